From an optimization exercise on the open Yosys and OpenROAD flow, aimed at small area, a short achievable clock period and few clock cycles per item; shortcuts taken in it are not production practice.
Function was checked by simulation only, so behaviour that the tests miss may differ from the original.
Order is by start time. A run may have started before the one above it ended, and the first run may already hold edits.
Not every run is shown, and edits may drop behaviour that the tests do not exercise.
Power and IR drop assume default switching activity.

`flow/run.sh`:
```
#!/bin/bash
# synth_recipe.tcl (not shown) runs the flow's synth.tcl, then flattens the netlist and writes it again
# the make line also repeats each setting of config.mk as NAME=value (left out here)
make -C /OpenROAD-flow-scripts/flow DESIGN_CONFIG=/design/flow/config.mk WORK_HOME=/design/flow/orfs CLKGATE_MAP_FILE= SYNTH_SCRIPT=/design/flow/synth_recipe.tcl finish
```
`flow/config.mk`:
```
export PLATFORM = sky130hd
export DESIGN_NAME = elc_recon
export DESIGN_NICKNAME = elc_recon
export VERILOG_FILES = /design/flow/design.v
export SDC_FILE = /design/flow/constraint.sdc
export NUM_CORES = 4
export LEC_CHECK = 0
export CAP_MARGIN = 20
export CORE_MARGIN = 2
export CORE_UTILIZATION = 40
export SLEW_MARGIN = 20
```
`flow/constraint.sdc`:
```
create_clock -name core_clock -period 20.0 [get_ports {clk}]
set_input_delay 4.0000 -clock core_clock [delete_from_list [all_inputs] [get_ports {clk}]]
set_output_delay 4.0000 -clock core_clock [all_outputs]
set_load 0.01 [all_outputs]
```
`flow/design.v`:
```
module elc_recon (
    input  wire        clk,
    input  wire        rst,
    input  wire        in_valid,
    output wire        in_ready,
    input  wire [17:0] in_data,
    output reg         out_valid,
    input  wire        out_ready,
    output reg  [15:0] out_data,
    output reg         out_last
);
    localparam [2:0] S_HDR  = 3'd0,
                     S_LVL  = 3'd1,
                     S_VERT = 3'd2,
                     S_PRED = 3'd3,
                     S_OUT  = 3'd4;
    reg [2:0] state;
    reg [5:0] cnt;
    reg [5:0] q;
    reg [1:0] dcode;
    reg       cbf;
    reg       split;
    reg [3:0] cbf4;
    reg signed [23:0] coef [0:63];    
    reg signed [23:0] emat [0:63];    
    reg        [15:0] pred [0:63];    
    function signed [23:0] clip24;
        input signed [47:0] v;
        begin
            if (v > 48'sd8388607)
                clip24 = 24'sd8388607;
            else if (v < -48'sd8388608)
                clip24 = -24'sd8388608;
            else
                clip24 = v[23:0];
        end
    endfunction
    function signed [7:0] tcoef;
        input       sp;
        input [2:0] k;
        input [2:0] i;
        reg signed [7:0] t8, t4;
        begin
            case ({k, i})
                6'o00, 6'o01, 6'o02, 6'o03, 6'o04, 6'o05, 6'o06, 6'o07: t8 = 8'sd45;
                6'o10: t8 = 8'sd65;  6'o11: t8 = 8'sd51;  6'o12: t8 = 8'sd34;  6'o13: t8 = 8'sd13;
                6'o14: t8 = -8'sd13; 6'o15: t8 = -8'sd34; 6'o16: t8 = -8'sd51; 6'o17: t8 = -8'sd65;
                6'o20: t8 = 8'sd59;  6'o21: t8 = 8'sd24;  6'o22: t8 = -8'sd24; 6'o23: t8 = -8'sd59;
                6'o24: t8 = -8'sd59; 6'o25: t8 = -8'sd24; 6'o26: t8 = 8'sd24;  6'o27: t8 = 8'sd59;
                6'o30: t8 = 8'sd51;  6'o31: t8 = -8'sd13; 6'o32: t8 = -8'sd65; 6'o33: t8 = -8'sd34;
                6'o34: t8 = 8'sd34;  6'o35: t8 = 8'sd65;  6'o36: t8 = 8'sd13;  6'o37: t8 = -8'sd51;
                6'o40: t8 = 8'sd45;  6'o41: t8 = -8'sd45; 6'o42: t8 = -8'sd45; 6'o43: t8 = 8'sd45;
                6'o44: t8 = 8'sd45;  6'o45: t8 = -8'sd45; 6'o46: t8 = -8'sd45; 6'o47: t8 = 8'sd45;
                6'o50: t8 = 8'sd34;  6'o51: t8 = -8'sd65; 6'o52: t8 = 8'sd13;  6'o53: t8 = 8'sd51;
                6'o54: t8 = -8'sd51; 6'o55: t8 = -8'sd13; 6'o56: t8 = 8'sd65;  6'o57: t8 = -8'sd34;
                6'o60: t8 = 8'sd24;  6'o61: t8 = -8'sd59; 6'o62: t8 = 8'sd59;  6'o63: t8 = -8'sd24;
                6'o64: t8 = -8'sd24; 6'o65: t8 = 8'sd59;  6'o66: t8 = -8'sd59; 6'o67: t8 = 8'sd24;
                6'o70: t8 = 8'sd13;  6'o71: t8 = -8'sd34; 6'o72: t8 = 8'sd51;  6'o73: t8 = -8'sd65;
                6'o74: t8 = 8'sd65;  6'o75: t8 = -8'sd51; 6'o76: t8 = 8'sd34;  6'o77: t8 = -8'sd13;
                default: t8 = 8'sd0;
            endcase
            case ({k[1:0], i[1:0]})
                4'h0, 4'h1, 4'h2, 4'h3: t4 = 8'sd32;
                4'h4: t4 = 8'sd42;  4'h5: t4 = 8'sd17;  4'h6: t4 = -8'sd17; 4'h7: t4 = -8'sd42;
                4'h8: t4 = 8'sd32;  4'h9: t4 = -8'sd32; 4'ha: t4 = -8'sd32; 4'hb: t4 = 8'sd32;
                4'hc: t4 = 8'sd17;  4'hd: t4 = -8'sd42; 4'he: t4 = 8'sd42;  4'hf: t4 = -8'sd17;
                default: t4 = 8'sd0;
            endcase
            if (!sp)
                tcoef = t8;
            else if (k[2] == i[2])
                tcoef = t4;
            else
                tcoef = 8'sd0;
        end
    endfunction
    wire [6:0] qe = {1'b0, q} + (dcode == 2'd0 ? 7'd0 :
                                 dcode == 2'd1 ? 7'd12 : 7'd36);
    wire [4:0] qn = qe / 7'd6;
    wire [2:0] qm = qe % 7'd6;
    reg [7:0] ls;
    always @(*) begin
        case (qm)
            3'd0:    ls = 8'd64;
            3'd1:    ls = 8'd72;
            3'd2:    ls = 8'd81;
            3'd3:    ls = 8'd91;
            3'd4:    ls = 8'd102;
            default: ls = 8'd114;
        endcase
    end
    wire signed [17:0] level   = in_data;
    wire signed [26:0] lprod   = level * $signed({1'b0, ls});
    wire signed [47:0] lshift  = $signed({{21{lprod[26]}}, lprod}) <<< qn;
    wire signed [47:0] lround  = (lshift + 48'sd128) >>> 8;
    wire signed [23:0] dq      = clip24(lround);
    wire [2:0] hi = cnt[5:3];
    wire [2:0] lo = cnt[2:0];
    reg signed [39:0] vacc;
    reg signed [39:0] hacc;
    integer j;
    always @(*) begin
        vacc = 40'sd0;
        hacc = 40'sd0;
        for (j = 0; j < 8; j = j + 1) begin
            vacc = vacc + tcoef(split, j[2:0], lo) * coef[{hi, j[2:0]}];
            hacc = hacc + tcoef(split, j[2:0], lo) * emat[{j[2:0], hi}];
        end
    end
    wire signed [47:0] vext = vacc;
    wire signed [47:0] hext = hacc;
    wire signed [47:0] vrnd = split ? (vext + 48'sd32) >>> 6 : (vext + 48'sd64) >>> 7;
    wire signed [47:0] hrnd = split ? (hext + 48'sd32) >>> 6 : (hext + 48'sd64) >>> 7;
    wire signed [23:0] vval = clip24(vrnd);
    wire signed [23:0] hval = clip24(hrnd);
    wire [1:0]         quad   = {hi[2], lo[2]};
    wire               coded  = cbf && (!split || cbf4[quad]);
    wire signed [23:0] resid  = coded ? hval : 24'sd0;
    wire signed [25:0] recon  = $signed({10'd0, pred[cnt]}) + resid;
    wire        [15:0] maxval = dcode == 2'd0 ? 16'h03ff :
                                dcode == 2'd1 ? 16'h0fff : 16'hffff;
    wire        [15:0] sample = recon < 26'sd0                     ? 16'd0  :
                                recon > $signed({10'd0, maxval})   ? maxval :
                                recon[15:0];
    assign in_ready = (state == S_HDR) || (state == S_LVL) || (state == S_PRED);
    wire in_fire   = in_valid && in_ready;
    wire out_free  = !out_valid || out_ready;
    always @(posedge clk) begin
        if (rst) begin
            state     <= S_HDR;
            cnt       <= 6'd0;
            out_valid <= 1'b0;
            out_last  <= 1'b0;
        end else begin
            if (out_valid && out_ready)
                out_valid <= 1'b0;
            case (state)
                S_HDR: if (in_fire) begin
                    q     <= in_data[5:0];
                    dcode <= in_data[7:6];
                    cbf   <= in_data[8];
                    split <= in_data[9];
                    cbf4  <= in_data[13:10];
                    cnt   <= 6'd0;
                    state <= in_data[8] ? S_LVL : S_PRED;
                end
                S_LVL: if (in_fire) begin
                    coef[cnt] <= dq;
                    cnt       <= cnt + 6'd1;
                    if (cnt == 6'd63)
                        state <= S_VERT;
                end
                S_VERT: begin
                    emat[cnt] <= vval;
                    cnt       <= cnt + 6'd1;
                    if (cnt == 6'd63)
                        state <= S_PRED;
                end
                S_PRED: if (in_fire) begin
                    pred[cnt] <= in_data[15:0];
                    cnt       <= cnt + 6'd1;
                    if (cnt == 6'd63)
                        state <= S_OUT;
                end
                S_OUT: if (out_free) begin
                    out_valid <= 1'b1;
                    out_data  <= sample;
                    out_last  <= (cnt == 6'd63);
                    cnt       <= cnt + 6'd1;
                    if (cnt == 6'd63)
                        state <= S_HDR;
                end
                default: state <= S_HDR;
            endcase
        end
    end
endmodule
```
==> results.sh, run 1 <==
export IMPL_path_common_cell="fa_1"
export IMPL_synth_area_per_cell_um2=14.34
export IMPL_firstDrtPassIters=7
export IMPL_skew_ns=0.09344
export IMPL_min_to="state[0]"
export IMPL_worstSetupPathType="reg -> reg"
export IMPL_ant_nets=0
export IMPL_hold_violations=0
export IMPL_use_met2_pct=40.48
export IMPL_synth_compound_area_share_pct=2.213
export IMPL_drv_slew=0
export IMPL_synth_simple_area_share_pct=6.646
export IMPL_crit_path_max_fanout=43
export IMPL_cts_hold_buf=0
export IMPL_grt_pass1_vias=163900
export IMPL_yosysSeqAreaShare_pct=46.03
export IMPL_grt_start_max_net_pins=96
export IMPL_vias_per_cell=5.541
export IMPL_gr_usage_met1_pct=36.76
export IMPL_synth_fp_nets=22800
export IMPL_final_nets=23150
export IMPL_maxCapViolCount=0
export IMPL_core_area_um2=672300
export IMPL_clkLatencyLatePin_ns=1.10
export IMPL_min_period_ns=19.19
export IMPL_tightest_slew_ns=1.171
export IMPL_synthDistinctLibCells=120
export IMPL_vias=157900
export IMPL_cts_sinks=4143
export IMPL_drive_gt1_share_pct=15.91
export IMPL_synthAdderAreaFrac_pct=27.43
export IMPL_ioPinCount=41
export IMPL_setup_ws_ns=0.8059
export IMPL_grt_pass1_wl_um=1259000
export IMPL_async_reset_ff_share_pct=0
export IMPL_track_usage_pct=26.16
export IMPL_ys_seq_elements=4143
export IMPL_route_detailed_drc=0
export IMPL_endpoint_kind="flip-flop"
export IMPL_tritoncts="done"
export IMPL_synth_commonest_cells="4126 x edfxtp_1, 3272 x fa_1, 3161 x inv_1, 1697 x nand2_1, 1147 x nor2_1"
export IMPL_portBuffers=40
export IMPL_reg2reg_depth=67
export IMPL_synth_xor_area_share_pct=0.7779
export IMPL_place_gp_congestion=1.012
export IMPL_synth_comb_area_leader="adder cells"
export IMPL_startpoint_type="flip-flop"
export IMPL_crit_path_max_incr_delay_ns=0.74
export IMPL_design_die_area_um2=681300
export IMPL_ff2ff_setup_slack_ns=0.81
export IMPL_tns_ns=0
export IMPL_dpl_hpwl_um=669800
export IMPL_min_from="state[0]"
export IMPL_crit_required_ns=20.76
export IMPL_syn_inst=18820
export IMPL_fillCellCount=59850
export IMPL_area_delta_synth_final_pct=10.95
export IMPL_die_width_um=825.4
export IMPL_yosysWarningCount=1
export IMPL_grt_busiest_layer="met2"
export IMPL_grtUsageMet3_pct=4.678
export IMPL_h_tree_depth=5
export IMPL_status="no timing/DRC/antenna violations"
export IMPL_fin_crit_sh_pct=95.97
export IMPL_syn_area_um2=269900
export IMPL_synthTopCellsByArea="edfxtp_1 46%, fa_1 24%, mux4_2 9.2%"
export IMPL_synth_ff_type="edfxtp_1"
export IMPL_synth_top_cell_area_share_pct=45.91
export IMPL_hold_path_class="reg -> reg"
export IMPL_pre_cts_ws_ns=0.5348
export IMPL_antenna_found_initial=60
export IMPL_min_path_cells=2
export IMPL_muxShareOfSynthArea_pct=11.40
export IMPL_worst_path_max_delay_cell="fa_1"
export IMPL_synth_edff_count=4126
export IMPL_fmax_ghz=0.05210
export IMPL_multi_input_area_um2=132800
export IMPL_synth_top_cell_by_area="edfxtp_1"
export IMPL_rows=301
export IMPL_relSlewSlack_pct=19.73
export IMPL_wl_um=890700
export IMPL_seq_area_um2=124300
export IMPL_start_util_pct=40.15
export IMPL_drt_iter0_markers=17660
export IMPL_synth_most_common_cell="edfxtp_1"
export IMPL_clock_root_buffer="clkbuf_16"
export IMPL_reg2reg_to="out_data[1]"
export IMPL_wl_per_cell_um=31.26
export IMPL_crit_arrival_ns=19.96
export IMPL_clk_path_buf_depth=4
export IMPL_die_y_um=825.4
export IMPL_worst_setup_hold_path_clk_slew_ns=0.06
export IMPL_gr_total_overflow=0
export IMPL_numCtsBuffers=423
export IMPL_final_setup_viol_count=0
-- critical path: cells and delay by family (launching register included) --
kind | cells | cell delay (ns)
AOI/OAI and AO/OA | 16 | 3.07
xor gates and xnor gates | 2 | 0.50
adders and majority gates | 13 | 6.45
buffers and inverters | 15 | 2.40
DFF | 1 | 0.73
muxes | 2 | 0.33
and+or+nand+nor | 19 | 5.19
-- layout make-up --
class,count,area share [%]
multi-input cells,10760,44.34
flip-flops and latches,4143,41.50
inverters,3168,3.974
well taps,8938,3.735
clock buffers,521,3.686
repair buffers,678,1.915
clock inverters,259,0.8324
diodes,21,0.01755
-- flip-flops by register name (all words and copies together) (netlist names), named ones only --
register and count:
q 6, out_data 16, pred 1024, cnt 6
cbf 1, dcode 2, coef 1536, cbf4 4
out_valid 1, emat 1536, state 3, split 1
out_last 1
-- stage by stage --
step | instances | utilization (%) | area [µm²] | hold WS (ns)
2_1_floorplan | 18820 | - | 269900 | 0.5358
3_3_place_gp | 27670 | 42.46 | 285400 | 0.5704
3_5_place_dp | 27670 | 42.47 | 285500 | 0.5910
4_1_cts | 28450 | 44.48 | 299000 | 0.6003
5_1_grt | 28470 | 44.53 | 299400 | 0.6499
6_report | 28490 | 44.54 | 299400 | 0.6151
-- layout by cell type, fill, tap and decap left out, drive strengths merged, types with 28 or more instances in the layout --
master,Yosys,routed
a211oi,44,44
or3,158,158
buf,249,654
and3,42,42
nor2b,160,160
mux4,1107,1107
nor2,1148,1148
xnor2,169,169
mux2i,291,291
clkinv,4,206
a21o,51,51
or2,125,125
nand2b,117,117
xor2,69,69
nor3,98,98
bufinv,0,28
nand4,49,49
nor4,37,37
and2,184,184
edfxtp,4126,4126
fa,3272,3272
nand2,1698,1698
nand3,118,118
clkbuf,502,521
o21ai,237,238
o211ai,36,36
ha,681,681
a21oi,250,250
mux2,260,260
inv,3164,3179
-- worst max path at each step --
stage | startpoint | end | cells after the start
after global routing | cnt[1] | out_data[1] | 71
after floorplan | cnt[1] | out_data[11] | 70
after CTS | cnt[1] | out_data[1] | 65
final | flip-flop | out_data[1] | 67
after detailed placement | cnt[1] | out_data[5] | 65
after global placement | cnt[1] | out_data[6] | 67
-- what timing repair did --
action / CTS / global route
endpoints found under the hold margin: 0 / 0
endpoints found under the setup margin: 0 / 16
setup buffers: 0 / 17
gates resized for setup: 0 / 25
-- metal layers --
layer | vias up | wire [µm] | part of all wire [%]
li1 | 64730 | - | -
met1 | 85250 | 369400 | 41
met2 | 6613 | 403900 | 45
met5 | - | 173 | 0.019
met4 | 24 | 45300 | 5.1
met3 | 1235 | 71970 | 8.1
-- cells by family after synthesis --
logic type	Yosys count
adder cells (fa/ha/maj)	3953
XOR/XNOR	238
AO/OA/AOI/OAI	907
buffers and inverters	3919
multiplexers	1658
flip-flops	4143
AND/OR/NAND/NOR	4005
Testbench counts, summed over its fixed seeds: cycles 75,720, blocks 320.
Power of run 1 is not shown: default switching activity piles up to over one toggle a cycle in this logic, so the estimate is an artifact.
==> run 2, diff against run 1 <==
==> flow/design.v (replaced) <==
module elc_recon (
    input  wire        clk,
    input  wire        rst,
    input  wire        in_valid,
    output reg         in_ready,
    input  wire [17:0] in_data,
    output wire        out_valid,
    input  wire        out_ready,
    output wire [15:0] out_data,
    output wire        out_last
);
    integer k;
    reg [3:0] ph;
    wire [3:0] ph_p1 = (ph == 4'd8) ? 4'd0 : ph + 4'd1;
    function [3:0] m9inc;            
        input [3:0] a;
        m9inc = (a == 4'd8) ? 4'd0 : a + 4'd1;
    endfunction
    function [3:0] m9dec;            
        input [3:0] a;
        m9dec = (a == 4'd0) ? 4'd8 : a - 4'd1;
    endfunction
    localparam [1:0] I_HDR = 2'd0, I_LVL = 2'd1, I_PRED = 2'd2;
    reg [1:0] ist;
    reg [5:0] icnt;
    reg       icbf;       
    reg [3:0] lag;        
    wire fire = in_valid & in_ready;
    reg        iv;
    reg [1:0]  ik;
    reg [5:0]  iidx;
    reg [17:0] idat;
    reg       cbf, split;
    reg [3:0] cbf4;
    reg [1:0] dcode;
    reg [6:0] ls;
    reg [4:0] qn;
    wire [6:0] h_qe = {1'b0, idat[5:0]} + (idat[7:6] == 2'd0 ? 7'd0 :
                                           idat[7:6] == 2'd1 ? 7'd12 : 7'd36);
    reg [4:0] h_n;
    reg [6:0] h_ls;
    always @(*) begin
        h_n = h_qe / 7'd6;
        case (h_qe % 7'd6)
            7'd0:    h_ls = 7'd64;
            7'd1:    h_ls = 7'd72;
            7'd2:    h_ls = 7'd81;
            7'd3:    h_ls = 7'd91;
            7'd4:    h_ls = 7'd102;
            default: h_ls = 7'd114;
        endcase
    end
    reg               pv;
    reg        [5:0]  pidx;
    reg signed [24:0] pprod;
    wire signed [24:0] l_prod = $signed(idat) * $signed({1'b0, ls});
    wire signed [40:0] d_shl  = {{16{pprod[24]}}, pprod} <<< qn;
    wire signed [32:0] d_rnd  = d_shl[40:8] + {32'd0, d_shl[7]};
    wire        [23:0] d_val  = (d_rnd[32:23] == 10'h000 || d_rnd[32:23] == 10'h3ff)
                                ? d_rnd[23:0]
                                : (d_rnd[32] ? 24'h800000 : 24'h7fffff);
    reg        [23:0] z;
    reg               zv, zh, zrst, zlast, zu7;
    reg        [2:0]  zr;
    reg signed [33:0] acc [0:7];
    wire [215:0] ring [0:7];
    wire [23:0]  ring_tap [0:7];
    wire [23:0] e_val [0:7];
    wire [16:0] r_val [0:7];
    genvar gi;
    generate
        for (gi = 0; gi < 8; gi = gi + 1) begin : g_lane
            wire [33:0] a = acc[gi];
            assign e_val[gi] = (a[33:30] == 4'h0 || a[33:30] == 4'hf) ? a[30:7]
                               : (a[33] ? 24'h800000 : 24'h7fffff);
            assign r_val[gi] = (a[33:23] == 11'h000 || a[33:23] == 11'h7ff) ? a[23:7]
                               : (a[33] ? 17'h10000 : 17'h0ffff);
        end
    endgenerate
    reg wr;       
    reg wr7;      
    generate
        for (gi = 0; gi < 8; gi = gi + 1) begin : g_ring
            reg [215:0] r;
            always @(posedge clk)
                r <= {wr ? e_val[gi] : r[23:0], r[215:24]};
            assign ring[gi] = r;
            assign ring_tap[gi] = r[24*((gi + 8) % 9) +: 24];
        end
    endgenerate
    reg       vdone;      
    reg [3:0] rt;         
    reg [2:0] hrow;       
    reg       hrun;
    reg [2:0] hj;
    reg       hdone;      
    reg [2:0] arow;       
    reg [152:0] rr;
    reg         rvalid;
    reg [2:0]   rrow;
    reg [3:0]   hi;       
    reg [3:0]   rused;    
    reg        q0v, q1v, q2v;
    reg [16:0] q0, q1, q2;       
    assign out_valid = q0v;
    assign out_data  = q0[15:0];
    assign out_last  = q0[16];
    wire inr_pred = iv && (ik == I_PRED);
    wire free_end = !rvalid || (rused + {3'd0, inr_pred} == 4'd8);
    wire load     = hdone && free_end;
    wire fire_lvl  = fire && (ist == I_LVL);
    wire fire_pred = fire && (ist == I_PRED);
    wire       hdone_n  = (hdone && !load) || (zv && zh && zlast);
    wire       rvalid_n = rvalid || load;
    wire [3:0] rused_n  = load ? 4'd0 : rused + {3'd0, inr_pred};
    wire [3:0] hi_n     = load ? 4'd0 : m9inc(hi);
    wire [2:0] rrow_n   = load ? arow : rrow;
    wire [2:0] arow_n   = (zv && zh && zlast) ? (hrow - 3'd1) : arow;
    wire       load_n   = hdone_n && (!rvalid_n || (rused_n + {3'd0, fire_pred} == 4'd8));
    wire accs_ok = !hdone_n || load_n;
    wire hstart  = vdone && !hrun && (ph == rt) && accs_ok;
    wire hread   = hstart || hrun;
    reg [1:0] ist_n;
    reg [5:0] icnt_n;
    reg       icbf_n;
    always @(*) begin
        ist_n  = ist;
        icnt_n = icnt;
        icbf_n = icbf;
        if (fire) begin
            case (ist)
                I_HDR: begin
                    ist_n  = in_data[8] ? I_LVL : I_PRED;
                    icbf_n = in_data[8];
                    icnt_n = 6'd0;
                end
                I_LVL: begin
                    icnt_n = icnt + 6'd1;
                    if (icnt == 6'd63) ist_n = I_PRED;
                end
                default: begin
                    icnt_n = icnt + 6'd1;
                    if (icnt == 6'd63) ist_n = I_HDR;
                end
            endcase
        end
    end
    wire [3:0] lag_n = fire_lvl ? 4'd0 : m9inc(lag);
    wire       pop   = q0v && out_ready;
    wire [1:0] occ   = {1'b0, q0v} + {1'b0, q1v} + {1'b0, q2v};
    wire [1:0] occ_n = occ - {1'b0, pop} + {1'b0, inr_pred};
    wire [3:0] hi_nn   = load_n ? 4'd0 : m9inc(hi_n);
    wire [2:0] rrow_nn = load_n ? arow_n : rrow_n;
    wire       rv_nn   = rvalid_n || load_n;
    wire       credit  = ({1'b0, occ_n} + {2'b0, fire_pred}) <= 3'd2;
    reg ready_n;
    always @(*) begin
        case (ist_n)
            I_HDR:   ready_n = 1'b1;
            I_LVL:   ready_n = (icnt_n == 6'd0) || (lag_n == 4'd0);
            default: ready_n = credit && (!icbf_n ||
                               (rv_nn && hi_nn == {1'b0, icnt_n[2:0]} &&
                                rrow_nn == icnt_n[5:3]));
        endcase
    end
    wire signed [23:0] zs  = z;
    wire signed [31:0] z1  = zs;
    wire signed [31:0] z3  = z1 + (z1 <<< 1);
    wire signed [31:0] z5  = z1 + (z1 <<< 2);
    wire signed [31:0] z13 = z5 + (z1 <<< 3);
    wire signed [31:0] z17 = z1 + (z1 <<< 4);
    wire signed [31:0] z34 = z17 <<< 1;
    wire signed [31:0] z51 = z3 + (z3 <<< 4);
    wire signed [31:0] z45 = z5 + (z5 <<< 3);
    wire signed [31:0] z59 = (z1 <<< 6) - z5;
    wire signed [31:0] z65 = (z1 <<< 6) + z1;
    wire signed [31:0] z24 = z3 <<< 3;
    wire signed [31:0] z64 = z1 <<< 6;
    wire signed [31:0] z84 = (z5 <<< 2) + (z1 <<< 6);
    function [3:0] magsel;           
        input       sp;
        input [2:0] r;
        input [1:0] i;
        reg [7:0] m;
        begin
            if (!sp) begin
                case ({r, i})
                    5'o00, 5'o01, 5'o02, 5'o03: m = 45;
                    5'o04: m = 65; 5'o05: m = 51; 5'o06: m = 34; 5'o07: m = 13;
                    5'o10: m = 59; 5'o11: m = 24; 5'o12: m = 24; 5'o13: m = 59;
                    5'o14: m = 51; 5'o15: m = 13; 5'o16: m = 65; 5'o17: m = 34;
                    5'o20, 5'o21, 5'o22, 5'o23: m = 45;
                    5'o24: m = 34; 5'o25: m = 65; 5'o26: m = 13; 5'o27: m = 51;
                    5'o30: m = 24; 5'o31: m = 59; 5'o32: m = 59; 5'o33: m = 24;
                    5'o34: m = 13; 5'o35: m = 34; 5'o36: m = 51; 5'o37: m = 65;
                    default: m = 0;
                endcase
            end else begin
                case ({r[1:0], i})
                    4'h0, 4'h1, 4'h2, 4'h3, 4'h8, 4'h9, 4'ha, 4'hb: m = 64;
                    4'h4, 4'h7, 4'hd, 4'he: m = 84;
                    default: m = 34;
                endcase
            end
            case (m)
                13: magsel = 1;  24: magsel = 2;  34: magsel = 3;
                45: magsel = 4;  51: magsel = 5;  59: magsel = 6;
                65: magsel = 7;  64: magsel = 8;  84: magsel = 9;
                default: magsel = 0;
            endcase
        end
    endfunction
    function lneg;
        input       sp;
        input [2:0] r;
        input [2:0] kk;
        reg [7:0] row8;
        reg [3:0] row4;
        begin
            case (r)
                3'd0: row8 = 8'b00000000;
                3'd1: row8 = 8'b11110000;
                3'd2: row8 = 8'b00111100;
                3'd3: row8 = 8'b10001110;
                3'd4: row8 = 8'b01100110;
                3'd5: row8 = 8'b10110010;
                3'd6: row8 = 8'b01011010;
                default: row8 = 8'b10101010;
            endcase
            case (r[1:0])
                2'd0: row4 = 4'b0000;
                2'd1: row4 = 4'b1100;
                2'd2: row4 = 4'b0110;
                default: row4 = 4'b1010;
            endcase
            lneg = sp ? row4[kk[1:0]] : row8[kk];
        end
    endfunction
    reg [31:0] q_slot [0:3];
    always @(*) begin
        for (k = 0; k < 4; k = k + 1) begin
            case (magsel(split, zr, k[1:0]))
                4'd1:    q_slot[k] = z13;
                4'd2:    q_slot[k] = z24;
                4'd3:    q_slot[k] = z34;
                4'd4:    q_slot[k] = z45;
                4'd5:    q_slot[k] = z51;
                4'd6:    q_slot[k] = z59;
                4'd7:    q_slot[k] = z65;
                4'd8:    q_slot[k] = z64;
                default: q_slot[k] = z84;
            endcase
        end
    end
    reg [33:0] acc_n [0:7];
    always @(*) begin
        for (k = 0; k < 8; k = k + 1) begin : lanes
            reg        act, ng;
            reg [33:0] base, addend;
            reg [34:0] sum;
            act    = zv && (!split || (zr[2] == k[2]));
            ng     = act && lneg(split, zr, k[2:0]);
            base   = (zv && zrst) ? 34'd64 : acc[k];
            addend = act ? {{2{q_slot[(k < 4) ? k : 7 - k][31]}}, q_slot[(k < 4) ? k : 7 - k]}
                         : 34'd0;
            sum    = {base, 1'b1} + {addend ^ {34{ng}}, ng};
            acc_n[k] = sum[34:1];
        end
    end
    wire [2:0]  sx = iidx[2:0];
    wire [2:0]  sy = iidx[5:3];
    wire        coded = cbf && (!split || cbf4[{sy[2], sx[2]}]);
    wire [16:0] res   = coded ? rr[16:0] : 17'd0;
    wire signed [17:0] recon = $signed({2'b00, idat[15:0]}) + $signed({res[16], res});
    wire [15:0] maxval = dcode == 2'd0 ? 16'h03ff : dcode == 2'd1 ? 16'h0fff : 16'hffff;
    wire [15:0] sample = recon[17] ? 16'd0 :
                         (recon[16] || recon[15:0] > maxval) ? maxval : recon[15:0];
    wire [16:0] qin = {iidx == 6'd63, sample};
    always @(posedge clk) begin
        idat  <= in_data;
        pprod <= l_prod;
        z     <= pv ? d_val : ring_tap[hrow];
        for (k = 0; k < 8; k = k + 1)
            acc[k] <= acc_n[k];
        rr <= load ? {r_val[0], r_val[7], r_val[6], r_val[5], r_val[4],
                      r_val[3], r_val[2], r_val[1], r_val[0]}
                   : {rr[16:0], rr[152:17]};
        if (iv && ik == I_HDR) begin
            cbf   <= idat[8];
            split <= idat[9];
            cbf4  <= idat[13:10];
            dcode <= idat[7:6];
            ls    <= h_ls;
            qn    <= h_n;
        end
        iidx <= icnt;
        ik   <= ist;
        pidx <= iidx;
        zr   <= pv ? pidx[2:0] : 3'd7 - hj;
        zrst <= pv ? (pidx[2:0] == 3'd0) : (hj == 3'd0);
        zlast <= pv ? (pidx[2:0] == 3'd7) : (hj == 3'd7);
        zu7  <= pidx[5:3] == 3'd7;
        zh   <= !pv;
        if (rst) begin
            ph       <= 4'd0;
            ist      <= I_HDR;
            icnt     <= 6'd0;
            icbf     <= 1'b0;
            lag      <= 4'd0;
            in_ready <= 1'b0;
            iv       <= 1'b0;
            pv       <= 1'b0;
            zv       <= 1'b0;
            wr       <= 1'b0;
            wr7      <= 1'b0;
            vdone    <= 1'b0;
            rt       <= 4'd0;
            hrow     <= 3'd0;
            hrun     <= 1'b0;
            hj       <= 3'd0;
            hdone    <= 1'b0;
            arow     <= 3'd0;
            rvalid   <= 1'b0;
            rrow     <= 3'd0;
            hi       <= 4'd0;
            rused    <= 4'd0;
            q0v      <= 1'b0;
            q1v      <= 1'b0;
            q2v      <= 1'b0;
        end else begin
            ph       <= ph_p1;
            ist      <= ist_n;
            icnt     <= icnt_n;
            icbf     <= icbf_n;
            lag      <= lag_n;
            in_ready <= ready_n;
            iv       <= fire;
            pv       <= iv && (ik == I_LVL);
            zv       <= pv || hread;
            wr       <= zv && !zh && zlast;
            wr7      <= zv && !zh && zlast && zu7;
            if (wr7) begin
                vdone <= 1'b1;
                rt    <= ph_p1;
                hrow  <= 3'd0;
            end
            if (hread) begin
                hj   <= hj + 3'd1;
                hrun <= hstart ? 1'b1 : (hj != 3'd7);
                if (hstart)
                    rt <= m9dec(rt);
                if (!hstart && hj == 3'd7) begin
                    hrow <= hrow + 3'd1;
                    if (hrow == 3'd7) vdone <= 1'b0;
                end
            end
            hdone <= hdone_n;
            arow  <= arow_n;
            rvalid <= rvalid_n;
            rused  <= rused_n;
            hi     <= hi_n;
            rrow   <= rrow_n;
            case ({pop, inr_pred})
                2'b01: begin
                    if (!q0v)      begin q0v <= 1'b1; q0 <= qin; end
                    else if (!q1v) begin q1v <= 1'b1; q1 <= qin; end
                    else           begin q2v <= 1'b1; q2 <= qin; end
                end
                2'b10: begin
                    q0v <= q1v; q0 <= q1;
                    q1v <= q2v; q1 <= q2;
                    q2v <= 1'b0;
                end
                2'b11: begin
                    if (q1v) begin q0 <= q1; end
                    else     begin q0 <= qin; end
                    if (q2v) begin q1 <= q2; end
                    else     begin q1 <= qin; end
                    q1v <= q1v;
                    q2  <= qin;
                    q2v <= q2v;
                end
                default: ;
            endcase
        end
    end
endmodule
==> results.sh, run 2 <==
export IMPL_status="no timing/DRC/antenna violations"
export IMPL_crit_path_max_incr_delay_ns=1.04
export IMPL_fin_crit_sh_pct=50.80
export IMPL_crit_required_ns=20.73
export IMPL_path_common_cell="a21oi_1"
export IMPL_ioPinCount=41
export IMPL_drv_slew=0
export IMPL_firstDrtPassIters=7
export IMPL_syn_inst=10210
export IMPL_synth_top_cell_by_area="dfxtp_1"
export IMPL_p_leak_uw=0.04722
export IMPL_crit_buf_inv=2
export IMPL_worst_setup_hold_path_clk_slew_ns=0.06
export IMPL_fmax_ghz=0.09843
export IMPL_ys_seq_elements=2365
export IMPL_clock_root_buffer="clkbuf_16"
export IMPL_final_setup_viol_count=0
export IMPL_grt_start_max_net_pins=186
export IMPL_crit_arrival_ns=10.89
export IMPL_clkLatencyLatePin_ns=0.91
export IMPL_largestRegisters="g_ring.r x1728, acc x272, rr x153"
export IMPL_wl_per_cell_um=26.42
export IMPL_startpoint_type="flip-flop"
export IMPL_largest_reg_flops=1728
export IMPL_die_width_um=503.7
export IMPL_hold_path_class="reg -> reg"
export IMPL_sw_frac_of_total_pct=30.13
export IMPL_final_common_cell="dfxtp_1"
export IMPL_cts_resized_gates=0
export IMPL_h_tree_depth=4
export IMPL_tightest_slew_ns=1.294
export IMPL_wl_um=363300
export IMPL_p_sw_uw=3654
export IMPL_synth_ff_type="dfxtp_1"
export IMPL_final_cell_mix="2293 x dfxtp_1, 916 x nor2_1, 893 x a21oi_1"
export IMPL_cts_sinks=2365
export IMPL_pwr_share_comb_pct=18.8
export IMPL_synth_area_per_cell_um2=9.788
export IMPL_tritoncts="done"
export IMPL_gr_total_overflow=0
export IMPL_p_per_area_nw_per_um2=107.8
export IMPL_core_area_um2=248400
export IMPL_synth_top_cell_area_share_pct=45.99
export IMPL_rows=183
export IMPL_antenna_found_initial=31
export IMPL_route_detailed_drc=0
export IMPL_dpl_hpwl_um=274100
export IMPL_p_int_uw=8474
export IMPL_endpoint_kind="flip-flop"
export IMPL_max_vdd_ir_drop_mv=0.1029
export IMPL_design_die_area_um2=253700
export IMPL_area_delta_synth_final_pct=12.60
export IMPL_sequentialPowerShare_pct=44.1
export IMPL_syn_area_um2=99890
export IMPL_vias_per_cell=5.721
export IMPL_synthDistinctLibCells=119
export IMPL_clk_path_buf_depth=3
export IMPL_rsz0062_at_grt="no"
export IMPL_stdcell_count=13750
export IMPL_min_period_ns=10.16
export IMPL_portBuffers=40
export IMPL_numCtsBuffers=227
export IMPL_cp_top_family="compound AO/OA/AOI/OAI gates"
export IMPL_track_usage_pct=27.63
export IMPL_hold_violations=0
export IMPL_synth_most_common_cell="dfxtp_1"
export IMPL_synth_edff_count=70
export IMPL_maxCapViolCount=0
export IMPL_worstSetupPathType="reg -> reg"
export IMPL_ant_nets=0
export IMPL_synth_fp_nets=10910
export IMPL_grt_pass1_vias=74290
export IMPL_async_reset_ff_share_pct=0
export IMPL_vias=78660
export IMPL_synthTopCellsByArea="dfxtp_1 46%, ha_1 7.3%, a21oi_1 4.5%"
export IMPL_yosysSeqAreaShare_pct=48.10
export IMPL_worst_path_max_delay_cell="o31ai_1"
export IMPL_die_y_um=503.7
export IMPL_place_gp_congestion=1.032
export IMPL_start_util_pct=40.21
export IMPL_post_place_cells=13320
export IMPL_largest_register="g_ring.r"
export IMPL_grt_pass1_wl_um=519400
export IMPL_final_nets=10920
export IMPL_cts_setup_buffers=0
export IMPL_p_clk_share_pct=37.1
export IMPL_relSlewSlack_pct=13.73
export IMPL_crit_path_max_fanout=25
export IMPL_skew_ns=0.1129
export IMPL_cts_hold_buf=0
export IMPL_tns_ns=0
export IMPL_yosysWarningCount=4
export IMPL_synth_commonest_cells="2295 x dfxtp_1, 925 x nor2_1, 896 x a21oi_1, 626 x nand2_1, 581 x ha_1"
export IMPL_drt_iter0_markers=8435
export IMPL_drive_gt1_share_pct=7.946
## run 2: changes by cell type in the layout (fill, tap and decap cells not counted), sizes merged, moves of 228 or more
cell / change
a21oi: +646
buf: -458
dfxtp: +2278
edfxtp: -4056
fa: -3167
inv: -2875
mux4: -1070
nand2: -1072
o21ai: +304
xnor2: +228
## run 2: final timing paths
kind / depth (start not counted) / slack (ns) / end / from
worst max-delay path: 39 / 9.84 / acc[4][33] / z[0]
worst min-delay path: 0 / 0.28 / g_ring[0].r[42] / g_ring[0].r[66]
worst max register to register: 39 / 9.84 / acc[4][33] / z[0]
worst min register to register: 0 / 0.28 / g_ring[0].r[42] / g_ring[0].r[66]
## run 2: stage by stage
step | area, µm² | total power [µW] | hold WS [ns] | setup slack (ns) | util (%)
after floorplan | 99890 | 6841 | 0.3096 | 12.43 | -
after global placement | 104300 | 7660 | 0.3095 | 10.18 | 41.98
after detailed placement | 104300 | 7691 | 0.3121 | 10.19 | 42.00
after CTS | 112400 | 12180 | 0.2707 | 10.14 | 45.25
after global routing | 112400 | 12630 | 0.2768 | 9.536 | 45.26
final | 112500 | 12130 | 0.2761 | 9.841 | 45.27
## run 2: logic make-up after synthesis
kind of cell	Yosys count	share of synthesized area, %
buffers and inverters	750	2.951
AOI/OAI and AO/OA	2772	17.91
muxes	257	3.146
and+or+nand+nor	2816	13.59
xor gates and xnor gates	560	4.924
DFF	2365	48.10
adders and majority gates	686	9.382
## run 2: area by class of cell
type	instances	area (µm²)
antenna	12	30.03
clock buffer	306	6449
clock inverter	116	1635
fill	23250	136000
inverter	295	1107
multi-input combinational	7091	49160
sequential	2365	48050
tap	3330	4167
timing repair buffer	235	1873
## run 2: power by group through the flow
stage               logic, µW  registers, µW  clock network, µW
CTS                      2260           5350               4580
detailed placement       2240           5450                  0
global route             2490           5370               4780
finish                   2280           5350               4500
global placement         2210           5450                  0
floorplan                1600           5240                  0
## run 2: worst register-to-register path, delay by kind of cell (launching register included)
family | cells | cell delay [ns]
mux | 1 | 0.22
xor+xnor | 3 | 0.78
flops | 1 | 0.31
compound gates | 18 | 4.73
fa+ha+maj | 4 | 1.51
simple gates | 11 | 2.21
buf+inv | 2 | 0.33
## run 2: per-layer routing
metal | share of wire, % | vias up | wire (µm) | global-route usage (%)
met2 | 42 | 3467 | 153900 | 41.36
met5 | 0.038 | - | 138 | 0
li1 | - | 36310 | - | -
met4 | 5.3 | 18 | 19170 | 12.78
met1 | 44 | 38070 | 158300 | 37.45
met3 | 8.8 | 798 | 31810 | 6.693
Testbench counts for the RTL of run 2, summed over its fixed seeds: cycles 41,537, blocks 320.
==> run 3, diff against run 2 <==
==> flow/design.v (replaced) <==
module elc_recon (
    input  wire        clk,
    input  wire        rst,
    input  wire        in_valid,
    output reg         in_ready,
    input  wire [17:0] in_data,
    output wire        out_valid,
    input  wire        out_ready,
    output wire [15:0] out_data,
    output wire        out_last
);
    integer k;
    function [3:0] m9inc;            
        input [3:0] a;
        m9inc = (a == 4'd8) ? 4'd0 : a + 4'd1;
    endfunction
    function [3:0] m9dec;            
        input [3:0] a;
        m9dec = (a == 4'd0) ? 4'd8 : a - 4'd1;
    endfunction
    reg [3:0] ph;
    localparam [1:0] I_HDR = 2'd0, I_LVL = 2'd1, I_PRED = 2'd2;
    reg [1:0] ist;
    reg [5:0] icnt;
    reg       icbf;       
    reg [3:0] lag;        
    wire fire = in_valid & in_ready;
    reg        iv;
    reg [1:0]  ik;
    reg [5:0]  iidx;
    reg [17:0] idat;
    reg       cbf, split;
    reg [3:0] cbf4;
    reg [1:0] dcode;
    reg [6:0] ls;
    reg [4:0] qn;
    reg [7:0] rnd;        
    wire [6:0] h_qe = {1'b0, idat[5:0]} + (idat[7:6] == 2'd0 ? 7'd0 :
                                           idat[7:6] == 2'd1 ? 7'd12 : 7'd36);
    reg [4:0] h_n;
    reg [6:0] h_ls;
    always @(*) begin
        h_n = h_qe / 7'd6;
        case (h_qe % 7'd6)
            7'd0:    h_ls = 7'd64;
            7'd1:    h_ls = 7'd72;
            7'd2:    h_ls = 7'd81;
            7'd3:    h_ls = 7'd91;
            7'd4:    h_ls = 7'd102;
            default: h_ls = 7'd114;
        endcase
    end
    wire [7:0] h_rnd = (h_n < 5'd8) ? (8'd1 << (3'd7 - h_n[2:0])) : 8'd0;
    function [51:0] csa;             
        input [25:0] a, b, c;
        reg   [25:0] cy;
        begin
            cy  = (a & b) | (a & c) | (b & c);
            csa = {cy[24:0], 1'b0, a ^ b ^ c};
        end
    endfunction
    wire [25:0] lx = {{8{idat[17]}}, idat};
    wire [25:0] pp0 = ls[0] ? lx        : 26'd0;
    wire [25:0] pp1 = ls[1] ? lx << 1   : 26'd0;
    wire [25:0] pp2 = ls[2] ? lx << 2   : 26'd0;
    wire [25:0] pp3 = ls[3] ? lx << 3   : 26'd0;
    wire [25:0] pp4 = ls[4] ? lx << 4   : 26'd0;
    wire [25:0] pp5 = ls[5] ? lx << 5   : 26'd0;
    wire [25:0] pp6 = ls[6] ? lx << 6   : 26'd0;
    wire [25:0] pp7 = {18'd0, rnd};
    wire [51:0] k1 = csa(pp0, pp1, pp2);
    wire [51:0] c2 = csa(pp3, pp4, pp5);
    wire [51:0] c3 = csa(k1[25:0], k1[51:26], c2[25:0]);
    wire [51:0] c4 = csa(c2[51:26], pp6, pp7);
    wire [51:0] c5 = csa(c3[25:0], c3[51:26], c4[25:0]);
    wire [51:0] c6 = csa(c5[25:0], c5[51:26], c4[51:26]);
    reg               pv;
    reg        [5:0]  pidx;
    reg        [25:0] ps, pc;
    wire [25:0]        d_p   = ps + pc;
    wire signed [40:0] d_shl = {{15{d_p[25]}}, d_p} <<< qn;
    wire        [32:0] d_sh  = d_shl[40:8];
    wire        [23:0] d_val = (d_sh[32:23] == 10'h000 || d_sh[32:23] == 10'h3ff)
                               ? d_sh[23:0]
                               : (d_sh[32] ? 24'h800000 : 24'h7fffff);
    reg        [23:0] z;
    reg               zv, zh, zrst, zlast, zu7;
    reg        [2:0]  zr;
    reg signed [33:0] acc [0:7];
    wire [23:0] ring_tap [0:7];
    wire [23:0] e_val [0:7];
    wire [16:0] r_val [0:7];
    genvar gi;
    generate
        for (gi = 0; gi < 8; gi = gi + 1) begin : g_lane
            wire [33:0] a = acc[gi];
            assign e_val[gi] = (a[33:30] == 4'h0 || a[33:30] == 4'hf) ? a[30:7]
                               : (a[33] ? 24'h800000 : 24'h7fffff);
            assign r_val[gi] = (a[33:23] == 11'h000 || a[33:23] == 11'h7ff) ? a[23:7]
                               : (a[33] ? 17'h10000 : 17'h0ffff);
        end
    endgenerate
    reg wr;       
    reg wr7;      
    generate
        for (gi = 0; gi < 8; gi = gi + 1) begin : g_ring
            reg [215:0] r;
            always @(posedge clk)
                r <= {wr ? e_val[gi] : r[23:0], r[215:24]};
            assign ring_tap[gi] = r[24*((gi + 8) % 9) +: 24];
        end
    endgenerate
    reg       vdone;      
    reg [3:0] rt;         
    reg [2:0] hrow;       
    reg       hrun;
    reg [2:0] hj;
    reg       hdone;      
    reg [2:0] arow;       
    reg [152:0] rr;
    reg         rvalid;
    reg [2:0]   rrow;
    reg [3:0]   hi;       
    reg [3:0]   rused;    
    reg [31:0] g0, g1, g2, g3;
    reg [1:0]  lsel [0:7];
    reg [7:0]  lact, lneg;
    reg        sv, sh, srst, slast, su7;
    reg        q0v, q1v, q2v;
    reg [16:0] q0, q1, q2;       
    assign out_valid = q0v;
    assign out_data  = q0[15:0];
    assign out_last  = q0[16];
    wire inr_pred = iv && (ik == I_PRED);
    wire s_lastent = sv && sh && slast;      
    wire free_end = !rvalid || (rused + {3'd0, inr_pred} == 4'd8);
    wire load     = hdone && free_end;
    wire       hdone_n  = (hdone && !load) || s_lastent;
    wire       rvalid_n = rvalid || load;
    wire [3:0] rused_n  = load ? 4'd0 : rused + {3'd0, inr_pred};
    wire [3:0] hi_n     = load ? 4'd0 : m9inc(hi);
    wire [2:0] rrow_n   = load ? arow : rrow;
    wire [2:0] arow_n   = s_lastent ? (hrow - 3'd1) : arow;
    function load_next;
        input fp;
        load_next = hdone_n && (!rvalid_n || (rused_n + {3'd0, fp} == 4'd8));
    endfunction
    wire zfirst  = zv && zh && zrst;
    wire pfire_ok = (ist == I_PRED);
    wire commit1 = !hdone_n || load_next(pfire_ok);
    wire commit0 = !hdone_n || load_next(1'b0);
    wire commit  = fire ? commit1 : commit0;
    wire abort   = zfirst && !commit;
    wire zok     = zv && !abort;
    wire hstart  = vdone && !hrun && (ph == rt);
    wire hread   = hstart || hrun;
    reg [1:0] ist_n;
    reg [5:0] icnt_n;
    reg       icbf_n;
    always @(*) begin
        ist_n  = ist;
        icnt_n = icnt;
        icbf_n = icbf;
        if (fire) begin
            case (ist)
                I_HDR: begin
                    ist_n  = in_data[8] ? I_LVL : I_PRED;
                    icbf_n = in_data[8];
                    icnt_n = 6'd0;
                end
                I_LVL: begin
                    icnt_n = icnt + 6'd1;
                    if (icnt == 6'd63) ist_n = I_PRED;
                end
                default: begin
                    icnt_n = icnt + 6'd1;
                    if (icnt == 6'd63) ist_n = I_HDR;
                end
            endcase
        end
    end
    wire [3:0] lag_n = (fire && ist == I_LVL) ? 4'd0 : m9inc(lag);
    wire       pop = q0v && out_ready;
    wire       take  = !q0v || out_ready;           
    wire       popq  = take && q1v;                 
    wire       pushq = inr_pred && !(take && !q1v);   
    wire [1:0] occ = {1'b0, q0v} + {1'b0, q1v} + {1'b0, q2v};
    function ready_fn;
        input f, p;
        reg [1:0] st;
        reg [5:0] cn;
        reg       cb, fp, ld;
        reg [3:0] lg, hn;
        reg [2:0] rw, on;
        begin
            fp = f && (ist == I_PRED);
            st = ist;
            cn = icnt;
            cb = icbf;
            if (f) begin
                case (ist)
                    I_HDR: begin
                        st = in_data[8] ? I_LVL : I_PRED;
                        cb = in_data[8];
                        cn = 6'd0;
                    end
                    I_LVL: begin
                        cn = icnt + 6'd1;
                        if (icnt == 6'd63) st = I_PRED;
                    end
                    default: begin
                        cn = icnt + 6'd1;
                        if (icnt == 6'd63) st = I_HDR;
                    end
                endcase
            end
            lg = (f && ist == I_LVL) ? 4'd0 : m9inc(lag);
            ld = load_next(fp);
            hn = ld ? 4'd0 : m9inc(hi_n);
            rw = ld ? arow_n : rrow_n;
            on = {1'b0, occ} - {2'b0, p} + {2'b0, inr_pred} + {2'b0, fp};
            case (st)
                I_HDR:   ready_fn = 1'b1;
                I_LVL:   ready_fn = (cn == 6'd0) || (lg == 4'd0);
                default: ready_fn = (on <= 3'd2) && (!cb ||
                                    ((rvalid_n || ld) && hn == {1'b0, cn[2:0]} &&
                                     rw == cn[5:3]));
            endcase
        end
    endfunction
    wire ready_n = fire ? (pop ? ready_fn(1'b1, 1'b1) : ready_fn(1'b1, 1'b0))
                        : (pop ? ready_fn(1'b0, 1'b1) : ready_fn(1'b0, 1'b0));
    wire [31:0] zz = {{8{z[23]}}, z};
    reg  [5:0]  zc;
    wire [2:0]  zr_n = pv ? pidx[2:0] : 3'd7 - hj;
    wire [5:0]  zc_n = split ? {zr_n[0], zr_n[0], !zr_n[0], 3'b000}
                             : {zr_n[0], 2'b00, !zr_n[0] && zr_n[1], zr_n[0],
                                !zr_n[0] && !zr_n[1]};
    wire [31:0] a0 = zc[0] ? zz << 5 : zz << 6;
    wire [31:0] b0 = ({32{zc[0]}} & (zz << 3)) | ({32{zc[4]}} & (zz << 4));
    wire [31:0] c0 = {32{zc[0] | zc[2] | zc[4]}} & (zz << 2);
    wire [31:0] d0 = {32{zc[0] | zc[1] | zc[2]}} & zz;
    wire        s0 = zc[2];
    wire [31:0] a1 = zc[5] ? zz << 5 : zz << 4;
    wire [31:0] b1 = zc[5] ? zz << 4 : zz << 3;
    wire [31:0] c1 = {32{zc[5]}} & (zz << 1);
    wire [31:0] d1 = {32{zc[5]}} & zz;
    function [63:0] csa32;           
        input [31:0] a, b, c;
        reg   [31:0] cy;
        begin
            cy    = (a & b) | (a & c) | (b & c);
            csa32 = {cy[30:0], 1'b0, a ^ b ^ c};
        end
    endfunction
    wire [63:0] ga = csa32(a0, b0, c0 ^ {32{s0}});
    wire [63:0] gb = csa32(ga[31:0], {ga[63:33], s0}, d0 ^ {32{s0}});
    wire [63:0] gc = {gb[63:33], s0, gb[31:0]};
    wire [31:0] g0_n = gc[31:0] + gc[63:32];
    wire [63:0] gd = csa32(a1, b1, c1);
    wire [63:0] ge = csa32(gd[31:0], gd[63:32], d1);
    wire [31:0] g1_n = ge[31:0] + ge[63:32];
    wire [31:0] g2_n = (zz << 5) + (zz << 1);
    wire [63:0] gf = csa32(zz << 3, zz << 2, zz);
    wire [31:0] g3_n = gf[31:0] + gf[63:32];
    function [1:0] gsel;
        input       sp;
        input [2:0] r;
        input [1:0] i;
        reg   [7:0] p;
        begin
            if (sp)
                p = r[0] ? (r[1] ? 8'b10_00_00_10 : 8'b00_10_10_00) : 8'b0;
            else case (r)
                3'd1:    p = 8'b11_10_01_00;
                3'd2:    p = 8'b00_01_01_00;
                3'd3:    p = 8'b10_00_11_01;
                3'd5:    p = 8'b01_11_00_10;
                3'd6:    p = 8'b01_00_00_01;
                3'd7:    p = 8'b00_01_10_11;
                default: p = 8'b0;
            endcase
            gsel = p[2*i +: 2];
        end
    endfunction
    function negsel;
        input       sp;
        input [2:0] r;
        input [2:0] kk;
        reg [7:0] row8;
        reg [3:0] row4;
        begin
            case (r)
                3'd0: row8 = 8'b00000000;
                3'd1: row8 = 8'b11110000;
                3'd2: row8 = 8'b00111100;
                3'd3: row8 = 8'b10001110;
                3'd4: row8 = 8'b01100110;
                3'd5: row8 = 8'b10110010;
                3'd6: row8 = 8'b01011010;
                default: row8 = 8'b10101010;
            endcase
            case (r[1:0])
                2'd0: row4 = 4'b0000;
                2'd1: row4 = 4'b1100;
                2'd2: row4 = 4'b0110;
                default: row4 = 4'b1010;
            endcase
            negsel = sp ? row4[kk[1:0]] : row8[kk];
        end
    endfunction
    reg [33:0] acc_n [0:7];
    always @(*) begin
        for (k = 0; k < 8; k = k + 1) begin : lanes
            reg [31:0] g;
            reg [33:0] base, addend;
            reg [34:0] sum;
            case (lsel[k])
                2'd0:    g = g0;
                2'd1:    g = g1;
                2'd2:    g = g2;
                default: g = g3;
            endcase
            base   = srst ? 34'd64 : acc[k];
            addend = lact[k] ? {{2{g[31]}}, g} : 34'd0;
            sum    = {base, 1'b1} + {addend ^ {34{lneg[k]}}, lneg[k]};
            acc_n[k] = sum[34:1];
        end
    end
    wire [2:0]  sx = iidx[2:0];
    wire [2:0]  sy = iidx[5:3];
    wire        coded = cbf && (!split || cbf4[{sy[2], sx[2]}]);
    wire [16:0] res   = coded ? rr[16:0] : 17'd0;
    wire [17:0] recon = {2'b00, idat[15:0]} + {res[16], res};
    wire        over  = recon[16] || (dcode != 2'd2 && recon[15:12] != 4'd0) ||
                        (dcode == 2'd0 && recon[11:10] != 2'd0);
    wire [15:0] maxval = dcode == 2'd0 ? 16'h03ff : dcode == 2'd1 ? 16'h0fff : 16'hffff;
    wire [15:0] sample = recon[17] ? 16'd0 : over ? maxval : recon[15:0];
    wire [16:0] qin = {iidx == 6'd63, sample};
    always @(posedge clk) begin
        idat <= in_data;
        ps   <= c6[25:0];
        pc   <= c6[51:26];
        z    <= pv ? d_val : ring_tap[hrow];
        g0   <= g0_n;
        g1   <= g1_n;
        g2   <= g2_n;
        g3   <= g3_n;
        for (k = 0; k < 8; k = k + 1) begin
            lsel[k] <= gsel(split, zr, (k < 4) ? k[1:0] : 2'd3 - k[1:0]);
            lact[k] <= zok && (!split || (zr[2] == k[2]));
            lneg[k] <= zok && (!split || (zr[2] == k[2])) && negsel(split, zr, k[2:0]);
            acc[k]  <= acc_n[k];
        end
        rr <= load ? {r_val[0], r_val[7], r_val[6], r_val[5], r_val[4],
                      r_val[3], r_val[2], r_val[1], r_val[0]}
                   : {rr[16:0], rr[152:17]};
        if (iv && ik == I_HDR) begin
            cbf   <= idat[8];
            split <= idat[9];
            cbf4  <= idat[13:10];
            dcode <= idat[7:6];
            ls    <= h_ls;
            qn    <= h_n;
            rnd   <= h_rnd;
        end
        iidx  <= icnt;
        ik    <= ist;
        pidx  <= iidx;
        zr    <= zr_n;
        zc    <= zc_n;
        zrst  <= pv ? (pidx[2:0] == 3'd0) : (hj == 3'd0);
        zlast <= pv ? (pidx[2:0] == 3'd7) : (hj == 3'd7);
        zu7   <= pidx[5:3] == 3'd7;
        zh    <= !pv;
        sh    <= zh;
        srst  <= zok && zrst;
        slast <= zlast;
        su7   <= zu7;
        if (rst) begin
            ph       <= 4'd0;
            ist      <= I_HDR;
            icnt     <= 6'd0;
            icbf     <= 1'b0;
            lag      <= 4'd0;
            in_ready <= 1'b0;
            iv       <= 1'b0;
            pv       <= 1'b0;
            zv       <= 1'b0;
            sv       <= 1'b0;
            wr       <= 1'b0;
            wr7      <= 1'b0;
            vdone    <= 1'b0;
            rt       <= 4'd0;
            hrow     <= 3'd0;
            hrun     <= 1'b0;
            hj       <= 3'd0;
            hdone    <= 1'b0;
            arow     <= 3'd0;
            rvalid   <= 1'b0;
            rrow     <= 3'd0;
            hi       <= 4'd0;
            rused    <= 4'd0;
            q0v      <= 1'b0;
            q1v      <= 1'b0;
            q2v      <= 1'b0;
        end else begin
            ph       <= m9inc(ph);
            ist      <= ist_n;
            icnt     <= icnt_n;
            icbf     <= icbf_n;
            lag      <= lag_n;
            in_ready <= ready_n;
            iv       <= fire;
            pv       <= iv && (ik == I_LVL);
            zv       <= pv || (hread && !abort);
            sv       <= zv && !abort;
            wr       <= sv && !sh && slast;
            wr7      <= sv && !sh && slast && su7;
            if (wr7) begin
                vdone <= 1'b1;
                rt    <= m9inc(ph);
                hrow  <= 3'd0;
            end
            if (abort) begin
                hrun <= 1'b0;
                hj   <= 3'd0;
            end else begin
                if (zfirst)
                    rt <= m9dec(rt);
                if (hread) begin
                    hj   <= hj + 3'd1;
                    hrun <= (hj != 3'd7);
                    if (hj == 3'd7) begin
                        hrow <= hrow + 3'd1;
                        if (hrow == 3'd7) vdone <= 1'b0;
                    end
                end
            end
            hdone <= hdone_n;
            arow  <= arow_n;
            rvalid <= rvalid_n;
            rused  <= rused_n;
            hi     <= hi_n;
            rrow   <= rrow_n;
            if (take)
                q0v <= q1v || inr_pred;
            if (popq) begin
                q1v <= q2v || pushq;
                q2v <= q2v && pushq;
            end else if (pushq) begin
                q1v <= 1'b1;
                q2v <= q1v;
            end
        end
    end
    always @(posedge clk) begin
        if (take)
            q0 <= q1v ? q1 : qin;
        if (popq) begin
            q1 <= q2v ? q2 : qin;
            q2 <= qin;
        end else if (pushq) begin
            if (!q1v) q1 <= qin;
            q2 <= qin;
        end
    end
endmodule
==> results.sh, run 3 <==
export IMPL_area_delta_synth_final_pct=13.12
export IMPL_hold_violations=0
export IMPL_synth_area_per_cell_um2=10.52
export IMPL_crit_arrival_ns=7.59
export IMPL_h_tree_depth=5
export IMPL_firstDrtPassIters=6
export IMPL_track_usage_pct=22.19
export IMPL_final_common_cell="dfxtp_1"
export IMPL_cts_hold_buf=0
export IMPL_drt_iter0_markers=6030
export IMPL_crit_path_max_fanout=31
export IMPL_numCtsBuffers=275
export IMPL_clock_root_buffer="clkbuf_16"
export IMPL_skew_ns=0.1141
export IMPL_rsz0062_at_grt="no"
export IMPL_grt_start_max_net_pins=132
export IMPL_fmax_ghz=0.1486
export IMPL_final_cell_mix="2446 x dfxtp_1, 793 x nor2_1, 724 x a21oi_1"
export IMPL_min_from="g_ring[1].r[44]"
export IMPL_worstSetupPathType="reg -> reg"
export IMPL_syn_inst=9486
export IMPL_power_uw=12820
export IMPL_core_area_um2=248200
export IMPL_crit_required_ns=20.86
export IMPL_drive_gt1_share_pct=8.349
export IMPL_place_gp_congestion=0.9776
export IMPL_synthDistinctLibCells=104
export IMPL_max_vdd_ir_drop_mv=0.09209
export IMPL_tns_ns=0
export IMPL_grt_pass1_vias=66860
export IMPL_design_die_area_um2=253400
export IMPL_die_y_um=503.4
export IMPL_ys_seq_elements=2542
export IMPL_antenna_found_initial=22
export IMPL_vias=69600
export IMPL_gr_total_overflow=0
export IMPL_synth_edff_count=78
export IMPL_wl_per_cell_um=21.90
export IMPL_grt_pass1_wl_um=424300
export IMPL_cp_startpoint="zr[0]"
export IMPL_clk_path_buf_depth=4
export IMPL_dpl_hpwl_um=213900
export IMPL_yosysWarningCount=4
export IMPL_p_leak_uw=0.04743
export IMPL_synth_commonest_cells="2464 x dfxtp_1, 797 x nor2_1, 724 x a21oi_1, 647 x nand2_1, 527 x xnor2_1"
export IMPL_vias_per_cell=5.342
export IMPL_hold_path_class="reg -> reg"
export IMPL_crit_reg2reg_launch="zr[0]"
export IMPL_wl_um=285300
export IMPL_cts_resized_gates=0
export IMPL_largestRegisters="g_ring.r x1728, acc x272, rr x153"
export IMPL_maxCapViolCount=0
export IMPL_yosysSeqAreaShare_pct=51.80
export IMPL_clkLatencyLatePin_ns=0.99
export IMPL_final_nets=10230
export IMPL_status="no timing/DRC/antenna violations"
export IMPL_worst_path_max_delay_cell="clkinv_1"
export IMPL_worst_setup_hold_path_clk_slew_ns=0.06
export IMPL_portBuffers=40
export IMPL_final_setup_viol_count=0
export IMPL_die_width_um=503.4
export IMPL_ioPinCount=41
export IMPL_cts_setup_buffers=0
export IMPL_endpoint_kind="flip-flop"
export IMPL_ant_nets=0
export IMPL_fin_crit_sh_pct=33.65
export IMPL_async_reset_ff_share_pct=0
export IMPL_largest_register="g_ring.r"
export IMPL_crit_path_max_incr_delay_ns=1.09
export IMPL_synth_most_common_cell="dfxtp_1"
export IMPL_tightest_slew_ns=1.145
export IMPL_path_cells="clkinv_1 > nor2_1 > fa_1 > inv_1 > fa_1 > inv_1 > ha_1 > a21o_1 > a21oi_1 > o21bai_1 > a21oi_1 > o21bai_1 > a21oi_1 > o21bai_1 > a211oi_1 > o21ai_0 > a31oi_1 > o21bai_1 > a21oi_1 > xnor2_1"
export IMPL_startpoint_type="flip-flop"
export IMPL_drv_slew=0
export IMPL_p_per_area_nw_per_um2=113.6
export IMPL_synthTopCellsByArea="dfxtp_1 49%, ha_1 6.1%, xnor2_1 4.6%"
export IMPL_synth_ff_type="dfxtp_1"
export IMPL_largest_reg_flops=1728
export IMPL_route_detailed_drc=0
export IMPL_synth_fp_nets=10220
export IMPL_min_period_ns=6.730
export IMPL_tritoncts="done"
export IMPL_synth_top_cell_by_area="dfxtp_1"
export IMPL_relSlewSlack_pct=23.59
export IMPL_synth_top_cell_area_share_pct=49.45
export IMPL_syn_area_um2=99750
export IMPL_cts_sinks=2542
export IMPL_rows=183
export IMPL_start_util_pct=40.19
==> run 3: logic make-up after synthesis <==
logic type      after synthesis  share of synthesized area [%]
compound gates             2069                          13.16
simple gates               2609                          12.52
other cells                   1                       0.003759
xor+xnor                    630                          5.545
flops                      2542                          51.80
fa+ha+maj                   708                          10.57
buf+inv                     720                          2.746
mux                         207                          3.654
==> run 3: worst paths after layout <==
path / endpoint / slack [ns] / depth (start not counted)
min: g_ring[1].r[20] / 0.25 / 0
max reg2reg: g1[24] / 13.27 / 20
max: g1[24] / 13.27 / 20
min reg2reg: g_ring[1].r[20] / 0.25 / 0
==> run 3: critical path: cells and delay by family (launching register included) <==
family,cells,cell delay (ns)
simple gates,1,0.64
buf+inv,3,1.25
compound gates,12,2.48
flops,1,1.01
xor+xnor,1,0.14
fa+ha+maj,3,1.16
==> run 3: cell type report <==
cell class / instances / area, µm²
timing repair buffer: 143 / 1182
inverter: 317 / 1190
sequential: 2542 / 51710
clock inverter: 94 / 1291
antenna: 9 / 22.52
fill: 23120 / 135400
multi-input combinational: 6224 / 45410
clock buffer: 370 / 7869
tap: 3330 / 4167
==> run 3: routing by layer <==
layer	routed length (µm)	up-vias	GRT usage (%)
li1	-	32820	-
met1	129500	34040	30.85
met2	122700	2212	33.46
met3	20530	508	4.560
met4	12450	20	9.288
met5	151	-	0
==> run 3: per-stage QoR <==
step                std cells  util [%]  hold WS [ns]  setup slack [ns]  cell area, µm²
detailed placement      12560     41.76        0.3121             13.28          103600
global route            13020     45.46        0.2508             12.70          112800
finish                  13030     45.46        0.2507             13.27          112800
CTS                     13020     45.45        0.2452             13.38          112800
global placement        12550     41.75        0.3095             13.34          103600
floorplan                9486         -        0.3096             12.39           99750
==> run 3: report_power, final <==
part	internal [µW]	total, µW	switching (µW)	leakage, µW
sequential	5320	5520	202	0.0208
clock	3100	5140	2040	0.00447
combinational	786	2170	1380	0.0221
total	9200	12800	3620	0.0474
Testbench counts for the RTL of run 3, summed over its fixed seeds: cycles 42,075, blocks 320.
==> run 4, diff against run 3 <==
--- a/flow/design.v
+++ b/flow/design.v
@@ -120,12 +120,12 @@
     reg [152:0] rr;
     reg         rvalid;
     reg [2:0]   rrow;
-    reg [3:0]   hi;       
-    reg [3:0]   rused;    
+    reg         rdone;    
+    reg [3:0]   pd;       
     reg [31:0] g0, g1, g2, g3;
     reg [1:0]  lsel [0:7];
     reg [7:0]  lact, lneg;
-    reg        sv, sh, srst, slast, su7;
+    reg        sv, sh, srst, slast, su7, sfirst;
     reg        q0v, q1v, q2v;
     reg [16:0] q0, q1, q2;       
     assign out_valid = q0v;
@@ -133,25 +133,23 @@
     assign out_last  = q0[16];
     wire inr_pred = iv && (ik == I_PRED);
     wire s_lastent = sv && sh && slast;      
-    wire free_end = !rvalid || (rused + {3'd0, inr_pred} == 4'd8);
-    wire load     = hdone && free_end;
+    wire last_use = inr_pred && (iidx[2:0] == 3'd7);
+    wire rfree    = !rvalid || rdone || last_use;
+    wire load     = hdone && rfree;
     wire       hdone_n  = (hdone && !load) || s_lastent;
     wire       rvalid_n = rvalid || load;
-    wire [3:0] rused_n  = load ? 4'd0 : rused + {3'd0, inr_pred};
-    wire [3:0] hi_n     = load ? 4'd0 : m9inc(hi);
+    wire       rdone_n  = !load && (rdone || last_use);
     wire [2:0] rrow_n   = load ? arow : rrow;
     wire [2:0] arow_n   = s_lastent ? (hrow - 3'd1) : arow;
     function load_next;
         input fp;
-        load_next = hdone_n && (!rvalid_n || (rused_n + {3'd0, fp} == 4'd8));
+        load_next = hdone_n && (!rvalid_n || rdone_n || (fp && icnt[2:0] == 3'd7));
     endfunction
-    wire zfirst  = zv && zh && zrst;
-    wire pfire_ok = (ist == I_PRED);
-    wire commit1 = !hdone_n || load_next(pfire_ok);
-    wire commit0 = !hdone_n || load_next(1'b0);
-    wire commit  = fire ? commit1 : commit0;
-    wire abort   = zfirst && !commit;
+    reg  abort;
     wire zok     = zv && !abort;
+    wire sfirst_n = zok && zh && zrst;
+    wire abort_n = sfirst_n && hdone_n && rvalid_n && !rdone_n &&
+                   !(fire && ist == I_PRED && icnt[2:0] == 3'd7);
     wire hstart  = vdone && !hrun && (ph == rt);
     wire hread   = hstart || hrun;
     reg [1:0] ist_n;
@@ -190,7 +188,8 @@
         reg [1:0] st;
         reg [5:0] cn;
         reg       cb, fp, ld;
-        reg [3:0] lg, hn;
+        reg [3:0] lg;
+        reg       dz;
         reg [2:0] rw, on;
         begin
             fp = f && (ist == I_PRED);
@@ -216,15 +215,14 @@
             end
             lg = (f && ist == I_LVL) ? 4'd0 : m9inc(lag);
             ld = load_next(fp);
-            hn = ld ? 4'd0 : m9inc(hi_n);
+            dz = ld || (fp ? (pd == 4'd0) : (pd == 4'd8));
             rw = ld ? arow_n : rrow_n;
             on = {1'b0, occ} - {2'b0, p} + {2'b0, inr_pred} + {2'b0, fp};
             case (st)
                 I_HDR:   ready_fn = 1'b1;
                 I_LVL:   ready_fn = (cn == 6'd0) || (lg == 4'd0);
                 default: ready_fn = (on <= 3'd2) && (!cb ||
-                                    ((rvalid_n || ld) && hn == {1'b0, cn[2:0]} &&
-                                     rw == cn[5:3]));
+                                    ((rvalid_n || ld) && dz && rw == cn[5:3]));
             endcase
         end
     endfunction
@@ -348,8 +346,8 @@
         g3   <= g3_n;
         for (k = 0; k < 8; k = k + 1) begin
             lsel[k] <= gsel(split, zr, (k < 4) ? k[1:0] : 2'd3 - k[1:0]);
-            lact[k] <= zok && (!split || (zr[2] == k[2]));
-            lneg[k] <= zok && (!split || (zr[2] == k[2])) && negsel(split, zr, k[2:0]);
+            lact[k] <= zok && !abort_n && (!split || (zr[2] == k[2]));
+            lneg[k] <= zok && !abort_n && (!split || (zr[2] == k[2])) && negsel(split, zr, k[2:0]);
             acc[k]  <= acc_n[k];
         end
         rr <= load ? {r_val[0], r_val[7], r_val[6], r_val[5], r_val[4],
@@ -374,7 +372,8 @@
         zu7   <= pidx[5:3] == 3'd7;
         zh    <= !pv;
         sh    <= zh;
-        srst  <= zok && zrst;
+        srst  <= zok && zrst && !abort_n;
+        sfirst <= sfirst_n;
         slast <= zlast;
         su7   <= zu7;
         if (rst) begin
@@ -390,6 +389,7 @@
             sv       <= 1'b0;
             wr       <= 1'b0;
             wr7      <= 1'b0;
+            abort    <= 1'b0;
             vdone    <= 1'b0;
             rt       <= 4'd0;
             hrow     <= 3'd0;
@@ -399,8 +399,8 @@
             arow     <= 3'd0;
             rvalid   <= 1'b0;
             rrow     <= 3'd0;
-            hi       <= 4'd0;
-            rused    <= 4'd0;
+            rdone    <= 1'b0;
+            pd       <= 4'd0;
             q0v      <= 1'b0;
             q1v      <= 1'b0;
             q2v      <= 1'b0;
@@ -417,6 +417,7 @@
             sv       <= zv && !abort;
             wr       <= sv && !sh && slast;
             wr7      <= sv && !sh && slast && su7;
+            abort    <= abort_n;
             if (wr7) begin
                 vdone <= 1'b1;
                 rt    <= m9inc(ph);
@@ -426,7 +427,7 @@
                 hrun <= 1'b0;
                 hj   <= 3'd0;
             end else begin
-                if (zfirst)
+                if (sfirst)
                     rt <= m9dec(rt);
                 if (hread) begin
                     hj   <= hj + 3'd1;
@@ -440,8 +441,9 @@
             hdone <= hdone_n;
             arow  <= arow_n;
             rvalid <= rvalid_n;
-            rused  <= rused_n;
-            hi     <= hi_n;
+            rdone  <= rdone_n;
+            pd     <= (load_next(fire && ist == I_PRED)) ? 4'd0 :
+                      (fire && ist == I_PRED) ? pd : m9inc(pd);
             rrow   <= rrow_n;
             if (take)
                 q0v <= q1v || inr_pred;
==> results.sh, run 4 <==
export IMPL_status="no timing/DRC/antenna violations"
export IMPL_synth_commonest_cells="2463 x dfxtp_1, 809 x nor2_1, 701 x a21oi_1, 700 x nand2_1, 534 x xnor2_1"
export IMPL_track_usage_pct=22.56
export IMPL_final_nets=10210
export IMPL_yosysSeqAreaShare_pct=51.99
export IMPL_grt_start_max_net_pins=237
export IMPL_max_vdd_ir_drop_mv=0.09431
export IMPL_drv_slew=0
export IMPL_synth_edff_count=78
export IMPL_core_area_um2=246400
export IMPL_ioPinCount=41
export IMPL_largestRegisters="g_ring.r x1728, acc x272, rr x153"
export IMPL_path_common_cell="a21o_1"
export IMPL_die_width_um=502.4
export IMPL_yosysWarningCount=4
export IMPL_p_leak_uw=0.04708
export IMPL_synth_fp_nets=10180
export IMPL_p_per_area_nw_per_um2=118.3
export IMPL_power_uw=13310
export IMPL_dpl_hpwl_um=216500
export IMPL_cts_resized_gates=0
export IMPL_fin_crit_sh_pct=34.29
export IMPL_vias=69060
export IMPL_syn_inst=9452
export IMPL_final_cell_mix="2445 x dfxtp_1, 802 x nor2_1, 701 x a21oi_1"
export IMPL_worst_path_max_delay_cell="dfxtp_1"
export IMPL_ys_seq_elements=2541
export IMPL_tritoncts="done"
export IMPL_crit_path_max_incr_delay_ns=1.03
export IMPL_numCtsBuffers=280
export IMPL_endpoint_kind="flip-flop"
export IMPL_tns_ns=0
export IMPL_sw_frac_of_total_pct=29.17
export IMPL_cts_sinks=2541
export IMPL_clock_root_buffer="clkbuf_16"
export IMPL_relSlewSlack_pct=16.22
export IMPL_p_int_uw=9425
export IMPL_synth_ff_type="dfxtp_1"
export IMPL_min_period_ns=6.858
export IMPL_final_common_cell="dfxtp_1"
export IMPL_tightest_slew_ns=1.247
export IMPL_p_clk_share_pct=38.3
export IMPL_hold_violations=0
export IMPL_drt_iter0_markers=5861
export IMPL_fillCellCount=22850
export IMPL_largest_register="g_ring.r"
export IMPL_gr_total_overflow=0
export IMPL_hold_path_class="reg -> reg"
export IMPL_worst_setup_hold_path_clk_slew_ns=0.06
export IMPL_sequentialPowerShare_pct=43.1
export IMPL_wl_per_cell_um=22.21
export IMPL_synthTopCellsByArea="dfxtp_1 50%, ha_1 6.0%, xnor2_1 4.7%"
export IMPL_area_delta_synth_final_pct=13.16
export IMPL_portBuffers=40
export IMPL_fmax_ghz=0.1458
export IMPL_p_sw_uw=3881
export IMPL_ff2ff_setup_slack_ns=13.14
export IMPL_skew_ns=0.1114
export IMPL_clk_path_buf_depth=4
export IMPL_synth_area_per_cell_um2=10.51
export IMPL_die_y_um=502.4
export IMPL_synthDistinctLibCells=102
export IMPL_async_reset_ff_share_pct=0
export IMPL_worstSetupPathType="reg -> reg"
export IMPL_synth_top_cell_area_share_pct=49.63
export IMPL_route_detailed_drc=0
export IMPL_synth_most_common_cell="dfxtp_1"
export IMPL_start_util_pct=40.32
export IMPL_final_setup_viol_count=0
export IMPL_drive_gt1_share_pct=8.523
export IMPL_grt_pass1_vias=67280
export IMPL_wl_um=288400
export IMPL_grt_pass1_wl_um=428800
export IMPL_crit_required_ns=20.77
export IMPL_firstDrtPassIters=7
export IMPL_antenna_found_initial=18
export IMPL_rows=182
export IMPL_rsz0062_at_grt="no"
export IMPL_h_tree_depth=5
export IMPL_crit_path_max_fanout=33
export IMPL_syn_area_um2=99350
export IMPL_place_gp_congestion=0.9848
export IMPL_maxCapViolCount=0
export IMPL_largest_reg_flops=1728
export IMPL_path_cells="clkinv_1 > nor2_1 > a21o_1 > fa_1 > inv_1 > fa_1 > inv_1 > ha_1 > a21o_1 > a21oi_1 > o21bai_1 > a21o_1 > a31oi_1 > o21ai_0 > o41a_1 > a211o_1 > nand3_1 > nand2_1 > a41o_1 > o41ai_1 > xnor2_1"
export IMPL_synth_top_cell_by_area="dfxtp_1"
export IMPL_ant_nets=0
export IMPL_startpoint_type="flip-flop"
export IMPL_pwr_share_comb_pct=18.6
export IMPL_vias_per_cell=5.317
export IMPL_clkLatencyLatePin_ns=0.98
export IMPL_cts_hold_buf=0
export IMPL_crit_arrival_ns=7.62
export IMPL_design_die_area_um2=252400
export IMPL_cts_setup_buffers=0
run 4: cell type report:
type	count	area, µm²	share of cell area [%]
antenna	9	22.52	0.02003
tap	3312	4144	3.686
inverter	307	1152	1.025
clock buffer	380	7931	7.055
multi-input combinational	6205	45120	40.13
clock inverter	88	1150	1.023
timing repair buffer	147	1225	1.090
sequential	2541	51680	45.97
run 4: cell families after synthesis:
group / synth area share [%]
other cells: 0.003774
flops: 51.99
compound gates: 12.49
simple gates: 12.87
mux: 3.779
xor+xnor: 5.616
fa+ha+maj: 10.56
buf+inv: 2.699
run 4: per-layer routing:
metal | vias to the layer above | GRT usage [%] | routed length [µm]
met1 | 33650 | 31.31 | 132300
met2 | 2198 | 34.23 | 123800
met5 | - | 0 | 23
met3 | 525 | 3.885 | 18280
li1 | 32690 | - | -
met4 | 4 | 10.41 | 14110
run 4: power by group through the flow:
stage                     clock network [µW]  registers (µW)  logic [µW]
after global placement                     0            5830        2400
after floorplan                            0            5640        1820
after detailed placement                   0            5840        2440
after global routing                    5410            5760        2730
final                                   5100            5740        2470
after CTS                               5200            5730        2460
run 4: critical path, delay by kind of cell (launching register included):
kind            cells  cell delay (ns)
xor+xnor            1             0.14
buf+inv             3             1.16
fa+ha+maj           3             1.06
flops               1             1.03
simple gates        3             0.66
compound gates     11             2.66
run 4: per-stage QoR:
stage          util, %  worst slack [ns]  hold WS (ns)  instance area [µm²]  cells
3_3_place_gp     41.92             13.13        0.3095               103300  12510
6_report         45.63             13.14        0.2515               112400  12990
3_5_place_dp     41.93             13.22        0.3121               103300  12510
2_1_floorplan        -             12.40        0.3096                99350   9452
5_1_grt          45.62             12.55        0.2595               112400  12980
4_1_cts          45.61             13.19        0.2542               112400  12980
run 4: worst paths after layout:
| check | end | start | cells past startpoint |
|---|---|---|---|
| setup / recovery | g1[28] | zr[0] | 21 |
| hold reg to reg | g_ring[2].r[188] | g_ring[2].r[212] | 0 |
| setup reg to reg | g1[28] | zr[0] | 21 |
| hold / removal | g_ring[2].r[188] | g_ring[2].r[212] | 0 |
Testbench counts for the RTL of run 4, summed over its fixed seeds: cycles 42,075, blocks 320.
==> run 5, diff against run 4 <==
--- a/flow/design.v
+++ b/flow/design.v
@@ -87,19 +87,27 @@
     reg               zv, zh, zrst, zlast, zu7;
     reg        [2:0]  zr;
     reg signed [33:0] acc [0:7];
+    reg        [7:0]  accc;
     wire [23:0] ring_tap [0:7];
     wire [23:0] e_val [0:7];
     wire [16:0] r_val [0:7];
     genvar gi;
     generate
         for (gi = 0; gi < 8; gi = gi + 1) begin : g_lane
-            wire [33:0] a = acc[gi];
+            wire [33:0] a = {acc[gi][33:17] + {16'd0, accc[gi]}, acc[gi][16:0]};
             assign e_val[gi] = (a[33:30] == 4'h0 || a[33:30] == 4'hf) ? a[30:7]
                                : (a[33] ? 24'h800000 : 24'h7fffff);
             assign r_val[gi] = (a[33:23] == 11'h000 || a[33:23] == 11'h7ff) ? a[23:7]
                                : (a[33] ? 17'h10000 : 17'h0ffff);
         end
     endgenerate
+    reg       vdone;      
+    reg [3:0] rt;         
+    reg [2:0] hrow;       
+    reg       hrun;
+    reg [2:0] hj;
+    reg       hdone;      
+    reg [2:0] arow;       
     reg wr;       
     reg wr7;      
     generate
@@ -107,23 +115,23 @@
             reg [215:0] r;
             always @(posedge clk)
                 r <= {wr ? e_val[gi] : r[23:0], r[215:24]};
-            assign ring_tap[gi] = r[24*((gi + 8) % 9) +: 24];
+            if (gi == 0) begin : g_t0
+                assign ring_tap[gi] = (hj == 3'd7) ? r[24*5 +: 24] : r[24*4 +: 24];
+            end else begin : g_t
+                assign ring_tap[gi] = r[24*((gi + 3) % 9) +: 24];
+            end
         end
     endgenerate
-    reg       vdone;      
-    reg [3:0] rt;         
-    reg [2:0] hrow;       
-    reg       hrun;
-    reg [2:0] hj;
-    reg       hdone;      
-    reg [2:0] arow;       
     reg [152:0] rr;
     reg         rvalid;
     reg [2:0]   rrow;
     reg         rdone;    
     reg [3:0]   pd;       
-    reg [31:0] g0, g1, g2, g3;
-    reg [1:0]  lsel [0:7];
+    reg [31:0] g0s, g0c, g1s, g1c;
+    reg [23:0] zd;
+    reg [2:0]  ar;
+    reg        av, ah, arst, alast, au7;
+    reg [31:0] qs [0:3];
     reg [7:0]  lact, lneg;
     reg        sv, sh, srst, slast, su7, sfirst;
     reg        q0v, q1v, q2v;
@@ -147,10 +155,12 @@
     endfunction
     reg  abort;
     wire zok     = zv && !abort;
-    wire sfirst_n = zok && zh && zrst;
+    wire aok     = av && !abort;
+    wire sfirst_n = aok && ah && arst;
     wire abort_n = sfirst_n && hdone_n && rvalid_n && !rdone_n &&
                    !(fire && ist == I_PRED && icnt[2:0] == 3'd7);
-    wire hstart  = vdone && !hrun && (ph == rt);
+    wire z7      = zv && !zh && zlast && zu7;
+    wire hstart  = z7 || (vdone && !hrun && (ph == rt));
     wire hread   = hstart || hrun;
     reg [1:0] ist_n;
     reg [5:0] icnt_n;
@@ -230,7 +240,8 @@
                         : (pop ? ready_fn(1'b0, 1'b1) : ready_fn(1'b0, 1'b0));
     wire [31:0] zz = {{8{z[23]}}, z};
     reg  [5:0]  zc;
-    wire [2:0]  zr_n = pv ? pidx[2:0] : 3'd7 - hj;
+    wire [2:0]  zr_n = pv ? pidx[2:0] :
+                       (hrow == 3'd0) ? ((hj == 3'd7) ? 3'd7 : 3'd6 - hj) : 3'd7 - hj;
     wire [5:0]  zc_n = split ? {zr_n[0], zr_n[0], !zr_n[0], 3'b000}
                              : {zr_n[0], 2'b00, !zr_n[0] && zr_n[1], zr_n[0],
                                 !zr_n[0] && !zr_n[1]};
@@ -254,13 +265,25 @@
     wire [63:0] ga = csa32(a0, b0, c0 ^ {32{s0}});
     wire [63:0] gb = csa32(ga[31:0], {ga[63:33], s0}, d0 ^ {32{s0}});
     wire [63:0] gc = {gb[63:33], s0, gb[31:0]};
-    wire [31:0] g0_n = gc[31:0] + gc[63:32];
+    wire [31:0] zdd  = {{8{zd[23]}}, zd};
+    wire [31:0] g0   = g0s + g0c;
     wire [63:0] gd = csa32(a1, b1, c1);
     wire [63:0] ge = csa32(gd[31:0], gd[63:32], d1);
-    wire [31:0] g1_n = ge[31:0] + ge[63:32];
-    wire [31:0] g2_n = (zz << 5) + (zz << 1);
-    wire [63:0] gf = csa32(zz << 3, zz << 2, zz);
-    wire [31:0] g3_n = gf[31:0] + gf[63:32];
+    wire [31:0] g1   = g1s + g1c;
+    wire [31:0] g2   = (zdd << 5) + (zdd << 1);
+    wire [63:0] gf = csa32(zdd << 3, zdd << 2, zdd);
+    wire [31:0] g3   = gf[31:0] + gf[63:32];
+    reg  [31:0] qs_n [0:3];
+    always @(*) begin
+        for (k = 0; k < 4; k = k + 1) begin
+            case (gsel(split, ar, k[1:0]))
+                2'd0:    qs_n[k] = g0;
+                2'd1:    qs_n[k] = g1;
+                2'd2:    qs_n[k] = g2;
+                default: qs_n[k] = g3;
+            endcase
+        end
+    end
     function [1:0] gsel;
         input       sp;
         input [2:0] r;
@@ -308,21 +331,21 @@
         end
     endfunction
     reg [33:0] acc_n [0:7];
+    reg [7:0]  accc_n;
     always @(*) begin
         for (k = 0; k < 8; k = k + 1) begin : lanes
             reg [31:0] g;
-            reg [33:0] base, addend;
-            reg [34:0] sum;
-            case (lsel[k])
-                2'd0:    g = g0;
-                2'd1:    g = g1;
-                2'd2:    g = g2;
-                default: g = g3;
-            endcase
+            reg [33:0] base, addend, ax;
+            reg [18:0] slo;
+            reg [17:0] shi;
+            g = qs[(k < 4) ? k : 7 - k];
             base   = srst ? 34'd64 : acc[k];
             addend = lact[k] ? {{2{g[31]}}, g} : 34'd0;
-            sum    = {base, 1'b1} + {addend ^ {34{lneg[k]}}, lneg[k]};
-            acc_n[k] = sum[34:1];
+            ax     = addend ^ {34{lneg[k]}};
+            slo    = {1'b0, base[16:0], 1'b1} + {1'b0, ax[16:0], lneg[k]};
+            shi    = {base[33:17], 1'b1} + {ax[33:17], accc[k] && !srst};
+            acc_n[k] = {shi[17:1], slo[17:1]};
+            accc_n[k] = slo[18];
         end
     end
     wire [2:0]  sx = iidx[2:0];
@@ -340,16 +363,24 @@
         ps   <= c6[25:0];
         pc   <= c6[51:26];
         z    <= pv ? d_val : ring_tap[hrow];
-        g0   <= g0_n;
-        g1   <= g1_n;
-        g2   <= g2_n;
-        g3   <= g3_n;
+        g0s  <= gc[31:0];
+        g0c  <= gc[63:32];
+        g1s  <= ge[31:0];
+        g1c  <= ge[63:32];
+        zd   <= z;
+        ar   <= zr;
+        ah   <= zh;
+        arst <= zrst;
+        alast <= zlast;
+        au7  <= zu7;
+        for (k = 0; k < 4; k = k + 1)
+            qs[k] <= qs_n[k];
         for (k = 0; k < 8; k = k + 1) begin
-            lsel[k] <= gsel(split, zr, (k < 4) ? k[1:0] : 2'd3 - k[1:0]);
-            lact[k] <= zok && !abort_n && (!split || (zr[2] == k[2]));
-            lneg[k] <= zok && !abort_n && (!split || (zr[2] == k[2])) && negsel(split, zr, k[2:0]);
+            lact[k] <= aok && !abort_n && (!split || (ar[2] == k[2]));
+            lneg[k] <= aok && !abort_n && (!split || (ar[2] == k[2])) && negsel(split, ar, k[2:0]);
             acc[k]  <= acc_n[k];
         end
+        accc <= accc_n;
         rr <= load ? {r_val[0], r_val[7], r_val[6], r_val[5], r_val[4],
                       r_val[3], r_val[2], r_val[1], r_val[0]}
                    : {rr[16:0], rr[152:17]};
@@ -371,11 +402,11 @@
         zlast <= pv ? (pidx[2:0] == 3'd7) : (hj == 3'd7);
         zu7   <= pidx[5:3] == 3'd7;
         zh    <= !pv;
-        sh    <= zh;
-        srst  <= zok && zrst && !abort_n;
-        sfirst <= sfirst_n;
-        slast <= zlast;
-        su7   <= zu7;
+        sh    <= ah;
+        srst  <= aok && arst && !abort_n;
+        sfirst <= sfirst_n && !abort_n;
+        slast <= alast;
+        su7   <= au7;
         if (rst) begin
             ph       <= 4'd0;
             ist      <= I_HDR;
@@ -387,6 +418,7 @@
             pv       <= 1'b0;
             zv       <= 1'b0;
             sv       <= 1'b0;
+            av       <= 1'b0;
             wr       <= 1'b0;
             wr7      <= 1'b0;
             abort    <= 1'b0;
@@ -414,14 +446,14 @@
             iv       <= fire;
             pv       <= iv && (ik == I_LVL);
             zv       <= pv || (hread && !abort);
-            sv       <= zv && !abort;
+            av       <= zok;
+            sv       <= aok;
             wr       <= sv && !sh && slast;
             wr7      <= sv && !sh && slast && su7;
             abort    <= abort_n;
-            if (wr7) begin
+            if (z7) begin
                 vdone <= 1'b1;
-                rt    <= m9inc(ph);
-                hrow  <= 3'd0;
+                rt    <= ph;
             end
             if (abort) begin
                 hrun <= 1'b0;
--- a/flow/config.mk
+++ b/flow/config.mk
@@ -5,7 +5,9 @@
 export SDC_FILE = /design/flow/constraint.sdc
 export NUM_CORES = 4
 export LEC_CHECK = 0
-export CAP_MARGIN = 20
+export CAP_MARGIN = 60
 export CORE_MARGIN = 2
 export CORE_UTILIZATION = 40
-export SLEW_MARGIN = 20
+export CTS_CLUSTER_DIAMETER = 70
+export CTS_CLUSTER_SIZE = 24
+export SLEW_MARGIN = 60
==> results.sh, run 5 <==
export IMPL_status="no timing/DRC/antenna violations"
export IMPL_drt_iter0_markers=5836
export IMPL_final_area_um2=115500
export IMPL_synth_most_common_cell="dfxtp_1"
export IMPL_async_reset_ff_share_pct=0
export IMPL_ys_seq_elements=2699
export IMPL_p_sw_uw=3569
export IMPL_worstSetupPathType="reg -> out"
export IMPL_p_leak_uw=0.04845
export IMPL_hold_path_class="reg -> reg"
export IMPL_place_gp_congestion=0.9235
export IMPL_syn_area_um2=104700
export IMPL_clkLatencyLatePin_ns=0.90
export IMPL_cts_setup_buffers=0
export IMPL_track_usage_pct=21.81
export IMPL_synth_edff_count=78
export IMPL_synth_commonest_cells="2621 x dfxtp_1, 949 x nand2_1, 705 x nor2_1, 656 x a21oi_1, 532 x xnor2_1"
export IMPL_power_uw=11760
export IMPL_path_cells="clkdlybuf4s50_1"
export IMPL_cts_sinks=2699
export IMPL_skew_ns=0.09464
export IMPL_crit_buf_inv=1
export IMPL_fin_crit_sh_pct=29.09
export IMPL_route_detailed_drc=0
export IMPL_dpl_hpwl_um=223200
export IMPL_cp_top_family="buffers and inverters"
export IMPL_stdcell_count=13720
export IMPL_hold_violations=0
export IMPL_numCtsBuffers=171
export IMPL_final_setup_viol_count=0
export IMPL_post_place_cells=13460
export IMPL_synth_comb_area_leader="compound AO/OA/AOI/OAI gates"
export IMPL_synth_fp_nets=10970
export IMPL_sequentialPowerShare_pct=50.0
export IMPL_firstDrtPassIters=8
export IMPL_yosysWarningCount=5
export IMPL_clk_path_buf_depth=4
export IMPL_start_util_pct=40.27
export IMPL_ioPinCount=41
export IMPL_rows=187
export IMPL_largest_reg_flops=1728
export IMPL_endpoint_kind="output pin"
export IMPL_crit_path_max_incr_delay_ns=0.57
export IMPL_p_per_area_nw_per_um2=101.8
export IMPL_fmax_ghz=0.1719
export IMPL_met2_wirelength_um=134000
export IMPL_cts_hold_buf=0
export IMPL_wl_um=296400
export IMPL_grt_pass1_wl_um=437800
export IMPL_cts_resized_gates=0
export IMPL_ant_nets=0
export IMPL_die_width_um=515.6
export IMPL_drv_slew=0
export IMPL_synth_xor_area_share_pct=5.862
export IMPL_yosysSeqAreaShare_pct=52.36
export IMPL_crit_required_ns=16.00
export IMPL_design_die_area_um2=265800
export IMPL_muxShareOfSynthArea_pct=2.537
export IMPL_final_common_cell="dfxtp_1"
export IMPL_antenna_found_initial=37
export IMPL_clock_root_buffer="clkbuf_16"
export IMPL_syn_inst=10220
export IMPL_max_vdd_ir_drop_mv=0.08955
export IMPL_h_tree_depth=4
export IMPL_grt_pass1_vias=69470
export IMPL_wl_met3_um=17560
export IMPL_fillCellCount=24290
export IMPL_tightest_slew_ns=0.6609
export IMPL_tns_ns=0
export IMPL_synth_area_per_cell_um2=10.24
export IMPL_final_nets=10890
export IMPL_grt_start_max_net_pins=101
export IMPL_final_cell_mix="2579 x dfxtp_1, 945 x nand2_1, 688 x nor2_1"
export IMPL_synthDistinctLibCells=103
export IMPL_synth_compound_area_share_pct=12.78
export IMPL_synth_top_cell_area_share_pct=50.12
export IMPL_synth_top_cell_by_area="dfxtp_1"
export IMPL_p_clk_share_pct=31.0
export IMPL_portBuffers=40
export IMPL_tritoncts="done"
export IMPL_startpoint_type="flip-flop"
export IMPL_gr_total_overflow=0
export IMPL_core_area_um2=259900
export IMPL_maxCapViolCount=0
export IMPL_worst_path_max_delay_cell="clkdlybuf4s50_1"
export IMPL_vias=71800
export IMPL_area_delta_synth_final_pct=10.31
export IMPL_wl_per_cell_um=21.60
export IMPL_pwr_share_comb_pct=19.1
export IMPL_vias_per_cell=5.232
export IMPL_placed_area_um2=109900
export IMPL_synthTopCellsByArea="dfxtp_1 50%, ha_1 6.0%, fa_1 4.5%"
export IMPL_min_period_ns=5.819
export IMPL_largest_register="g_ring.r"
export IMPL_wl_met1_um=131600
export IMPL_crit_path_max_fanout=4
export IMPL_synth_simple_area_share_pct=12.77
export IMPL_drive_gt1_share_pct=7.646
export IMPL_synth_ff_type="dfxtp_1"
export IMPL_worst_setup_hold_path_clk_slew_ns=0.09
export IMPL_largestRegisters="g_ring.r x1728, acc x272, rr x153"
export IMPL_die_y_um=515.6
export IMPL_relSlewSlack_pct=55.74
export IMPL_route_top_layer_used="met5"
export IMPL_p_int_uw=8192
export IMPL_synthAdderAreaFrac_pct=10.43
export IMPL_sw_frac_of_total_pct=30.34
export IMPL_crit_arrival_ns=1.82
export IMPL_rsz0062_at_grt="no"
-- run 5: logic make-up (layout without fill, tap and decap cells) --
family | Yosys count | in the layout
compound gates | 2121 | 2121
xor+xnor | 699 | 699
fa+ha+maj | 733 | 733
buf+inv | 898 | 894
flops | 2699 | 2699
mux | 225 | 225
other cells | 1 | 13
simple gates | 2843 | 2843
-- run 5: path summary, 6_finish.rpt --
kind | start | to | slack (ns) | cells after the start
worst max register to register | split | q1[6] | 14.32 | 21
worst min-delay path | g_ring[7].r[82] | g_ring[7].r[58] | 0.27 | 0
worst max-delay path | q0v | out_valid | 14.18 | 1
worst min register to register | g_ring[7].r[82] | g_ring[7].r[58] | 0.27 | 0
-- run 5: area by class of cell --
class                   count  area [µm²]  share of cell area, %
well taps                3496        4374                  3.788
diodes                     12       30.03                0.02600
clock buffers             182        4415                  3.824
multi-input cells        6622       47350                  41.00
inverters                 448        1684                  1.458
repair buffers            194        1794                  1.554
clock inverters            70       949.7                 0.8224
flip-flops and latches   2699       54880                  47.52
-- run 5: layer usage --
layer | vias to the layer above | GRT usage, %
li1 | 34470 | -
met3 | 501 | 3.093
met4 | 4 | 8.793
met1 | 34810 | 29.26
met5 | - | 0
met2 | 2024 | 35.22
-- run 5: through the flow --
step                      utilization (%)  hold slack (ns)  worst slack, ns
after detailed placement            42.26           0.3121            13.60
final                               44.42           0.2667            14.18
after global routing                44.41           0.2610            13.79
after CTS                           44.33           0.2686            14.11
after global placement              41.83           0.3097            13.26
after floorplan                         -           0.3096            12.38
-- run 5: power by group through the flow --
stage	Combinational, µW	Sequential [µW]	Clock [µW]
2_1_floorplan	1560	5890	0
3_3_place_gp	2140	6000	0
3_5_place_dp	2210	6000	0
4_1_cts	2230	5880	3720
5_1_grt	2470	5900	3920
6_report	2240	5880	3640
Testbench counts for the RTL of run 5, summed over its fixed seeds: cycles 41,537, blocks 320.
==> run 6, diff against run 5 <==
--- a/flow/design.v
+++ b/flow/design.v
@@ -23,6 +23,9 @@
     reg [1:0] ist;
     reg [5:0] icnt;
     reg       icbf;       
+    reg       isplit;     
+    reg [3:0] icbf4;
+    reg       icod;       
     reg [3:0] lag;        
     wire fire = in_valid & in_ready;
     reg        iv;
@@ -76,13 +79,20 @@
     wire [51:0] c6 = csa(c5[25:0], c5[51:26], c4[51:26]);
     reg               pv;
     reg        [5:0]  pidx;
-    reg        [25:0] ps, pc;
-    wire [25:0]        d_p   = ps + pc;
+    reg        [12:0] ps, pc, plo;
+    reg               pcy;
+    wire       [13:0] p_lo  = c6[12:0] + c6[38:26];
+    wire [25:0]        d_p   = {ps + pc + {12'd0, pcy}, plo};
     wire signed [40:0] d_shl = {{15{d_p[25]}}, d_p} <<< qn;
     wire        [32:0] d_sh  = d_shl[40:8];
-    wire        [23:0] d_val = (d_sh[32:23] == 10'h000 || d_sh[32:23] == 10'h3ff)
-                               ? d_sh[23:0]
-                               : (d_sh[32] ? 24'h800000 : 24'h7fffff);
+    wire        [4:0]  d_m   = qn - 5'd8;
+    reg         [9:0]  d_msk;
+    always @(*) begin
+        for (k = 0; k < 10; k = k + 1)
+            d_msk[k] = (qn >= 5'd8) && (k + 15 + d_m >= 23);
+    end
+    wire               d_ovf = |((d_p[24:15] ^ {10{d_p[25]}}) & d_msk);
+    wire        [23:0] d_val = d_ovf ? (d_p[25] ? 24'h800000 : 24'h7fffff) : d_sh[23:0];
     reg        [23:0] z;
     reg               zv, zh, zrst, zlast, zu7;
     reg        [2:0]  zr;
@@ -350,7 +360,7 @@
     end
     wire [2:0]  sx = iidx[2:0];
     wire [2:0]  sy = iidx[5:3];
-    wire        coded = cbf && (!split || cbf4[{sy[2], sx[2]}]);
+    wire        coded = icod;
     wire [16:0] res   = coded ? rr[16:0] : 17'd0;
     wire [17:0] recon = {2'b00, idat[15:0]} + {res[16], res};
     wire        over  = recon[16] || (dcode != 2'd2 && recon[15:12] != 4'd0) ||
@@ -360,8 +370,10 @@
     wire [16:0] qin = {iidx == 6'd63, sample};
     always @(posedge clk) begin
         idat <= in_data;
-        ps   <= c6[25:0];
-        pc   <= c6[51:26];
+        plo  <= p_lo[12:0];
+        pcy  <= p_lo[13];
+        ps   <= c6[25:13];
+        pc   <= c6[51:39];
         z    <= pv ? d_val : ring_tap[hrow];
         g0s  <= gc[31:0];
         g0c  <= gc[63:32];
@@ -394,6 +406,11 @@
             rnd   <= h_rnd;
         end
         iidx  <= icnt;
+        icod  <= icbf && (!isplit || icbf4[{icnt[5], icnt[2]}]);
+        if (fire && ist == I_HDR) begin
+            isplit <= in_data[9];
+            icbf4  <= in_data[13:10];
+        end
         ik    <= ist;
         pidx  <= iidx;
         zr    <= zr_n;
==> flow/flow/run.sh (new file) <==
#!/bin/bash
# Layout: the standard flow, with the input and output port buffers made
# of sky130_fd_sc_hd__buf_4 cells instead of the cell buffer_ports picks by
# default (a delay buffer). Every port still gets its own buffer.
set -euo pipefail
export BUFFER_PORTS_ARGS="-buffer_cell sky130_fd_sc_hd__buf_4"
bash standard.sh > standard.log 2>&1
==> flow/standard.sh (new file) <==
#!/bin/bash
# synth_recipe.tcl (not shown) runs the flow's synth.tcl, then flattens the netlist and writes it again
# the make line also repeats each setting of config.mk as NAME=value (left out here)
make -C /OpenROAD-flow-scripts/flow DESIGN_CONFIG=/design/flow/config.mk WORK_HOME=/design/flow/orfs CLKGATE_MAP_FILE= SYNTH_SCRIPT=/design/flow/synth_recipe.tcl "${@:-finish}"
removed: flow/run.sh
==> results.sh, run 6 <==
export IMPL_tritoncts="done"
export IMPL_drv_slew=0
export IMPL_crit_required_ns=16.00
export IMPL_pwr_share_comb_pct=19.1
export IMPL_final_cell_mix="2560 x dfxtp_1, 773 x nand2_1, 580 x xnor2_1"
export IMPL_synth_comb_area_leader="simple AND/OR/NAND/NOR gates"
export IMPL_startpoint_type="flip-flop"
export IMPL_max_vdd_ir_drop_mv=0.09498
export IMPL_fin_crit_sh_pct=27.50
export IMPL_synth_ff_type="dfxtp_1"
export IMPL_grt_pass1_vias=68970
export IMPL_route_detailed_drc=0
export IMPL_yosysWarningCount=5
export IMPL_synth_simple_area_share_pct=12.25
export IMPL_cts_sinks=2690
export IMPL_final_common_cell="dfxtp_1"
export IMPL_synthDistinctLibCells=101
export IMPL_dpl_hpwl_um=220100
export IMPL_ant_nets=0
export IMPL_use_met2_pct=33.57
export IMPL_maxCapViolCount=0
export IMPL_fillCellCount=24410
export IMPL_clk_path_buf_depth=4
export IMPL_gr_usage_met1_pct=29.02
export IMPL_synth_xor_area_share_pct=6.363
export IMPL_design_die_area_um2=268000
export IMPL_grt_start_max_net_pins=88
export IMPL_seq_area_um2=54710
export IMPL_track_usage_pct=21.13
export IMPL_crit_arrival_ns=1.50
export IMPL_grt_busiest_layer="met2"
export IMPL_rsz0062_at_grt="no"
export IMPL_synth_edff_count=78
export IMPL_synth_most_common_cell="dfxtp_1"
export IMPL_p_leak_uw=0.04877
export IMPL_syn_area_um2=105500
export IMPL_synth_top_cell_by_area="dfxtp_1"
export IMPL_async_reset_ff_share_pct=0
export IMPL_cts_setup_buffers=0
export IMPL_largestRegisters="g_ring.r x1728, acc x272, rr x153"
export IMPL_holdWs_ns=0.2684
export IMPL_wl_per_cell_um=21.56
export IMPL_drive_gt1_share_pct=8.363
export IMPL_portBuffers=40
export IMPL_place_gp_congestion=0.9338
export IMPL_numCtsBuffers=168
export IMPL_yosysSeqAreaShare_pct=51.76
export IMPL_relSlewSlack_pct=56.65
export IMPL_largest_reg_flops=1728
export IMPL_synthTopCellsByArea="dfxtp_1 50%, ha_1 6.1%, xnor2_1 5.0%"
export IMPL_firstDrtPassIters=6
export IMPL_cts_resized_gates=0
export IMPL_cts_hold_buf=0
export IMPL_hold_violations=0
export IMPL_synth_top_cell_area_share_pct=49.54
export IMPL_antenna_found_initial=32
export IMPL_h_tree_depth=4
export IMPL_tns_ns=0
export IMPL_hold_path_class="reg -> reg"
export IMPL_die_width_um=517.7
export IMPL_min_period_ns=5.499
export IMPL_start_util_pct=40.20
export IMPL_crit_path_max_fanout=5
export IMPL_p_int_uw=8181
export IMPL_skew_ns=0.09733
export IMPL_p_per_area_nw_per_um2=100.9
export IMPL_largest_register="g_ring.r"
export IMPL_worst_setup_hold_path_clk_slew_ns=0.09
export IMPL_clkLatencyLatePin_ns=0.91
export IMPL_tightest_slew_ns=0.6376
export IMPL_die_y_um=517.7
export IMPL_p_clk_share_pct=30.7
export IMPL_synth_area_per_cell_um2=10.59
export IMPL_ys_seq_elements=2690
export IMPL_grt_pass1_wl_um=433900
export IMPL_worstSetupPathType="reg -> out"
export IMPL_clock_root_buffer="clkbuf_16"
export IMPL_area_delta_synth_final_pct=10.13
export IMPL_wl_um=291200
export IMPL_final_area_um2=116200
export IMPL_status="no timing/DRC/antenna violations"
export IMPL_final_nets=10680
export IMPL_p_sw_uw=3544
export IMPL_sw_frac_of_total_pct=30.23
export IMPL_syn_inst=9963
export IMPL_grtUsageMet3_pct=2.627
export IMPL_synth_commonest_cells="2612 x dfxtp_1, 774 x nand2_1, 608 x xnor2_1, 587 x a21oi_1, 580 x nor2_1"
export IMPL_multi_input_area_um2=48760
export IMPL_placed_area_um2=110700
export IMPL_vias_per_cell=5.244
export IMPL_final_setup_viol_count=0
export IMPL_synthAdderAreaFrac_pct=10.56
export IMPL_muxShareOfSynthArea_pct=4.276
export IMPL_endpoint_kind="output pin"
export IMPL_synth_compound_area_share_pct=11.84
export IMPL_vias=70830
export IMPL_rows=188
export IMPL_drt_iter0_markers=5499
export IMPL_synth_fp_nets=10730
export IMPL_fmax_ghz=0.1818
export IMPL_gr_total_overflow=0
export IMPL_ioPinCount=41
export IMPL_core_area_um2=262500
export IMPL_sequentialPowerShare_pct=50.2
## run 6: changes by cell type in the layout (fill, tap and decap cells not counted), sizes merged, moves of 39 or more
cell	delta
a211oi	-56
a21boi	-59
a21oi	-68
clkdlybuf4s50	-39
inv	-47
mux2	-43
mux2i	+115
mux4	+53
nand2	-175
nand2b	+41
nor2	-125
o21ai	-72
xnor2	+76
## run 6: through the flow
stage	util (%)	power (µW)	instances	setup slack (ns)
2_1_floorplan	-	7437	9963	13.84
4_1_cts	44.16	11790	13490	14.43
3_5_place_dp	42.18	8221	13250	14.08
5_1_grt	44.27	12240	13500	14.43
3_3_place_gp	41.74	8130	13200	14.09
6_report	44.28	11720	13510	14.50
## run 6: routing by layer
layer,wire (µm),vias to the layer above,share of wire (%)
met4,13620,2,4.7
met2,130600,1942,45
met3,14860,455,5.1
met5,30,-,0.010
met1,132100,34460,45
li1,-,33970,-
## run 6: path summary, 6_finish.rpt
| check | start | end | slack, ns | cells past startpoint |
|---|---|---|---|---|
| max reg2reg | ls[0] | plo[12] | 15.28 | 18 |
| max | q0v | out_valid | 14.50 | 2 |
| min reg2reg | g_ring[6].r[201] | g_ring[6].r[177] | 0.27 | 0 |
| min | g_ring[6].r[201] | g_ring[6].r[177] | 0.27 | 0 |
## run 6: worst max-delay path, stage by stage, from the launching register on
cell	delay (ns)
dfxtp_1	0.32
buf_4	0.18
buf_4	0.14
## run 6: power by group through the flow
stage / sequential (µW) / combinational [µW] / clock (µW)
after global routing: 5910 / 2460 / 3870
after detailed placement: 6010 / 2210 / 0
after global placement: 6000 / 2130 / 0
after CTS: 5890 / 2220 / 3680
final: 5890 / 2240 / 3590
after floorplan: 5860 / 1580 / 0
## run 6: logic make-up after synthesis
family	after synthesis
other	1
and+or+nand+nor	2642
buffers and inverters	814
AOI/OAI and AO/OA	1951
xor gates and xnor gates	765
muxes	350
adders and majority gates	750
DFF	2690
## run 6: cell type report
class                   instances  area share, %
diodes                          7        0.01507
multi-input cells            6459          41.95
clock inverters                65         0.7449
repair buffers                193          1.426
inverters                     398          1.285
clock buffers                 180          3.727
flip-flops and latches       2690          47.07
well taps                    3515          3.784
Testbench counts for the RTL of run 6, summed over its fixed seeds: cycles 41,537, blocks 320.
==> run 7, diff against run 6 <==
--- a/flow/design.v
+++ b/flow/design.v
@@ -25,6 +25,7 @@
     reg       icbf;       
     reg       isplit;     
     reg [3:0] icbf4;
+    reg       icb;        
     reg       icod;       
     reg [3:0] lag;        
     wire fire = in_valid & in_ready;
@@ -136,7 +137,7 @@
     reg         rvalid;
     reg [2:0]   rrow;
     reg         rdone;    
-    reg [3:0]   pd;       
+    reg [3:0]   hi;       
     reg [31:0] g0s, g0c, g1s, g1c;
     reg [23:0] zd;
     reg [2:0]  ar;
@@ -144,14 +145,35 @@
     reg [31:0] qs [0:3];
     reg [7:0]  lact, lneg;
     reg        sv, sh, srst, slast, su7, sfirst;
-    reg        q0v, q1v, q2v;
+    reg        q0v;              
+    reg  [1:0] qcnt;             
+    wire       q0e = qcnt != 2'd0;
+    wire       q1v = qcnt[1];
+    wire       q2v = qcnt == 2'd3;
     reg [16:0] q0, q1, q2;       
     assign out_valid = q0v;
     assign out_data  = q0[15:0];
     assign out_last  = q0[16];
-    wire inr_pred = iv && (ik == I_PRED);
+    function issc;
+        input [1:0] k;
+        input [5:0] x;
+        input       cb;
+        input [3:0] lg;
+        input [1:0] qc;
+        input       rv;
+        input [2:0] rw;
+        input [3:0] h;
+        case (k)
+            I_HDR:   issc = 1'b1;
+            I_LVL:   issc = (x == 6'd0) || (lg == 4'd0);
+            default: issc = (qc != 2'd3) &&
+                            (!cb || (rv && rw == x[5:3] && h == {1'b0, x[2:0]}));
+        endcase
+    endfunction
+    wire iss      = iv && issc(ik, iidx, icb, lag, qcnt, rvalid, rrow, hi);
+    wire inr_pred = iss && (ik == I_PRED);
     wire s_lastent = sv && sh && slast;      
-    wire last_use = inr_pred && (iidx[2:0] == 3'd7);
+    wire last_use = inr_pred && icb && (iidx[2:0] == 3'd7);
     wire rfree    = !rvalid || rdone || last_use;
     wire load     = hdone && rfree;
     wire       hdone_n  = (hdone && !load) || s_lastent;
@@ -159,16 +181,41 @@
     wire       rdone_n  = !load && (rdone || last_use);
     wire [2:0] rrow_n   = load ? arow : rrow;
     wire [2:0] arow_n   = s_lastent ? (hrow - 3'd1) : arow;
-    function load_next;
-        input fp;
-        load_next = hdone_n && (!rvalid_n || rdone_n || (fp && icnt[2:0] == 3'd7));
+    wire [3:0] hi_n     = load ? 4'd0 : m9inc(hi);
+    wire [3:0] lag_n    = (iss && ik == I_LVL) ? 4'd0 : m9inc(lag);
+    wire       pop   = q0e && out_ready;
+    wire       take  = !q0e || out_ready;           
+    wire       popq  = take && q1v;                 
+    wire       pushq = inr_pred && !(take && !q1v);   
+    wire [1:0] qcnt_n = pop ? qcnt - {1'b0, !inr_pred} : qcnt + {1'b0, inr_pred};
+    function [1:0] next_fn;
+        input f, p;
+        reg   [1:0] k, qc;
+        reg   [5:0] x;
+        reg         cb, v, is;
+        begin
+            if (f) begin
+                k = ist;  x = icnt;  cb = icbf;
+            end else begin
+                k = ik;   x = iidx;  cb = icb;
+            end
+            v  = f || (iv && !iss);
+            qc = p ? qcnt - {1'b0, !inr_pred} : qcnt + {1'b0, inr_pred};
+            is = v && issc(k, x, cb, lag_n, qc, rvalid_n, rrow_n, hi_n);
+            next_fn = {!v || is, is && k == I_PRED && cb && x[2:0] == 3'd7};
+        end
     endfunction
+    wire [1:0] nx = fire ? (pop ? next_fn(1'b1, 1'b1) : next_fn(1'b1, 1'b0))
+                         : (pop ? next_fn(1'b0, 1'b1) : next_fn(1'b0, 1'b0));
+    wire ready_n = nx[1];
     reg  abort;
     wire zok     = zv && !abort;
     wire aok     = av && !abort;
     wire sfirst_n = aok && ah && arst;
-    wire abort_n = sfirst_n && hdone_n && rvalid_n && !rdone_n &&
-                   !(fire && ist == I_PRED && icnt[2:0] == 3'd7);
+    wire [1:0] nx1 = next_fn(1'b1, 1'b0);
+    wire [1:0] nx0 = next_fn(1'b0, 1'b0);
+    wire lu_n    = fire ? nx1[0] : nx0[0];
+    wire abort_n = sfirst_n && hdone_n && rvalid_n && !rdone_n && !lu_n;
     wire z7      = zv && !zh && zlast && zu7;
     wire hstart  = z7 || (vdone && !hrun && (ph == rt));
     wire hread   = hstart || hrun;
@@ -197,57 +244,6 @@
             endcase
         end
     end
-    wire [3:0] lag_n = (fire && ist == I_LVL) ? 4'd0 : m9inc(lag);
-    wire       pop = q0v && out_ready;
-    wire       take  = !q0v || out_ready;           
-    wire       popq  = take && q1v;                 
-    wire       pushq = inr_pred && !(take && !q1v);   
-    wire [1:0] occ = {1'b0, q0v} + {1'b0, q1v} + {1'b0, q2v};
-    function ready_fn;
-        input f, p;
-        reg [1:0] st;
-        reg [5:0] cn;
-        reg       cb, fp, ld;
-        reg [3:0] lg;
-        reg       dz;
-        reg [2:0] rw, on;
-        begin
-            fp = f && (ist == I_PRED);
-            st = ist;
-            cn = icnt;
-            cb = icbf;
-            if (f) begin
-                case (ist)
-                    I_HDR: begin
-                        st = in_data[8] ? I_LVL : I_PRED;
-                        cb = in_data[8];
-                        cn = 6'd0;
-                    end
-                    I_LVL: begin
-                        cn = icnt + 6'd1;
-                        if (icnt == 6'd63) st = I_PRED;
-                    end
-                    default: begin
-                        cn = icnt + 6'd1;
-                        if (icnt == 6'd63) st = I_HDR;
-                    end
-                endcase
-            end
-            lg = (f && ist == I_LVL) ? 4'd0 : m9inc(lag);
-            ld = load_next(fp);
-            dz = ld || (fp ? (pd == 4'd0) : (pd == 4'd8));
-            rw = ld ? arow_n : rrow_n;
-            on = {1'b0, occ} - {2'b0, p} + {2'b0, inr_pred} + {2'b0, fp};
-            case (st)
-                I_HDR:   ready_fn = 1'b1;
-                I_LVL:   ready_fn = (cn == 6'd0) || (lg == 4'd0);
-                default: ready_fn = (on <= 3'd2) && (!cb ||
-                                    ((rvalid_n || ld) && dz && rw == cn[5:3]));
-            endcase
-        end
-    endfunction
-    wire ready_n = fire ? (pop ? ready_fn(1'b1, 1'b1) : ready_fn(1'b1, 1'b0))
-                        : (pop ? ready_fn(1'b0, 1'b1) : ready_fn(1'b0, 1'b0));
     wire [31:0] zz = {{8{z[23]}}, z};
     reg  [5:0]  zc;
     wire [2:0]  zr_n = pv ? pidx[2:0] :
@@ -363,13 +359,12 @@
     wire        coded = icod;
     wire [16:0] res   = coded ? rr[16:0] : 17'd0;
     wire [17:0] recon = {2'b00, idat[15:0]} + {res[16], res};
-    wire        over  = recon[16] || (dcode != 2'd2 && recon[15:12] != 4'd0) ||
+    wire        over  = recon[16] || (!dcode[1] && recon[15:12] != 4'd0) ||
                         (dcode == 2'd0 && recon[11:10] != 2'd0);
     wire [15:0] maxval = dcode == 2'd0 ? 16'h03ff : dcode == 2'd1 ? 16'h0fff : 16'hffff;
     wire [15:0] sample = recon[17] ? 16'd0 : over ? maxval : recon[15:0];
     wire [16:0] qin = {iidx == 6'd63, sample};
     always @(posedge clk) begin
-        idat <= in_data;
         plo  <= p_lo[12:0];
         pcy  <= p_lo[13];
         ps   <= c6[25:13];
@@ -396,7 +391,7 @@
         rr <= load ? {r_val[0], r_val[7], r_val[6], r_val[5], r_val[4],
                       r_val[3], r_val[2], r_val[1], r_val[0]}
                    : {rr[16:0], rr[152:17]};
-        if (iv && ik == I_HDR) begin
+        if (iss && ik == I_HDR) begin
             cbf   <= idat[8];
             split <= idat[9];
             cbf4  <= idat[13:10];
@@ -405,13 +400,17 @@
             qn    <= h_n;
             rnd   <= h_rnd;
         end
-        iidx  <= icnt;
-        icod  <= icbf && (!isplit || icbf4[{icnt[5], icnt[2]}]);
+        if (fire) begin
+            idat <= in_data;
+            ik   <= ist;
+            iidx <= icnt;
+            icb  <= icbf;
+            icod <= icbf && (!isplit || icbf4[{icnt[5], icnt[2]}]);
+        end
         if (fire && ist == I_HDR) begin
             isplit <= in_data[9];
             icbf4  <= in_data[13:10];
         end
-        ik    <= ist;
         pidx  <= iidx;
         zr    <= zr_n;
         zc    <= zc_n;
@@ -449,10 +448,9 @@
             rvalid   <= 1'b0;
             rrow     <= 3'd0;
             rdone    <= 1'b0;
-            pd       <= 4'd0;
+            hi       <= 4'd0;
             q0v      <= 1'b0;
-            q1v      <= 1'b0;
-            q2v      <= 1'b0;
+            qcnt     <= 2'd0;
         end else begin
             ph       <= m9inc(ph);
             ist      <= ist_n;
@@ -460,8 +458,8 @@
             icbf     <= icbf_n;
             lag      <= lag_n;
             in_ready <= ready_n;
-            iv       <= fire;
-            pv       <= iv && (ik == I_LVL);
+            iv       <= fire || (iv && !iss);
+            pv       <= iss && (ik == I_LVL);
             zv       <= pv || (hread && !abort);
             av       <= zok;
             sv       <= aok;
@@ -491,18 +489,10 @@
             arow  <= arow_n;
             rvalid <= rvalid_n;
             rdone  <= rdone_n;
-            pd     <= (load_next(fire && ist == I_PRED)) ? 4'd0 :
-                      (fire && ist == I_PRED) ? pd : m9inc(pd);
+            hi     <= hi_n;
             rrow   <= rrow_n;
-            if (take)
-                q0v <= q1v || inr_pred;
-            if (popq) begin
-                q1v <= q2v || pushq;
-                q2v <= q2v && pushq;
-            end else if (pushq) begin
-                q1v <= 1'b1;
-                q2v <= q1v;
-            end
+            q0v  <= inr_pred || qcnt[1] || (qcnt[0] && !out_ready);
+            qcnt <= qcnt_n;
         end
     end
     always @(posedge clk) begin
--- a/flow/config.mk
+++ b/flow/config.mk
@@ -7,7 +7,7 @@
 export LEC_CHECK = 0
 export CAP_MARGIN = 60
 export CORE_MARGIN = 2
-export CORE_UTILIZATION = 40
+export CORE_UTILIZATION = 45
 export CTS_CLUSTER_DIAMETER = 70
 export CTS_CLUSTER_SIZE = 24
 export SLEW_MARGIN = 60
==> results.sh, run 7 <==
export IMPL_holdWs_ns=0.2914
export IMPL_async_reset_ff_share_pct=0
export IMPL_worstSetupPathType="reg -> out"
export IMPL_pwr_share_comb_pct=21.5
export IMPL_synthDistinctLibCells=103
export IMPL_yosysWarningCount=5
export IMPL_synth_top_cell_by_area="dfxtp_1"
export IMPL_relSlewSlack_pct=54.72
export IMPL_cp_top_family="flip-flops"
export IMPL_rsz0062_at_grt="no"
export IMPL_route_detailed_drc=0
export IMPL_fillCellCount=20990
export IMPL_drt_iter0_markers=5825
export IMPL_ioPinCount=41
export IMPL_yosysSeqAreaShare_pct=52.20
export IMPL_sequentialPowerShare_pct=49.3
export IMPL_reg2reg_to="plo[12]"
export IMPL_grt_start_max_net_pins=86
export IMPL_cts_sinks=2691
export IMPL_tightest_slew_ns=0.6773
export IMPL_clkLatencyLatePin_ns=0.87
export IMPL_synth_top_cell_area_share_pct=49.17
export IMPL_syn_inst=9997
export IMPL_synth_edff_count=106
export IMPL_portBuffers=40
export IMPL_tns_ns=0
export IMPL_gr_total_overflow=0
export IMPL_min_path_cells=0
export IMPL_wl_um=299800
export IMPL_synth_commonest_cells="2585 x dfxtp_1, 883 x nand2_1, 645 x a21oi_1, 607 x nor2_1, 576 x xnor2_1"
export IMPL_sw_frac_of_total_pct=32.17
export IMPL_synth_most_common_cell="dfxtp_1"
export IMPL_synth_area_per_cell_um2=10.53
export IMPL_synth_ff_type="dfxtp_1"
export IMPL_vias_per_cell=5.441
export IMPL_area_delta_synth_final_pct=9.656
export IMPL_skew_ns=0.07858
export IMPL_crit_reg2reg_launch="ls[0]"
export IMPL_min_period_ns=5.379
export IMPL_path_cells="buf_4"
export IMPL_p_clk_share_pct=29.2
export IMPL_worst_setup_hold_path_clk_slew_ns=0.09
export IMPL_crit_path_max_incr_delay_ns=0.38
export IMPL_largestRegisters="g_ring.r x1728, acc x272, rr x153"
export IMPL_syn_area_um2=105200
export IMPL_drv_slew=0
export IMPL_numCtsBuffers=160
export IMPL_dpl_hpwl_um=229100
export IMPL_hold_violations=0
export IMPL_grtUsageMet3_pct=2.986
export IMPL_wl_per_cell_um=22.93
export IMPL_fin_crit_sh_pct=26.90
export IMPL_seq_area_um2=54970
export IMPL_p_per_area_nw_per_um2=107.2
export IMPL_final_core_util_pct=49.63
export IMPL_startpoint_type="flip-flop"
export IMPL_design_die_area_um2=237700
export IMPL_use_met2_pct=38.57
export IMPL_cts_hold_buf=0
export IMPL_min_to="slast"
export IMPL_drive_gt1_share_pct=8.456
export IMPL_cts_setup_buffers=0
export IMPL_ff2ff_setup_slack_ns=15.09
export IMPL_ys_seq_elements=2691
export IMPL_crit_required_ns=16.00
export IMPL_ant_nets=0
export IMPL_p_sw_uw=3980
export IMPL_rows=177
export IMPL_tritoncts="done"
export IMPL_largest_register="g_ring.r"
export IMPL_synthTopCellsByArea="dfxtp_1 49%, ha_1 6.0%, xnor2_1 4.8%"
export IMPL_core_area_um2=232500
export IMPL_vias=71120
export IMPL_min_from="alast"
export IMPL_crit_buf_inv=1
export IMPL_gr_usage_met1_pct=34.57
export IMPL_final_nets=10690
export IMPL_synth_fp_nets=10760
export IMPL_track_usage_pct=24.80
export IMPL_clk_path_buf_depth=3
export IMPL_fmax_ghz=0.1859
export IMPL_grt_pass1_vias=68340
export IMPL_hold_path_class="reg -> reg"
export IMPL_antenna_found_initial=27
export IMPL_max_vdd_ir_drop_mv=0.08593
export IMPL_clock_root_buffer="clkbuf_16"
export IMPL_largest_reg_flops=1728
export IMPL_final_setup_viol_count=0
export IMPL_p_leak_uw=0.04820
export IMPL_endpoint_kind="output pin"
export IMPL_crit_path_max_fanout=1
export IMPL_start_util_pct=45.26
export IMPL_maxCapViolCount=0
export IMPL_grt_pass1_wl_um=439800
export IMPL_reg2reg_depth=18
export IMPL_die_width_um=487.6
export IMPL_p_int_uw=8391
export IMPL_h_tree_depth=4
export IMPL_cts_resized_gates=0
export IMPL_multi_input_area_um2=48140
export IMPL_firstDrtPassIters=5
export IMPL_worst_path_max_delay_cell="edfxtp_1"
export IMPL_final_common_cell="dfxtp_1"
export IMPL_grt_busiest_layer="met2"
export IMPL_status="no timing/DRC/antenna violations"
export IMPL_final_cell_mix="2560 x dfxtp_1, 881 x nand2_1, 615 x a21oi_1"
export IMPL_crit_arrival_ns=1.38
export IMPL_place_gp_congestion=0.9399
export IMPL_die_y_um=487.6
-- run 7: cell count changes in the layout (fill, tap and decap cells not counted), sizes merged, moves of 23 or more --
cell / change
a31oi: +37
edfxtp: +28
a22oi: +27
nand2: +109
nor2: +27
mux2i: -69
dfxtp: -27
o21ai: -32
a21oi: +57
inv: -23
xnor2: -31
-- run 7: cells by family (layout without fill, tap and decap cells) --
group,after synthesis,count (layout),share of synthesized area [%]
AO/OA/AOI/OAI,1963,1963,11.77
AND/OR/NAND/NOR,2770,2770,12.79
other,1,14,0.003563
adder cells (fa/ha/maj),741,741,10.47
buffers and inverters,801,820,2.907
multiplexers,297,297,3.739
XOR/XNOR,733,733,6.115
flip-flops,2691,2691,52.20
-- run 7: worst max path at each step --
stage              start          end  slack, ns  cells after the start
6_report           q0[6]  out_data[6]      14.62                      1
4_1_cts            q0[6]  out_data[6]      14.54                      1
3_5_place_dp    in_valid      lneg[4]      14.23                      8
3_3_place_gp   out_ready        q1[1]      14.24                      6
2_1_floorplan  out_ready        q1[0]      13.44                      4
5_1_grt            q0[4]  out_data[4]      14.55                      1
-- run 7: power groups by stage --
| stage | Sequential (µW) | Clock, µW | Combinational, µW |
|---|---|---|---|
| floorplan | 6030 | 0 | 1720 |
| global placement | 6210 | 0 | 2530 |
| detailed placement | 6210 | 0 | 2610 |
| CTS | 6090 | 3700 | 2630 |
| global route | 6130 | 3900 | 2880 |
| finish | 6100 | 3620 | 2650 |
-- run 7: per-layer routing --
| metal | vias to the layer above | routed length, µm |
|---|---|---|
| met4 | 0 | 15140 |
| met2 | 1990 | 131600 |
| li1 | 34040 | - |
| met3 | 446 | 17330 |
| met5 | - | 0 |
| met1 | 34650 | 135700 |
-- run 7: area by class of cell --
| class | count | share of cell area (%) |
|---|---|---|
| Antenna cell | 13 | 0.02819 |
| Clock buffer | 171 | 3.605 |
| Clock inverter | 78 | 1.081 |
| Inverter | 384 | 1.251 |
| Multi-Input combinational cell | 6505 | 41.72 |
| Sequential cell | 2691 | 47.64 |
| Tap cell | 3043 | 3.299 |
| Timing Repair Buffer | 187 | 1.380 |
-- run 7: per-stage QoR --
stage	instances	total power, µW	setup slack [ns]	instance area, µm²
finish	13070	12370	14.62	115400
global route	13070	12910	14.55	115400
CTS	13050	12420	14.54	115100
detailed placement	12800	8823	14.23	109700
global placement	12770	8737	14.24	108700
floorplan	9997	7754	13.44	105200
Testbench counts for the RTL of run 7, summed over its fixed seeds: cycles 41,537, blocks 320.
==> run 8, diff against run 7 <==
==> flow/run.sh (new file) <==
#!/bin/bash
# synth_recipe.tcl (not shown) runs the flow's synth.tcl, then flattens the netlist and writes it again
# the make line also repeats each setting of config.mk as NAME=value (left out here)
make -C /OpenROAD-flow-scripts/flow DESIGN_CONFIG=/design/flow/config.mk WORK_HOME=/design/flow/orfs CLKGATE_MAP_FILE= SYNTH_SCRIPT=/design/flow/synth_recipe.tcl finish
removed: flow/flow/run.sh
removed: flow/standard.sh
==> results.sh, run 8 <==
export IMPL_synth_top_cell_by_area="dfxtp_1"
export IMPL_synth_area_per_cell_um2=10.53
export IMPL_tritoncts="done"
export IMPL_synthDistinctLibCells=103
export IMPL_track_usage_pct=24.71
export IMPL_wl_met3_um=13990
export IMPL_async_reset_ff_share_pct=0
export IMPL_wl_um=298500
export IMPL_final_area_um2=115500
export IMPL_synth_ff_type="dfxtp_1"
export IMPL_ff2ff_setup_slack_ns=15.01
export IMPL_min_period_ns=5.770
export IMPL_synth_edff_count=106
export IMPL_crit_arrival_ns=1.77
export IMPL_multi_input_area_um2=48190
export IMPL_ioPinCount=41
export IMPL_skew_ns=0.07480
export IMPL_cts_setup_buffers=0
export IMPL_route_detailed_drc=0
export IMPL_min_from="g_ring[7].r[76]"
export IMPL_route_top_layer_used="met5"
export IMPL_largest_reg_flops=1728
export IMPL_drv_slew=0
export IMPL_setup_ws_ns=14.23
export IMPL_ant_nets=0
export IMPL_tns_ns=0
export IMPL_cp_top_family="buffers and inverters"
export IMPL_crit_path_max_fanout=1
export IMPL_die_width_um=487.6
export IMPL_core_area_um2=232500
export IMPL_cts_sinks=2691
export IMPL_numCtsBuffers=160
export IMPL_crit_reg2reg_launch="idat[3]"
export IMPL_largest_register="g_ring.r"
export IMPL_portBuffers=40
export IMPL_die_y_um=487.6
export IMPL_path_cells="clkdlybuf4s50_1"
export IMPL_crit_path_max_incr_delay_ns=0.53
export IMPL_p_per_area_nw_per_um2=107.2
export IMPL_cts_resized_gates=0
export IMPL_place_gp_congestion=0.9453
export IMPL_crit_required_ns=16.00
export IMPL_hold_path_class="reg -> reg"
export IMPL_worst_setup_hold_path_clk_slew_ns=0.09
export IMPL_clkLatencyLatePin_ns=0.90
export IMPL_min_path_cells=0
export IMPL_rows=177
export IMPL_synth_fp_nets=10760
export IMPL_yosysWarningCount=5
export IMPL_final_cell_mix="2554 x dfxtp_1, 881 x nand2_1, 615 x a21oi_1"
export IMPL_rsz0062_at_grt="no"
export IMPL_vias_per_cell=5.435
export IMPL_cts_hold_buf=0
export IMPL_seq_area_um2=54980
export IMPL_relSlewSlack_pct=54.05
export IMPL_met2_wirelength_um=131500
export IMPL_worstSetupPathType="reg -> out"
export IMPL_h_tree_depth=4
export IMPL_syn_area_um2=105200
export IMPL_wl_met1_um=137100
export IMPL_grt_pass1_wl_um=438200
export IMPL_final_nets=10680
export IMPL_wl_per_cell_um=22.85
export IMPL_placed_area_um2=109700
export IMPL_drt_iter0_markers=6050
export IMPL_drive_gt1_share_pct=8.080
export IMPL_syn_inst=9997
export IMPL_min_to="g_ring[7].r[52]"
export IMPL_fillCellCount=20770
export IMPL_startpoint_type="flip-flop"
export IMPL_clk_path_buf_depth=3
export IMPL_gr_total_overflow=0
export IMPL_max_vdd_ir_drop_mv=0.09992
export IMPL_pre_cts_ws_ns=13.88
export IMPL_design_die_area_um2=237700
export IMPL_maxCapViolCount=0
export IMPL_status="no timing/DRC/antenna violations"
export IMPL_grt_start_max_net_pins=116
export IMPL_dpl_hpwl_um=228200
export IMPL_firstDrtPassIters=6
export IMPL_grt_pass1_vias=68130
export IMPL_antenna_found_initial=15
export IMPL_synth_most_common_cell="dfxtp_1"
export IMPL_crit_buf_inv=1
export IMPL_hold_violations=0
export IMPL_synth_commonest_cells="2585 x dfxtp_1, 883 x nand2_1, 645 x a21oi_1, 607 x nor2_1, 576 x xnor2_1"
export IMPL_ys_seq_elements=2691
export IMPL_synthTopCellsByArea="dfxtp_1 49%, ha_1 6.0%, xnor2_1 4.8%"
export IMPL_endpoint_kind="output pin"
export IMPL_reg2reg_depth=18
export IMPL_final_common_cell="dfxtp_1"
export IMPL_start_util_pct=45.26
export IMPL_tightest_slew_ns=0.6884
export IMPL_reg2reg_to="plo[12]"
export IMPL_worst_path_max_delay_cell="clkdlybuf4s50_1"
export IMPL_p_leak_uw=0.04808
export IMPL_vias=70980
export IMPL_fmax_ghz=0.1733
export IMPL_largestRegisters="g_ring.r x1728, acc x272, rr x153"
export IMPL_final_setup_viol_count=0
export IMPL_synth_top_cell_area_share_pct=49.17
export IMPL_area_delta_synth_final_pct=9.712
export IMPL_clock_root_buffer="clkbuf_16"
export IMPL_yosysSeqAreaShare_pct=52.20
export IMPL_fin_crit_sh_pct=28.85
-- run 8: cell type report --
cell class              count  share of cell area [%]
flip-flops and latches   2691                   47.62
inverters                 384                   1.251
multi-input cells        6505                   41.74
repair buffers            179                   1.368
clock inverters            78                   1.179
well taps                3043                   3.298
diodes                     18                 0.03901
clock buffers             163                   3.505
-- run 8: worst max path at each step --
| stage | start | slack [ns] | cells past startpoint | end |
|---|---|---|---|---|
| 2_1_floorplan | out_ready | 13.44 | 4 | q1[0] |
| 3_3_place_gp | out_ready | 13.18 | 6 | q1[6] |
| 3_5_place_dp | in_valid | 13.88 | 9 | lneg[4] |
| 4_1_cts | q0[7] | 14.15 | 1 | out_data[7] |
| 5_1_grt | q0[7] | 14.15 | 1 | out_data[7] |
| 6_report | q0[7] | 14.23 | 1 | out_data[7] |
-- run 8: per-layer routing --
metal	vias to the layer above	global-route usage (%)
li1	33980	-
met1	34710	34.48
met4	6	11.58
met2	1860	38.53
met3	424	2.496
met5	-	0
-- run 8: per-stage QoR --
stage	power, µW	cells	util, %	hold WS, ns
finish	12380	13060	49.65	0.2876
global route	12900	13050	49.64	0.3039
CTS	12410	13040	49.50	0.2854
detailed placement	8831	12790	47.17	0.3121
global placement	8740	12760	46.77	0.3096
floorplan	7754	9997	-	0.3096
-- run 8: report_power, final --
| group | switching (µW) | leakage [µW] | internal (µW) |
|---|---|---|---|
| registers | 380 | 0.0221 | 5740 |
| logic | 1660 | 0.0234 | 990 |
| clock network | 2000 | 0.00258 | 1610 |
-- run 8: cells by family (layout without fill, tap and decap cells) --
logic type / after synthesis / count (layout) / share of synthesized area (%)
multiplexers: 297 / 297 / 3.739
flip-flops: 2691 / 2691 / 52.20
AND/OR/NAND/NOR: 2770 / 2770 / 12.79
buffers and inverters: 801 / 804 / 2.907
AO/OA/AOI/OAI: 1963 / 1963 / 11.77
other: 1 / 19 / 0.003563
XOR/XNOR: 733 / 733 / 6.115
adder cells (fa/ha/maj): 741 / 741 / 10.47
-- run 8: worst reg2reg max path, cell delays in order, from the launching register on --
cell and delay (ns):
edfxtp_1 0.61, and2_1 0.29, fa_1 0.51, fa_1 0.59, inv_1 0.07, fa_1 0.51
inv_1 0.04, ha_1 0.33, fa_1 0.44, a21o_1 0.18, a21oi_1 0.22, o21bai_1 0.09
a21oi_1 0.23, nor2b_1 0.08, o21a_1 0.19, o21ai_0 0.15, nand2b_1 0.07, a21oi_1 0.19
xnor2_1 0.13
==> run 9, diff against run 8 <==
==> flow/flow/run.sh (new file) <==
#!/bin/bash
# Layout: the standard flow, with the input and output port buffers made
# of sky130_fd_sc_hd__buf_4 cells instead of the cell buffer_ports picks by
# default (a delay buffer). Every port still gets its own buffer.
set -euo pipefail
export BUFFER_PORTS_ARGS="-buffer_cell sky130_fd_sc_hd__buf_4"
bash standard.sh > standard.log 2>&1
==> flow/standard.sh (new file) <==
#!/bin/bash
# synth_recipe.tcl (not shown) runs the flow's synth.tcl, then flattens the netlist and writes it again
# the make line also repeats each setting of config.mk as NAME=value (left out here)
make -C /OpenROAD-flow-scripts/flow DESIGN_CONFIG=/design/flow/config.mk WORK_HOME=/design/flow/orfs CLKGATE_MAP_FILE= SYNTH_SCRIPT=/design/flow/synth_recipe.tcl "${@:-finish}"
--- a/flow/config.mk
+++ b/flow/config.mk
@@ -7,7 +7,7 @@
 export LEC_CHECK = 0
 export CAP_MARGIN = 60
 export CORE_MARGIN = 2
-export CORE_UTILIZATION = 45
+export CORE_UTILIZATION = 55
 export CTS_CLUSTER_DIAMETER = 70
 export CTS_CLUSTER_SIZE = 24
 export SLEW_MARGIN = 60
removed: flow/run.sh
==> results.sh, run 9 <==
export IMPL_status="no timing/DRC/antenna violations"
export IMPL_max_vdd_ir_drop_mv=0.09405
export IMPL_wl_per_cell_um=23.54
export IMPL_clkLatencyLatePin_ns=0.86
export IMPL_crit_path_max_fanout=1
export IMPL_drt_iter0_markers=6649
export IMPL_vias=71220
export IMPL_synth_top_cell_by_area="dfxtp_1"
export IMPL_relSlewSlack_pct=52.98
export IMPL_hold_path_class="reg -> reg"
export IMPL_grt_pass1_vias=67670
export IMPL_clk_path_buf_depth=3
export IMPL_synth_top_cell_area_share_pct=49.17
export IMPL_reg2reg_depth=18
export IMPL_pwr_share_comb_pct=21.7
export IMPL_worst_path_stages=1
export IMPL_yosysSeqAreaShare_pct=52.20
export IMPL_die_y_um=441.4
export IMPL_gr_total_overflow=0
export IMPL_synthTopCellsByArea="dfxtp_1 49%, ha_1 6.0%, xnor2_1 4.8%"
export IMPL_synth_compound_area_share_pct=11.77
export IMPL_final_nets=10690
export IMPL_vias_per_cell=5.675
export IMPL_h_tree_depth=4
export IMPL_track_usage_pct=29.89
export IMPL_min_path_cells=0
export IMPL_cts_setup_buffers=0
export IMPL_muxShareOfSynthArea_pct=3.739
export IMPL_crit_buf_inv=1
export IMPL_antenna_found_initial=32
export IMPL_endpoint_kind="output pin"
export IMPL_path_cells="buf_4"
export IMPL_drv_slew=0
export IMPL_final_cell_mix="2563 x dfxtp_1, 881 x nand2_1, 614 x a21oi_1"
export IMPL_setup_ws_ns=14.63
export IMPL_p_sw_uw=3925
export IMPL_synth_ff_type="dfxtp_1"
export IMPL_crit_arrival_ns=1.37
export IMPL_wl_um=295400
export IMPL_portBuffers=40
export IMPL_cts_sinks=2691
export IMPL_place_gp_congestion=0.9551
export IMPL_pre_cts_ws_ns=14.20
export IMPL_tns_ns=0
export IMPL_fmax_ghz=0.1861
export IMPL_grt_pass1_wl_um=432100
export IMPL_tritoncts="done"
export IMPL_largestRegisters="g_ring.r x1728, acc x272, rr x153"
export IMPL_synth_commonest_cells="2585 x dfxtp_1, 883 x nand2_1, 645 x a21oi_1, 607 x nor2_1, 576 x xnor2_1"
export IMPL_syn_inst=9997
export IMPL_route_detailed_drc=0
export IMPL_synth_fp_nets=10760
export IMPL_synth_area_per_cell_um2=10.53
export IMPL_p_per_area_nw_per_um2=106.8
export IMPL_fin_crit_sh_pct=26.87
export IMPL_yosysWarningCount=5
export IMPL_crit_required_ns=16.00
export IMPL_largest_reg_flops=1728
export IMPL_core_area_um2=190200
export IMPL_synth_comb_area_leader="simple AND/OR/NAND/NOR gates"
export IMPL_rsz0062_at_grt="no"
export IMPL_ioPinCount=41
export IMPL_synth_simple_area_share_pct=12.79
export IMPL_skew_ns=0.06305
export IMPL_area_delta_synth_final_pct=9.105
export IMPL_largest_register="g_ring.r"
export IMPL_crit_path_max_incr_delay_ns=0.38
export IMPL_maxCapViolCount=0
export IMPL_ant_nets=0
export IMPL_tightest_slew_ns=0.7033
export IMPL_final_setup_viol_count=0
export IMPL_start_util_pct=55.33
export IMPL_grt_start_max_net_pins=104
export IMPL_synth_most_common_cell="dfxtp_1"
export IMPL_min_period_ns=5.375
export IMPL_synth_xor_area_share_pct=6.115
export IMPL_final_common_cell="dfxtp_1"
export IMPL_cp_top_family="flip-flops"
export IMPL_startpoint_type="flip-flop"
export IMPL_p_leak_uw=0.04816
export IMPL_synthAdderAreaFrac_pct=10.47
export IMPL_sw_frac_of_total_pct=32.00
export IMPL_ys_seq_elements=2691
export IMPL_p_clk_share_pct=28.6
export IMPL_syn_area_um2=105200
export IMPL_rows=160
export IMPL_async_reset_ff_share_pct=0
export IMPL_p_int_uw=8339
export IMPL_design_die_area_um2=194900
export IMPL_dpl_hpwl_um=227200
export IMPL_firstDrtPassIters=7
export IMPL_clock_root_buffer="clkbuf_16"
export IMPL_synth_edff_count=106
export IMPL_worst_setup_hold_path_clk_slew_ns=0.09
export IMPL_cts_resized_gates=0
export IMPL_hold_violations=0
export IMPL_synthDistinctLibCells=103
export IMPL_drive_gt1_share_pct=8.532
export IMPL_worst_path_max_delay_cell="edfxtp_1"
export IMPL_numCtsBuffers=155
export IMPL_die_width_um=441.4
export IMPL_cts_hold_buf=0
export IMPL_worstSetupPathType="reg -> out"
export IMPL_sequentialPowerShare_pct=49.7
-- run 9: cell types whose count changed in the layout (fill, tap and decap cells not counted), sizes merged, moves of 3 or more --
| cell | change |
|---|---|
| clkinv | -20 |
| clkdlybuf4s50 | -39 |
| bufinv | +3 |
| buf | +49 |
| diode | +10 |
| clkbuf | +6 |
| inv | +9 |
-- run 9: layout make-up --
class,count,area [µm²]
antenna,28,70.07
tap,2511,3142
timing repair buffer,191,1687
multi-input combinational,6505,48360
sequential,2691,54970
fill,15930,75360
inverter,384,1444
clock buffer,169,4054
clock inverter,69,1094
-- run 9: final timing paths --
check / to / slack, ns / from
worst max register to register: plo[12] / 15.10 / idat[3]
worst min-delay path: g_ring[7].r[54] / 0.30 / g_ring[7].r[78]
worst min register to register: g_ring[7].r[54] / 0.30 / g_ring[7].r[78]
worst max-delay path: out_data[15] / 14.63 / q0[15]
-- run 9: cells by family (layout without fill, tap and decap cells) --
group,Yosys count,count (layout)
DFF,2691,2691
and+or+nand+nor,2770,2770
other,1,29
adders and majority gates,741,741
muxes,297,297
buffers and inverters,801,813
AOI/OAI and AO/OA,1963,1963
xor gates and xnor gates,733,733
-- run 9: power by group through the flow --
stage / sequential [µW] / combinational, µW / clock [µW]
floorplan: 6030 / 1720 / 0
global placement: 6200 / 2520 / 0
detailed placement: 6210 / 2600 / 0
CTS: 6090 / 2620 / 3580
global route: 6130 / 2870 / 3770
finish: 6100 / 2660 / 3510
-- run 9: through the flow --
stage	hold slack (ns)	power [µW]	cells	instance area, µm²	utilization (%)
floorplan	0.3096	7754	9997	105200	-
global placement	0.3095	8719	12220	108000	56.78
detailed placement	0.3121	8817	12270	109300	57.47
CTS	0.2984	12290	12510	114500	60.18
global route	0.3032	12760	12530	114800	60.35
finish	0.3023	12260	12550	114800	60.37
-- run 9: layer usage --
layer  GRT usage, %  vias up  share of wire (%)
met2          46.14     2109                 44
met5              0        -              0.039
met1          41.09    34570                 45
li1               -    34040                  -
met4          15.80       18                5.8
met3          3.871      486                5.6
==> run 10, diff against run 9 <==
--- a/flow/config.mk
+++ b/flow/config.mk
@@ -7,7 +7,7 @@
 export LEC_CHECK = 0
 export CAP_MARGIN = 60
 export CORE_MARGIN = 2
-export CORE_UTILIZATION = 55
+export CORE_UTILIZATION = 62
 export CTS_CLUSTER_DIAMETER = 70
 export CTS_CLUSTER_SIZE = 24
 export SLEW_MARGIN = 60
==> results.sh, run 10 <==
export IMPL_status="no timing/DRC/antenna violations"
export IMPL_rows=151
export IMPL_drv_slew=0
export IMPL_min_period_ns=5.357
export IMPL_skew_ns=0.07302
export IMPL_crit_buf_inv=1
export IMPL_sw_frac_of_total_pct=31.96
export IMPL_tritoncts="done"
export IMPL_fillCellCount=13050
export IMPL_final_setup_viol_count=0
export IMPL_p_sw_uw=3874
export IMPL_synthDistinctLibCells=103
export IMPL_post_place_cells=11960
export IMPL_startpoint_type="flip-flop"
export IMPL_largest_reg_flops=1728
export IMPL_yosysSeqAreaShare_pct=52.20
export IMPL_sequentialPowerShare_pct=50.4
export IMPL_stdcell_count=12210
export IMPL_cts_setup_buffers=0
export IMPL_crit_path_max_incr_delay_ns=0.38
export IMPL_p_per_area_nw_per_um2=106.4
export IMPL_worst_setup_hold_path_clk_slew_ns=0.08
export IMPL_ant_nets=0
export IMPL_cts_sinks=2691
export IMPL_fin_crit_sh_pct=26.78
export IMPL_setup_worst_path_end="out_data[15]"
export IMPL_maxCapViolCount=0
export IMPL_hold_violations=0
export IMPL_syn_area_um2=105200
export IMPL_synth_top_cell_by_area="dfxtp_1"
export IMPL_largest_register="g_ring.r"
export IMPL_cts_hold_buf=0
export IMPL_largestRegisters="g_ring.r x1728, acc x272, rr x153"
export IMPL_wl_um=283800
export IMPL_synth_area_per_cell_um2=10.53
export IMPL_clkLatencyLatePin_ns=0.86
export IMPL_ioPinCount=41
export IMPL_pwr_share_comb_pct=21.5
export IMPL_vias=71420
export IMPL_cts_resized_gates=0
export IMPL_final_core_util_pct=67.45
export IMPL_p_leak_uw=0.04789
export IMPL_vias_per_cell=5.848
export IMPL_drive_gt1_share_pct=8.135
export IMPL_route_detailed_drc=0
export IMPL_drt_iter0_markers=5984
export IMPL_crit_arrival_ns=1.36
export IMPL_die_width_um=416.0
export IMPL_rsz0062_at_grt="no"
export IMPL_yosysWarningCount=5
export IMPL_p_int_uw=8248
export IMPL_grt_pass1_vias=68500
export IMPL_wl_per_cell_um=23.24
export IMPL_numCtsBuffers=154
export IMPL_worst_path_stages=1
export IMPL_crit_path_max_fanout=1
export IMPL_final_nets=10670
export IMPL_p_clk_share_pct=28.0
export IMPL_crit_reg2reg_launch="idat[3]"
export IMPL_grt_start_max_net_pins=110
export IMPL_syn_inst=9997
export IMPL_track_usage_pct=32.36
export IMPL_design_die_area_um2=173000
export IMPL_ff2ff_setup_slack_ns=15.13
export IMPL_gr_total_overflow=0
export IMPL_place_gp_congestion=0.9710
export IMPL_reg2reg_to="plo[12]"
export IMPL_relSlewSlack_pct=53.64
export IMPL_final_common_cell="dfxtp_1"
export IMPL_h_tree_depth=4
export IMPL_die_y_um=416.0
export IMPL_endpoint_kind="output pin"
export IMPL_synth_ff_type="dfxtp_1"
export IMPL_ys_seq_elements=2691
export IMPL_path_cells="buf_4"
export IMPL_grt_pass1_wl_um=420900
export IMPL_fmax_ghz=0.1867
export IMPL_tns_ns=0
export IMPL_crit_required_ns=16.00
export IMPL_async_reset_ff_share_pct=0
export IMPL_clk_path_buf_depth=3
export IMPL_synth_most_common_cell="dfxtp_1"
export IMPL_clock_root_buffer="clkbuf_16"
export IMPL_hold_path_class="reg -> reg"
export IMPL_cp_top_family="flip-flops"
export IMPL_synth_edff_count=106
export IMPL_synth_fp_nets=10760
export IMPL_portBuffers=40
export IMPL_cp_startpoint="q0[15]"
export IMPL_antenna_found_initial=22
export IMPL_synthTopCellsByArea="dfxtp_1 49%, ha_1 6.0%, xnor2_1 4.8%"
export IMPL_worst_path_max_delay_cell="edfxtp_1"
export IMPL_area_delta_synth_final_pct=8.262
export IMPL_max_vdd_ir_drop_mv=0.09227
export IMPL_synth_commonest_cells="2585 x dfxtp_1, 883 x nand2_1, 645 x a21oi_1, 607 x nor2_1, 576 x xnor2_1"
export IMPL_firstDrtPassIters=7
export IMPL_worstSetupPathType="reg -> out"
export IMPL_reg2reg_depth=18
export IMPL_synth_top_cell_area_share_pct=49.17
export IMPL_start_util_pct=62.30
export IMPL_final_cell_mix="2558 x dfxtp_1, 880 x nand2_1, 614 x a21oi_1"
export IMPL_dpl_hpwl_um=216300
export IMPL_tightest_slew_ns=0.6954
export IMPL_core_area_um2=168900
-- run 10: cell families after synthesis --
logic type | share of synthesized area (%)
other cells | 0.003563
compound gates | 11.77
flops | 52.20
fa+ha+maj | 10.47
simple gates | 12.79
buf+inv | 2.907
mux | 3.739
xor+xnor | 6.115
-- run 10: per-stage QoR --
stage / power (µW) / worst slack, ns / instance area [µm²] / hold slack [ns]
floorplan: 7754 / 13.44 / 105200 / 0.3096
global placement: 8674 / 14.22 / 107600 / 0.3095
detailed placement: 8777 / 14.25 / 108600 / 0.3121
CTS: 12110 / 14.60 / 113600 / 0.3000
global route: 12600 / 14.59 / 113900 / 0.3083
finish: 12120 / 14.64 / 113900 / 0.3030
-- run 10: routing by layer --
metal / vias to the layer above / GRT usage, % / part of all wire, % / wire length (µm)
met5: - / 0 / 0.031 / 89
met4: 14 / 16.48 / 5.7 / 16120
met3: 551 / 5.086 / 6.5 / 18550
met2: 2333 / 50.71 / 45 / 126700
met1: 34530 / 43.63 / 43 / 122300
li1: 33990 / - / - / -
-- run 10: how the worst min path moves through the flow --
stage	from	end	cells after the start	slack [ns]
global route	g_ring[0].r[82]	g_ring[0].r[58]	0	0.31
CTS	g_ring[0].r[82]	g_ring[0].r[58]	0	0.30
finish	g_ring[0].r[82]	g_ring[0].r[58]	0	0.30
floorplan	zr[1]	ar[1]	0	0.31
global placement	g_ring[7].r[127]	g_ring[7].r[103]	0	0.31
detailed placement	g_ring[0].r[41]	g_ring[0].r[17]	0	0.31
-- run 10: final cells by class --
type	instances	area, µm²	share of cell area [%]
antenna	11	27.53	0.02416
multi-input combinational	6505	48230	42.33
tap	2218	2775	2.436
timing repair buffer	173	1564	1.373
sequential	2691	54980	48.25
inverter	384	1443	1.266
clock inverter	63	987.2	0.8665
clock buffer	166	3929	3.448
-- run 10: power groups by stage --
stage	clock network (µW)	logic [µW]	registers, µW
finish	3400	2610	6120
global route	3630	2820	6140
CTS	3440	2570	6100
detailed placement	0	2550	6230
floorplan	0	1720	6030
global placement	0	2460	6220

==> re-timing with driven ports <==
No port has a modelled driver above. Below, the same layouts with a new extraction and two added sets of constraints.
Step 1 assumes that a clkbuf_16 drives the clock port and a buf_2 every other input.
Step 2 times the ports against the registers' clock, not the clock port: input delays grow and output delays shrink by t, the midpoint of the rising clock arrivals with the driver on.
Three values: ideal ports, drivers, drivers and shift; two values: the first two.
run | t, ns | slack for setup (ns) | hold WS [ns] | clock arrival spread, ns | worst register clock-pin slew, ns
run 1 | 1.172 | 0.806 / 0.806 / 0.806 | 0.615 / 0.615 / 0.615 | 0.094 / 0.094 | 0.08 / 0.08
run 2 | 0.939 | 9.841 / 9.841 / 9.841 | 0.276 / 0.276 / 0.276 | 0.117 / 0.117 | 0.07 / 0.07
run 3 | 1.019 | 13.270 / 13.270 / 13.270 | 0.251 / 0.251 / 0.251 | 0.114 / 0.114 | 0.07 / 0.07
run 4 | 1.015 | 13.142 / 13.142 / 13.142 | 0.251 / 0.251 / 0.251 | 0.116 / 0.116 | 0.07 / 0.07
run 5 | 0.932 | 14.181 / 14.093 / 13.787 | 0.267 / 0.267 / 0.267 | 0.112 / 0.111 | 0.10 / 0.10
run 6 | 0.945 | 14.501 / 14.417 / 14.086 | 0.268 / 0.268 / 0.268 | 0.114 / 0.114 | 0.10 / 0.10
run 7 | 0.922 | 14.621 / 14.530 / 14.142 | 0.291 / 0.291 / 0.291 | 0.083 / 0.083 | 0.09 / 0.09
run 8 | 0.954 | 14.230 / 14.139 / 13.854 | 0.288 / 0.288 / 0.288 | 0.075 / 0.075 | 0.10 / 0.10
run 9 | 0.925 | 14.625 / 14.527 / 14.291 | 0.302 / 0.302 / 0.302 | 0.064 / 0.065 | 0.10 / 0.10
run 10 | 0.922 | 14.643 / 14.551 / 14.221 | 0.303 / 0.303 / 0.303 | 0.077 / 0.077 | 0.10 / 0.10
After both steps every run listed still meets setup and hold. The setup slack of run 7, which loses most, moves by -0.091 ns with the drivers and by -0.479 ns with both steps.
